What follows belongs to an exercise in optimizing a design on an open flow for small area, a short achievable clock period and few clock cycles; a production flow would make more cautious choices.
At most, simulation tests tie the RTL to the original design; equivalence was not proved.
The runs stand in the order in which they began. Some may have run side by side, so a run need not build on the results above it, and the first need not be the original design.
Some runs may be left out. An edit can pass the tests and still lose a function that they never use.
Function not checked in run 2: the RTL went through the layout flow alone.
Power and IR drop assume default switching activity.

===== flow/config.mk =====
export PLATFORM = sky130hd
export DESIGN_NAME = sh_real32
export DESIGN_NICKNAME = sh_real32
export VERILOG_FILES = /design/flow/design.v
export SDC_FILE = /design/flow/constraint.sdc
export NUM_CORES = 4
export LEC_CHECK = 0
export CAP_MARGIN = 20
export CORE_MARGIN = 2
export CORE_UTILIZATION = 40
export SLEW_MARGIN = 20

===== flow/constraint.sdc =====
create_clock -name core_clock -period 18.0 [get_ports {clk}]
set_input_delay 3.6000 -clock core_clock [delete_from_list [all_inputs] [get_ports {clk}]]
set_output_delay 3.6000 -clock core_clock [all_outputs]
set_load 0.01 [all_outputs]

===== flow/design.v =====
module fp_round (
    input  wire               sign,
    input  wire signed [11:0] exp,      
    input  wire        [23:0] mant,
    input  wire               guard,
    input  wire               sticky,
    output reg         [31:0] result
);
    wire        round_up = guard & (sticky | mant[0]);
    wire [24:0] m1       = {1'b0, mant} + {24'd0, round_up};
    wire signed [11:0] e1 = m1[24] ? exp + 12'sd1 : exp;
    wire [22:0] frac     = m1[24] ? m1[23:1] : m1[22:0];
    always @* begin
        if (e1 >= 12'sd255)
            result = {sign, 8'hFF, 23'd0};
        else if (e1 <= 12'sd0)
            result = {sign, 31'd0};
        else
            result = {sign, e1[7:0], frac};
    end
endmodule
module fp_cmp (
    input  wire [31:0] x,
    input  wire [31:0] y,
    output wire        lt,       
    output wire        eq        
);
    wire x_zero = (x[30:0] == 31'd0);
    wire y_zero = (y[30:0] == 31'd0);
    wire both_zero = x_zero & y_zero;
    assign eq = both_zero | (x == y);
    reg lt_r;
    always @* begin
        if (both_zero)
            lt_r = 1'b0;
        else if (x[31] != y[31])
            lt_r = x[31];
        else if (!x[31])
            lt_r = x[30:0] < y[30:0];
        else
            lt_r = x[30:0] > y[30:0];
    end
    assign lt = lt_r;
endmodule
module sh_real32 (
    input  wire        clk,
    input  wire        rst,
    input  wire        in_valid,
    output wire        in_ready,
    input  wire [3:0]  in_op,
    input  wire [3:0]  in_cond,
    input  wire [31:0] in_a,
    input  wire [31:0] in_b,
    input  wire [31:0] in_c,
    output reg         out_valid,
    output reg  [31:0] out_result,
    output reg         out_inv,
    output reg         out_dz
);
    localparam [3:0] OP_FADD = 4'h0, OP_FSUB = 4'h1, OP_FMUL = 4'h2,
                     OP_FDIV = 4'h3, OP_FSQRT = 4'h4, OP_FMIN = 4'h5,
                     OP_FMAX = 4'h6, OP_FABS = 4'h7, OP_FNEG = 4'h8,
                     OP_FCMP = 4'h9, OP_FTOI = 4'hA, OP_ITOF = 4'hB,
                     OP_FLIM = 4'hC, OP_FSCALE = 4'hD;
    localparam [31:0] QNAN = 32'h7FC0_0000;
    localparam [1:0] S_IDLE = 2'd0, S_EXEC = 2'd1, S_ITER = 2'd2, S_FIN = 2'd3;
    reg [1:0]  state;
    reg [3:0]  op_r;
    reg [3:0]  cond_r;
    reg [31:0] a_r, b_r, c_r;
    assign in_ready = (state == S_IDLE);
    wire       sa = a_r[31], sb = b_r[31], sc = c_r[31];
    wire [7:0] ea = a_r[30:23], eb = b_r[30:23], ec = c_r[30:23];
    wire [22:0] fa = a_r[22:0], fb = b_r[22:0], fc = c_r[22:0];
    wire a_zero = (ea == 8'd0);
    wire b_zero = (eb == 8'd0);
    wire a_inf  = (ea == 8'hFF) && (fa == 23'd0);
    wire b_inf  = (eb == 8'hFF) && (fb == 23'd0);
    wire a_nan  = (ea == 8'hFF) && (fa != 23'd0);
    wire b_nan  = (eb == 8'hFF) && (fb != 23'd0);
    wire c_nan  = (ec == 8'hFF) && (fc != 23'd0);
    wire a_snan = a_nan && !fa[22];
    wire b_snan = b_nan && !fb[22];
    wire a_qnan = a_nan && fa[22];
    wire b_qnan = b_nan && fb[22];
    wire [31:0] a_fl = a_zero ? {sa, 31'd0} : a_r;
    wire [31:0] b_fl = b_zero ? {sb, 31'd0} : b_r;
    wire [31:0] c_fl = (ec == 8'd0) ? {sc, 31'd0} : c_r;
    wire [23:0] ma = a_zero ? 24'd0 : {1'b1, fa};
    wire [23:0] mb = b_zero ? 24'd0 : {1'b1, fb};
    wire        sb_eff = (op_r == OP_FSUB) ? ~sb : sb;
    wire        a_big  = (ea > eb) || ((ea == eb) && (ma >= mb));
    wire        sx     = a_big ? sa : sb_eff;
    wire        sy     = a_big ? sb_eff : sa;
    wire [7:0]  ex     = a_big ? ea : eb;
    wire [7:0]  ey     = a_big ? eb : ea;
    wire [23:0] mx     = a_big ? ma : mb;
    wire [23:0] my     = a_big ? mb : ma;
    wire [7:0]  d      = ex - ey;
    wire [5:0]  d_cl   = (d > 8'd31) ? 6'd31 : d[5:0];
    wire [53:0] my_wide = {my, 3'b000, 27'd0} >> d_cl;
    wire [26:0] my_sh  = {my_wide[53:28], my_wide[27] | (|my_wide[26:0])};
    wire [26:0] mx_ext = {mx, 3'b000};
    wire        eff_sub = sx ^ sy;
    wire [27:0] sum    = eff_sub ? ({1'b0, mx_ext} - {1'b0, my_sh})
                                 : ({1'b0, mx_ext} + {1'b0, my_sh});
    reg  [4:0]  add_lz;
    integer i;
    always @* begin
        add_lz = 5'd27;
        for (i = 0; i <= 26; i = i + 1)
            if (sum[i]) add_lz = 26 - i;
    end
    wire [26:0] add_norm = sum[26:0] << add_lz;
    wire        add_carry = sum[27];
    wire [23:0] add_mant  = add_carry ? sum[27:4] : add_norm[26:3];
    wire        add_guard = add_carry ? sum[3] : add_norm[2];
    wire        add_stk   = add_carry ? (|sum[2:0]) : (|add_norm[1:0]);
    wire signed [11:0] add_exp = add_carry ? $signed({4'd0, ex}) + 12'sd1
                                           : $signed({4'd0, ex}) - $signed({7'd0, add_lz});
    wire [31:0] add_rnd;
    fp_round u_round_add (
        .sign(sx), .exp(add_exp), .mant(add_mant), .guard(add_guard),
        .sticky(add_stk), .result(add_rnd)
    );
    reg [31:0] add_res;
    reg        add_inv;
    always @* begin
        add_inv = 1'b0;
        if (a_snan || b_snan) begin
            add_res = QNAN; add_inv = 1'b1;
        end else if (a_qnan || b_qnan) begin
            add_res = QNAN;
        end else if (a_inf && b_inf) begin
            if (sa != sb_eff) begin
                add_res = QNAN; add_inv = 1'b1;
            end else
                add_res = {sa, 8'hFF, 23'd0};
        end else if (a_inf)
            add_res = {sa, 8'hFF, 23'd0};
        else if (b_inf)
            add_res = {sb_eff, 8'hFF, 23'd0};
        else if (sum == 28'd0)
            add_res = {sa & sb_eff, 31'd0};
        else
            add_res = add_rnd;
    end
    wire        s_xor = sa ^ sb;
    wire [47:0] prod  = ma * mb;
    wire        mul_hi = prod[47];
    wire [23:0] mul_mant  = mul_hi ? prod[47:24] : prod[46:23];
    wire        mul_guard = mul_hi ? prod[23] : prod[22];
    wire        mul_stk   = mul_hi ? (|prod[22:0]) : (|prod[21:0]);
    wire signed [11:0] mul_exp = $signed({4'd0, ea}) + $signed({4'd0, eb}) - 12'sd127
                               + (mul_hi ? 12'sd1 : 12'sd0);
    wire [31:0] mul_rnd;
    fp_round u_round_mul (
        .sign(s_xor), .exp(mul_exp), .mant(mul_mant), .guard(mul_guard),
        .sticky(mul_stk), .result(mul_rnd)
    );
    reg [31:0] mul_res;
    reg        mul_inv;
    always @* begin
        mul_inv = 1'b0;
        if (a_snan || b_snan) begin
            mul_res = QNAN; mul_inv = 1'b1;
        end else if (a_qnan || b_qnan) begin
            mul_res = QNAN;
        end else if ((a_inf && b_zero) || (b_inf && a_zero)) begin
            mul_res = QNAN; mul_inv = 1'b1;
        end else if (a_inf || b_inf)
            mul_res = {s_xor, 8'hFF, 23'd0};
        else if (a_zero || b_zero)
            mul_res = {s_xor, 31'd0};
        else
            mul_res = mul_rnd;
    end
    reg [31:0] div_sp_res;
    reg        div_sp_inv, div_sp_dz, div_special;
    always @* begin
        div_sp_inv = 1'b0; div_sp_dz = 1'b0; div_special = 1'b1;
        div_sp_res = QNAN;
        if (a_snan || b_snan) begin
            div_sp_inv = 1'b1;
        end else if (a_qnan || b_qnan) begin
            div_sp_res = QNAN;
        end else if (a_inf && b_inf) begin
            div_sp_inv = 1'b1;
        end else if (a_inf)
            div_sp_res = {s_xor, 8'hFF, 23'd0};
        else if (b_inf)
            div_sp_res = {s_xor, 31'd0};
        else if (b_zero) begin
            if (a_zero)
                div_sp_inv = 1'b1;
            else begin
                div_sp_res = {s_xor, 8'hFF, 23'd0}; div_sp_dz = 1'b1;
            end
        end else if (a_zero)
            div_sp_res = {s_xor, 31'd0};
        else
            div_special = 1'b0;
    end
    reg [31:0] sqrt_sp_res;
    reg        sqrt_sp_inv, sqrt_special;
    always @* begin
        sqrt_sp_inv = 1'b0; sqrt_special = 1'b1;
        sqrt_sp_res = QNAN;
        if (a_snan)
            sqrt_sp_inv = 1'b1;
        else if (a_qnan)
            sqrt_sp_res = QNAN;
        else if (a_inf) begin
            if (sa) sqrt_sp_inv = 1'b1;
            else    sqrt_sp_res = {1'b0, 8'hFF, 23'd0};
        end else if (a_zero)
            sqrt_sp_res = {sa, 31'd0};
        else if (sa)
            sqrt_sp_inv = 1'b1;
        else
            sqrt_special = 1'b0;
    end
    wire ab_lt, ab_eq, ba_lt, ba_eq;
    wire al_lt, al_eq, ha_lt, ha_eq, hl_lt, hl_eq;
    fp_cmp u_cmp_ab (.x(a_fl), .y(b_fl), .lt(ab_lt), .eq(ab_eq));
    fp_cmp u_cmp_ba (.x(b_fl), .y(a_fl), .lt(ba_lt), .eq(ba_eq));
    fp_cmp u_cmp_al (.x(a_fl), .y(b_fl), .lt(al_lt), .eq(al_eq));   
    fp_cmp u_cmp_ha (.x(c_fl), .y(a_fl), .lt(ha_lt), .eq(ha_eq));   
    fp_cmp u_cmp_hl (.x(c_fl), .y(b_fl), .lt(hl_lt), .eq(hl_eq));   
    reg [31:0] mm_res;
    reg        mm_inv;
    wire       is_min = (op_r == OP_FMIN);
    always @* begin
        mm_inv = 1'b0;
        if (a_snan || b_snan) begin
            mm_res = QNAN; mm_inv = 1'b1;
        end else if (a_nan && b_nan)
            mm_res = QNAN;
        else if (a_nan)
            mm_res = b_fl;
        else if (b_nan)
            mm_res = a_fl;
        else if (ab_eq) begin
            if (a_zero)
                mm_res = {is_min ? (sa | sb) : (sa & sb), 31'd0};
            else
                mm_res = a_fl;
        end else if (is_min)
            mm_res = ab_lt ? a_fl : b_fl;
        else
            mm_res = ba_lt ? a_fl : b_fl;
    end
    reg cmp_bit;
    always @* begin
        if (a_nan || b_nan)
            cmp_bit = (cond_r == 4'h1) || (cond_r == 4'hA);
        else begin
            case (cond_r)
                4'h0:    cmp_bit = ab_eq;
                4'h1:    cmp_bit = !ab_eq;
                4'h2:    cmp_bit = ab_lt;
                4'h3:    cmp_bit = !ab_lt;
                4'h4:    cmp_bit = ab_lt || ab_eq;
                4'h5:    cmp_bit = ba_lt;
                4'hB:    cmp_bit = 1'b1;
                default: cmp_bit = 1'b0;
            endcase
        end
    end
    wire cmp_inv = a_snan || b_snan;
    reg [31:0] lim_res;
    reg        lim_inv;
    always @* begin
        lim_inv = 1'b0;
        if (a_nan || b_nan || c_nan) begin
            lim_res = QNAN; lim_inv = 1'b1;
        end else if (hl_lt)
            lim_res = c_fl;
        else if (al_lt)
            lim_res = b_fl;
        else if (ha_lt)
            lim_res = c_fl;
        else
            lim_res = a_fl;
    end
    wire [31:0] sgn_src = a_nan ? a_r : a_fl;
    wire [31:0] abs_res = {1'b0, sgn_src[30:0]};
    wire [31:0] neg_res = {~sgn_src[31], sgn_src[30:0]};
    wire signed [9:0] ue = $signed({2'b00, ea}) - 10'sd127;
    wire [5:0]  ftoi_sh  = ue[5:0] + 6'd9;             
    wire [63:0] ftoi_fix = {40'd0, ma} << ftoi_sh;
    wire [31:0] ftoi_int = ftoi_fix[63:32];
    wire        ftoi_up  = ftoi_fix[31] & ((|ftoi_fix[30:0]) | ftoi_int[0]);
    wire [31:0] ftoi_mag = ftoi_int + {31'd0, ftoi_up};
    reg [31:0] ftoi_res;
    reg        ftoi_inv;
    always @* begin
        ftoi_inv = 1'b0;
        if (a_nan) begin
            ftoi_res = 32'd0; ftoi_inv = 1'b1;
        end else if (a_zero || ue < -10'sd1)
            ftoi_res = 32'd0;
        else if (ue >= 10'sd31) begin
            if (sa && ue == 10'sd31 && fa == 23'd0)
                ftoi_res = 32'h8000_0000;
            else begin
                ftoi_res = sa ? 32'h8000_0000 : 32'h7FFF_FFFF;
                ftoi_inv = 1'b1;
            end
        end else
            ftoi_res = sa ? (32'd0 - ftoi_mag) : ftoi_mag;
    end
    wire [31:0] itof_mag = sa ? (32'd0 - a_r) : a_r;
    reg  [5:0]  itof_lz;
    always @* begin
        itof_lz = 6'd32;
        for (i = 0; i <= 31; i = i + 1)
            if (itof_mag[i]) itof_lz = 31 - i;
    end
    wire [31:0] itof_norm = itof_mag << itof_lz[4:0];
    wire signed [11:0] itof_exp = 12'sd158 - $signed({6'd0, itof_lz});
    wire [31:0] itof_rnd;
    fp_round u_round_itof (
        .sign(sa), .exp(itof_exp), .mant(itof_norm[31:8]), .guard(itof_norm[7]),
        .sticky(|itof_norm[6:0]), .result(itof_rnd)
    );
    wire [31:0] itof_res = (itof_mag == 32'd0) ? 32'd0 : itof_rnd;
    wire signed [33:0] sc_exp = $signed({26'd0, ea}) + $signed({{2{b_r[31]}}, b_r});
    reg [31:0] scale_res;
    reg        scale_inv;
    always @* begin
        scale_inv = 1'b0;
        if (a_snan) begin
            scale_res = QNAN; scale_inv = 1'b1;
        end else if (a_qnan)
            scale_res = QNAN;
        else if (a_inf || a_zero)
            scale_res = a_fl;
        else if (sc_exp >= 34'sd255)
            scale_res = {sa, 8'hFF, 23'd0};
        else if (sc_exp <= 34'sd0)
            scale_res = {sa, 31'd0};
        else
            scale_res = {sa, sc_exp[7:0], fa};
    end
    reg        it_sqrt;        
    reg [4:0]  it_cnt;
    reg [24:0] it_q;           
    reg [26:0] it_rem;         
    reg [23:0] it_div;         
    reg [47:0] it_rad;         
    reg        it_sign;
    reg signed [11:0] it_exp;
    wire        dv_ge   = it_rem >= {3'd0, it_div};
    wire [26:0] dv_rem1 = dv_ge ? (it_rem - {3'd0, it_div}) : it_rem;
    wire [26:0] sq_rem0  = {it_rem[24:0], it_rad[47:46]};
    wire [26:0] sq_trial = {it_q[24:0], 2'b01};
    wire        sq_ge    = sq_rem0 >= sq_trial;
    wire [26:0] sq_rem1  = sq_ge ? (sq_rem0 - sq_trial) : sq_rem0;
    wire        dv_pre  = ma < mb;
    wire signed [11:0] dv_exp = $signed({4'd0, ea}) - $signed({4'd0, eb}) + 12'sd127
                              - (dv_pre ? 12'sd1 : 12'sd0);
    wire        sq_odd  = ~ea[0];
    wire signed [11:0] sq_exp = ((($signed({4'd0, ea}) - 12'sd127) - (sq_odd ? 12'sd1 : 12'sd0)) >>> 1)
                              + 12'sd127;
    wire [31:0] it_rnd;
    fp_round u_round_it (
        .sign(it_sign), .exp(it_exp), .mant(it_q[24:1]), .guard(it_q[0]),
        .sticky(it_rem != 27'd0), .result(it_rnd)
    );
    reg [31:0] exec_res;
    reg        exec_inv, exec_dz;
    always @* begin
        exec_res = 32'd0; exec_inv = 1'b0; exec_dz = 1'b0;
        case (op_r)
            OP_FADD, OP_FSUB: begin exec_res = add_res;   exec_inv = add_inv;   end
            OP_FMUL:          begin exec_res = mul_res;   exec_inv = mul_inv;   end
            OP_FDIV:          begin exec_res = div_sp_res; exec_inv = div_sp_inv; exec_dz = div_sp_dz; end
            OP_FSQRT:         begin exec_res = sqrt_sp_res; exec_inv = sqrt_sp_inv; end
            OP_FMIN, OP_FMAX: begin exec_res = mm_res;    exec_inv = mm_inv;    end
            OP_FABS:          exec_res = abs_res;
            OP_FNEG:          exec_res = neg_res;
            OP_FCMP:          begin exec_res = {31'd0, cmp_bit}; exec_inv = cmp_inv; end
            OP_FTOI:          begin exec_res = ftoi_res;  exec_inv = ftoi_inv;  end
            OP_ITOF:          exec_res = itof_res;
            OP_FLIM:          begin exec_res = lim_res;   exec_inv = lim_inv;   end
            OP_FSCALE:        begin exec_res = scale_res; exec_inv = scale_inv; end
            default:          exec_res = 32'd0;
        endcase
    end
    wire go_iter = ((op_r == OP_FDIV) && !div_special) ||
                   ((op_r == OP_FSQRT) && !sqrt_special);
    always @(posedge clk) begin
        if (rst) begin
            state     <= S_IDLE;
            out_valid <= 1'b0;
        end else begin
            out_valid <= 1'b0;
            case (state)
                S_IDLE: begin
                    if (in_valid) begin
                        op_r   <= in_op;
                        cond_r <= in_cond;
                        a_r    <= in_a;
                        b_r    <= in_b;
                        c_r    <= in_c;
                        state  <= S_EXEC;
                    end
                end
                S_EXEC: begin
                    if (go_iter) begin
                        it_cnt  <= 5'd0;
                        it_q    <= 25'd0;
                        if (op_r == OP_FSQRT) begin
                            it_sqrt <= 1'b1;
                            it_sign <= 1'b0;
                            it_exp  <= sq_exp;
                            it_rem  <= 27'd0;
                            it_rad  <= sq_odd ? {ma, 24'd0} : {1'b0, ma, 23'd0};
                        end else begin
                            it_sqrt <= 1'b0;
                            it_sign <= s_xor;
                            it_exp  <= dv_exp;
                            it_rem  <= dv_pre ? {2'b00, ma, 1'b0} : {3'b000, ma};
                            it_div  <= mb;
                        end
                        state <= S_ITER;
                    end else begin
                        out_result <= exec_res;
                        out_inv    <= exec_inv;
                        out_dz     <= exec_dz;
                        out_valid  <= 1'b1;
                        state      <= S_IDLE;
                    end
                end
                S_ITER: begin
                    if (it_sqrt) begin
                        it_q   <= {it_q[23:0], sq_ge};
                        it_rem <= sq_rem1;
                        it_rad <= {it_rad[45:0], 2'b00};
                    end else begin
                        it_q   <= {it_q[23:0], dv_ge};
                        it_rem <= {dv_rem1[25:0], 1'b0};
                    end
                    it_cnt <= it_cnt + 5'd1;
                    if (it_cnt == 5'd24)
                        state <= S_FIN;
                end
                S_FIN: begin
                    out_result <= it_rnd;
                    out_inv    <= 1'b0;
                    out_dz     <= 1'b0;
                    out_valid  <= 1'b1;
                    state      <= S_IDLE;
                end
                default: state <= S_IDLE;
            endcase
        end
    end
endmodule

===== flow/run.sh =====
#!/bin/bash
# synth_recipe.tcl (not shown) runs the flow's synth.tcl, then flattens the netlist and writes it again
# the make line also repeats each setting of config.mk as NAME=value (left out here)
make -C /OpenROAD-flow-scripts/flow DESIGN_CONFIG=/design/flow/config.mk WORK_HOME=/design/flow/orfs CLKGATE_MAP_FILE= SYNTH_SCRIPT=/design/flow/synth_recipe.tcl finish

==> impl_metrics.csv, run 1 <==
group,metric,value,unit
global_routing,antenna_found_initial,14,
sta,whs,528.1,ps
clock_network,cts_made_buffers,37,
die,rows,140,
worst_setup_path,crit_path_start_kind,"flop",
placement,portBuffers,142,
flow_run,cap_violations,0,
clock_network,clockBufferDepth,3,
logic_synthesis,synth.avg_cell_area,7.721,um2
layout,ff_latch_area,7777,um2
global_routing,grt_usage,38.63,%
clock_network,clk_latency,650,ps
routing,ant_nets,0,
die,coreArea,145900,um2
status,outcome,"finished clean",
global_routing,grt_overflow_total,0,
worst_setup_path,r2r_end,"out_result[7]",
logic_synthesis,syn_nets,8691,
routing,drtIter0Drc,8290,
sta,rsz0062_at_grt,"false",
worst_setup_path,path_class,"reg2reg",
clock_network,ctsResizeCount,0,
routing,dr.pass1.iters,6,
clock_network,post_cts_buffers,0,
sta,max_slew_margin,15.53,%
worst_setup_path,reg2reg_slack,1140,ps
logic_synthesis,ys_async_sr_fraction,0,%
global_routing,grt_max_degree,69,
sta,min_period,16860,ps
logic_synthesis,yosys_warnings,3,
die,die-height,387.8,um
clock_network,root_buffer,"clkbuf_16",
placement,gp_congestion,1.091,
die,start_util,40.37,%
clock_network,htree_levels,2,
sta,setup_viol,0,
routing,vias,60870,
sta,fmax,59.32,MHz
global_routing,grt_pass1_wl,425500,um
worst_setup_path,r2r_start,"a_r[25]",
global_routing,grt_pass1_vias,57870,
clock_network,clk_pin_slew,60,ps
sta,worst_slew_pin_slew,1254,ps
worst_setup_path,slowest_delay,690,ps
routing,routed_wl,297000,um
worst_setup_path,cp.arrival,17300,ps
worst_setup_path,required,18450,ps
layout,fillers,14740,
worst_setup_path,crit_fanout,30,
layout,fin_cells,9605,
die,die_x,387.8,um
worst_setup_path,worstRegToRegCells,65,
logic_synthesis,synthesis.instances,7630,
min_path,hp-class,"reg2reg",
layout,layout-drive-gt1-share,6.839,%
logic_synthesis,synth_seq_cells,260,
sta,hold_violations,0,
placement,placed_cells,9528,
die,pin_count,143,
layout,area_delta_synth_final,9.549,%
placement,place_hpwl,237700,um
logic_synthesis,ys.flop_type,"edfxtp_1",
worst_setup_path,cp-endpoint,"out_result[7]",
routing,drc,0,
clock_network,clock-sinks,260,
clock_network,cts_tree,"done",
sta,skew,61.88,ps
worst_setup_path,endpoint_kind,"flop",
logic_synthesis,yosysUniqueCellTypes,126,
sta,tns,0,ps
logic_synthesis,synth_edf_count,257,
clock_network,cts_hold_buf,0,
routing,drt-wirelength-per-cell,30.92,um
layout,nets,8711,
sta,post-route-period-util,93.65,%
logic_synthesis,yosysSeqAreaShare,13.20,%
routing,routed_via_density,6.338,
worst_setup_path,cp_slowest_cell,"or4_1",
layout,multi_input_comb_area,46380,um2
sta,drv_slew,0,
die,die_area,150400,um2
worst_setup_path,critPathLaunch,"a_r[25]",
logic_synthesis,syn_area,58910,um2
[state kept, by name, indices dropped and copies added (netlist names), 24 cells and up, named ones only]
register    count
out_result     32
it_rem         27
b_r            32
it_rad         25
it_div         24
a_r            32
it_q           25
c_r            32
[cells in the final DEF, fill, tap and decap left out, types with 67 or more instances in the layout]
| cell type | netlist | final |
|---|---|---|
| nand2_1 | 1035 | 1035 |
| inv_1 | 818 | 818 |
| nor2_1 | 561 | 558 |
| fa_1 | 489 | 489 |
| ha_1 | 465 | 463 |
| a21oi_1 | 453 | 451 |
| o21ai_0 | 391 | 373 |
| buf_4 | 6 | 298 |
| edfxtp_1 | 257 | 257 |
| and2_1 | 210 | 210 |
| nand3_1 | 210 | 209 |
| xnor2_1 | 210 | 207 |
| mux2i_1 | 197 | 196 |
| nor3_1 | 173 | 171 |
| clkdlybuf4s50_1 | 0 | 142 |
| xor2_1 | 136 | 133 |
| a21o_1 | 114 | 114 |
| a31oi_1 | 87 | 87 |
| nand4_1 | 84 | 84 |
| o22ai_1 | 84 | 84 |
| nor2b_1 | 72 | 71 |
| o31ai_1 | 67 | 67 |
[cells in the mapped netlist, types with 32 or more instances]
master / instances / share of area [%]
o22ai_1: 84 / 0.89
mux2i_1: 197 / 3.3
a21o_1: 114 / 1.5
xor2_1: 136 / 2.0
clkbuf_1: 374 / 2.4
o21ai_0: 391 / 3.3
a221oi_1: 37 / 0.55
fa_1: 489 / 17
or3_1: 50 / 0.53
inv_1: 818 / 5.2
a21oi_1: 453 / 3.8
o21a_1: 32 / 0.41
o21bai_1: 43 / 0.55
edfxtp_1: 257 / 13
xnor2_1: 210 / 3.1
nand2_1: 1035 / 6.6
buf_1: 44 / 0.28
a31oi_1: 87 / 0.92
nor2_1: 561 / 3.6
and3_1: 64 / 0.68
nand3_1: 210 / 1.8
nor3_1: 173 / 1.5
o31ai_1: 67 / 0.85
nor2b_1: 72 / 0.76
and2_1: 210 / 2.2
ha_1: 465 / 9.9
o221ai_1: 60 / 0.89
nand4_1: 84 / 0.89
nand2b_1: 64 / 0.68
a22oi_1: 45 / 0.57
nor4_1: 64 / 0.68
o211ai_1: 60 / 0.76
a211oi_1: 50 / 0.64
[final cells by class]
type                    instances  share of cell area, %
repair buffers                440                  5.669
well taps                    1917                  3.716
multi-input cells            6084                  71.86
clock inverters                19                 0.3063
clock buffers                  47                  1.539
inverters                     827                  4.814
flip-flops and latches        260                  12.05
diodes                         11                0.04265
[routing by layer]
layer	vias to the layer above	share of wire (%)	wire length (um)	track usage, %
met5	-	0.013	39	0
met4	6	6.4	19020	19.91
met3	661	10	29600	7.825
met2	3634	42	124000	57.12
met1	29990	42	124300	53.11
li1	26590	-	-	-
[how the worst min path moves through the flow]
stage / start / slack, ps / end / cells after the start
floorplan: it_rad[23] / 500 / it_rad[25] / 2
global placement: it_rad[32] / 500 / it_rad[34] / 2
detailed placement: it_rad[33] / 520 / it_rad[35] / 2
CTS: it_rad[33] / 530 / it_rad[35] / 2
global route: it_rad[33] / 540 / it_rad[35] / 2
finish: it_rad[37] / 530 / it_rad[39] / 2
[critical path: cells and delay by family, from the launching register on]
family	cells	cell delay [ps]
AOI/OAI and AO/OA	30	6580
and+or+nand+nor	18	5260
buffers and inverters	10	2260
muxes	3	1100
adders and majority gates	4	1060
DFF	1	380
[cells by family after synthesis]
logic type	count (synthesis)	share of synthesized area, %
XOR/XNOR	346	5.144
adder cells (fa/ha/maj)	954	26.49
AO/OA/AOI/OAI	1838	20.60
AND/OR/NAND/NOR	2711	21.68
buffers and inverters	1286	8.391
flip-flops	260	13.20
multiplexers	235	4.494
[metrics by stage]
| step | instance area, um2 | util [%] | setup WS (ps) |
|---|---|---|---|
| final | 64540 | 44.23 | 1144 |
| after global routing | 64510 | 44.21 | 156.3 |
| after CTS | 64500 | 44.20 | 1659 |
| after detailed placement | 63300 | 43.38 | 1702 |
| after global placement | 63300 | 43.38 | 1941 |
| after floorplan | 58910 | - | 1731 |
Testbench counts, summed over its fixed seeds: cycles 132,518.
Power of run 1 is not shown: the default activity estimate is doubtful for this run.
==> run 2: changes to the inputs <==
==> flow/design.v (replaced) <==
module fp_round (
    input  wire               sign,
    input  wire signed [11:0] exp,      
    input  wire        [23:0] mant,
    input  wire               guard,
    input  wire               sticky,
    output reg         [31:0] result
);
    wire        round_up = guard & (sticky | mant[0]);
    wire [24:0] m1       = {1'b0, mant} + {24'd0, round_up};
    wire signed [11:0] e1 = m1[24] ? exp + 12'sd1 : exp;
    wire [22:0] frac     = m1[24] ? m1[23:1] : m1[22:0];
    always @* begin
        if (e1 >= 12'sd255)
            result = {sign, 8'hFF, 23'd0};
        else if (e1 <= 12'sd0)
            result = {sign, 31'd0};
        else
            result = {sign, e1[7:0], frac};
    end
endmodule
module fp_cmp (
    input  wire [31:0] x,
    input  wire [31:0] y,
    output wire        lt,       
    output wire        eq        
);
    wire x_zero = (x[30:0] == 31'd0);
    wire y_zero = (y[30:0] == 31'd0);
    wire both_zero = x_zero & y_zero;
    assign eq = both_zero | (x == y);
    reg lt_r;
    always @* begin
        if (both_zero)
            lt_r = 1'b0;
        else if (x[31] != y[31])
            lt_r = x[31];
        else if (!x[31])
            lt_r = x[30:0] < y[30:0];
        else
            lt_r = x[30:0] > y[30:0];
    end
    assign lt = lt_r;
endmodule
module sh_real32 (
    input  wire        clk,
    input  wire        rst,
    input  wire        in_valid,
    output wire        in_ready,
    input  wire [3:0]  in_op,
    input  wire [3:0]  in_cond,
    input  wire [31:0] in_a,
    input  wire [31:0] in_b,
    input  wire [31:0] in_c,
    output reg         out_valid,
    output reg  [31:0] out_result,
    output reg         out_inv,
    output reg         out_dz
);
    localparam [3:0] OP_FADD = 4'h0, OP_FSUB = 4'h1, OP_FMUL = 4'h2,
                     OP_FDIV = 4'h3, OP_FSQRT = 4'h4, OP_FMIN = 4'h5,
                     OP_FMAX = 4'h6, OP_FABS = 4'h7, OP_FNEG = 4'h8,
                     OP_FCMP = 4'h9, OP_FTOI = 4'hA, OP_ITOF = 4'hB,
                     OP_FLIM = 4'hC, OP_FSCALE = 4'hD;
    localparam [31:0] QNAN = 32'h7FC0_0000;
    localparam [1:0] K_FIN = 2'd0, K_ADD = 2'd1, K_MUL = 2'd2, K_CVT = 2'd3;
    localparam integer ITER_K = 2;
    localparam integer ITER_N = 24 / ITER_K;
    localparam integer DL_N = ITER_N - 2;
    integer i, j;
    reg        v1, it1;
    reg [3:0]  op_r, cond_r;
    reg [31:0] a_r, b_r, c_r;
    wire       blocked;
    assign in_ready = ~blocked;
    always @(posedge clk) begin
        if (!blocked) begin
            op_r   <= in_op;
            cond_r <= in_cond;
            a_r    <= in_a;
            b_r    <= in_b;
            c_r    <= in_c;
            it1    <= (in_op == OP_FDIV) || (in_op == OP_FSQRT);
        end
        if (rst)
            v1 <= 1'b0;
        else
            v1 <= (in_valid & ~blocked) | blocked;
    end
    wire       sa = a_r[31], sb = b_r[31], sc = c_r[31];
    wire [7:0] ea = a_r[30:23], eb = b_r[30:23], ec = c_r[30:23];
    wire [22:0] fa = a_r[22:0], fb = b_r[22:0], fc = c_r[22:0];
    wire a_zero = (ea == 8'd0);
    wire b_zero = (eb == 8'd0);
    wire a_inf  = (ea == 8'hFF) && (fa == 23'd0);
    wire b_inf  = (eb == 8'hFF) && (fb == 23'd0);
    wire a_nan  = (ea == 8'hFF) && (fa != 23'd0);
    wire b_nan  = (eb == 8'hFF) && (fb != 23'd0);
    wire c_nan  = (ec == 8'hFF) && (fc != 23'd0);
    wire a_snan = a_nan && !fa[22];
    wire b_snan = b_nan && !fb[22];
    wire a_qnan = a_nan && fa[22];
    wire b_qnan = b_nan && fb[22];
    wire [31:0] a_fl = a_zero ? {sa, 31'd0} : a_r;
    wire [31:0] b_fl = b_zero ? {sb, 31'd0} : b_r;
    wire [31:0] c_fl = (ec == 8'd0) ? {sc, 31'd0} : c_r;
    wire [23:0] ma = a_zero ? 24'd0 : {1'b1, fa};
    wire [23:0] mb = b_zero ? 24'd0 : {1'b1, fb};
    wire ab_mlt = a_fl[30:0] < b_fl[30:0];           
    wire ab_meq = a_fl[30:0] == b_fl[30:0];
    wire ab_bz  = a_zero & b_zero;
    wire ab_eq  = ab_bz | (ab_meq & (sa == sb));
    reg  ab_lt;
    always @* begin
        if (ab_bz)
            ab_lt = 1'b0;
        else if (sa != sb)
            ab_lt = sa;
        else if (!sa)
            ab_lt = ab_mlt;
        else
            ab_lt = !ab_mlt && !ab_meq;
    end
    wire ba_lt = !ab_lt && !ab_eq;
    wire ca_lt, ca_eq, cb_lt, cb_eq;
    fp_cmp u_cmp_ca (.x(c_fl), .y(a_fl), .lt(ca_lt), .eq(ca_eq));   
    fp_cmp u_cmp_cb (.x(c_fl), .y(b_fl), .lt(cb_lt), .eq(cb_eq));   
    wire        sb_eff = (op_r == OP_FSUB) ? ~sb : sb;
    wire        a_big  = !ab_mlt;
    wire        sx     = a_big ? sa : sb_eff;
    wire        sy     = a_big ? sb_eff : sa;
    wire [7:0]  ex     = a_big ? ea : eb;
    wire [23:0] mx     = a_big ? ma : mb;
    wire [23:0] my     = a_big ? mb : ma;
    wire [7:0]  d_ab   = ea - eb;
    wire [7:0]  d_ba   = eb - ea;
    wire [7:0]  d      = a_big ? d_ab : d_ba;
    wire [4:0]  d_cl   = (d > 8'd31) ? 5'd31 : d[4:0];
    reg [31:0] add_sp_res;
    reg        add_sp_inv, add_special;
    always @* begin
        add_sp_inv = 1'b0; add_special = 1'b1; add_sp_res = QNAN;
        if (a_snan || b_snan)
            add_sp_inv = 1'b1;
        else if (a_qnan || b_qnan)
            add_sp_res = QNAN;
        else if (a_inf && b_inf) begin
            if (sa != sb_eff) add_sp_inv = 1'b1;
            else              add_sp_res = {sa, 8'hFF, 23'd0};
        end else if (a_inf)
            add_sp_res = {sa, 8'hFF, 23'd0};
        else if (b_inf)
            add_sp_res = {sb_eff, 8'hFF, 23'd0};
        else
            add_special = 1'b0;
    end
    wire        s_xor = sa ^ sb;
    wire [31:0] pp0 = ma * mb[7:0];
    wire [31:0] pp1 = ma * mb[15:8];
    wire [31:0] pp2 = ma * mb[23:16];
    reg [31:0] mul_sp_res;
    reg        mul_sp_inv, mul_special;
    always @* begin
        mul_sp_inv = 1'b0; mul_special = 1'b1; mul_sp_res = QNAN;
        if (a_snan || b_snan)
            mul_sp_inv = 1'b1;
        else if (a_qnan || b_qnan)
            mul_sp_res = QNAN;
        else if ((a_inf && b_zero) || (b_inf && a_zero))
            mul_sp_inv = 1'b1;
        else if (a_inf || b_inf)
            mul_sp_res = {s_xor, 8'hFF, 23'd0};
        else if (a_zero || b_zero)
            mul_sp_res = {s_xor, 31'd0};
        else
            mul_special = 1'b0;
    end
    reg [31:0] div_sp_res;
    reg        div_sp_inv, div_sp_dz, div_special;
    always @* begin
        div_sp_inv = 1'b0; div_sp_dz = 1'b0; div_special = 1'b1;
        div_sp_res = QNAN;
        if (a_snan || b_snan)
            div_sp_inv = 1'b1;
        else if (a_qnan || b_qnan)
            div_sp_res = QNAN;
        else if (a_inf && b_inf)
            div_sp_inv = 1'b1;
        else if (a_inf)
            div_sp_res = {s_xor, 8'hFF, 23'd0};
        else if (b_inf)
            div_sp_res = {s_xor, 31'd0};
        else if (b_zero) begin
            if (a_zero)
                div_sp_inv = 1'b1;
            else begin
                div_sp_res = {s_xor, 8'hFF, 23'd0}; div_sp_dz = 1'b1;
            end
        end else if (a_zero)
            div_sp_res = {s_xor, 31'd0};
        else
            div_special = 1'b0;
    end
    reg [31:0] sqrt_sp_res;
    reg        sqrt_sp_inv, sqrt_special;
    always @* begin
        sqrt_sp_inv = 1'b0; sqrt_special = 1'b1;
        sqrt_sp_res = QNAN;
        if (a_snan)
            sqrt_sp_inv = 1'b1;
        else if (a_qnan)
            sqrt_sp_res = QNAN;
        else if (a_inf) begin
            if (sa) sqrt_sp_inv = 1'b1;
            else    sqrt_sp_res = {1'b0, 8'hFF, 23'd0};
        end else if (a_zero)
            sqrt_sp_res = {sa, 31'd0};
        else if (sa)
            sqrt_sp_inv = 1'b1;
        else
            sqrt_special = 1'b0;
    end
    reg [31:0] mm_res;
    reg        mm_inv;
    wire       is_min = (op_r == OP_FMIN);
    always @* begin
        mm_inv = 1'b0;
        if (a_snan || b_snan) begin
            mm_res = QNAN; mm_inv = 1'b1;
        end else if (a_nan && b_nan)
            mm_res = QNAN;
        else if (a_nan)
            mm_res = b_fl;
        else if (b_nan)
            mm_res = a_fl;
        else if (ab_eq) begin
            if (a_zero)
                mm_res = {is_min ? (sa | sb) : (sa & sb), 31'd0};
            else
                mm_res = a_fl;
        end else if (is_min)
            mm_res = ab_lt ? a_fl : b_fl;
        else
            mm_res = ba_lt ? a_fl : b_fl;
    end
    reg cmp_bit;
    always @* begin
        if (a_nan || b_nan)
            cmp_bit = (cond_r == 4'h1) || (cond_r == 4'hA);
        else begin
            case (cond_r)
                4'h0:    cmp_bit = ab_eq;
                4'h1:    cmp_bit = !ab_eq;
                4'h2:    cmp_bit = ab_lt;
                4'h3:    cmp_bit = !ab_lt;
                4'h4:    cmp_bit = ab_lt || ab_eq;
                4'h5:    cmp_bit = ba_lt;
                4'hB:    cmp_bit = 1'b1;
                default: cmp_bit = 1'b0;
            endcase
        end
    end
    wire cmp_inv = a_snan || b_snan;
    reg [31:0] lim_res;
    reg        lim_inv;
    always @* begin
        lim_inv = 1'b0;
        if (a_nan || b_nan || c_nan) begin
            lim_res = QNAN; lim_inv = 1'b1;
        end else if (cb_lt)
            lim_res = c_fl;
        else if (ab_lt)
            lim_res = b_fl;
        else if (ca_lt)
            lim_res = c_fl;
        else
            lim_res = a_fl;
    end
    wire [31:0] sgn_src = a_nan ? a_r : a_fl;
    wire [31:0] abs_res = {1'b0, sgn_src[30:0]};
    wire [31:0] neg_res = {~sgn_src[31], sgn_src[30:0]};
    wire signed [9:0] ue = $signed({2'b00, ea}) - 10'sd127;
    wire [5:0]  ftoi_sh  = ue[5:0] + 6'd9;             
    wire [63:0] ftoi_fix = {40'd0, ma} << ftoi_sh;
    wire [31:0] itof_mag = sa ? (32'd0 - a_r) : a_r;
    wire signed [33:0] sc_exp = $signed({26'd0, ea}) + $signed({{2{b_r[31]}}, b_r});
    reg [31:0] scale_res;
    reg        scale_inv;
    always @* begin
        scale_inv = 1'b0;
        if (a_snan) begin
            scale_res = QNAN; scale_inv = 1'b1;
        end else if (a_qnan)
            scale_res = QNAN;
        else if (a_inf || a_zero)
            scale_res = a_fl;
        else if (sc_exp >= 34'sd255)
            scale_res = {sa, 8'hFF, 23'd0};
        else if (sc_exp <= 34'sd0)
            scale_res = {sa, 31'd0};
        else
            scale_res = {sa, sc_exp[7:0], fa};
    end
    reg  [1:0]  s1_kind;
    reg         s1_s, s1_inv, s1_dz, s1_g, s1_st, s1_ftoi;
    reg  [31:0] s1_w;
    always @* begin
        s1_kind = K_FIN; s1_s = 1'b0; s1_inv = 1'b0; s1_dz = 1'b0;
        s1_g = 1'b0; s1_st = 1'b0; s1_ftoi = 1'b0; s1_w = 32'd0;
        case (op_r)
            OP_FADD, OP_FSUB: begin
                if (add_special) begin
                    s1_w = add_sp_res; s1_inv = add_sp_inv;
                end else
                    s1_kind = K_ADD;
            end
            OP_FMUL: begin
                if (mul_special) begin
                    s1_w = mul_sp_res; s1_inv = mul_sp_inv;
                end else begin
                    s1_kind = K_MUL; s1_s = s_xor;
                end
            end
            OP_FDIV:  begin s1_w = div_sp_res; s1_inv = div_sp_inv; s1_dz = div_sp_dz; end
            OP_FSQRT: begin s1_w = sqrt_sp_res; s1_inv = sqrt_sp_inv; end
            OP_FMIN, OP_FMAX: begin s1_w = mm_res; s1_inv = mm_inv; end
            OP_FABS:  s1_w = abs_res;
            OP_FNEG:  s1_w = neg_res;
            OP_FCMP:  begin s1_w = {31'd0, cmp_bit}; s1_inv = cmp_inv; end
            OP_FTOI: begin
                if (a_nan) begin
                    s1_w = 32'd0; s1_inv = 1'b1;
                end else if (a_zero || ue < -10'sd1)
                    s1_w = 32'd0;
                else if (ue >= 10'sd31) begin
                    if (sa && ue == 10'sd31 && fa == 23'd0)
                        s1_w = 32'h8000_0000;
                    else begin
                        s1_w = sa ? 32'h8000_0000 : 32'h7FFF_FFFF;
                        s1_inv = 1'b1;
                    end
                end else begin
                    s1_kind = K_CVT; s1_ftoi = 1'b1; s1_s = sa;
                    s1_w = ftoi_fix[63:32]; s1_g = ftoi_fix[31]; s1_st = |ftoi_fix[30:0];
                end
            end
            OP_ITOF: begin
                s1_kind = K_CVT; s1_s = sa; s1_w = itof_mag;
            end
            OP_FLIM:   begin s1_w = lim_res; s1_inv = lim_inv; end
            OP_FSCALE: begin s1_w = scale_res; s1_inv = scale_inv; end
            default: ;
        endcase
    end
    wire go_div  = (op_r == OP_FDIV)  && !div_special;
    wire go_sqrt = (op_r == OP_FSQRT) && !sqrt_special;
    wire go_it   = v1 && (go_div || go_sqrt);
    wire [24:0] dv_d1   = {1'b0, ma} - {1'b0, mb};
    wire        dv_pre  = dv_d1[24];                   
    wire [24:0] dv_d2   = {ma, 1'b0} - {1'b0, mb};
    wire [24:0] dv_r1   = dv_pre ? dv_d2 : dv_d1;      
    wire signed [9:0] dv_exp = $signed({2'b00, ea}) - $signed({2'b00, eb}) + 10'sd127
                             - (dv_pre ? 10'sd1 : 10'sd0);
    wire        sq_odd  = ~ea[0];
    wire signed [9:0] sq_exp = ((($signed({2'b00, ea}) - 10'sd127) - (sq_odd ? 10'sd1 : 10'sd0)) >>> 1)
                             + 10'sd127;
    wire [1:0]  sq_top  = sq_odd ? {1'b1, fa[22]} : 2'b01;
    wire [23:0] sq_rest = sq_odd ? {fa[21:0], 2'b00} : {fa, 1'b0};
    wire        u0_busy, u1_busy, u0_rnd, u1_rnd;
    assign blocked = v1 && it1 && u0_busy && u1_busy;
    wire start0  = go_it && !u0_busy;
    wire start1  = go_it && u0_busy && !u1_busy;
    wire s1_go   = v1 && !go_it && !blocked;
    wire        st_sign = go_sqrt ? 1'b0 : s_xor;
    wire [9:0]  st_exp  = go_sqrt ? sq_exp : dv_exp;
    wire [26:0] st_rem  = go_sqrt ? {25'd0, sq_top - 2'b01} : {1'b0, dv_r1, 1'b0};
    wire [23:0] st_dr   = go_sqrt ? sq_rest : mb;
    wire        u0_sign, u1_sign;
    wire [9:0]  u0_exp, u1_exp;
    wire [24:0] u0_q, u1_q;
    wire        u0_st, u1_st;
    fp_divsqrt_unit #(.ITER_K(ITER_K), .ITER_N(ITER_N)) u_it0 (
        .clk(clk), .rst(rst), .start(start0), .sqrt(go_sqrt), .sign(st_sign),
        .exp(st_exp), .rem(st_rem), .dr(st_dr), .busy(u0_busy), .rnd(u0_rnd),
        .q_sign(u0_sign), .q_exp(u0_exp), .q(u0_q), .q_st(u0_st)
    );
    fp_divsqrt_unit #(.ITER_K(ITER_K), .ITER_N(ITER_N)) u_it1 (
        .clk(clk), .rst(rst), .start(start1), .sqrt(go_sqrt), .sign(st_sign),
        .exp(st_exp), .rem(st_rem), .dr(st_dr), .busy(u1_busy), .rnd(u1_rnd),
        .q_sign(u1_sign), .q_exp(u1_exp), .q(u1_q), .q_st(u1_st)
    );
    wire        ur_sign = u1_rnd ? u1_sign : u0_sign;
    wire [9:0]  ur_exp  = u1_rnd ? u1_exp : u0_exp;
    wire [24:0] ur_q    = u1_rnd ? u1_q : u0_q;
    wire        ur_st   = u1_rnd ? u1_st : u0_st;
    wire [31:0] it_res;
    fp_round u_round_it (
        .sign(ur_sign), .exp({{2{ur_exp[9]}}, ur_exp}), .mant(ur_q[24:1]), .guard(ur_q[0]),
        .sticky(ur_st), .result(it_res)
    );
    reg        v2;
    reg [1:0]  kind2;
    reg        s2, inv2, dz2, g2, st2, ftoi2;
    reg [31:0] w2;
    reg        sx2, zs2, sub2;
    reg [7:0]  ex2;
    reg [23:0] mx2, my2;
    reg [4:0]  d2;
    reg [31:0] pp0_2, pp1_2, pp2_2;
    reg signed [9:0] me2;
    always @(posedge clk) begin
        if (rst)
            v2 <= 1'b0;
        else
            v2 <= s1_go;
        kind2 <= s1_kind; s2 <= s1_s; inv2 <= s1_inv; dz2 <= s1_dz;
        g2 <= s1_g; st2 <= s1_st; ftoi2 <= s1_ftoi; w2 <= s1_w;
        sx2 <= sx; zs2 <= sa & sb_eff; sub2 <= sx ^ sy;
        ex2 <= ex; mx2 <= mx; my2 <= my; d2 <= d_cl;
        pp0_2 <= pp0; pp1_2 <= pp1; pp2_2 <= pp2;
        me2 <= $signed({2'b00, ea}) + $signed({2'b00, eb}) - 10'sd126;
    end
    wire [53:0] my_wide = {my2, 30'd0} >> d2;
    wire [26:0] my_sh   = {my_wide[53:28], |my_wide[27:0]};
    wire [26:0] mx_ext  = {mx2, 3'b000};
    wire [27:0] sum     = sub2 ? ({1'b0, mx_ext} - {1'b0, my_sh})
                               : ({1'b0, mx_ext} + {1'b0, my_sh});
    wire [47:0] pa = {16'd0, pp0_2};
    wire [47:0] pb = {8'd0, pp1_2, 8'd0};
    wire [47:0] pc = {pp2_2, 16'd0};
    wire [47:0] cs_s = pa ^ pb ^ pc;
    wire [47:0] cs_c = {(pa[46:0] & pb[46:0]) | (pa[46:0] & pc[46:0]) | (pb[46:0] & pc[46:0]), 1'b0};
    wire [47:0] prod = cs_s + cs_c;
    wire        ftoi_up  = g2 & (st2 | w2[0]);
    wire [31:0] ftoi_mag = w2 + {31'd0, ftoi_up};
    wire [31:0] ftoi_res = s2 ? (32'd0 - ftoi_mag) : ftoi_mag;
    reg        v3, fin3, s3, zs3, st3, inv3, dz3;
    reg signed [9:0] e3;
    reg [31:0] x3;
    always @(posedge clk) begin
        if (rst)
            v3 <= 1'b0;
        else
            v3 <= v2;
        inv3 <= inv2; dz3 <= dz2;
        case (kind2)
            K_ADD: begin
                fin3 <= 1'b0; s3 <= sx2; zs3 <= zs2; st3 <= 1'b0;
                e3 <= $signed({2'b00, ex2}) + 10'sd1; x3 <= {sum, 4'd0};
            end
            K_MUL: begin
                fin3 <= 1'b0; s3 <= s2; zs3 <= 1'b0; st3 <= |prod[15:0];
                e3 <= me2; x3 <= prod[47:16];
            end
            K_CVT: begin
                fin3 <= ftoi2; s3 <= s2; zs3 <= 1'b0; st3 <= 1'b0;
                e3 <= 10'sd158; x3 <= ftoi2 ? ftoi_res : w2;
            end
            default: begin
                fin3 <= 1'b1; s3 <= 1'b0; zs3 <= 1'b0; st3 <= 1'b0;
                e3 <= 10'sd0; x3 <= w2;
            end
        endcase
    end
    reg [5:0] lz;
    always @* begin
        lz = 6'd32;
        for (i = 0; i <= 31; i = i + 1)
            if (x3[i]) lz = 31 - i;
    end
    wire [31:0] nx = x3 << lz[4:0];
    reg        v4, fin4, s4, z4, inv4, dz4;
    reg signed [11:0] e4;
    reg [31:0] x4;           
    always @(posedge clk) begin
        if (rst)
            v4 <= 1'b0;
        else
            v4 <= v3;
        fin4 <= fin3; inv4 <= inv3; dz4 <= dz3;
        z4 <= (x3 == 32'd0);
        s4 <= (x3 == 32'd0) ? zs3 : s3;
        e4 <= $signed({{2{e3[9]}}, e3}) - $signed({6'd0, lz});
        x4 <= fin3 ? x3 : {nx[31:7], (|nx[6:0]) | st3, 6'd0};
    end
    wire [31:0] fp_rnd;
    fp_round u_round (
        .sign(s4), .exp(e4), .mant(x4[31:8]), .guard(x4[7]),
        .sticky(x4[6]), .result(fp_rnd)
    );
    wire [31:0] s4_res = fin4 ? x4 : z4 ? {s4, 31'd0} : fp_rnd;
    reg [DL_N-1:0]    dl_v;
    reg [34*DL_N-1:0] dl_d;
    always @(posedge clk) begin
        if (rst)
            dl_v <= {DL_N{1'b0}};
        else
            dl_v <= {dl_v[DL_N-2:0], v4};
        dl_d <= {dl_d[34*DL_N-35:0], inv4, dz4, s4_res};
        if (rst)
            out_valid <= 1'b0;
        else
            out_valid <= dl_v[DL_N-1] | u0_rnd | u1_rnd;
        if (u0_rnd | u1_rnd) begin
            out_result <= it_res;
            out_inv    <= 1'b0;
            out_dz     <= 1'b0;
        end else begin
            {out_inv, out_dz, out_result} <= dl_d[34*DL_N-1 -: 34];
        end
    end
endmodule
module fp_divsqrt_unit #(
    parameter integer ITER_K = 2,
    parameter integer ITER_N = 12
) (
    input  wire        clk,
    input  wire        rst,
    input  wire        start,
    input  wire        sqrt,
    input  wire        sign,
    input  wire [9:0]  exp,
    input  wire [26:0] rem,
    input  wire [23:0] dr,
    output wire        busy,
    output wire        rnd,
    output reg         q_sign,
    output reg  [9:0]  q_exp,
    output reg  [24:0] q,
    output wire        q_st
);
    integer j;
    reg        act, is_sqrt;
    reg [3:0]  cnt;
    reg [26:0] r;
    reg [23:0] d;
    assign busy = act && (cnt != 4'd0);
    assign rnd  = act && (cnt == 4'd0);
    assign q_st = (r != 27'd0);
    reg [26:0] ch_rem, ch_a, ch_b;
    reg [24:0] ch_q;
    reg [23:0] ch_dr;
    reg [27:0] ch_diff;
    always @* begin
        ch_rem = r; ch_q = q; ch_dr = d;
        for (j = 0; j < ITER_K; j = j + 1) begin
            ch_a    = is_sqrt ? {ch_rem[24:0], ch_dr[23:22]} : ch_rem;
            ch_b    = is_sqrt ? {ch_q[24:0], 2'b01} : {3'd0, ch_dr};
            ch_diff = {1'b0, ch_a} - {1'b0, ch_b};
            ch_q    = {ch_q[23:0], ~ch_diff[27]};
            if (is_sqrt) begin
                ch_rem = ch_diff[27] ? ch_a : ch_diff[26:0];
                ch_dr  = {ch_dr[21:0], 2'b00};
            end else
                ch_rem = ch_diff[27] ? {ch_a[25:0], 1'b0} : {ch_diff[25:0], 1'b0};
        end
    end
    always @(posedge clk) begin
        if (rst)
            act <= 1'b0;
        else if (start)
            act <= 1'b1;
        else if (rnd)
            act <= 1'b0;
        if (start) begin
            cnt     <= ITER_N[3:0];
            is_sqrt <= sqrt;
            q       <= 25'd1;
            q_sign  <= sign;
            q_exp   <= exp;
            r       <= rem;
            d       <= dr;
        end else if (busy) begin
            cnt <= cnt - 4'd1;
            q   <= ch_q;
            r   <= ch_rem;
            d   <= ch_dr;
        end
    end
endmodule
==> impl_metrics.csv, run 2 <==
group,metric,value,unit
status,outcome,"finished clean",
routing,drtIter0Drc,7840,
sta,tns,0,ps
worst_setup_path,crit_path_frequent_cell,"o21ai_0",
clock_network,cts_hold_buf,0,
worst_setup_path,r2r_start,"u_it1.is_sqrt",
global_routing,antenna_found_initial,24,
layout,final_util,44.37,%
logic_synthesis,ys.flop_type,"dfxtp_1",
die,die_area,200800,um2
clock_network,clk_pin_slew,60,ps
clock_network,cts_tree,"done",
clock_network,clk_latency,790,ps
clock_network,htree_levels,3,
pwr,max-vdd-ir-drop,0.0001947,V
logic_synthesis,synthesis.instances,9196,
worst_setup_path,cp.arrival,10250,ps
pwr,power.internal,6.554,mW
pwr,seqPwrFrac,28.4,%
global_routing,grt_pass1_vias,67770,
worst_setup_path,required,18490,ps
layout,nets,10270,
clock_network,root_buffer,"clkbuf_16",
routing,dr.pass1.iters,7,
sta,worst_slew_pin_slew,1334,ps
worst_setup_path,path_class,"reg2reg",
worst_setup_path,crit_path_start_kind,"flop",
die,die_x,448.1,um
sta,min_period,9754,ps
clock_network,clock-sinks,986,
pwr,power.density,132.9,nW/um2
sta,post-route-period-util,54.19,%
worst_setup_path,slowest_delay,810,ps
layout,finalInstanceArea,87230,um2
layout,top_register,"dl_d",
die,pin_count,143,
worst_setup_path,cp_slowest_cell,"buf_4",
pwr,power_leakage,36.31,nW
sta,whs,303.8,ps
placement,post_dp_cell_area,83300,um2
logic_synthesis,synth_seq_cells,986,
placement,portBuffers,142,
min_path,hp-class,"reg2reg",
die,coreArea,196600,um2
logic_synthesis,synth_top_area_share,19.16,%
routing,drc,0,
pwr,p_sw_share,43.47,%
sta,skew,54.02,ps
sta,setup_viol,0,
global_routing,grt_usage,29.62,%
min_path,hp-start,"dl_d[88]",
die,rows,163,
sta,setup_slack,8246,ps
layout,mostFrequentLayoutCell,"nand2_1",
placement,placed_cells,11670,
routing,drt-wirelength-per-cell,25.51,um
placement,dpl_worst_slack,8429,ps
sta,hold_violations,0,
layout,largest_reg_flops,340,
pwr,p_clk_share,20.5,%
flow_run,cap_violations,0,
sta,max_slew_margin,10.12,%
placement,gp_congestion,1.016,
sta,rsz0062_at_grt,"false",
global_routing,grt_overflow_total,0,
layout,fin_cells,11880,
sta,fmax,102.5,MHz
die,die-height,448.1,um
logic_synthesis,yosys_warnings,4,
routing,routed_via_density,5.923,
logic_synthesis,synth.most_common_cell,"nand2_1",
logic_synthesis,synth_area_leader_cell,"dfxtp_1",
logic_synthesis,synth_edf_count,231,
logic_synthesis,synthTopCellsByArea,"dfxtp_1 19%, fa_1 11%, ha_1 9.5%",
clock_network,cts_made_buffers,106,
layout,area_delta_synth_final,10.56,%
global_routing,grt_max_degree,99,
logic_synthesis,yosysUniqueCellTypes,104,
routing,ant_nets,0,
clock_network,clockBufferDepth,3,
logic_synthesis,syn_nets,10330,
routing,routed_wl,303200,um
clock_network,post_cts_buffers,0,
layout,fillers,19260,
clock_network,ctsResizeCount,0,
logic_synthesis,yosysSeqAreaShare,27.95,%
pwr,p_sw,5.040,mW
layout,layout-drive-gt1-share,6.867,%
worst_setup_path,critPathLaunch,"u_it1.is_sqrt",
routing,vias,70380,
pwr,pwr-share-comb,51.1,%
worst_setup_path,endpoint_kind,"flop",
logic_synthesis,synth_common_cells,"1134 x nand2_1, 755 x dfxtp_1, 705 x a21oi_1",
placement,place_hpwl,232200,um
worst_setup_path,crit_fanout,94,
die,start_util,40.13,%
global_routing,grt_pass1_wl,444700,um
logic_synthesis,syn_area,78900,um2
logic_synthesis,synth.avg_cell_area,8.580,um2
logic_synthesis,ys_async_sr_fraction,0,%
pwr,power,11.59,mW
sta,drv_slew,0,
layout,mostFrequentLayoutCells,"1133 x nand2_1, 752 x dfxtp_1, 702 x a21oi_1",
==> run 2: changes by cell type after synthesis, sizes merged, moves of 74 or more <==
cell | previous run | this run
a21oi | 457 | 707
nand2 | 1036 | 1135
dfxtp | 3 | 755
mux2 | 16 | 90
ha | 465 | 600
xnor2 | 210 | 311
inv | 822 | 661
o21ai | 418 | 570
==> run 2: power by group through the flow <==
| stage | sequential [mW] | clock [mW] | combinational (mW) |
|---|---|---|---|
| 2_1_floorplan | 3.14 | 0 | 3.97 |
| 3_3_place_gp | 3.32 | 0 | 5.71 |
| 3_5_place_dp | 3.33 | 0 | 5.78 |
| 4_1_cts | 3.29 | 2.42 | 5.83 |
| 5_1_grt | 3.34 | 2.51 | 6.46 |
| 6_report | 3.29 | 2.38 | 5.93 |
==> run 2: area by class of cell <==
type                    instances  area [um2]  share of cell area, %
repair buffers                319        2750                  3.153
inverters                     672        2522                  2.892
clock buffers                 132        2958                  3.391
well taps                    2640        3303                  3.787
diodes                         10       25.02                0.02869
flip-flops and latches        986       22050                  25.28
multi-input cells            7054       52710                  60.43
clock inverters                70       903.4                  1.036
==> run 2: per-layer routing <==
metal	track usage [%]	vias to the layer above	wire (um)
met5	0	-	95
li1	-	32170	-
met2	45.80	3405	132800
met1	37.75	34020	121300
met3	5.613	769	25880
met4	19.44	16	23100
==> run 2: kinds of logic after synthesis <==
logic type | share of synthesized area [%]
DFF | 27.95
adders and majority gates | 20.32
and+or+nand+nor | 17.53
buffers and inverters | 5.571
xor gates and xnor gates | 4.829
AOI/OAI and AO/OA | 18.30
muxes | 5.499
==> run 2: worst max-delay path: cells and delay by family, from the launching register on <==
family	cells	cell delay [ps]
AND/OR/NAND/NOR	5	1010
adder cells (fa/ha/maj)	2	580
buffers and inverters	4	2010
AO/OA/AOI/OAI	21	5470
flip-flops	1	360
==> run 2: worst paths after layout <==
check | endpoint | slack, ps | cells past startpoint
hold reg to reg | dl_d[122] | 300 | 0
setup reg to reg | u_it1.r[10] | 8250 | 32
setup / recovery | u_it1.r[10] | 8250 | 32
hold / removal | dl_d[122] | 300 | 0
==> run 3: changes to the inputs <==
--- a/flow/design.v
+++ b/flow/design.v
@@ -566,15 +566,11 @@
             cnt     <= ITER_N[3:0];
             is_sqrt <= sqrt;
-            q       <= 25'd1;
             q_sign  <= sign;
             q_exp   <= exp;
-            r       <= rem;
-            d       <= dr;
-        end else if (busy) begin
+        end else if (busy)
             cnt <= cnt - 4'd1;
-            q   <= ch_q;
-            r   <= ch_rem;
-            d   <= ch_dr;
-        end
+        q <= start ? 25'd1 : ch_q;
+        r <= start ? rem : ch_rem;
+        d <= start ? dr : ch_dr;
     end
 endmodule
==> flow/flow/run.sh (new file) <==
#!/bin/bash
# Standard layout (standard.sh: standard synthesis, floorplan, place,
# CTS, route, finish) with timing repair aimed at a setup margin, so that the
# repair also shortens paths that already meet the clock period.
set -euo pipefail
export SETUP_SLACK_MARGIN=${MARGIN:-11}
bash standard.sh > standard_make.log 2>&1
==> flow/standard.sh (new file) <==
#!/bin/bash
# synth_recipe.tcl (not shown) runs the flow's synth.tcl, then flattens the netlist and writes it again
# the make line also repeats each setting of config.mk as NAME=value (left out here)
make -C /OpenROAD-flow-scripts/flow DESIGN_CONFIG=/design/flow/config.mk WORK_HOME=/design/flow/orfs CLKGATE_MAP_FILE= SYNTH_SCRIPT=/design/flow/synth_recipe.tcl "${@:-finish}"
removed: flow/run.sh
==> impl_metrics.csv, run 3 <==
group,metric,value,unit
pwr,max-vdd-ir-drop,0.0001766,V
worst_setup_path,path_class,"reg2reg",
logic_synthesis,synth.most_common_cell,"nand2_1",
die,die_area,198400,um2
placement,placed_cells,11650,
layout,ff_latch_area,21040,um2
logic_synthesis,synthTopCellsByArea,"dfxtp_1 22%, fa_1 11%, ha_1 9.6%",
logic_synthesis,ys_async_sr_fraction,0,%
sta,rsz0062_at_grt,"true",
placement,gp_congestion,1.043,
routing,vias,72670,
placement,place_hpwl,247100,um
worst_setup_path,cpLargestDelayFamily,"adder cells",
global_routing,grt_usage,32.17,%
routing,drc,0,
sta,skew,98.67,ps
logic_synthesis,syn_nets,10400,
clock_network,cts_tree,"done",
sta,worst_slew_pin_slew,1306,ps
die,start_util,40.13,%
logic_synthesis,syn_area,77920,um2
worst_setup_path,required,18710,ps
logic_synthesis,synth_seq_cells,986,
die,die-height,445.4,um
sta,post-route-period-util,38.53,%
layout,largest_reg_flops,340,
logic_synthesis,yosysUniqueCellTypes,99,
routing,drtIter0Drc,7792,
routing,routed_wl,329800,um
routing,routed_via_density,6.017,
clock_network,root_buffer,"clkbuf_16",
clock_network,clk_pin_slew,60,ps
pwr,p_sw_share,47.96,%
clock_network,clockBufferDepth,3,
worst_setup_path,crit_path_frequent_cell,"fa_1",
status,outcome,"finished clean",
worst_setup_path,critPathLaunch,"b_r[28]",
pwr,power.density,190.8,nW/um2
worst_setup_path,worstRegToRegCells,25,
logic_synthesis,synth.avg_cell_area,8.410,um2
worst_setup_path,cp_slowest_cell,"or4b_4",
layout,top_register,"dl_d",
routing,ant_nets,0,
clock_network,clk_latency,830,ps
sta,tns,0,ps
die,rows,162,
logic_synthesis,synth_area_leader_cell,"dfxtp_1",
pwr,pwr-share-comb,65.4,%
layout,layout-drive-gt1-share,10.70,%
sta,setup_viol,0,
sta,max_slew_margin,12.03,%
pwr,p_clk_share,13.8,%
worst_setup_path,slowest_delay,550,ps
worst_setup_path,cp_num_cells,25,
global_routing,antenna_found_initial,30,
logic_synthesis,synth_top_area_share,22.02,%
logic_synthesis,synthesis.instances,9266,
logic_synthesis,synth_edf_count,129,
logic_synthesis,yosysSeqAreaShare,26.99,%
flow_run,cap_violations,0,
pwr,power_leakage,38.51,nW
min_path,worstHoldPathCells,0,
global_routing,grt_pass1_vias,69880,
logic_synthesis,yosys_warnings,4,
global_routing,grt_overflow_total,0,
layout,area_delta_synth_final,15.72,%
worst_setup_path,reg2reg_slack,11070,ps
pwr,power.internal,8.956,mW
sta,hold_violations,0,
die,coreArea,194200,um2
layout,fin_cells,12080,
logic_synthesis,ys.flop_type,"dfxtp_1",
clock_network,htree_levels,3,
layout,mostFrequentLayoutCells,"1012 x nand2_1, 853 x dfxtp_1, 677 x a21oi_1",
layout,fillers,18880,
worst_setup_path,endpoint_kind,"flop",
clock_network,clock-sinks,986,
routing,drt-wirelength-per-cell,27.31,um
sta,fmax,144.2,MHz
worst_setup_path,cp.arrival,7650,ps
worst_setup_path,crit_fanout,10,
global_routing,grt_pass1_wl,474100,um
worst_setup_path,crit_buf_inv,6,
min_path,hp-start,"dl_d[2]",
sta,drv_slew,0,
pwr,p_sw,8.252,mW
sta,min_period,6935,ps
clock_network,cts_made_buffers,109,
routing,dr.pass1.iters,6,
pwr,seqPwrFrac,20.8,%
placement,portBuffers,142,
die,die_x,445.4,um
layout,nets,10550,
global_routing,grt_max_degree,94,
logic_synthesis,synth_common_cells,"1044 x nand2_1, 857 x dfxtp_1, 708 x a21oi_1",
layout,multi_input_comb_area,54060,um2
layout,mostFrequentLayoutCell,"nand2_1",
min_path,hp-class,"reg2reg",
worst_setup_path,crit_path_start_kind,"flop",
worst_setup_path,r2r_start,"b_r[28]",
die,pin_count,143,
==> run 3: cell count changes after synthesis, moves of 39 or more <==
cell      previous run  this run
and3_1              96       185
dfxtp_1            755       857
edfxtp_1           231       129
mux2i_1            199       243
nand2_1           1134      1044
nand2b_1            61       100
o211ai_1           105        60
==> run 3: power by group through the flow <==
stage,registers (mW),clock network [mW],logic [mW]
3_3_place_gp,3.61,0,9.69
3_5_place_dp,3.62,0,9.77
4_1_cts,3.57,2.42,10.2
6_report,3.59,2.37,11.3
5_1_grt,3.64,2.51,12.2
2_1_floorplan,3.33,0,6.98
==> run 3: timing repair <==
| item | CTS | global route |
|---|---|---|
| setup buffers | 65 | 99 |
| hold buffers | 0 | 0 |
| gates cloned | 21 | 15 |
| resized for setup | 186 | 227 |
| pin swaps | 26 | 94 |
| setup endpoints to repair | 187 | 96 |
==> run 3: kinds of logic after synthesis <==
logic type	Yosys count	synth area share, %
AO/OA/AOI/OAI	2252	18.10
adder cells (fa/ha/maj)	1024	20.55
flip-flops	986	26.99
AND/OR/NAND/NOR	3052	18.72
XOR/XNOR	424	4.766
buffers and inverters	1164	5.670
multiplexers	364	5.202
==> run 3: cell type report <==
cell class	count	area share, %
Tap cell	2542	3.527
Timing Repair Buffer	521	5.883
Sequential cell	986	23.33
Inverter	677	2.939
Multi-Input combinational cell	7121	59.95
Antenna cell	23	0.06383
Clock inverter	64	0.8256
Clock buffer	143	3.483
==> run 3: stage by stage <==
step / hold WS [ps] / power [mW] / worst slack (ps) / area, um2 / util [%]
floorplan: 309.6 / 10.32 / 11000 / 78040 / -
global placement: 310.7 / 13.30 / 8982 / 82220 / 42.34
detailed placement: 312.1 / 13.39 / 8978 / 82240 / 42.35
CTS: 298.1 / 16.24 / 10920 / 88000 / 45.32
global route: 295.0 / 18.35 / 10860 / 90160 / 46.43
finish: 311.2 / 17.21 / 11070 / 90180 / 46.44
==> run 3: final timing paths <==
path / endpoint
worst max-delay path: pp1_2[30]
worst min-delay path: dl_d[36]
worst max register to register: pp1_2[30]
worst min register to register: dl_d[36]
==> run 3: layer usage <==
layer,vias up,share of wire [%],GRT usage (%)
met2,3794,44,49.48
li1,32720,-,-
met5,-,0.048,0
met3,1015,8.5,5.614
met1,35120,39,40.32
met4,24,9.0,24.21
Testbench counts for the RTL of run 3, summed over its fixed seeds: cycles 35,014.
==> run 4: changes to the inputs <==
--- a/flow/design.v
+++ b/flow/design.v
@@ -65,6 +65,5 @@
     localparam [31:0] QNAN = 32'h7FC0_0000;
     localparam [1:0] K_FIN = 2'd0, K_ADD = 2'd1, K_MUL = 2'd2, K_CVT = 2'd3;
-    localparam integer ITER_K = 2;
-    localparam integer ITER_N = 24 / ITER_K;
+    localparam integer ITER_N = 12;
     localparam integer DL_N = ITER_N - 2;
     integer i, j;
@@ -72,6 +71,9 @@
     reg [3:0]  op_r, cond_r;
     reg [31:0] a_r, b_r, c_r;
-    wire       blocked;
-    assign in_ready = ~blocked;
+    reg        a_e0, a_e1, a_f0, b_e0, b_e1, b_f0, c_e0, c_e1, c_f0;
+    reg        rdy;
+    wire       blocked = ~rdy;
+    wire       blocked_nx;
+    assign in_ready = rdy;
     always @(posedge clk) begin
         if (!blocked) begin
@@ -82,20 +84,32 @@
             c_r    <= in_c;
             it1    <= (in_op == OP_FDIV) || (in_op == OP_FSQRT);
+            a_e0   <= (in_a[30:23] == 8'h00);
+            a_e1   <= (in_a[30:23] == 8'hFF);
+            a_f0   <= (in_a[22:0] == 23'd0);
+            b_e0   <= (in_b[30:23] == 8'h00);
+            b_e1   <= (in_b[30:23] == 8'hFF);
+            b_f0   <= (in_b[22:0] == 23'd0);
+            c_e0   <= (in_c[30:23] == 8'h00);
+            c_e1   <= (in_c[30:23] == 8'hFF);
+            c_f0   <= (in_c[22:0] == 23'd0);
+        end
+        if (rst) begin
+            v1  <= 1'b0;
+            rdy <= 1'b1;
+        end else begin
+            v1  <= (in_valid & ~blocked) | blocked;
+            rdy <= ~blocked_nx;
         end
-        if (rst)
-            v1 <= 1'b0;
-        else
-            v1 <= (in_valid & ~blocked) | blocked;
     end
     wire       sa = a_r[31], sb = b_r[31], sc = c_r[31];
     wire [7:0] ea = a_r[30:23], eb = b_r[30:23], ec = c_r[30:23];
     wire [22:0] fa = a_r[22:0], fb = b_r[22:0], fc = c_r[22:0];
-    wire a_zero = (ea == 8'd0);
-    wire b_zero = (eb == 8'd0);
-    wire a_inf  = (ea == 8'hFF) && (fa == 23'd0);
-    wire b_inf  = (eb == 8'hFF) && (fb == 23'd0);
-    wire a_nan  = (ea == 8'hFF) && (fa != 23'd0);
-    wire b_nan  = (eb == 8'hFF) && (fb != 23'd0);
-    wire c_nan  = (ec == 8'hFF) && (fc != 23'd0);
+    wire a_zero = a_e0;
+    wire b_zero = b_e0;
+    wire a_inf  = a_e1 && a_f0;
+    wire b_inf  = b_e1 && b_f0;
+    wire a_nan  = a_e1 && !a_f0;
+    wire b_nan  = b_e1 && !b_f0;
+    wire c_nan  = c_e1 && !c_f0;
     wire a_snan = a_nan && !fa[22];
     wire b_snan = b_nan && !fb[22];
@@ -104,5 +118,5 @@
     wire [31:0] a_fl = a_zero ? {sa, 31'd0} : a_r;
     wire [31:0] b_fl = b_zero ? {sb, 31'd0} : b_r;
-    wire [31:0] c_fl = (ec == 8'd0) ? {sc, 31'd0} : c_r;
+    wire [31:0] c_fl = c_e0 ? {sc, 31'd0} : c_r;
     wire [23:0] ma = a_zero ? 24'd0 : {1'b1, fa};
     wire [23:0] mb = b_zero ? 24'd0 : {1'b1, fb};
@@ -156,7 +170,9 @@
     end
     wire        s_xor = sa ^ sb;
-    wire [31:0] pp0 = ma * mb[7:0];
-    wire [31:0] pp1 = ma * mb[15:8];
-    wire [31:0] pp2 = ma * mb[23:16];
+    wire [23:0] ma_n = {1'b1, fa};
+    wire [23:0] mb_n = {1'b1, fb};
+    wire [31:0] pp0 = ma_n * mb_n[7:0];
+    wire [31:0] pp1 = ma_n * mb_n[15:8];
+    wire [31:0] pp2 = ma_n * mb_n[23:16];
     reg [31:0] mul_sp_res;
     reg        mul_sp_inv, mul_special;
@@ -281,6 +297,5 @@
     wire [31:0] neg_res = {~sgn_src[31], sgn_src[30:0]};
     wire signed [9:0] ue = $signed({2'b00, ea}) - 10'sd127;
-    wire [5:0]  ftoi_sh  = ue[5:0] + 6'd9;             
-    wire [63:0] ftoi_fix = {40'd0, ma} << ftoi_sh;
+    wire [4:0]  ftoi_sh  = 5'd30 - ue[4:0];            
     wire [31:0] itof_mag = sa ? (32'd0 - a_r) : a_r;
     wire signed [33:0] sc_exp = $signed({26'd0, ea}) + $signed({{2{b_r[31]}}, b_r});
@@ -342,5 +357,5 @@
                 end else begin
                     s1_kind = K_CVT; s1_ftoi = 1'b1; s1_s = sa;
-                    s1_w = ftoi_fix[63:32]; s1_g = ftoi_fix[31]; s1_st = |ftoi_fix[30:0];
+                    s1_w = {3'd0, ftoi_sh, ma};
                 end
             end
@@ -360,6 +375,7 @@
     wire [24:0] dv_d2   = {ma, 1'b0} - {1'b0, mb};
     wire [24:0] dv_r1   = dv_pre ? dv_d2 : dv_d1;      
-    wire signed [9:0] dv_exp = $signed({2'b00, ea}) - $signed({2'b00, eb}) + 10'sd127
-                             - (dv_pre ? 10'sd1 : 10'sd0);
+    wire signed [9:0] dv_exp0 = $signed({2'b00, ea}) - $signed({2'b00, eb}) + 10'sd127;
+    wire signed [9:0] dv_exp1 = $signed({2'b00, ea}) - $signed({2'b00, eb}) + 10'sd126;
+    wire signed [9:0] dv_exp  = dv_pre ? dv_exp1 : dv_exp0;
     wire        sq_odd  = ~ea[0];
     wire signed [9:0] sq_exp = ((($signed({2'b00, ea}) - 10'sd127) - (sq_odd ? 10'sd1 : 10'sd0)) >>> 1)
@@ -367,25 +383,29 @@
     wire [1:0]  sq_top  = sq_odd ? {1'b1, fa[22]} : 2'b01;
     wire [23:0] sq_rest = sq_odd ? {fa[21:0], 2'b00} : {fa, 1'b0};
-    wire        u0_busy, u1_busy, u0_rnd, u1_rnd;
-    assign blocked = v1 && it1 && u0_busy && u1_busy;
+    wire        u0_busy, u1_busy, u0_rnd, u1_rnd, u0_busy_nx, u1_busy_nx;
     wire start0  = go_it && !u0_busy;
     wire start1  = go_it && u0_busy && !u1_busy;
     wire s1_go   = v1 && !go_it && !blocked;
+    wire v1_nx   = (in_valid & ~blocked) | blocked;
+    wire it1_nx  = blocked ? it1 : ((in_op == OP_FDIV) || (in_op == OP_FSQRT));
+    assign blocked_nx = v1_nx && it1_nx && u0_busy_nx && u1_busy_nx;
     wire        st_sign = go_sqrt ? 1'b0 : s_xor;
     wire [9:0]  st_exp  = go_sqrt ? sq_exp : dv_exp;
-    wire [26:0] st_rem  = go_sqrt ? {25'd0, sq_top - 2'b01} : {1'b0, dv_r1, 1'b0};
+    wire [25:0] st_rem  = go_sqrt ? {24'd0, sq_top - 2'b01} : {1'b0, dv_r1};
     wire [23:0] st_dr   = go_sqrt ? sq_rest : mb;
+    wire [25:0] dv_3d   = {2'b00, mb} + {1'b0, mb, 1'b0};
+    wire [25:0] st_t3   = go_sqrt ? 26'd4 : dv_3d;
     wire        u0_sign, u1_sign;
     wire [9:0]  u0_exp, u1_exp;
     wire [24:0] u0_q, u1_q;
     wire        u0_st, u1_st;
-    fp_divsqrt_unit #(.ITER_K(ITER_K), .ITER_N(ITER_N)) u_it0 (
+    fp_divsqrt_unit #(.ITER_N(ITER_N)) u_it0 (
         .clk(clk), .rst(rst), .start(start0), .sqrt(go_sqrt), .sign(st_sign),
-        .exp(st_exp), .rem(st_rem), .dr(st_dr), .busy(u0_busy), .rnd(u0_rnd),
+        .exp(st_exp), .rem(st_rem), .dr(st_dr), .t3(st_t3), .busy(u0_busy), .rnd(u0_rnd), .busy_nx(u0_busy_nx),
         .q_sign(u0_sign), .q_exp(u0_exp), .q(u0_q), .q_st(u0_st)
     );
-    fp_divsqrt_unit #(.ITER_K(ITER_K), .ITER_N(ITER_N)) u_it1 (
+    fp_divsqrt_unit #(.ITER_N(ITER_N)) u_it1 (
         .clk(clk), .rst(rst), .start(start1), .sqrt(go_sqrt), .sign(st_sign),
-        .exp(st_exp), .rem(st_rem), .dr(st_dr), .busy(u1_busy), .rnd(u1_rnd),
+        .exp(st_exp), .rem(st_rem), .dr(st_dr), .t3(st_t3), .busy(u1_busy), .rnd(u1_rnd), .busy_nx(u1_busy_nx),
         .q_sign(u1_sign), .q_exp(u1_exp), .q(u1_q), .q_st(u1_st)
     );
@@ -421,6 +441,8 @@
         me2 <= $signed({2'b00, ea}) + $signed({2'b00, eb}) - 10'sd126;
     end
-    wire [53:0] my_wide = {my2, 30'd0} >> d2;
-    wire [26:0] my_sh   = {my_wide[53:28], |my_wide[27:0]};
+    wire [23:0] sh_m    = ftoi2 ? w2[23:0] : my2;
+    wire [4:0]  sh_d    = ftoi2 ? w2[28:24] : d2;
+    wire [54:0] my_wide = {sh_m, 31'd0} >> sh_d;
+    wire [26:0] my_sh   = {my_wide[54:29], |my_wide[28:0]};
     wire [26:0] mx_ext  = {mx2, 3'b000};
     wire [27:0] sum     = sub2 ? ({1'b0, mx_ext} - {1'b0, my_sh})
@@ -432,8 +454,5 @@
     wire [47:0] cs_c = {(pa[46:0] & pb[46:0]) | (pa[46:0] & pc[46:0]) | (pb[46:0] & pc[46:0]), 1'b0};
     wire [47:0] prod = cs_s + cs_c;
-    wire        ftoi_up  = g2 & (st2 | w2[0]);
-    wire [31:0] ftoi_mag = w2 + {31'd0, ftoi_up};
-    wire [31:0] ftoi_res = s2 ? (32'd0 - ftoi_mag) : ftoi_mag;
-    reg        v3, fin3, s3, zs3, st3, inv3, dz3;
+    reg        v3, fin3, ftoi3, s3, zs3, g3, st3, inv3, dz3;
     reg signed [9:0] e3;
     reg [31:0] x3;
@@ -444,4 +463,6 @@
             v3 <= v2;
         inv3 <= inv2; dz3 <= dz2;
+        ftoi3 <= (kind2 == K_CVT) && ftoi2;
+        g3 <= my_wide[23];
         case (kind2)
             K_ADD: begin
@@ -454,6 +475,6 @@
             end
             K_CVT: begin
-                fin3 <= ftoi2; s3 <= s2; zs3 <= 1'b0; st3 <= 1'b0;
-                e3 <= 10'sd158; x3 <= ftoi2 ? ftoi_res : w2;
+                fin3 <= ftoi2; s3 <= s2; zs3 <= 1'b0; st3 <= ftoi2 & (|my_wide[22:0]);
+                e3 <= 10'sd158; x3 <= ftoi2 ? {1'b0, my_wide[54:24]} : w2;
             end
             default: begin
@@ -470,4 +491,7 @@
     end
     wire [31:0] nx = x3 << lz[4:0];
+    wire        ftoi_up  = g3 & (st3 | x3[0]);
+    wire [31:0] ftoi_mag = x3 + {31'd0, ftoi_up};
+    wire [31:0] ftoi_res = s3 ? (32'd0 - ftoi_mag) : ftoi_mag;
     reg        v4, fin4, s4, z4, inv4, dz4;
     reg signed [11:0] e4;
@@ -482,5 +506,5 @@
         s4 <= (x3 == 32'd0) ? zs3 : s3;
         e4 <= $signed({{2{e3[9]}}, e3}) - $signed({6'd0, lz});
-        x4 <= fin3 ? x3 : {nx[31:7], (|nx[6:0]) | st3, 6'd0};
+        x4 <= ftoi3 ? ftoi_res : fin3 ? x3 : {nx[31:7], (|nx[6:0]) | st3, 6'd0};
     end
     wire [31:0] fp_rnd;
@@ -512,5 +536,4 @@
 endmodule
 module fp_divsqrt_unit #(
-    parameter integer ITER_K = 2,
     parameter integer ITER_N = 12
 ) (
@@ -521,8 +544,10 @@
     input  wire        sign,
     input  wire [9:0]  exp,
-    input  wire [26:0] rem,
+    input  wire [25:0] rem,
     input  wire [23:0] dr,
+    input  wire [25:0] t3,
     output wire        busy,
     output wire        rnd,
+    output wire        busy_nx,      
     output reg         q_sign,
     output reg  [9:0]  q_exp,
@@ -530,30 +555,30 @@
     output wire        q_st
 );
-    integer j;
     reg        act, is_sqrt;
     reg [3:0]  cnt;
-    reg [26:0] r;
+    reg [25:0] r;
     reg [23:0] d;
+    reg [25:0] k3;
     assign busy = act && (cnt != 4'd0);
     assign rnd  = act && (cnt == 4'd0);
-    assign q_st = (r != 27'd0);
-    reg [26:0] ch_rem, ch_a, ch_b;
-    reg [24:0] ch_q;
-    reg [23:0] ch_dr;
-    reg [27:0] ch_diff;
-    always @* begin
-        ch_rem = r; ch_q = q; ch_dr = d;
-        for (j = 0; j < ITER_K; j = j + 1) begin
-            ch_a    = is_sqrt ? {ch_rem[24:0], ch_dr[23:22]} : ch_rem;
-            ch_b    = is_sqrt ? {ch_q[24:0], 2'b01} : {3'd0, ch_dr};
-            ch_diff = {1'b0, ch_a} - {1'b0, ch_b};
-            ch_q    = {ch_q[23:0], ~ch_diff[27]};
-            if (is_sqrt) begin
-                ch_rem = ch_diff[27] ? ch_a : ch_diff[26:0];
-                ch_dr  = {ch_dr[21:0], 2'b00};
-            end else
-                ch_rem = ch_diff[27] ? {ch_a[25:0], 1'b0} : {ch_diff[25:0], 1'b0};
-        end
-    end
+    assign busy_nx = start || (busy && (cnt != 4'd1));
+    assign q_st = (r != 26'd0);
+    wire [28:0] op_a  = is_sqrt ? {r[24:0], d[23:20]} : {3'd0, r[23:0], 2'b00};
+    wire [28:0] op_b1 = is_sqrt ? {1'b0, q[24:0], 3'b001}       : {5'd0, d};
+    wire [28:0] op_b2 = is_sqrt ? {q[24:0], 4'b0100}            : {4'd0, d, 1'b0};
+    wire [28:0] op_b3 = is_sqrt ? {k3[25:0], 3'b001}            : {3'd0, k3};
+    wire [29:0] df1   = {1'b0, op_a} - {1'b0, op_b1};
+    wire [29:0] df2   = {1'b0, op_a} - {1'b0, op_b2};
+    wire [29:0] df3   = {1'b0, op_a} - {1'b0, op_b3};
+    wire        ge1   = ~df1[29];
+    wire        ge2   = ~df2[29];
+    wire        ge3   = ~df3[29];
+    wire [1:0]  dig   = ge3 ? 2'd3 : ge2 ? 2'd2 : ge1 ? 2'd1 : 2'd0;
+    wire [25:0] r_nx  = ge3 ? df3[25:0] : ge2 ? df2[25:0] : ge1 ? df1[25:0] : op_a[25:0];
+    wire [25:0] k3_dn = k3 - 26'd1;
+    wire [25:0] k3_up = k3 + 26'd1;
+    wire [25:0] k3_nx = (dig == 2'd0) ? {k3_dn[23:0], 2'b01} :
+                        (dig == 2'd1) ? {k3[23:0], 2'b00} :
+                        (dig == 2'd2) ? {k3[23:0], 2'b11} : {k3_up[23:0], 2'b10};
     always @(posedge clk) begin
         if (rst)
@@ -570,7 +595,8 @@
         end else if (busy)
             cnt <= cnt - 4'd1;
-        q <= start ? 25'd1 : ch_q;
-        r <= start ? rem : ch_rem;
-        d <= start ? dr : ch_dr;
+        q  <= start ? 25'd1 : {q[22:0], dig};
+        r  <= start ? rem : r_nx;
+        d  <= start ? dr : (is_sqrt ? {d[19:0], 4'd0} : d);
+        k3 <= start ? t3 : (is_sqrt ? k3_nx : k3);
     end
 endmodule
--- a/flow/flow/run.sh
+++ b/flow/flow/run.sh
@@ -4,4 +4,4 @@
 # repair also shortens paths that already meet the clock period.
 set -euo pipefail
-export SETUP_SLACK_MARGIN=${MARGIN:-11}
+export SETUP_SLACK_MARGIN=${MARGIN:-12.5}
 bash standard.sh > standard_make.log 2>&1
==> impl_metrics.csv, run 4 <==
group,metric,value,unit
routing,drc,0,
routing,drtIter0Drc,7205,
routing,routed_wl,341600,um
sta,drv_slew,0,
global_routing,grt_pass1_vias,73110,
global_routing,grt_pass1_wl,489900,um
pwr,p_sw_share,45.46,%
layout,mostFrequentLayoutCells,"1106 x nand2_1, 799 x dfxtp_1, 637 x inv_1",
routing,drt-wirelength-per-cell,27.11,um
sta,skew,108.5,ps
worst_setup_path,cp.arrival,6460,ps
routing,dr.pass1.iters,9,
clock_network,cts_tree,"done",
global_routing,grt_usage,31.26,%
logic_synthesis,syn_nets,10830,
sta,rsz0062_at_grt,"true",
layout,finalInstanceArea,95490,um2
clock_network,cts_hold_buf,0,
placement,post_dp_cell_area,87540,um2
clock_network,clockBufferDepth,3,
sta,max_slew_margin,15.20,%
pwr,pwr-share-comb,58.0,%
logic_synthesis,syn_area,83010,um2
die,die-height,459.6,um
worst_setup_path,crit_path_start_kind,"flop",
clock_network,htree_levels,3,
logic_synthesis,synth.avg_cell_area,8.603,um2
pwr,power.internal,8.254,mW
clock_network,clock-sinks,1046,
die,coreArea,206700,um2
logic_synthesis,ys.flop_type,"dfxtp_1",
logic_synthesis,synthTopCellsByArea,"dfxtp_1 20%, fa_1 10%, ha_1 9.7%",
logic_synthesis,synth.most_common_cell,"nand2_1",
sta,tns,0,ps
placement,portBuffers,142,
pwr,seqPwrFrac,24.8,%
sta,fmax,174.4,MHz
logic_synthesis,synth_top_area_share,19.51,%
worst_setup_path,endpoint_kind,"flop",
layout,area_delta_synth_final,15.02,%
flow_run,cap_violations,0,
pwr,power_leakage,39.88,nW
logic_synthesis,yosysUniqueCellTypes,107,
clock_network,root_buffer,"clkbuf_16",
logic_synthesis,yosys_warnings,4,
layout,nets,10950,
sta,worst_slew_pin_slew,1259,ps
pwr,power.density,158.5,nW/um2
logic_synthesis,synth_common_cells,"1116 x nand2_1, 809 x dfxtp_1, 651 x inv_1",
worst_setup_path,required,18720,ps
logic_synthesis,yosysSeqAreaShare,28.08,%
min_path,hp-class,"reg2reg",
global_routing,grt_overflow_total,0,
logic_synthesis,synth_seq_cells,1046,
layout,top_register,"dl_d",
die,rows,167,
logic_synthesis,ys_async_sr_fraction,0,%
sta,min_period,5736,ps
logic_synthesis,synthesis.instances,9649,
sta,setup_viol,0,
clock_network,clk_pin_slew,70,ps
die,pin_count,143,
logic_synthesis,synth_area_leader_cell,"dfxtp_1",
placement,gp_congestion,1.024,
die,start_util,40.17,%
layout,layout-drive-gt1-share,10.43,%
worst_setup_path,crit_fanout,5,
pwr,p_clk_share,17.2,%
routing,vias,75000,
die,die_area,211200,um2
layout,largest_reg_flops,340,
pwr,max-vdd-ir-drop,0.0001178,V
die,die_x,459.6,um
clock_network,clk_latency,840,ps
placement,place_hpwl,255300,um
sta,post-route-period-util,31.86,%
pwr,p_sw,6.881,mW
sta,hold_violations,0,
routing,ant_nets,0,
status,outcome,"finished clean",
global_routing,antenna_found_initial,34,
logic_synthesis,synth_edf_count,237,
routing,routed_via_density,5.951,
clock_network,cts_made_buffers,116,
layout,mostFrequentLayoutCell,"nand2_1",
worst_setup_path,path_class,"reg2reg",
global_routing,grt_max_degree,85,
-- run 4: metrics by stage --
stage | cells | power, mW | util (%) | setup WS (ps) | hold slack, ps
finish | 12600 | 15.14 | 46.21 | 12260 | 307.4
global placement | 12180 | 11.73 | 42.35 | 11210 | 309.7
detailed placement | 12180 | 11.87 | 42.36 | 11100 | 312.1
floorplan | 9649 | 9.308 | - | 12190 | 309.6
global route | 12600 | 16.14 | 46.20 | 12040 | 304.4
CTS | 12500 | 14.79 | 45.35 | 12270 | 302.7
-- run 4: final cells by class --
cell class / instances / area [um2]
antenna: 26 / 65.06
clock buffer: 149 / 3242
clock inverter: 72 / 994.7
fill: 19950 / 111200
inverter: 659 / 2505
multi-input combinational: 7455 / 56960
sequential: 1046 / 23340
tap: 2704 / 3383
timing repair buffer: 492 / 4996
-- run 4: kinds of logic after synthesis --
| kind of cell | count (synthesis) | share of synthesized area (%) |
|---|---|---|
| compound gates | 2227 | 17.25 |
| flops | 1046 | 28.08 |
| mux | 365 | 4.805 |
| buf+inv | 1152 | 5.289 |
| xor+xnor | 539 | 5.687 |
| simple gates | 3250 | 18.93 |
| fa+ha+maj | 1070 | 19.96 |
-- run 4: routing by layer --
layer / share of wire, % / GRT usage, % / vias to the layer above
li1: - / - / 34210
met1: 40 / 39.03 / 36470
met2: 45 / 50.11 / 3464
met3: 7.6 / 5.137 / 847
met4: 7.6 / 19.91 / 8
met5: 0.017 / 0 / -
-- run 4: worst max-delay path, cell delays in order, from the launching register on --
cell      delay, ps
edfxtp_1        450
buf_12          190
and2_1          180
fa_1            540
inv_1            60
fa_1            570
fa_1            440
fa_1            500
inv_1            50
ha_2            200
a21oi_2         120
nor2b_1          60
or4_1           400
o211a_1         310
a31o_4          260
o41ai_4         230
o211ai_1        170
o41a_1          350
a21oi_2         160
nor2b_1          60
o21ai_1         150
nor2b_2         170
xnor2_1         120
-- run 4: worst paths after layout --
path                                 from   endpoint  slack, ps  depth (start not counted)
worst min-delay path            dl_d[261]  dl_d[295]        310                          0
worst min register to register  dl_d[261]  dl_d[295]        310                          0
worst max register to register     a_r[8]  pp2_2[28]      12260                         22
worst max-delay path               a_r[8]  pp2_2[28]      12260                         22
-- run 4: power by group through the flow --
stage / Clock (mW) / Sequential (mW) / Combinational, mW
2_1_floorplan: 0 / 3.46 / 5.85
3_3_place_gp: 0 / 3.78 / 7.95
3_5_place_dp: 0 / 3.80 / 8.07
4_1_cts: 2.65 / 3.74 / 8.39
5_1_grt: 2.73 / 3.81 / 9.59
6_report: 2.60 / 3.75 / 8.78
-- run 4: what timing repair did --
action	4_1_cts	5_1_grt
pin swaps	37	87
setup buffers	82	64
gates cloned	13	14
setup endpoints to repair	289	178
resized for setup	191	211
Testbench counts for the RTL of run 4, summed over its fixed seeds: cycles 35,014.
==> run 5: changes to the inputs <==
--- a/flow/design.v
+++ b/flow/design.v
@@ -76,4 +76,8 @@
     wire       blocked_nx;
     assign in_ready = rdy;
+    wire in_a_sp = (in_a[30:23] == 8'h00) || (in_a[30:23] == 8'hFF);
+    wire in_b_sp = (in_b[30:23] == 8'h00) || (in_b[30:23] == 8'hFF);
+    wire it_in   = ((in_op == OP_FDIV) && !in_a_sp && !in_b_sp) ||
+                   ((in_op == OP_FSQRT) && !in_a_sp && !in_a[31]);
     always @(posedge clk) begin
         if (!blocked) begin
@@ -83,5 +87,5 @@
             b_r    <= in_b;
             c_r    <= in_c;
-            it1    <= (in_op == OP_FDIV) || (in_op == OP_FSQRT);
+            it1    <= it_in;
             a_e0   <= (in_a[30:23] == 8'h00);
             a_e1   <= (in_a[30:23] == 8'hFF);
@@ -172,7 +176,6 @@
     wire [23:0] ma_n = {1'b1, fa};
     wire [23:0] mb_n = {1'b1, fb};
-    wire [31:0] pp0 = ma_n * mb_n[7:0];
-    wire [31:0] pp1 = ma_n * mb_n[15:8];
-    wire [31:0] pp2 = ma_n * mb_n[23:16];
+    wire [47:0] mul_s, mul_c;
+    fp_mul_csa u_mul (.a(ma_n), .b(mb_n), .s(mul_s), .c(mul_c));
     reg [31:0] mul_sp_res;
     reg        mul_sp_inv, mul_special;
@@ -357,5 +360,5 @@
                 end else begin
                     s1_kind = K_CVT; s1_ftoi = 1'b1; s1_s = sa;
-                    s1_w = {3'd0, ftoi_sh, ma};
+                    s1_w = 32'd0;
                 end
             end
@@ -370,5 +373,5 @@
     wire go_div  = (op_r == OP_FDIV)  && !div_special;
     wire go_sqrt = (op_r == OP_FSQRT) && !sqrt_special;
-    wire go_it   = v1 && (go_div || go_sqrt);
+    wire go_it   = v1 && it1;
     wire [24:0] dv_d1   = {1'b0, ma} - {1'b0, mb};
     wire        dv_pre  = dv_d1[24];                   
@@ -384,16 +387,17 @@
     wire [23:0] sq_rest = sq_odd ? {fa[21:0], 2'b00} : {fa, 1'b0};
     wire        u0_busy, u1_busy, u0_rnd, u1_rnd, u0_busy_nx, u1_busy_nx;
-    wire start0  = go_it && !u0_busy;
-    wire start1  = go_it && u0_busy && !u1_busy;
+    wire is_sq   = (op_r == OP_FSQRT);
+    wire start0  = v1 && it1 && !u0_busy;
+    wire start1  = v1 && it1 && u0_busy && !u1_busy;
     wire s1_go   = v1 && !go_it && !blocked;
     wire v1_nx   = (in_valid & ~blocked) | blocked;
-    wire it1_nx  = blocked ? it1 : ((in_op == OP_FDIV) || (in_op == OP_FSQRT));
+    wire it1_nx  = blocked ? it1 : it_in;
     assign blocked_nx = v1_nx && it1_nx && u0_busy_nx && u1_busy_nx;
-    wire        st_sign = go_sqrt ? 1'b0 : s_xor;
-    wire [9:0]  st_exp  = go_sqrt ? sq_exp : dv_exp;
-    wire [25:0] st_rem  = go_sqrt ? {24'd0, sq_top - 2'b01} : {1'b0, dv_r1};
-    wire [23:0] st_dr   = go_sqrt ? sq_rest : mb;
+    wire        st_sign = is_sq ? 1'b0 : s_xor;
+    wire [9:0]  st_exp  = is_sq ? sq_exp : dv_exp;
+    wire [25:0] st_rem  = is_sq ? {24'd0, sq_top - 2'b01} : {1'b0, dv_r1};
+    wire [23:0] st_dr   = is_sq ? sq_rest : mb;
     wire [25:0] dv_3d   = {2'b00, mb} + {1'b0, mb, 1'b0};
-    wire [25:0] st_t3   = go_sqrt ? 26'd4 : dv_3d;
+    wire [25:0] st_t3   = is_sq ? 26'd4 : dv_3d;
     wire        u0_sign, u1_sign;
     wire [9:0]  u0_exp, u1_exp;
@@ -401,10 +405,10 @@
     wire        u0_st, u1_st;
     fp_divsqrt_unit #(.ITER_N(ITER_N)) u_it0 (
-        .clk(clk), .rst(rst), .start(start0), .sqrt(go_sqrt), .sign(st_sign),
+        .clk(clk), .rst(rst), .start(start0), .sqrt(is_sq), .sign(st_sign),
         .exp(st_exp), .rem(st_rem), .dr(st_dr), .t3(st_t3), .busy(u0_busy), .rnd(u0_rnd), .busy_nx(u0_busy_nx),
         .q_sign(u0_sign), .q_exp(u0_exp), .q(u0_q), .q_st(u0_st)
     );
     fp_divsqrt_unit #(.ITER_N(ITER_N)) u_it1 (
-        .clk(clk), .rst(rst), .start(start1), .sqrt(go_sqrt), .sign(st_sign),
+        .clk(clk), .rst(rst), .start(start1), .sqrt(is_sq), .sign(st_sign),
         .exp(st_exp), .rem(st_rem), .dr(st_dr), .t3(st_t3), .busy(u1_busy), .rnd(u1_rnd), .busy_nx(u1_busy_nx),
         .q_sign(u1_sign), .q_exp(u1_exp), .q(u1_q), .q_st(u1_st)
@@ -427,5 +431,5 @@
     reg [23:0] mx2, my2;
     reg [4:0]  d2;
-    reg [31:0] pp0_2, pp1_2, pp2_2;
+    reg [47:0] ms2, mc2;
     reg signed [9:0] me2;
     always @(posedge clk) begin
@@ -437,21 +441,16 @@
         g2 <= s1_g; st2 <= s1_st; ftoi2 <= s1_ftoi; w2 <= s1_w;
         sx2 <= sx; zs2 <= sa & sb_eff; sub2 <= sx ^ sy;
-        ex2 <= ex; mx2 <= mx; my2 <= my; d2 <= d_cl;
-        pp0_2 <= pp0; pp1_2 <= pp1; pp2_2 <= pp2;
+        ex2 <= ex; mx2 <= mx;
+        my2 <= (op_r == OP_FTOI) ? ma : my;
+        d2  <= (op_r == OP_FTOI) ? ftoi_sh : d_cl;
+        ms2 <= mul_s; mc2 <= mul_c;
         me2 <= $signed({2'b00, ea}) + $signed({2'b00, eb}) - 10'sd126;
     end
-    wire [23:0] sh_m    = ftoi2 ? w2[23:0] : my2;
-    wire [4:0]  sh_d    = ftoi2 ? w2[28:24] : d2;
-    wire [54:0] my_wide = {sh_m, 31'd0} >> sh_d;
+    wire [54:0] my_wide = {my2, 31'd0} >> d2;
     wire [26:0] my_sh   = {my_wide[54:29], |my_wide[28:0]};
     wire [26:0] mx_ext  = {mx2, 3'b000};
     wire [27:0] sum     = sub2 ? ({1'b0, mx_ext} - {1'b0, my_sh})
                                : ({1'b0, mx_ext} + {1'b0, my_sh});
-    wire [47:0] pa = {16'd0, pp0_2};
-    wire [47:0] pb = {8'd0, pp1_2, 8'd0};
-    wire [47:0] pc = {pp2_2, 16'd0};
-    wire [47:0] cs_s = pa ^ pb ^ pc;
-    wire [47:0] cs_c = {(pa[46:0] & pb[46:0]) | (pa[46:0] & pc[46:0]) | (pb[46:0] & pc[46:0]), 1'b0};
-    wire [47:0] prod = cs_s + cs_c;
+    wire [47:0] prod = ms2 + mc2;
     reg        v3, fin3, ftoi3, s3, zs3, g3, st3, inv3, dz3;
     reg signed [9:0] e3;
@@ -555,5 +554,5 @@
     output wire        q_st
 );
-    reg        act, is_sqrt;
+    reg        act, is_sqrt, rnd_r;
     reg [3:0]  cnt;
     reg [25:0] r;
@@ -561,5 +560,6 @@
     reg [25:0] k3;
     assign busy = act && (cnt != 4'd0);
-    assign rnd  = act && (cnt == 4'd0);
+    wire   fin  = act && (cnt == 4'd0);
+    assign rnd  = rnd_r;
     assign busy_nx = start || (busy && (cnt != 4'd1));
     assign q_st = (r != 26'd0);
@@ -586,6 +586,10 @@
         else if (start)
             act <= 1'b1;
-        else if (rnd)
+        else if (fin)
             act <= 1'b0;
+        if (rst)
+            rnd_r <= 1'b0;
+        else
+            rnd_r <= busy && (cnt == 4'd1);
         if (start) begin
             cnt     <= ITER_N[3:0];
@@ -601,2 +605,1124 @@
     end
 endmodule
+module fp_mul_csa (
+    input  wire [23:0] a,
+    input  wire [23:0] b,
+    output wire [47:0] s,
+    output wire [47:0] c
+);
+    wire [23:0] pp [0:23];
+    genvar gi;
+    generate
+        for (gi = 0; gi < 24; gi = gi + 1) begin : g_pp
+            assign pp[gi] = a & {24{b[gi]}};
+        end
+    endgenerate
+    wire hs0 = pp[0][19] ^ pp[1][18];
+    wire hc0 = pp[0][19] & pp[1][18];
+    wire fs1 = pp[0][20] ^ pp[1][19] ^ pp[2][18];
+    wire fc1 = (pp[0][20] & pp[1][19]) | (pp[0][20] & pp[2][18]) | (pp[1][19] & pp[2][18]);
+    wire hs2 = pp[3][17] ^ pp[4][16];
+    wire hc2 = pp[3][17] & pp[4][16];
+    wire fs3 = pp[0][21] ^ pp[1][20] ^ pp[2][19];
+    wire fc3 = (pp[0][21] & pp[1][20]) | (pp[0][21] & pp[2][19]) | (pp[1][20] & pp[2][19]);
+    wire fs4 = pp[3][18] ^ pp[4][17] ^ pp[5][16];
+    wire fc4 = (pp[3][18] & pp[4][17]) | (pp[3][18] & pp[5][16]) | (pp[4][17] & pp[5][16]);
+    wire hs5 = pp[6][15] ^ pp[7][14];
+    wire hc5 = pp[6][15] & pp[7][14];
+    wire fs6 = pp[0][22] ^ pp[1][21] ^ pp[2][20];
+    wire fc6 = (pp[0][22] & pp[1][21]) | (pp[0][22] & pp[2][20]) | (pp[1][21] & pp[2][20]);
+    wire fs7 = pp[3][19] ^ pp[4][18] ^ pp[5][17];
+    wire fc7 = (pp[3][19] & pp[4][18]) | (pp[3][19] & pp[5][17]) | (pp[4][18] & pp[5][17]);
+    wire fs8 = pp[6][16] ^ pp[7][15] ^ pp[8][14];
+    wire fc8 = (pp[6][16] & pp[7][15]) | (pp[6][16] & pp[8][14]) | (pp[7][15] & pp[8][14]);
+    wire hs9 = pp[9][13] ^ pp[10][12];
+    wire hc9 = pp[9][13] & pp[10][12];
+    wire fs10 = pp[0][23] ^ pp[1][22] ^ pp[2][21];
+    wire fc10 = (pp[0][23] & pp[1][22]) | (pp[0][23] & pp[2][21]) | (pp[1][22] & pp[2][21]);
+    wire fs11 = pp[3][20] ^ pp[4][19] ^ pp[5][18];
+    wire fc11 = (pp[3][20] & pp[4][19]) | (pp[3][20] & pp[5][18]) | (pp[4][19] & pp[5][18]);
+    wire fs12 = pp[6][17] ^ pp[7][16] ^ pp[8][15];
+    wire fc12 = (pp[6][17] & pp[7][16]) | (pp[6][17] & pp[8][15]) | (pp[7][16] & pp[8][15]);
+    wire fs13 = pp[9][14] ^ pp[10][13] ^ pp[11][12];
+    wire fc13 = (pp[9][14] & pp[10][13]) | (pp[9][14] & pp[11][12]) | (pp[10][13] & pp[11][12]);
+    wire hs14 = pp[12][11] ^ pp[13][10];
+    wire hc14 = pp[12][11] & pp[13][10];
+    wire fs15 = pp[1][23] ^ pp[2][22] ^ pp[3][21];
+    wire fc15 = (pp[1][23] & pp[2][22]) | (pp[1][23] & pp[3][21]) | (pp[2][22] & pp[3][21]);
+    wire fs16 = pp[4][20] ^ pp[5][19] ^ pp[6][18];
+    wire fc16 = (pp[4][20] & pp[5][19]) | (pp[4][20] & pp[6][18]) | (pp[5][19] & pp[6][18]);
+    wire fs17 = pp[7][17] ^ pp[8][16] ^ pp[9][15];
+    wire fc17 = (pp[7][17] & pp[8][16]) | (pp[7][17] & pp[9][15]) | (pp[8][16] & pp[9][15]);
+    wire fs18 = pp[10][14] ^ pp[11][13] ^ pp[12][12];
+    wire fc18 = (pp[10][14] & pp[11][13]) | (pp[10][14] & pp[12][12]) | (pp[11][13] & pp[12][12]);
+    wire hs19 = pp[13][11] ^ pp[14][10];
+    wire hc19 = pp[13][11] & pp[14][10];
+    wire fs20 = pp[2][23] ^ pp[3][22] ^ pp[4][21];
+    wire fc20 = (pp[2][23] & pp[3][22]) | (pp[2][23] & pp[4][21]) | (pp[3][22] & pp[4][21]);
+    wire fs21 = pp[5][20] ^ pp[6][19] ^ pp[7][18];
+    wire fc21 = (pp[5][20] & pp[6][19]) | (pp[5][20] & pp[7][18]) | (pp[6][19] & pp[7][18]);
+    wire fs22 = pp[8][17] ^ pp[9][16] ^ pp[10][15];
+    wire fc22 = (pp[8][17] & pp[9][16]) | (pp[8][17] & pp[10][15]) | (pp[9][16] & pp[10][15]);
+    wire fs23 = pp[11][14] ^ pp[12][13] ^ pp[13][12];
+    wire fc23 = (pp[11][14] & pp[12][13]) | (pp[11][14] & pp[13][12]) | (pp[12][13] & pp[13][12]);
+    wire fs24 = pp[3][23] ^ pp[4][22] ^ pp[5][21];
+    wire fc24 = (pp[3][23] & pp[4][22]) | (pp[3][23] & pp[5][21]) | (pp[4][22] & pp[5][21]);
+    wire fs25 = pp[6][20] ^ pp[7][19] ^ pp[8][18];
+    wire fc25 = (pp[6][20] & pp[7][19]) | (pp[6][20] & pp[8][18]) | (pp[7][19] & pp[8][18]);
+    wire fs26 = pp[9][17] ^ pp[10][16] ^ pp[11][15];
+    wire fc26 = (pp[9][17] & pp[10][16]) | (pp[9][17] & pp[11][15]) | (pp[10][16] & pp[11][15]);
+    wire fs27 = pp[4][23] ^ pp[5][22] ^ pp[6][21];
+    wire fc27 = (pp[4][23] & pp[5][22]) | (pp[4][23] & pp[6][21]) | (pp[5][22] & pp[6][21]);
+    wire fs28 = pp[7][20] ^ pp[8][19] ^ pp[9][18];
+    wire fc28 = (pp[7][20] & pp[8][19]) | (pp[7][20] & pp[9][18]) | (pp[8][19] & pp[9][18]);
+    wire fs29 = pp[5][23] ^ pp[6][22] ^ pp[7][21];
+    wire fc29 = (pp[5][23] & pp[6][22]) | (pp[5][23] & pp[7][21]) | (pp[6][22] & pp[7][21]);
+    wire hs30 = pp[0][13] ^ pp[1][12];
+    wire hc30 = pp[0][13] & pp[1][12];
+    wire fs31 = pp[0][14] ^ pp[1][13] ^ pp[2][12];
+    wire fc31 = (pp[0][14] & pp[1][13]) | (pp[0][14] & pp[2][12]) | (pp[1][13] & pp[2][12]);
+    wire hs32 = pp[3][11] ^ pp[4][10];
+    wire hc32 = pp[3][11] & pp[4][10];
+    wire fs33 = pp[0][15] ^ pp[1][14] ^ pp[2][13];
+    wire fc33 = (pp[0][15] & pp[1][14]) | (pp[0][15] & pp[2][13]) | (pp[1][14] & pp[2][13]);
+    wire fs34 = pp[3][12] ^ pp[4][11] ^ pp[5][10];
+    wire fc34 = (pp[3][12] & pp[4][11]) | (pp[3][12] & pp[5][10]) | (pp[4][11] & pp[5][10]);
+    wire hs35 = pp[6][9] ^ pp[7][8];
+    wire hc35 = pp[6][9] & pp[7][8];
+    wire fs36 = pp[0][16] ^ pp[1][15] ^ pp[2][14];
+    wire fc36 = (pp[0][16] & pp[1][15]) | (pp[0][16] & pp[2][14]) | (pp[1][15] & pp[2][14]);
+    wire fs37 = pp[3][13] ^ pp[4][12] ^ pp[5][11];
+    wire fc37 = (pp[3][13] & pp[4][12]) | (pp[3][13] & pp[5][11]) | (pp[4][12] & pp[5][11]);
+    wire fs38 = pp[6][10] ^ pp[7][9] ^ pp[8][8];
+    wire fc38 = (pp[6][10] & pp[7][9]) | (pp[6][10] & pp[8][8]) | (pp[7][9] & pp[8][8]);
+    wire hs39 = pp[9][7] ^ pp[10][6];
+    wire hc39 = pp[9][7] & pp[10][6];
+    wire fs40 = pp[0][17] ^ pp[1][16] ^ pp[2][15];
+    wire fc40 = (pp[0][17] & pp[1][16]) | (pp[0][17] & pp[2][15]) | (pp[1][16] & pp[2][15]);
+    wire fs41 = pp[3][14] ^ pp[4][13] ^ pp[5][12];
+    wire fc41 = (pp[3][14] & pp[4][13]) | (pp[3][14] & pp[5][12]) | (pp[4][13] & pp[5][12]);
+    wire fs42 = pp[6][11] ^ pp[7][10] ^ pp[8][9];
+    wire fc42 = (pp[6][11] & pp[7][10]) | (pp[6][11] & pp[8][9]) | (pp[7][10] & pp[8][9]);
+    wire fs43 = pp[9][8] ^ pp[10][7] ^ pp[11][6];
+    wire fc43 = (pp[9][8] & pp[10][7]) | (pp[9][8] & pp[11][6]) | (pp[10][7] & pp[11][6]);
+    wire hs44 = pp[12][5] ^ pp[13][4];
+    wire hc44 = pp[12][5] & pp[13][4];
+    wire fs45 = pp[0][18] ^ pp[1][17] ^ pp[2][16];
+    wire fc45 = (pp[0][18] & pp[1][17]) | (pp[0][18] & pp[2][16]) | (pp[1][17] & pp[2][16]);
+    wire fs46 = pp[3][15] ^ pp[4][14] ^ pp[5][13];
+    wire fc46 = (pp[3][15] & pp[4][14]) | (pp[3][15] & pp[5][13]) | (pp[4][14] & pp[5][13]);
+    wire fs47 = pp[6][12] ^ pp[7][11] ^ pp[8][10];
+    wire fc47 = (pp[6][12] & pp[7][11]) | (pp[6][12] & pp[8][10]) | (pp[7][11] & pp[8][10]);
+    wire fs48 = pp[9][9] ^ pp[10][8] ^ pp[11][7];
+    wire fc48 = (pp[9][9] & pp[10][8]) | (pp[9][9] & pp[11][7]) | (pp[10][8] & pp[11][7]);
+    wire fs49 = pp[12][6] ^ pp[13][5] ^ pp[14][4];
+    wire fc49 = (pp[12][6] & pp[13][5]) | (pp[12][6] & pp[14][4]) | (pp[13][5] & pp[14][4]);
+    wire hs50 = pp[15][3] ^ pp[16][2];
+    wire hc50 = pp[15][3] & pp[16][2];
+    wire fs51 = hs0 ^ pp[2][17] ^ pp[3][16];
+    wire fc51 = (hs0 & pp[2][17]) | (hs0 & pp[3][16]) | (pp[2][17] & pp[3][16]);
+    wire fs52 = pp[4][15] ^ pp[5][14] ^ pp[6][13];
+    wire fc52 = (pp[4][15] & pp[5][14]) | (pp[4][15] & pp[6][13]) | (pp[5][14] & pp[6][13]);
+    wire fs53 = pp[7][12] ^ pp[8][11] ^ pp[9][10];
+    wire fc53 = (pp[7][12] & pp[8][11]) | (pp[7][12] & pp[9][10]) | (pp[8][11] & pp[9][10]);
+    wire fs54 = pp[10][9] ^ pp[11][8] ^ pp[12][7];
+    wire fc54 = (pp[10][9] & pp[11][8]) | (pp[10][9] & pp[12][7]) | (pp[11][8] & pp[12][7]);
+    wire fs55 = pp[13][6] ^ pp[14][5] ^ pp[15][4];
+    wire fc55 = (pp[13][6] & pp[14][5]) | (pp[13][6] & pp[15][4]) | (pp[14][5] & pp[15][4]);
+    wire fs56 = pp[16][3] ^ pp[17][2] ^ pp[18][1];
+    wire fc56 = (pp[16][3] & pp[17][2]) | (pp[16][3] & pp[18][1]) | (pp[17][2] & pp[18][1]);
+    wire fs57 = fs1 ^ hs2 ^ pp[5][15];
+    wire fc57 = (fs1 & hs2) | (fs1 & pp[5][15]) | (hs2 & pp[5][15]);
+    wire fs58 = pp[6][14] ^ pp[7][13] ^ pp[8][12];
+    wire fc58 = (pp[6][14] & pp[7][13]) | (pp[6][14] & pp[8][12]) | (pp[7][13] & pp[8][12]);
+    wire fs59 = pp[9][11] ^ pp[10][10] ^ pp[11][9];
+    wire fc59 = (pp[9][11] & pp[10][10]) | (pp[9][11] & pp[11][9]) | (pp[10][10] & pp[11][9]);
+    wire fs60 = pp[12][8] ^ pp[13][7] ^ pp[14][6];
+    wire fc60 = (pp[12][8] & pp[13][7]) | (pp[12][8] & pp[14][6]) | (pp[13][7] & pp[14][6]);
+    wire fs61 = pp[15][5] ^ pp[16][4] ^ pp[17][3];
+    wire fc61 = (pp[15][5] & pp[16][4]) | (pp[15][5] & pp[17][3]) | (pp[16][4] & pp[17][3]);
+    wire fs62 = pp[18][2] ^ pp[19][1] ^ pp[20][0];
+    wire fc62 = (pp[18][2] & pp[19][1]) | (pp[18][2] & pp[20][0]) | (pp[19][1] & pp[20][0]);
+    wire fs63 = fs3 ^ fs4 ^ hs5;
+    wire fc63 = (fs3 & fs4) | (fs3 & hs5) | (fs4 & hs5);
+    wire fs64 = pp[8][13] ^ pp[9][12] ^ pp[10][11];
+    wire fc64 = (pp[8][13] & pp[9][12]) | (pp[8][13] & pp[10][11]) | (pp[9][12] & pp[10][11]);
+    wire fs65 = pp[11][10] ^ pp[12][9] ^ pp[13][8];
+    wire fc65 = (pp[11][10] & pp[12][9]) | (pp[11][10] & pp[13][8]) | (pp[12][9] & pp[13][8]);
+    wire fs66 = pp[14][7] ^ pp[15][6] ^ pp[16][5];
+    wire fc66 = (pp[14][7] & pp[15][6]) | (pp[14][7] & pp[16][5]) | (pp[15][6] & pp[16][5]);
+    wire fs67 = pp[17][4] ^ pp[18][3] ^ pp[19][2];
+    wire fc67 = (pp[17][4] & pp[18][3]) | (pp[17][4] & pp[19][2]) | (pp[18][3] & pp[19][2]);
+    wire fs68 = pp[20][1] ^ pp[21][0] ^ fc1;
+    wire fc68 = (pp[20][1] & pp[21][0]) | (pp[20][1] & fc1) | (pp[21][0] & fc1);
+    wire fs69 = fs6 ^ fs7 ^ fs8;
+    wire fc69 = (fs6 & fs7) | (fs6 & fs8) | (fs7 & fs8);
+    wire fs70 = hs9 ^ pp[11][11] ^ pp[12][10];
+    wire fc70 = (hs9 & pp[11][11]) | (hs9 & pp[12][10]) | (pp[11][11] & pp[12][10]);
+    wire fs71 = pp[13][9] ^ pp[14][8] ^ pp[15][7];
+    wire fc71 = (pp[13][9] & pp[14][8]) | (pp[13][9] & pp[15][7]) | (pp[14][8] & pp[15][7]);
+    wire fs72 = pp[16][6] ^ pp[17][5] ^ pp[18][4];
+    wire fc72 = (pp[16][6] & pp[17][5]) | (pp[16][6] & pp[18][4]) | (pp[17][5] & pp[18][4]);
+    wire fs73 = pp[19][3] ^ pp[20][2] ^ pp[21][1];
+    wire fc73 = (pp[19][3] & pp[20][2]) | (pp[19][3] & pp[21][1]) | (pp[20][2] & pp[21][1]);
+    wire fs74 = pp[22][0] ^ fc3 ^ fc4;
+    wire fc74 = (pp[22][0] & fc3) | (pp[22][0] & fc4) | (fc3 & fc4);
+    wire fs75 = fs10 ^ fs11 ^ fs12;
+    wire fc75 = (fs10 & fs11) | (fs10 & fs12) | (fs11 & fs12);
+    wire fs76 = fs13 ^ hs14 ^ pp[14][9];
+    wire fc76 = (fs13 & hs14) | (fs13 & pp[14][9]) | (hs14 & pp[14][9]);
+    wire fs77 = pp[15][8] ^ pp[16][7] ^ pp[17][6];
+    wire fc77 = (pp[15][8] & pp[16][7]) | (pp[15][8] & pp[17][6]) | (pp[16][7] & pp[17][6]);
+    wire fs78 = pp[18][5] ^ pp[19][4] ^ pp[20][3];
+    wire fc78 = (pp[18][5] & pp[19][4]) | (pp[18][5] & pp[20][3]) | (pp[19][4] & pp[20][3]);
+    wire fs79 = pp[21][2] ^ pp[22][1] ^ pp[23][0];
+    wire fc79 = (pp[21][2] & pp[22][1]) | (pp[21][2] & pp[23][0]) | (pp[22][1] & pp[23][0]);
+    wire fs80 = fc6 ^ fc7 ^ fc8;
+    wire fc80 = (fc6 & fc7) | (fc6 & fc8) | (fc7 & fc8);
+    wire fs81 = fs15 ^ fs16 ^ fs17;
+    wire fc81 = (fs15 & fs16) | (fs15 & fs17) | (fs16 & fs17);
+    wire fs82 = fs18 ^ hs19 ^ pp[15][9];
+    wire fc82 = (fs18 & hs19) | (fs18 & pp[15][9]) | (hs19 & pp[15][9]);
+    wire fs83 = pp[16][8] ^ pp[17][7] ^ pp[18][6];
+    wire fc83 = (pp[16][8] & pp[17][7]) | (pp[16][8] & pp[18][6]) | (pp[17][7] & pp[18][6]);
+    wire fs84 = pp[19][5] ^ pp[20][4] ^ pp[21][3];
+    wire fc84 = (pp[19][5] & pp[20][4]) | (pp[19][5] & pp[21][3]) | (pp[20][4] & pp[21][3]);
+    wire fs85 = pp[22][2] ^ pp[23][1] ^ fc10;
+    wire fc85 = (pp[22][2] & pp[23][1]) | (pp[22][2] & fc10) | (pp[23][1] & fc10);
+    wire fs86 = fc11 ^ fc12 ^ fc13;
+    wire fc86 = (fc11 & fc12) | (fc11 & fc13) | (fc12 & fc13);
+    wire fs87 = fs20 ^ fs21 ^ fs22;
+    wire fc87 = (fs20 & fs21) | (fs20 & fs22) | (fs21 & fs22);
+    wire fs88 = fs23 ^ pp[14][11] ^ pp[15][10];
+    wire fc88 = (fs23 & pp[14][11]) | (fs23 & pp[15][10]) | (pp[14][11] & pp[15][10]);
+    wire fs89 = pp[16][9] ^ pp[17][8] ^ pp[18][7];
+    wire fc89 = (pp[16][9] & pp[17][8]) | (pp[16][9] & pp[18][7]) | (pp[17][8] & pp[18][7]);
+    wire fs90 = pp[19][6] ^ pp[20][5] ^ pp[21][4];
+    wire fc90 = (pp[19][6] & pp[20][5]) | (pp[19][6] & pp[21][4]) | (pp[20][5] & pp[21][4]);
+    wire fs91 = pp[22][3] ^ pp[23][2] ^ fc15;
+    wire fc91 = (pp[22][3] & pp[23][2]) | (pp[22][3] & fc15) | (pp[23][2] & fc15);
+    wire fs92 = fc16 ^ fc17 ^ fc18;
+    wire fc92 = (fc16 & fc17) | (fc16 & fc18) | (fc17 & fc18);
+    wire fs93 = fs24 ^ fs25 ^ fs26;
+    wire fc93 = (fs24 & fs25) | (fs24 & fs26) | (fs25 & fs26);
+    wire fs94 = pp[12][14] ^ pp[13][13] ^ pp[14][12];
+    wire fc94 = (pp[12][14] & pp[13][13]) | (pp[12][14] & pp[14][12]) | (pp[13][13] & pp[14][12]);
+    wire fs95 = pp[15][11] ^ pp[16][10] ^ pp[17][9];
+    wire fc95 = (pp[15][11] & pp[16][10]) | (pp[15][11] & pp[17][9]) | (pp[16][10] & pp[17][9]);
+    wire fs96 = pp[18][8] ^ pp[19][7] ^ pp[20][6];
+    wire fc96 = (pp[18][8] & pp[19][7]) | (pp[18][8] & pp[20][6]) | (pp[19][7] & pp[20][6]);
+    wire fs97 = pp[21][5] ^ pp[22][4] ^ pp[23][3];
+    wire fc97 = (pp[21][5] & pp[22][4]) | (pp[21][5] & pp[23][3]) | (pp[22][4] & pp[23][3]);
+    wire fs98 = fc20 ^ fc21 ^ fc22;
+    wire fc98 = (fc20 & fc21) | (fc20 & fc22) | (fc21 & fc22);
+    wire fs99 = fs27 ^ fs28 ^ pp[10][17];
+    wire fc99 = (fs27 & fs28) | (fs27 & pp[10][17]) | (fs28 & pp[10][17]);
+    wire fs100 = pp[11][16] ^ pp[12][15] ^ pp[13][14];
+    wire fc100 = (pp[11][16] & pp[12][15]) | (pp[11][16] & pp[13][14]) | (pp[12][15] & pp[13][14]);
+    wire fs101 = pp[14][13] ^ pp[15][12] ^ pp[16][11];
+    wire fc101 = (pp[14][13] & pp[15][12]) | (pp[14][13] & pp[16][11]) | (pp[15][12] & pp[16][11]);
+    wire fs102 = pp[17][10] ^ pp[18][9] ^ pp[19][8];
+    wire fc102 = (pp[17][10] & pp[18][9]) | (pp[17][10] & pp[19][8]) | (pp[18][9] & pp[19][8]);
+    wire fs103 = pp[20][7] ^ pp[21][6] ^ pp[22][5];
+    wire fc103 = (pp[20][7] & pp[21][6]) | (pp[20][7] & pp[22][5]) | (pp[21][6] & pp[22][5]);
+    wire fs104 = pp[23][4] ^ fc24 ^ fc25;
+    wire fc104 = (pp[23][4] & fc24) | (pp[23][4] & fc25) | (fc24 & fc25);
+    wire fs105 = fs29 ^ pp[8][20] ^ pp[9][19];
+    wire fc105 = (fs29 & pp[8][20]) | (fs29 & pp[9][19]) | (pp[8][20] & pp[9][19]);
+    wire fs106 = pp[10][18] ^ pp[11][17] ^ pp[12][16];
+    wire fc106 = (pp[10][18] & pp[11][17]) | (pp[10][18] & pp[12][16]) | (pp[11][17] & pp[12][16]);
+    wire fs107 = pp[13][15] ^ pp[14][14] ^ pp[15][13];
+    wire fc107 = (pp[13][15] & pp[14][14]) | (pp[13][15] & pp[15][13]) | (pp[14][14] & pp[15][13]);
+    wire fs108 = pp[16][12] ^ pp[17][11] ^ pp[18][10];
+    wire fc108 = (pp[16][12] & pp[17][11]) | (pp[16][12] & pp[18][10]) | (pp[17][11] & pp[18][10]);
+    wire fs109 = pp[19][9] ^ pp[20][8] ^ pp[21][7];
+    wire fc109 = (pp[19][9] & pp[20][8]) | (pp[19][9] & pp[21][7]) | (pp[20][8] & pp[21][7]);
+    wire fs110 = pp[22][6] ^ pp[23][5] ^ fc27;
+    wire fc110 = (pp[22][6] & pp[23][5]) | (pp[22][6] & fc27) | (pp[23][5] & fc27);
+    wire fs111 = pp[6][23] ^ pp[7][22] ^ pp[8][21];
+    wire fc111 = (pp[6][23] & pp[7][22]) | (pp[6][23] & pp[8][21]) | (pp[7][22] & pp[8][21]);
+    wire fs112 = pp[9][20] ^ pp[10][19] ^ pp[11][18];
+    wire fc112 = (pp[9][20] & pp[10][19]) | (pp[9][20] & pp[11][18]) | (pp[10][19] & pp[11][18]);
+    wire fs113 = pp[12][17] ^ pp[13][16] ^ pp[14][15];
+    wire fc113 = (pp[12][17] & pp[13][16]) | (pp[12][17] & pp[14][15]) | (pp[13][16] & pp[14][15]);
+    wire fs114 = pp[15][14] ^ pp[16][13] ^ pp[17][12];
+    wire fc114 = (pp[15][14] & pp[16][13]) | (pp[15][14] & pp[17][12]) | (pp[16][13] & pp[17][12]);
+    wire fs115 = pp[18][11] ^ pp[19][10] ^ pp[20][9];
+    wire fc115 = (pp[18][11] & pp[19][10]) | (pp[18][11] & pp[20][9]) | (pp[19][10] & pp[20][9]);
+    wire fs116 = pp[21][8] ^ pp[22][7] ^ pp[23][6];
+    wire fc116 = (pp[21][8] & pp[22][7]) | (pp[21][8] & pp[23][6]) | (pp[22][7] & pp[23][6]);
+    wire fs117 = pp[7][23] ^ pp[8][22] ^ pp[9][21];
+    wire fc117 = (pp[7][23] & pp[8][22]) | (pp[7][23] & pp[9][21]) | (pp[8][22] & pp[9][21]);
+    wire fs118 = pp[10][20] ^ pp[11][19] ^ pp[12][18];
+    wire fc118 = (pp[10][20] & pp[11][19]) | (pp[10][20] & pp[12][18]) | (pp[11][19] & pp[12][18]);
+    wire fs119 = pp[13][17] ^ pp[14][16] ^ pp[15][15];
+    wire fc119 = (pp[13][17] & pp[14][16]) | (pp[13][17] & pp[15][15]) | (pp[14][16] & pp[15][15]);
+    wire fs120 = pp[16][14] ^ pp[17][13] ^ pp[18][12];
+    wire fc120 = (pp[16][14] & pp[17][13]) | (pp[16][14] & pp[18][12]) | (pp[17][13] & pp[18][12]);
+    wire fs121 = pp[19][11] ^ pp[20][10] ^ pp[21][9];
+    wire fc121 = (pp[19][11] & pp[20][10]) | (pp[19][11] & pp[21][9]) | (pp[20][10] & pp[21][9]);
+    wire fs122 = pp[8][23] ^ pp[9][22] ^ pp[10][21];
+    wire fc122 = (pp[8][23] & pp[9][22]) | (pp[8][23] & pp[10][21]) | (pp[9][22] & pp[10][21]);
+    wire fs123 = pp[11][20] ^ pp[12][19] ^ pp[13][18];
+    wire fc123 = (pp[11][20] & pp[12][19]) | (pp[11][20] & pp[13][18]) | (pp[12][19] & pp[13][18]);
+    wire fs124 = pp[14][17] ^ pp[15][16] ^ pp[16][15];
+    wire fc124 = (pp[14][17] & pp[15][16]) | (pp[14][17] & pp[16][15]) | (pp[15][16] & pp[16][15]);
+    wire fs125 = pp[17][14] ^ pp[18][13] ^ pp[19][12];
+    wire fc125 = (pp[17][14] & pp[18][13]) | (pp[17][14] & pp[19][12]) | (pp[18][13] & pp[19][12]);
+    wire fs126 = pp[9][23] ^ pp[10][22] ^ pp[11][21];
+    wire fc126 = (pp[9][23] & pp[10][22]) | (pp[9][23] & pp[11][21]) | (pp[10][22] & pp[11][21]);
+    wire fs127 = pp[12][20] ^ pp[13][19] ^ pp[14][18];
+    wire fc127 = (pp[12][20] & pp[13][19]) | (pp[12][20] & pp[14][18]) | (pp[13][19] & pp[14][18]);
+    wire fs128 = pp[15][17] ^ pp[16][16] ^ pp[17][15];
+    wire fc128 = (pp[15][17] & pp[16][16]) | (pp[15][17] & pp[17][15]) | (pp[16][16] & pp[17][15]);
+    wire fs129 = pp[10][23] ^ pp[11][22] ^ pp[12][21];
+    wire fc129 = (pp[10][23] & pp[11][22]) | (pp[10][23] & pp[12][21]) | (pp[11][22] & pp[12][21]);
+    wire fs130 = pp[13][20] ^ pp[14][19] ^ pp[15][18];
+    wire fc130 = (pp[13][20] & pp[14][19]) | (pp[13][20] & pp[15][18]) | (pp[14][19] & pp[15][18]);
+    wire fs131 = pp[11][23] ^ pp[12][22] ^ pp[13][21];
+    wire fc131 = (pp[11][23] & pp[12][22]) | (pp[11][23] & pp[13][21]) | (pp[12][22] & pp[13][21]);
+    wire hs132 = pp[0][9] ^ pp[1][8];
+    wire hc132 = pp[0][9] & pp[1][8];
+    wire fs133 = pp[0][10] ^ pp[1][9] ^ pp[2][8];
+    wire fc133 = (pp[0][10] & pp[1][9]) | (pp[0][10] & pp[2][8]) | (pp[1][9] & pp[2][8]);
+    wire hs134 = pp[3][7] ^ pp[4][6];
+    wire hc134 = pp[3][7] & pp[4][6];
+    wire fs135 = pp[0][11] ^ pp[1][10] ^ pp[2][9];
+    wire fc135 = (pp[0][11] & pp[1][10]) | (pp[0][11] & pp[2][9]) | (pp[1][10] & pp[2][9]);
+    wire fs136 = pp[3][8] ^ pp[4][7] ^ pp[5][6];
+    wire fc136 = (pp[3][8] & pp[4][7]) | (pp[3][8] & pp[5][6]) | (pp[4][7] & pp[5][6]);
+    wire hs137 = pp[6][5] ^ pp[7][4];
+    wire hc137 = pp[6][5] & pp[7][4];
+    wire fs138 = pp[0][12] ^ pp[1][11] ^ pp[2][10];
+    wire fc138 = (pp[0][12] & pp[1][11]) | (pp[0][12] & pp[2][10]) | (pp[1][11] & pp[2][10]);
+    wire fs139 = pp[3][9] ^ pp[4][8] ^ pp[5][7];
+    wire fc139 = (pp[3][9] & pp[4][8]) | (pp[3][9] & pp[5][7]) | (pp[4][8] & pp[5][7]);
+    wire fs140 = pp[6][6] ^ pp[7][5] ^ pp[8][4];
+    wire fc140 = (pp[6][6] & pp[7][5]) | (pp[6][6] & pp[8][4]) | (pp[7][5] & pp[8][4]);
+    wire hs141 = pp[9][3] ^ pp[10][2];
+    wire hc141 = pp[9][3] & pp[10][2];
+    wire fs142 = hs30 ^ pp[2][11] ^ pp[3][10];
+    wire fc142 = (hs30 & pp[2][11]) | (hs30 & pp[3][10]) | (pp[2][11] & pp[3][10]);
+    wire fs143 = pp[4][9] ^ pp[5][8] ^ pp[6][7];
+    wire fc143 = (pp[4][9] & pp[5][8]) | (pp[4][9] & pp[6][7]) | (pp[5][8] & pp[6][7]);
+    wire fs144 = pp[7][6] ^ pp[8][5] ^ pp[9][4];
+    wire fc144 = (pp[7][6] & pp[8][5]) | (pp[7][6] & pp[9][4]) | (pp[8][5] & pp[9][4]);
+    wire fs145 = pp[10][3] ^ pp[11][2] ^ pp[12][1];
+    wire fc145 = (pp[10][3] & pp[11][2]) | (pp[10][3] & pp[12][1]) | (pp[11][2] & pp[12][1]);
+    wire fs146 = fs31 ^ hs32 ^ pp[5][9];
+    wire fc146 = (fs31 & hs32) | (fs31 & pp[5][9]) | (hs32 & pp[5][9]);
+    wire fs147 = pp[6][8] ^ pp[7][7] ^ pp[8][6];
+    wire fc147 = (pp[6][8] & pp[7][7]) | (pp[6][8] & pp[8][6]) | (pp[7][7] & pp[8][6]);
+    wire fs148 = pp[9][5] ^ pp[10][4] ^ pp[11][3];
+    wire fc148 = (pp[9][5] & pp[10][4]) | (pp[9][5] & pp[11][3]) | (pp[10][4] & pp[11][3]);
+    wire fs149 = pp[12][2] ^ pp[13][1] ^ pp[14][0];
+    wire fc149 = (pp[12][2] & pp[13][1]) | (pp[12][2] & pp[14][0]) | (pp[13][1] & pp[14][0]);
+    wire fs150 = fs33 ^ fs34 ^ hs35;
+    wire fc150 = (fs33 & fs34) | (fs33 & hs35) | (fs34 & hs35);
+    wire fs151 = pp[8][7] ^ pp[9][6] ^ pp[10][5];
+    wire fc151 = (pp[8][7] & pp[9][6]) | (pp[8][7] & pp[10][5]) | (pp[9][6] & pp[10][5]);
+    wire fs152 = pp[11][4] ^ pp[12][3] ^ pp[13][2];
+    wire fc152 = (pp[11][4] & pp[12][3]) | (pp[11][4] & pp[13][2]) | (pp[12][3] & pp[13][2]);
+    wire fs153 = pp[14][1] ^ pp[15][0] ^ fc31;
+    wire fc153 = (pp[14][1] & pp[15][0]) | (pp[14][1] & fc31) | (pp[15][0] & fc31);
+    wire fs154 = fs36 ^ fs37 ^ fs38;
+    wire fc154 = (fs36 & fs37) | (fs36 & fs38) | (fs37 & fs38);
+    wire fs155 = hs39 ^ pp[11][5] ^ pp[12][4];
+    wire fc155 = (hs39 & pp[11][5]) | (hs39 & pp[12][4]) | (pp[11][5] & pp[12][4]);
+    wire fs156 = pp[13][3] ^ pp[14][2] ^ pp[15][1];
+    wire fc156 = (pp[13][3] & pp[14][2]) | (pp[13][3] & pp[15][1]) | (pp[14][2] & pp[15][1]);
+    wire fs157 = pp[16][0] ^ fc33 ^ fc34;
+    wire fc157 = (pp[16][0] & fc33) | (pp[16][0] & fc34) | (fc33 & fc34);
+    wire fs158 = fs40 ^ fs41 ^ fs42;
+    wire fc158 = (fs40 & fs41) | (fs40 & fs42) | (fs41 & fs42);
+    wire fs159 = fs43 ^ hs44 ^ pp[14][3];
+    wire fc159 = (fs43 & hs44) | (fs43 & pp[14][3]) | (hs44 & pp[14][3]);
+    wire fs160 = pp[15][2] ^ pp[16][1] ^ pp[17][0];
+    wire fc160 = (pp[15][2] & pp[16][1]) | (pp[15][2] & pp[17][0]) | (pp[16][1] & pp[17][0]);
+    wire fs161 = fc36 ^ fc37 ^ fc38;
+    wire fc161 = (fc36 & fc37) | (fc36 & fc38) | (fc37 & fc38);
+    wire fs162 = fs45 ^ fs46 ^ fs47;
+    wire fc162 = (fs45 & fs46) | (fs45 & fs47) | (fs46 & fs47);
+    wire fs163 = fs48 ^ fs49 ^ hs50;
+    wire fc163 = (fs48 & fs49) | (fs48 & hs50) | (fs49 & hs50);
+    wire fs164 = pp[17][1] ^ pp[18][0] ^ fc40;
+    wire fc164 = (pp[17][1] & pp[18][0]) | (pp[17][1] & fc40) | (pp[18][0] & fc40);
+    wire fs165 = fc41 ^ fc42 ^ fc43;
+    wire fc165 = (fc41 & fc42) | (fc41 & fc43) | (fc42 & fc43);
+    wire fs166 = fs51 ^ fs52 ^ fs53;
+    wire fc166 = (fs51 & fs52) | (fs51 & fs53) | (fs52 & fs53);
+    wire fs167 = fs54 ^ fs55 ^ fs56;
+    wire fc167 = (fs54 & fs55) | (fs54 & fs56) | (fs55 & fs56);
+    wire fs168 = pp[19][0] ^ fc45 ^ fc46;
+    wire fc168 = (pp[19][0] & fc45) | (pp[19][0] & fc46) | (fc45 & fc46);
+    wire fs169 = fc47 ^ fc48 ^ fc49;
+    wire fc169 = (fc47 & fc48) | (fc47 & fc49) | (fc48 & fc49);
+    wire fs170 = fs57 ^ fs58 ^ fs59;
+    wire fc170 = (fs57 & fs58) | (fs57 & fs59) | (fs58 & fs59);
+    wire fs171 = fs60 ^ fs61 ^ fs62;
+    wire fc171 = (fs60 & fs61) | (fs60 & fs62) | (fs61 & fs62);
+    wire fs172 = hc0 ^ fc51 ^ fc52;
+    wire fc172 = (hc0 & fc51) | (hc0 & fc52) | (fc51 & fc52);
+    wire fs173 = fc53 ^ fc54 ^ fc55;
+    wire fc173 = (fc53 & fc54) | (fc53 & fc55) | (fc54 & fc55);
+    wire fs174 = fs63 ^ fs64 ^ fs65;
+    wire fc174 = (fs63 & fs64) | (fs63 & fs65) | (fs64 & fs65);
+    wire fs175 = fs66 ^ fs67 ^ fs68;
+    wire fc175 = (fs66 & fs67) | (fs66 & fs68) | (fs67 & fs68);
+    wire fs176 = hc2 ^ fc57 ^ fc58;
+    wire fc176 = (hc2 & fc57) | (hc2 & fc58) | (fc57 & fc58);
+    wire fs177 = fc59 ^ fc60 ^ fc61;
+    wire fc177 = (fc59 & fc60) | (fc59 & fc61) | (fc60 & fc61);
+    wire fs178 = fs69 ^ fs70 ^ fs71;
+    wire fc178 = (fs69 & fs70) | (fs69 & fs71) | (fs70 & fs71);
+    wire fs179 = fs72 ^ fs73 ^ fs74;
+    wire fc179 = (fs72 & fs73) | (fs72 & fs74) | (fs73 & fs74);
+    wire fs180 = hc5 ^ fc63 ^ fc64;
+    wire fc180 = (hc5 & fc63) | (hc5 & fc64) | (fc63 & fc64);
+    wire fs181 = fc65 ^ fc66 ^ fc67;
+    wire fc181 = (fc65 & fc66) | (fc65 & fc67) | (fc66 & fc67);
+    wire fs182 = fs75 ^ fs76 ^ fs77;
+    wire fc182 = (fs75 & fs76) | (fs75 & fs77) | (fs76 & fs77);
+    wire fs183 = fs78 ^ fs79 ^ fs80;
+    wire fc183 = (fs78 & fs79) | (fs78 & fs80) | (fs79 & fs80);
+    wire fs184 = hc9 ^ fc69 ^ fc70;
+    wire fc184 = (hc9 & fc69) | (hc9 & fc70) | (fc69 & fc70);
+    wire fs185 = fc71 ^ fc72 ^ fc73;
+    wire fc185 = (fc71 & fc72) | (fc71 & fc73) | (fc72 & fc73);
+    wire fs186 = fs81 ^ fs82 ^ fs83;
+    wire fc186 = (fs81 & fs82) | (fs81 & fs83) | (fs82 & fs83);
+    wire fs187 = fs84 ^ fs85 ^ fs86;
+    wire fc187 = (fs84 & fs85) | (fs84 & fs86) | (fs85 & fs86);
+    wire fs188 = hc14 ^ fc75 ^ fc76;
+    wire fc188 = (hc14 & fc75) | (hc14 & fc76) | (fc75 & fc76);
+    wire fs189 = fc77 ^ fc78 ^ fc79;
+    wire fc189 = (fc77 & fc78) | (fc77 & fc79) | (fc78 & fc79);
+    wire fs190 = fs87 ^ fs88 ^ fs89;
+    wire fc190 = (fs87 & fs88) | (fs87 & fs89) | (fs88 & fs89);
+    wire fs191 = fs90 ^ fs91 ^ fs92;
+    wire fc191 = (fs90 & fs91) | (fs90 & fs92) | (fs91 & fs92);
+    wire fs192 = hc19 ^ fc81 ^ fc82;
+    wire fc192 = (hc19 & fc81) | (hc19 & fc82) | (fc81 & fc82);
+    wire fs193 = fc83 ^ fc84 ^ fc85;
+    wire fc193 = (fc83 & fc84) | (fc83 & fc85) | (fc84 & fc85);
+    wire fs194 = fs93 ^ fs94 ^ fs95;
+    wire fc194 = (fs93 & fs94) | (fs93 & fs95) | (fs94 & fs95);
+    wire fs195 = fs96 ^ fs97 ^ fs98;
+    wire fc195 = (fs96 & fs97) | (fs96 & fs98) | (fs97 & fs98);
+    wire fs196 = fc23 ^ fc87 ^ fc88;
+    wire fc196 = (fc23 & fc87) | (fc23 & fc88) | (fc87 & fc88);
+    wire fs197 = fc89 ^ fc90 ^ fc91;
+    wire fc197 = (fc89 & fc90) | (fc89 & fc91) | (fc90 & fc91);
+    wire fs198 = fs99 ^ fs100 ^ fs101;
+    wire fc198 = (fs99 & fs100) | (fs99 & fs101) | (fs100 & fs101);
+    wire fs199 = fs102 ^ fs103 ^ fs104;
+    wire fc199 = (fs102 & fs103) | (fs102 & fs104) | (fs103 & fs104);
+    wire fs200 = fc26 ^ fc93 ^ fc94;
+    wire fc200 = (fc26 & fc93) | (fc26 & fc94) | (fc93 & fc94);
+    wire fs201 = fc95 ^ fc96 ^ fc97;
+    wire fc201 = (fc95 & fc96) | (fc95 & fc97) | (fc96 & fc97);
+    wire fs202 = fs105 ^ fs106 ^ fs107;
+    wire fc202 = (fs105 & fs106) | (fs105 & fs107) | (fs106 & fs107);
+    wire fs203 = fs108 ^ fs109 ^ fs110;
+    wire fc203 = (fs108 & fs109) | (fs108 & fs110) | (fs109 & fs110);
+    wire fs204 = fc28 ^ fc99 ^ fc100;
+    wire fc204 = (fc28 & fc99) | (fc28 & fc100) | (fc99 & fc100);
+    wire fs205 = fc101 ^ fc102 ^ fc103;
+    wire fc205 = (fc101 & fc102) | (fc101 & fc103) | (fc102 & fc103);
+    wire fs206 = fs111 ^ fs112 ^ fs113;
+    wire fc206 = (fs111 & fs112) | (fs111 & fs113) | (fs112 & fs113);
+    wire fs207 = fs114 ^ fs115 ^ fs116;
+    wire fc207 = (fs114 & fs115) | (fs114 & fs116) | (fs115 & fs116);
+    wire fs208 = fc29 ^ fc105 ^ fc106;
+    wire fc208 = (fc29 & fc105) | (fc29 & fc106) | (fc105 & fc106);
+    wire fs209 = fc107 ^ fc108 ^ fc109;
+    wire fc209 = (fc107 & fc108) | (fc107 & fc109) | (fc108 & fc109);
+    wire fs210 = fs117 ^ fs118 ^ fs119;
+    wire fc210 = (fs117 & fs118) | (fs117 & fs119) | (fs118 & fs119);
+    wire fs211 = fs120 ^ fs121 ^ pp[22][8];
+    wire fc211 = (fs120 & fs121) | (fs120 & pp[22][8]) | (fs121 & pp[22][8]);
+    wire fs212 = pp[23][7] ^ fc111 ^ fc112;
+    wire fc212 = (pp[23][7] & fc111) | (pp[23][7] & fc112) | (fc111 & fc112);
+    wire fs213 = fc113 ^ fc114 ^ fc115;
+    wire fc213 = (fc113 & fc114) | (fc113 & fc115) | (fc114 & fc115);
+    wire fs214 = fs122 ^ fs123 ^ fs124;
+    wire fc214 = (fs122 & fs123) | (fs122 & fs124) | (fs123 & fs124);
+    wire fs215 = fs125 ^ pp[20][11] ^ pp[21][10];
+    wire fc215 = (fs125 & pp[20][11]) | (fs125 & pp[21][10]) | (pp[20][11] & pp[21][10]);
+    wire fs216 = pp[22][9] ^ pp[23][8] ^ fc117;
+    wire fc216 = (pp[22][9] & pp[23][8]) | (pp[22][9] & fc117) | (pp[23][8] & fc117);
+    wire fs217 = fc118 ^ fc119 ^ fc120;
+    wire fc217 = (fc118 & fc119) | (fc118 & fc120) | (fc119 & fc120);
+    wire fs218 = fs126 ^ fs127 ^ fs128;
+    wire fc218 = (fs126 & fs127) | (fs126 & fs128) | (fs127 & fs128);
+    wire fs219 = pp[18][14] ^ pp[19][13] ^ pp[20][12];
+    wire fc219 = (pp[18][14] & pp[19][13]) | (pp[18][14] & pp[20][12]) | (pp[19][13] & pp[20][12]);
+    wire fs220 = pp[21][11] ^ pp[22][10] ^ pp[23][9];
+    wire fc220 = (pp[21][11] & pp[22][10]) | (pp[21][11] & pp[23][9]) | (pp[22][10] & pp[23][9]);
+    wire fs221 = fc122 ^ fc123 ^ fc124;
+    wire fc221 = (fc122 & fc123) | (fc122 & fc124) | (fc123 & fc124);
+    wire fs222 = fs129 ^ fs130 ^ pp[16][17];
+    wire fc222 = (fs129 & fs130) | (fs129 & pp[16][17]) | (fs130 & pp[16][17]);
+    wire fs223 = pp[17][16] ^ pp[18][15] ^ pp[19][14];
+    wire fc223 = (pp[17][16] & pp[18][15]) | (pp[17][16] & pp[19][14]) | (pp[18][15] & pp[19][14]);
+    wire fs224 = pp[20][13] ^ pp[21][12] ^ pp[22][11];
+    wire fc224 = (pp[20][13] & pp[21][12]) | (pp[20][13] & pp[22][11]) | (pp[21][12] & pp[22][11]);
+    wire fs225 = pp[23][10] ^ fc126 ^ fc127;
+    wire fc225 = (pp[23][10] & fc126) | (pp[23][10] & fc127) | (fc126 & fc127);
+    wire fs226 = fs131 ^ pp[14][20] ^ pp[15][19];
+    wire fc226 = (fs131 & pp[14][20]) | (fs131 & pp[15][19]) | (pp[14][20] & pp[15][19]);
+    wire fs227 = pp[16][18] ^ pp[17][17] ^ pp[18][16];
+    wire fc227 = (pp[16][18] & pp[17][17]) | (pp[16][18] & pp[18][16]) | (pp[17][17] & pp[18][16]);
+    wire fs228 = pp[19][15] ^ pp[20][14] ^ pp[21][13];
+    wire fc228 = (pp[19][15] & pp[20][14]) | (pp[19][15] & pp[21][13]) | (pp[20][14] & pp[21][13]);
+    wire fs229 = pp[22][12] ^ pp[23][11] ^ fc129;
+    wire fc229 = (pp[22][12] & pp[23][11]) | (pp[22][12] & fc129) | (pp[23][11] & fc129);
+    wire fs230 = pp[12][23] ^ pp[13][22] ^ pp[14][21];
+    wire fc230 = (pp[12][23] & pp[13][22]) | (pp[12][23] & pp[14][21]) | (pp[13][22] & pp[14][21]);
+    wire fs231 = pp[15][20] ^ pp[16][19] ^ pp[17][18];
+    wire fc231 = (pp[15][20] & pp[16][19]) | (pp[15][20] & pp[17][18]) | (pp[16][19] & pp[17][18]);
+    wire fs232 = pp[18][17] ^ pp[19][16] ^ pp[20][15];
+    wire fc232 = (pp[18][17] & pp[19][16]) | (pp[18][17] & pp[20][15]) | (pp[19][16] & pp[20][15]);
+    wire fs233 = pp[21][14] ^ pp[22][13] ^ pp[23][12];
+    wire fc233 = (pp[21][14] & pp[22][13]) | (pp[21][14] & pp[23][12]) | (pp[22][13] & pp[23][12]);
+    wire fs234 = pp[13][23] ^ pp[14][22] ^ pp[15][21];
+    wire fc234 = (pp[13][23] & pp[14][22]) | (pp[13][23] & pp[15][21]) | (pp[14][22] & pp[15][21]);
+    wire fs235 = pp[16][20] ^ pp[17][19] ^ pp[18][18];
+    wire fc235 = (pp[16][20] & pp[17][19]) | (pp[16][20] & pp[18][18]) | (pp[17][19] & pp[18][18]);
+    wire fs236 = pp[19][17] ^ pp[20][16] ^ pp[21][15];
+    wire fc236 = (pp[19][17] & pp[20][16]) | (pp[19][17] & pp[21][15]) | (pp[20][16] & pp[21][15]);
+    wire fs237 = pp[14][23] ^ pp[15][22] ^ pp[16][21];
+    wire fc237 = (pp[14][23] & pp[15][22]) | (pp[14][23] & pp[16][21]) | (pp[15][22] & pp[16][21]);
+    wire fs238 = pp[17][20] ^ pp[18][19] ^ pp[19][18];
+    wire fc238 = (pp[17][20] & pp[18][19]) | (pp[17][20] & pp[19][18]) | (pp[18][19] & pp[19][18]);
+    wire fs239 = pp[15][23] ^ pp[16][22] ^ pp[17][21];
+    wire fc239 = (pp[15][23] & pp[16][22]) | (pp[15][23] & pp[17][21]) | (pp[16][22] & pp[17][21]);
+    wire hs240 = pp[0][6] ^ pp[1][5];
+    wire hc240 = pp[0][6] & pp[1][5];
+    wire fs241 = pp[0][7] ^ pp[1][6] ^ pp[2][5];
+    wire fc241 = (pp[0][7] & pp[1][6]) | (pp[0][7] & pp[2][5]) | (pp[1][6] & pp[2][5]);
+    wire hs242 = pp[3][4] ^ pp[4][3];
+    wire hc242 = pp[3][4] & pp[4][3];
+    wire fs243 = pp[0][8] ^ pp[1][7] ^ pp[2][6];
+    wire fc243 = (pp[0][8] & pp[1][7]) | (pp[0][8] & pp[2][6]) | (pp[1][7] & pp[2][6]);
+    wire fs244 = pp[3][5] ^ pp[4][4] ^ pp[5][3];
+    wire fc244 = (pp[3][5] & pp[4][4]) | (pp[3][5] & pp[5][3]) | (pp[4][4] & pp[5][3]);
+    wire hs245 = pp[6][2] ^ pp[7][1];
+    wire hc245 = pp[6][2] & pp[7][1];
+    wire fs246 = hs132 ^ pp[2][7] ^ pp[3][6];
+    wire fc246 = (hs132 & pp[2][7]) | (hs132 & pp[3][6]) | (pp[2][7] & pp[3][6]);
+    wire fs247 = pp[4][5] ^ pp[5][4] ^ pp[6][3];
+    wire fc247 = (pp[4][5] & pp[5][4]) | (pp[4][5] & pp[6][3]) | (pp[5][4] & pp[6][3]);
+    wire fs248 = pp[7][2] ^ pp[8][1] ^ pp[9][0];
+    wire fc248 = (pp[7][2] & pp[8][1]) | (pp[7][2] & pp[9][0]) | (pp[8][1] & pp[9][0]);
+    wire fs249 = fs133 ^ hs134 ^ pp[5][5];
+    wire fc249 = (fs133 & hs134) | (fs133 & pp[5][5]) | (hs134 & pp[5][5]);
+    wire fs250 = pp[6][4] ^ pp[7][3] ^ pp[8][2];
+    wire fc250 = (pp[6][4] & pp[7][3]) | (pp[6][4] & pp[8][2]) | (pp[7][3] & pp[8][2]);
+    wire fs251 = pp[9][1] ^ pp[10][0] ^ hc132;
+    wire fc251 = (pp[9][1] & pp[10][0]) | (pp[9][1] & hc132) | (pp[10][0] & hc132);
+    wire fs252 = fs135 ^ fs136 ^ hs137;
+    wire fc252 = (fs135 & fs136) | (fs135 & hs137) | (fs136 & hs137);
+    wire fs253 = pp[8][3] ^ pp[9][2] ^ pp[10][1];
+    wire fc253 = (pp[8][3] & pp[9][2]) | (pp[8][3] & pp[10][1]) | (pp[9][2] & pp[10][1]);
+    wire fs254 = pp[11][0] ^ fc133 ^ hc134;
+    wire fc254 = (pp[11][0] & fc133) | (pp[11][0] & hc134) | (fc133 & hc134);
+    wire fs255 = fs138 ^ fs139 ^ fs140;
+    wire fc255 = (fs138 & fs139) | (fs138 & fs140) | (fs139 & fs140);
+    wire fs256 = hs141 ^ pp[11][1] ^ pp[12][0];
+    wire fc256 = (hs141 & pp[11][1]) | (hs141 & pp[12][0]) | (pp[11][1] & pp[12][0]);
+    wire fs257 = fc135 ^ fc136 ^ hc137;
+    wire fc257 = (fc135 & fc136) | (fc135 & hc137) | (fc136 & hc137);
+    wire fs258 = fs142 ^ fs143 ^ fs144;
+    wire fc258 = (fs142 & fs143) | (fs142 & fs144) | (fs143 & fs144);
+    wire fs259 = fs145 ^ pp[13][0] ^ fc138;
+    wire fc259 = (fs145 & pp[13][0]) | (fs145 & fc138) | (pp[13][0] & fc138);
+    wire fs260 = fc139 ^ fc140 ^ hc141;
+    wire fc260 = (fc139 & fc140) | (fc139 & hc141) | (fc140 & hc141);
+    wire fs261 = fs146 ^ fs147 ^ fs148;
+    wire fc261 = (fs146 & fs147) | (fs146 & fs148) | (fs147 & fs148);
+    wire fs262 = fs149 ^ hc30 ^ fc142;
+    wire fc262 = (fs149 & hc30) | (fs149 & fc142) | (hc30 & fc142);
+    wire fs263 = fc143 ^ fc144 ^ fc145;
+    wire fc263 = (fc143 & fc144) | (fc143 & fc145) | (fc144 & fc145);
+    wire fs264 = fs150 ^ fs151 ^ fs152;
+    wire fc264 = (fs150 & fs151) | (fs150 & fs152) | (fs151 & fs152);
+    wire fs265 = fs153 ^ hc32 ^ fc146;
+    wire fc265 = (fs153 & hc32) | (fs153 & fc146) | (hc32 & fc146);
+    wire fs266 = fc147 ^ fc148 ^ fc149;
+    wire fc266 = (fc147 & fc148) | (fc147 & fc149) | (fc148 & fc149);
+    wire fs267 = fs154 ^ fs155 ^ fs156;
+    wire fc267 = (fs154 & fs155) | (fs154 & fs156) | (fs155 & fs156);
+    wire fs268 = fs157 ^ hc35 ^ fc150;
+    wire fc268 = (fs157 & hc35) | (fs157 & fc150) | (hc35 & fc150);
+    wire fs269 = fc151 ^ fc152 ^ fc153;
+    wire fc269 = (fc151 & fc152) | (fc151 & fc153) | (fc152 & fc153);
+    wire fs270 = fs158 ^ fs159 ^ fs160;
+    wire fc270 = (fs158 & fs159) | (fs158 & fs160) | (fs159 & fs160);
+    wire fs271 = fs161 ^ hc39 ^ fc154;
+    wire fc271 = (fs161 & hc39) | (fs161 & fc154) | (hc39 & fc154);
+    wire fs272 = fc155 ^ fc156 ^ fc157;
+    wire fc272 = (fc155 & fc156) | (fc155 & fc157) | (fc156 & fc157);
+    wire fs273 = fs162 ^ fs163 ^ fs164;
+    wire fc273 = (fs162 & fs163) | (fs162 & fs164) | (fs163 & fs164);
+    wire fs274 = fs165 ^ hc44 ^ fc158;
+    wire fc274 = (fs165 & hc44) | (fs165 & fc158) | (hc44 & fc158);
+    wire fs275 = fc159 ^ fc160 ^ fc161;
+    wire fc275 = (fc159 & fc160) | (fc159 & fc161) | (fc160 & fc161);
+    wire fs276 = fs166 ^ fs167 ^ fs168;
+    wire fc276 = (fs166 & fs167) | (fs166 & fs168) | (fs167 & fs168);
+    wire fs277 = fs169 ^ hc50 ^ fc162;
+    wire fc277 = (fs169 & hc50) | (fs169 & fc162) | (hc50 & fc162);
+    wire fs278 = fc163 ^ fc164 ^ fc165;
+    wire fc278 = (fc163 & fc164) | (fc163 & fc165) | (fc164 & fc165);
+    wire fs279 = fs170 ^ fs171 ^ fs172;
+    wire fc279 = (fs170 & fs171) | (fs170 & fs172) | (fs171 & fs172);
+    wire fs280 = fs173 ^ fc56 ^ fc166;
+    wire fc280 = (fs173 & fc56) | (fs173 & fc166) | (fc56 & fc166);
+    wire fs281 = fc167 ^ fc168 ^ fc169;
+    wire fc281 = (fc167 & fc168) | (fc167 & fc169) | (fc168 & fc169);
+    wire fs282 = fs174 ^ fs175 ^ fs176;
+    wire fc282 = (fs174 & fs175) | (fs174 & fs176) | (fs175 & fs176);
+    wire fs283 = fs177 ^ fc62 ^ fc170;
+    wire fc283 = (fs177 & fc62) | (fs177 & fc170) | (fc62 & fc170);
+    wire fs284 = fc171 ^ fc172 ^ fc173;
+    wire fc284 = (fc171 & fc172) | (fc171 & fc173) | (fc172 & fc173);
+    wire fs285 = fs178 ^ fs179 ^ fs180;
+    wire fc285 = (fs178 & fs179) | (fs178 & fs180) | (fs179 & fs180);
+    wire fs286 = fs181 ^ fc68 ^ fc174;
+    wire fc286 = (fs181 & fc68) | (fs181 & fc174) | (fc68 & fc174);
+    wire fs287 = fc175 ^ fc176 ^ fc177;
+    wire fc287 = (fc175 & fc176) | (fc175 & fc177) | (fc176 & fc177);
+    wire fs288 = fs182 ^ fs183 ^ fs184;
+    wire fc288 = (fs182 & fs183) | (fs182 & fs184) | (fs183 & fs184);
+    wire fs289 = fs185 ^ fc74 ^ fc178;
+    wire fc289 = (fs185 & fc74) | (fs185 & fc178) | (fc74 & fc178);
+    wire fs290 = fc179 ^ fc180 ^ fc181;
+    wire fc290 = (fc179 & fc180) | (fc179 & fc181) | (fc180 & fc181);
+    wire fs291 = fs186 ^ fs187 ^ fs188;
+    wire fc291 = (fs186 & fs187) | (fs186 & fs188) | (fs187 & fs188);
+    wire fs292 = fs189 ^ fc80 ^ fc182;
+    wire fc292 = (fs189 & fc80) | (fs189 & fc182) | (fc80 & fc182);
+    wire fs293 = fc183 ^ fc184 ^ fc185;
+    wire fc293 = (fc183 & fc184) | (fc183 & fc185) | (fc184 & fc185);
+    wire fs294 = fs190 ^ fs191 ^ fs192;
+    wire fc294 = (fs190 & fs191) | (fs190 & fs192) | (fs191 & fs192);
+    wire fs295 = fs193 ^ fc86 ^ fc186;
+    wire fc295 = (fs193 & fc86) | (fs193 & fc186) | (fc86 & fc186);
+    wire fs296 = fc187 ^ fc188 ^ fc189;
+    wire fc296 = (fc187 & fc188) | (fc187 & fc189) | (fc188 & fc189);
+    wire fs297 = fs194 ^ fs195 ^ fs196;
+    wire fc297 = (fs194 & fs195) | (fs194 & fs196) | (fs195 & fs196);
+    wire fs298 = fs197 ^ fc92 ^ fc190;
+    wire fc298 = (fs197 & fc92) | (fs197 & fc190) | (fc92 & fc190);
+    wire fs299 = fc191 ^ fc192 ^ fc193;
+    wire fc299 = (fc191 & fc192) | (fc191 & fc193) | (fc192 & fc193);
+    wire fs300 = fs198 ^ fs199 ^ fs200;
+    wire fc300 = (fs198 & fs199) | (fs198 & fs200) | (fs199 & fs200);
+    wire fs301 = fs201 ^ fc98 ^ fc194;
+    wire fc301 = (fs201 & fc98) | (fs201 & fc194) | (fc98 & fc194);
+    wire fs302 = fc195 ^ fc196 ^ fc197;
+    wire fc302 = (fc195 & fc196) | (fc195 & fc197) | (fc196 & fc197);
+    wire fs303 = fs202 ^ fs203 ^ fs204;
+    wire fc303 = (fs202 & fs203) | (fs202 & fs204) | (fs203 & fs204);
+    wire fs304 = fs205 ^ fc104 ^ fc198;
+    wire fc304 = (fs205 & fc104) | (fs205 & fc198) | (fc104 & fc198);
+    wire fs305 = fc199 ^ fc200 ^ fc201;
+    wire fc305 = (fc199 & fc200) | (fc199 & fc201) | (fc200 & fc201);
+    wire fs306 = fs206 ^ fs207 ^ fs208;
+    wire fc306 = (fs206 & fs207) | (fs206 & fs208) | (fs207 & fs208);
+    wire fs307 = fs209 ^ fc110 ^ fc202;
+    wire fc307 = (fs209 & fc110) | (fs209 & fc202) | (fc110 & fc202);
+    wire fs308 = fc203 ^ fc204 ^ fc205;
+    wire fc308 = (fc203 & fc204) | (fc203 & fc205) | (fc204 & fc205);
+    wire fs309 = fs210 ^ fs211 ^ fs212;
+    wire fc309 = (fs210 & fs211) | (fs210 & fs212) | (fs211 & fs212);
+    wire fs310 = fs213 ^ fc116 ^ fc206;
+    wire fc310 = (fs213 & fc116) | (fs213 & fc206) | (fc116 & fc206);
+    wire fs311 = fc207 ^ fc208 ^ fc209;
+    wire fc311 = (fc207 & fc208) | (fc207 & fc209) | (fc208 & fc209);
+    wire fs312 = fs214 ^ fs215 ^ fs216;
+    wire fc312 = (fs214 & fs215) | (fs214 & fs216) | (fs215 & fs216);
+    wire fs313 = fs217 ^ fc121 ^ fc210;
+    wire fc313 = (fs217 & fc121) | (fs217 & fc210) | (fc121 & fc210);
+    wire fs314 = fc211 ^ fc212 ^ fc213;
+    wire fc314 = (fc211 & fc212) | (fc211 & fc213) | (fc212 & fc213);
+    wire fs315 = fs218 ^ fs219 ^ fs220;
+    wire fc315 = (fs218 & fs219) | (fs218 & fs220) | (fs219 & fs220);
+    wire fs316 = fs221 ^ fc125 ^ fc214;
+    wire fc316 = (fs221 & fc125) | (fs221 & fc214) | (fc125 & fc214);
+    wire fs317 = fc215 ^ fc216 ^ fc217;
+    wire fc317 = (fc215 & fc216) | (fc215 & fc217) | (fc216 & fc217);
+    wire fs318 = fs222 ^ fs223 ^ fs224;
+    wire fc318 = (fs222 & fs223) | (fs222 & fs224) | (fs223 & fs224);
+    wire fs319 = fs225 ^ fc128 ^ fc218;
+    wire fc319 = (fs225 & fc128) | (fs225 & fc218) | (fc128 & fc218);
+    wire fs320 = fc219 ^ fc220 ^ fc221;
+    wire fc320 = (fc219 & fc220) | (fc219 & fc221) | (fc220 & fc221);
+    wire fs321 = fs226 ^ fs227 ^ fs228;
+    wire fc321 = (fs226 & fs227) | (fs226 & fs228) | (fs227 & fs228);
+    wire fs322 = fs229 ^ fc130 ^ fc222;
+    wire fc322 = (fs229 & fc130) | (fs229 & fc222) | (fc130 & fc222);
+    wire fs323 = fc223 ^ fc224 ^ fc225;
+    wire fc323 = (fc223 & fc224) | (fc223 & fc225) | (fc224 & fc225);
+    wire fs324 = fs230 ^ fs231 ^ fs232;
+    wire fc324 = (fs230 & fs231) | (fs230 & fs232) | (fs231 & fs232);
+    wire fs325 = fs233 ^ fc131 ^ fc226;
+    wire fc325 = (fs233 & fc131) | (fs233 & fc226) | (fc131 & fc226);
+    wire fs326 = fc227 ^ fc228 ^ fc229;
+    wire fc326 = (fc227 & fc228) | (fc227 & fc229) | (fc228 & fc229);
+    wire fs327 = fs234 ^ fs235 ^ fs236;
+    wire fc327 = (fs234 & fs235) | (fs234 & fs236) | (fs235 & fs236);
+    wire fs328 = pp[22][14] ^ pp[23][13] ^ fc230;
+    wire fc328 = (pp[22][14] & pp[23][13]) | (pp[22][14] & fc230) | (pp[23][13] & fc230);
+    wire fs329 = fc231 ^ fc232 ^ fc233;
+    wire fc329 = (fc231 & fc232) | (fc231 & fc233) | (fc232 & fc233);
+    wire fs330 = fs237 ^ fs238 ^ pp[20][17];
+    wire fc330 = (fs237 & fs238) | (fs237 & pp[20][17]) | (fs238 & pp[20][17]);
+    wire fs331 = pp[21][16] ^ pp[22][15] ^ pp[23][14];
+    wire fc331 = (pp[21][16] & pp[22][15]) | (pp[21][16] & pp[23][14]) | (pp[22][15] & pp[23][14]);
+    wire fs332 = fc234 ^ fc235 ^ fc236;
+    wire fc332 = (fc234 & fc235) | (fc234 & fc236) | (fc235 & fc236);
+    wire fs333 = fs239 ^ pp[18][20] ^ pp[19][19];
+    wire fc333 = (fs239 & pp[18][20]) | (fs239 & pp[19][19]) | (pp[18][20] & pp[19][19]);
+    wire fs334 = pp[20][18] ^ pp[21][17] ^ pp[22][16];
+    wire fc334 = (pp[20][18] & pp[21][17]) | (pp[20][18] & pp[22][16]) | (pp[21][17] & pp[22][16]);
+    wire fs335 = pp[23][15] ^ fc237 ^ fc238;
+    wire fc335 = (pp[23][15] & fc237) | (pp[23][15] & fc238) | (fc237 & fc238);
+    wire fs336 = pp[16][23] ^ pp[17][22] ^ pp[18][21];
+    wire fc336 = (pp[16][23] & pp[17][22]) | (pp[16][23] & pp[18][21]) | (pp[17][22] & pp[18][21]);
+    wire fs337 = pp[19][20] ^ pp[20][19] ^ pp[21][18];
+    wire fc337 = (pp[19][20] & pp[20][19]) | (pp[19][20] & pp[21][18]) | (pp[20][19] & pp[21][18]);
+    wire fs338 = pp[22][17] ^ pp[23][16] ^ fc239;
+    wire fc338 = (pp[22][17] & pp[23][16]) | (pp[22][17] & fc239) | (pp[23][16] & fc239);
+    wire fs339 = pp[17][23] ^ pp[18][22] ^ pp[19][21];
+    wire fc339 = (pp[17][23] & pp[18][22]) | (pp[17][23] & pp[19][21]) | (pp[18][22] & pp[19][21]);
+    wire fs340 = pp[20][20] ^ pp[21][19] ^ pp[22][18];
+    wire fc340 = (pp[20][20] & pp[21][19]) | (pp[20][20] & pp[22][18]) | (pp[21][19] & pp[22][18]);
+    wire fs341 = pp[18][23] ^ pp[19][22] ^ pp[20][21];
+    wire fc341 = (pp[18][23] & pp[19][22]) | (pp[18][23] & pp[20][21]) | (pp[19][22] & pp[20][21]);
+    wire hs342 = pp[0][4] ^ pp[1][3];
+    wire hc342 = pp[0][4] & pp[1][3];
+    wire fs343 = pp[0][5] ^ pp[1][4] ^ pp[2][3];
+    wire fc343 = (pp[0][5] & pp[1][4]) | (pp[0][5] & pp[2][3]) | (pp[1][4] & pp[2][3]);
+    wire hs344 = pp[3][2] ^ pp[4][1];
+    wire hc344 = pp[3][2] & pp[4][1];
+    wire fs345 = hs240 ^ pp[2][4] ^ pp[3][3];
+    wire fc345 = (hs240 & pp[2][4]) | (hs240 & pp[3][3]) | (pp[2][4] & pp[3][3]);
+    wire fs346 = pp[4][2] ^ pp[5][1] ^ pp[6][0];
+    wire fc346 = (pp[4][2] & pp[5][1]) | (pp[4][2] & pp[6][0]) | (pp[5][1] & pp[6][0]);
+    wire fs347 = fs241 ^ hs242 ^ pp[5][2];
+    wire fc347 = (fs241 & hs242) | (fs241 & pp[5][2]) | (hs242 & pp[5][2]);
+    wire fs348 = pp[6][1] ^ pp[7][0] ^ hc240;
+    wire fc348 = (pp[6][1] & pp[7][0]) | (pp[6][1] & hc240) | (pp[7][0] & hc240);
+    wire fs349 = fs243 ^ fs244 ^ hs245;
+    wire fc349 = (fs243 & fs244) | (fs243 & hs245) | (fs244 & hs245);
+    wire fs350 = pp[8][0] ^ fc241 ^ hc242;
+    wire fc350 = (pp[8][0] & fc241) | (pp[8][0] & hc242) | (fc241 & hc242);
+    wire fs351 = fs246 ^ fs247 ^ fs248;
+    wire fc351 = (fs246 & fs247) | (fs246 & fs248) | (fs247 & fs248);
+    wire fs352 = fc243 ^ fc244 ^ hc245;
+    wire fc352 = (fc243 & fc244) | (fc243 & hc245) | (fc244 & hc245);
+    wire fs353 = fs249 ^ fs250 ^ fs251;
+    wire fc353 = (fs249 & fs250) | (fs249 & fs251) | (fs250 & fs251);
+    wire fs354 = fc246 ^ fc247 ^ fc248;
+    wire fc354 = (fc246 & fc247) | (fc246 & fc248) | (fc247 & fc248);
+    wire fs355 = fs252 ^ fs253 ^ fs254;
+    wire fc355 = (fs252 & fs253) | (fs252 & fs254) | (fs253 & fs254);
+    wire fs356 = fc249 ^ fc250 ^ fc251;
+    wire fc356 = (fc249 & fc250) | (fc249 & fc251) | (fc250 & fc251);
+    wire fs357 = fs255 ^ fs256 ^ fs257;
+    wire fc357 = (fs255 & fs256) | (fs255 & fs257) | (fs256 & fs257);
+    wire fs358 = fc252 ^ fc253 ^ fc254;
+    wire fc358 = (fc252 & fc253) | (fc252 & fc254) | (fc253 & fc254);
+    wire fs359 = fs258 ^ fs259 ^ fs260;
+    wire fc359 = (fs258 & fs259) | (fs258 & fs260) | (fs259 & fs260);
+    wire fs360 = fc255 ^ fc256 ^ fc257;
+    wire fc360 = (fc255 & fc256) | (fc255 & fc257) | (fc256 & fc257);
+    wire fs361 = fs261 ^ fs262 ^ fs263;
+    wire fc361 = (fs261 & fs262) | (fs261 & fs263) | (fs262 & fs263);
+    wire fs362 = fc258 ^ fc259 ^ fc260;
+    wire fc362 = (fc258 & fc259) | (fc258 & fc260) | (fc259 & fc260);
+    wire fs363 = fs264 ^ fs265 ^ fs266;
+    wire fc363 = (fs264 & fs265) | (fs264 & fs266) | (fs265 & fs266);
+    wire fs364 = fc261 ^ fc262 ^ fc263;
+    wire fc364 = (fc261 & fc262) | (fc261 & fc263) | (fc262 & fc263);
+    wire fs365 = fs267 ^ fs268 ^ fs269;
+    wire fc365 = (fs267 & fs268) | (fs267 & fs269) | (fs268 & fs269);
+    wire fs366 = fc264 ^ fc265 ^ fc266;
+    wire fc366 = (fc264 & fc265) | (fc264 & fc266) | (fc265 & fc266);
+    wire fs367 = fs270 ^ fs271 ^ fs272;
+    wire fc367 = (fs270 & fs271) | (fs270 & fs272) | (fs271 & fs272);
+    wire fs368 = fc267 ^ fc268 ^ fc269;
+    wire fc368 = (fc267 & fc268) | (fc267 & fc269) | (fc268 & fc269);
+    wire fs369 = fs273 ^ fs274 ^ fs275;
+    wire fc369 = (fs273 & fs274) | (fs273 & fs275) | (fs274 & fs275);
+    wire fs370 = fc270 ^ fc271 ^ fc272;
+    wire fc370 = (fc270 & fc271) | (fc270 & fc272) | (fc271 & fc272);
+    wire fs371 = fs276 ^ fs277 ^ fs278;
+    wire fc371 = (fs276 & fs277) | (fs276 & fs278) | (fs277 & fs278);
+    wire fs372 = fc273 ^ fc274 ^ fc275;
+    wire fc372 = (fc273 & fc274) | (fc273 & fc275) | (fc274 & fc275);
+    wire fs373 = fs279 ^ fs280 ^ fs281;
+    wire fc373 = (fs279 & fs280) | (fs279 & fs281) | (fs280 & fs281);
+    wire fs374 = fc276 ^ fc277 ^ fc278;
+    wire fc374 = (fc276 & fc277) | (fc276 & fc278) | (fc277 & fc278);
+    wire fs375 = fs282 ^ fs283 ^ fs284;
+    wire fc375 = (fs282 & fs283) | (fs282 & fs284) | (fs283 & fs284);
+    wire fs376 = fc279 ^ fc280 ^ fc281;
+    wire fc376 = (fc279 & fc280) | (fc279 & fc281) | (fc280 & fc281);
+    wire fs377 = fs285 ^ fs286 ^ fs287;
+    wire fc377 = (fs285 & fs286) | (fs285 & fs287) | (fs286 & fs287);
+    wire fs378 = fc282 ^ fc283 ^ fc284;
+    wire fc378 = (fc282 & fc283) | (fc282 & fc284) | (fc283 & fc284);
+    wire fs379 = fs288 ^ fs289 ^ fs290;
+    wire fc379 = (fs288 & fs289) | (fs288 & fs290) | (fs289 & fs290);
+    wire fs380 = fc285 ^ fc286 ^ fc287;
+    wire fc380 = (fc285 & fc286) | (fc285 & fc287) | (fc286 & fc287);
+    wire fs381 = fs291 ^ fs292 ^ fs293;
+    wire fc381 = (fs291 & fs292) | (fs291 & fs293) | (fs292 & fs293);
+    wire fs382 = fc288 ^ fc289 ^ fc290;
+    wire fc382 = (fc288 & fc289) | (fc288 & fc290) | (fc289 & fc290);
+    wire fs383 = fs294 ^ fs295 ^ fs296;
+    wire fc383 = (fs294 & fs295) | (fs294 & fs296) | (fs295 & fs296);
+    wire fs384 = fc291 ^ fc292 ^ fc293;
+    wire fc384 = (fc291 & fc292) | (fc291 & fc293) | (fc292 & fc293);
+    wire fs385 = fs297 ^ fs298 ^ fs299;
+    wire fc385 = (fs297 & fs298) | (fs297 & fs299) | (fs298 & fs299);
+    wire fs386 = fc294 ^ fc295 ^ fc296;
+    wire fc386 = (fc294 & fc295) | (fc294 & fc296) | (fc295 & fc296);
+    wire fs387 = fs300 ^ fs301 ^ fs302;
+    wire fc387 = (fs300 & fs301) | (fs300 & fs302) | (fs301 & fs302);
+    wire fs388 = fc297 ^ fc298 ^ fc299;
+    wire fc388 = (fc297 & fc298) | (fc297 & fc299) | (fc298 & fc299);
+    wire fs389 = fs303 ^ fs304 ^ fs305;
+    wire fc389 = (fs303 & fs304) | (fs303 & fs305) | (fs304 & fs305);
+    wire fs390 = fc300 ^ fc301 ^ fc302;
+    wire fc390 = (fc300 & fc301) | (fc300 & fc302) | (fc301 & fc302);
+    wire fs391 = fs306 ^ fs307 ^ fs308;
+    wire fc391 = (fs306 & fs307) | (fs306 & fs308) | (fs307 & fs308);
+    wire fs392 = fc303 ^ fc304 ^ fc305;
+    wire fc392 = (fc303 & fc304) | (fc303 & fc305) | (fc304 & fc305);
+    wire fs393 = fs309 ^ fs310 ^ fs311;
+    wire fc393 = (fs309 & fs310) | (fs309 & fs311) | (fs310 & fs311);
+    wire fs394 = fc306 ^ fc307 ^ fc308;
+    wire fc394 = (fc306 & fc307) | (fc306 & fc308) | (fc307 & fc308);
+    wire fs395 = fs312 ^ fs313 ^ fs314;
+    wire fc395 = (fs312 & fs313) | (fs312 & fs314) | (fs313 & fs314);
+    wire fs396 = fc309 ^ fc310 ^ fc311;
+    wire fc396 = (fc309 & fc310) | (fc309 & fc311) | (fc310 & fc311);
+    wire fs397 = fs315 ^ fs316 ^ fs317;
+    wire fc397 = (fs315 & fs316) | (fs315 & fs317) | (fs316 & fs317);
+    wire fs398 = fc312 ^ fc313 ^ fc314;
+    wire fc398 = (fc312 & fc313) | (fc312 & fc314) | (fc313 & fc314);
+    wire fs399 = fs318 ^ fs319 ^ fs320;
+    wire fc399 = (fs318 & fs319) | (fs318 & fs320) | (fs319 & fs320);
+    wire fs400 = fc315 ^ fc316 ^ fc317;
+    wire fc400 = (fc315 & fc316) | (fc315 & fc317) | (fc316 & fc317);
+    wire fs401 = fs321 ^ fs322 ^ fs323;
+    wire fc401 = (fs321 & fs322) | (fs321 & fs323) | (fs322 & fs323);
+    wire fs402 = fc318 ^ fc319 ^ fc320;
+    wire fc402 = (fc318 & fc319) | (fc318 & fc320) | (fc319 & fc320);
+    wire fs403 = fs324 ^ fs325 ^ fs326;
+    wire fc403 = (fs324 & fs325) | (fs324 & fs326) | (fs325 & fs326);
+    wire fs404 = fc321 ^ fc322 ^ fc323;
+    wire fc404 = (fc321 & fc322) | (fc321 & fc323) | (fc322 & fc323);
+    wire fs405 = fs327 ^ fs328 ^ fs329;
+    wire fc405 = (fs327 & fs328) | (fs327 & fs329) | (fs328 & fs329);
+    wire fs406 = fc324 ^ fc325 ^ fc326;
+    wire fc406 = (fc324 & fc325) | (fc324 & fc326) | (fc325 & fc326);
+    wire fs407 = fs330 ^ fs331 ^ fs332;
+    wire fc407 = (fs330 & fs331) | (fs330 & fs332) | (fs331 & fs332);
+    wire fs408 = fc327 ^ fc328 ^ fc329;
+    wire fc408 = (fc327 & fc328) | (fc327 & fc329) | (fc328 & fc329);
+    wire fs409 = fs333 ^ fs334 ^ fs335;
+    wire fc409 = (fs333 & fs334) | (fs333 & fs335) | (fs334 & fs335);
+    wire fs410 = fc330 ^ fc331 ^ fc332;
+    wire fc410 = (fc330 & fc331) | (fc330 & fc332) | (fc331 & fc332);
+    wire fs411 = fs336 ^ fs337 ^ fs338;
+    wire fc411 = (fs336 & fs337) | (fs336 & fs338) | (fs337 & fs338);
+    wire fs412 = fc333 ^ fc334 ^ fc335;
+    wire fc412 = (fc333 & fc334) | (fc333 & fc335) | (fc334 & fc335);
+    wire fs413 = fs339 ^ fs340 ^ pp[23][17];
+    wire fc413 = (fs339 & fs340) | (fs339 & pp[23][17]) | (fs340 & pp[23][17]);
+    wire fs414 = fc336 ^ fc337 ^ fc338;
+    wire fc414 = (fc336 & fc337) | (fc336 & fc338) | (fc337 & fc338);
+    wire fs415 = fs341 ^ pp[21][20] ^ pp[22][19];
+    wire fc415 = (fs341 & pp[21][20]) | (fs341 & pp[22][19]) | (pp[21][20] & pp[22][19]);
+    wire fs416 = pp[23][18] ^ fc339 ^ fc340;
+    wire fc416 = (pp[23][18] & fc339) | (pp[23][18] & fc340) | (fc339 & fc340);
+    wire fs417 = pp[19][23] ^ pp[20][22] ^ pp[21][21];
+    wire fc417 = (pp[19][23] & pp[20][22]) | (pp[19][23] & pp[21][21]) | (pp[20][22] & pp[21][21]);
+    wire fs418 = pp[22][20] ^ pp[23][19] ^ fc341;
+    wire fc418 = (pp[22][20] & pp[23][19]) | (pp[22][20] & fc341) | (pp[23][19] & fc341);
+    wire fs419 = pp[20][23] ^ pp[21][22] ^ pp[22][21];
+    wire fc419 = (pp[20][23] & pp[21][22]) | (pp[20][23] & pp[22][21]) | (pp[21][22] & pp[22][21]);
+    wire hs420 = pp[0][3] ^ pp[1][2];
+    wire hc420 = pp[0][3] & pp[1][2];
+    wire fs421 = hs342 ^ pp[2][2] ^ pp[3][1];
+    wire fc421 = (hs342 & pp[2][2]) | (hs342 & pp[3][1]) | (pp[2][2] & pp[3][1]);
+    wire fs422 = fs343 ^ hs344 ^ pp[5][0];
+    wire fc422 = (fs343 & hs344) | (fs343 & pp[5][0]) | (hs344 & pp[5][0]);
+    wire fs423 = fs345 ^ fs346 ^ fc343;
+    wire fc423 = (fs345 & fs346) | (fs345 & fc343) | (fs346 & fc343);
+    wire fs424 = fs347 ^ fs348 ^ fc345;
+    wire fc424 = (fs347 & fs348) | (fs347 & fc345) | (fs348 & fc345);
+    wire fs425 = fs349 ^ fs350 ^ fc347;
+    wire fc425 = (fs349 & fs350) | (fs349 & fc347) | (fs350 & fc347);
+    wire fs426 = fs351 ^ fs352 ^ fc349;
+    wire fc426 = (fs351 & fs352) | (fs351 & fc349) | (fs352 & fc349);
+    wire fs427 = fs353 ^ fs354 ^ fc351;
+    wire fc427 = (fs353 & fs354) | (fs353 & fc351) | (fs354 & fc351);
+    wire fs428 = fs355 ^ fs356 ^ fc353;
+    wire fc428 = (fs355 & fs356) | (fs355 & fc353) | (fs356 & fc353);
+    wire fs429 = fs357 ^ fs358 ^ fc355;
+    wire fc429 = (fs357 & fs358) | (fs357 & fc355) | (fs358 & fc355);
+    wire fs430 = fs359 ^ fs360 ^ fc357;
+    wire fc430 = (fs359 & fs360) | (fs359 & fc357) | (fs360 & fc357);
+    wire fs431 = fs361 ^ fs362 ^ fc359;
+    wire fc431 = (fs361 & fs362) | (fs361 & fc359) | (fs362 & fc359);
+    wire fs432 = fs363 ^ fs364 ^ fc361;
+    wire fc432 = (fs363 & fs364) | (fs363 & fc361) | (fs364 & fc361);
+    wire fs433 = fs365 ^ fs366 ^ fc363;
+    wire fc433 = (fs365 & fs366) | (fs365 & fc363) | (fs366 & fc363);
+    wire fs434 = fs367 ^ fs368 ^ fc365;
+    wire fc434 = (fs367 & fs368) | (fs367 & fc365) | (fs368 & fc365);
+    wire fs435 = fs369 ^ fs370 ^ fc367;
+    wire fc435 = (fs369 & fs370) | (fs369 & fc367) | (fs370 & fc367);
+    wire fs436 = fs371 ^ fs372 ^ fc369;
+    wire fc436 = (fs371 & fs372) | (fs371 & fc369) | (fs372 & fc369);
+    wire fs437 = fs373 ^ fs374 ^ fc371;
+    wire fc437 = (fs373 & fs374) | (fs373 & fc371) | (fs374 & fc371);
+    wire fs438 = fs375 ^ fs376 ^ fc373;
+    wire fc438 = (fs375 & fs376) | (fs375 & fc373) | (fs376 & fc373);
+    wire fs439 = fs377 ^ fs378 ^ fc375;
+    wire fc439 = (fs377 & fs378) | (fs377 & fc375) | (fs378 & fc375);
+    wire fs440 = fs379 ^ fs380 ^ fc377;
+    wire fc440 = (fs379 & fs380) | (fs379 & fc377) | (fs380 & fc377);
+    wire fs441 = fs381 ^ fs382 ^ fc379;
+    wire fc441 = (fs381 & fs382) | (fs381 & fc379) | (fs382 & fc379);
+    wire fs442 = fs383 ^ fs384 ^ fc381;
+    wire fc442 = (fs383 & fs384) | (fs383 & fc381) | (fs384 & fc381);
+    wire fs443 = fs385 ^ fs386 ^ fc383;
+    wire fc443 = (fs385 & fs386) | (fs385 & fc383) | (fs386 & fc383);
+    wire fs444 = fs387 ^ fs388 ^ fc385;
+    wire fc444 = (fs387 & fs388) | (fs387 & fc385) | (fs388 & fc385);
+    wire fs445 = fs389 ^ fs390 ^ fc387;
+    wire fc445 = (fs389 & fs390) | (fs389 & fc387) | (fs390 & fc387);
+    wire fs446 = fs391 ^ fs392 ^ fc389;
+    wire fc446 = (fs391 & fs392) | (fs391 & fc389) | (fs392 & fc389);
+    wire fs447 = fs393 ^ fs394 ^ fc391;
+    wire fc447 = (fs393 & fs394) | (fs393 & fc391) | (fs394 & fc391);
+    wire fs448 = fs395 ^ fs396 ^ fc393;
+    wire fc448 = (fs395 & fs396) | (fs395 & fc393) | (fs396 & fc393);
+    wire fs449 = fs397 ^ fs398 ^ fc395;
+    wire fc449 = (fs397 & fs398) | (fs397 & fc395) | (fs398 & fc395);
+    wire fs450 = fs399 ^ fs400 ^ fc397;
+    wire fc450 = (fs399 & fs400) | (fs399 & fc397) | (fs400 & fc397);
+    wire fs451 = fs401 ^ fs402 ^ fc399;
+    wire fc451 = (fs401 & fs402) | (fs401 & fc399) | (fs402 & fc399);
+    wire fs452 = fs403 ^ fs404 ^ fc401;
+    wire fc452 = (fs403 & fs404) | (fs403 & fc401) | (fs404 & fc401);
+    wire fs453 = fs405 ^ fs406 ^ fc403;
+    wire fc453 = (fs405 & fs406) | (fs405 & fc403) | (fs406 & fc403);
+    wire fs454 = fs407 ^ fs408 ^ fc405;
+    wire fc454 = (fs407 & fs408) | (fs407 & fc405) | (fs408 & fc405);
+    wire fs455 = fs409 ^ fs410 ^ fc407;
+    wire fc455 = (fs409 & fs410) | (fs409 & fc407) | (fs410 & fc407);
+    wire fs456 = fs411 ^ fs412 ^ fc409;
+    wire fc456 = (fs411 & fs412) | (fs411 & fc409) | (fs412 & fc409);
+    wire fs457 = fs413 ^ fs414 ^ fc411;
+    wire fc457 = (fs413 & fs414) | (fs413 & fc411) | (fs414 & fc411);
+    wire fs458 = fs415 ^ fs416 ^ fc413;
+    wire fc458 = (fs415 & fs416) | (fs415 & fc413) | (fs416 & fc413);
+    wire fs459 = fs417 ^ fs418 ^ fc415;
+    wire fc459 = (fs417 & fs418) | (fs417 & fc415) | (fs418 & fc415);
+    wire fs460 = fs419 ^ pp[23][20] ^ fc417;
+    wire fc460 = (fs419 & pp[23][20]) | (fs419 & fc417) | (pp[23][20] & fc417);
+    wire fs461 = pp[21][23] ^ pp[22][22] ^ pp[23][21];
+    wire fc461 = (pp[21][23] & pp[22][22]) | (pp[21][23] & pp[23][21]) | (pp[22][22] & pp[23][21]);
+    wire hs462 = pp[0][2] ^ pp[1][1];
+    wire hc462 = pp[0][2] & pp[1][1];
+    wire fs463 = hs420 ^ pp[2][1] ^ pp[3][0];
+    wire fc463 = (hs420 & pp[2][1]) | (hs420 & pp[3][0]) | (pp[2][1] & pp[3][0]);
+    wire fs464 = fs421 ^ pp[4][0] ^ hc420;
+    wire fc464 = (fs421 & pp[4][0]) | (fs421 & hc420) | (pp[4][0] & hc420);
+    wire fs465 = fs422 ^ hc342 ^ fc421;
+    wire fc465 = (fs422 & hc342) | (fs422 & fc421) | (hc342 & fc421);
+    wire fs466 = fs423 ^ hc344 ^ fc422;
+    wire fc466 = (fs423 & hc344) | (fs423 & fc422) | (hc344 & fc422);
+    wire fs467 = fs424 ^ fc346 ^ fc423;
+    wire fc467 = (fs424 & fc346) | (fs424 & fc423) | (fc346 & fc423);
+    wire fs468 = fs425 ^ fc348 ^ fc424;
+    wire fc468 = (fs425 & fc348) | (fs425 & fc424) | (fc348 & fc424);
+    wire fs469 = fs426 ^ fc350 ^ fc425;
+    wire fc469 = (fs426 & fc350) | (fs426 & fc425) | (fc350 & fc425);
+    wire fs470 = fs427 ^ fc352 ^ fc426;
+    wire fc470 = (fs427 & fc352) | (fs427 & fc426) | (fc352 & fc426);
+    wire fs471 = fs428 ^ fc354 ^ fc427;
+    wire fc471 = (fs428 & fc354) | (fs428 & fc427) | (fc354 & fc427);
+    wire fs472 = fs429 ^ fc356 ^ fc428;
+    wire fc472 = (fs429 & fc356) | (fs429 & fc428) | (fc356 & fc428);
+    wire fs473 = fs430 ^ fc358 ^ fc429;
+    wire fc473 = (fs430 & fc358) | (fs430 & fc429) | (fc358 & fc429);
+    wire fs474 = fs431 ^ fc360 ^ fc430;
+    wire fc474 = (fs431 & fc360) | (fs431 & fc430) | (fc360 & fc430);
+    wire fs475 = fs432 ^ fc362 ^ fc431;
+    wire fc475 = (fs432 & fc362) | (fs432 & fc431) | (fc362 & fc431);
+    wire fs476 = fs433 ^ fc364 ^ fc432;
+    wire fc476 = (fs433 & fc364) | (fs433 & fc432) | (fc364 & fc432);
+    wire fs477 = fs434 ^ fc366 ^ fc433;
+    wire fc477 = (fs434 & fc366) | (fs434 & fc433) | (fc366 & fc433);
+    wire fs478 = fs435 ^ fc368 ^ fc434;
+    wire fc478 = (fs435 & fc368) | (fs435 & fc434) | (fc368 & fc434);
+    wire fs479 = fs436 ^ fc370 ^ fc435;
+    wire fc479 = (fs436 & fc370) | (fs436 & fc435) | (fc370 & fc435);
+    wire fs480 = fs437 ^ fc372 ^ fc436;
+    wire fc480 = (fs437 & fc372) | (fs437 & fc436) | (fc372 & fc436);
+    wire fs481 = fs438 ^ fc374 ^ fc437;
+    wire fc481 = (fs438 & fc374) | (fs438 & fc437) | (fc374 & fc437);
+    wire fs482 = fs439 ^ fc376 ^ fc438;
+    wire fc482 = (fs439 & fc376) | (fs439 & fc438) | (fc376 & fc438);
+    wire fs483 = fs440 ^ fc378 ^ fc439;
+    wire fc483 = (fs440 & fc378) | (fs440 & fc439) | (fc378 & fc439);
+    wire fs484 = fs441 ^ fc380 ^ fc440;
+    wire fc484 = (fs441 & fc380) | (fs441 & fc440) | (fc380 & fc440);
+    wire fs485 = fs442 ^ fc382 ^ fc441;
+    wire fc485 = (fs442 & fc382) | (fs442 & fc441) | (fc382 & fc441);
+    wire fs486 = fs443 ^ fc384 ^ fc442;
+    wire fc486 = (fs443 & fc384) | (fs443 & fc442) | (fc384 & fc442);
+    wire fs487 = fs444 ^ fc386 ^ fc443;
+    wire fc487 = (fs444 & fc386) | (fs444 & fc443) | (fc386 & fc443);
+    wire fs488 = fs445 ^ fc388 ^ fc444;
+    wire fc488 = (fs445 & fc388) | (fs445 & fc444) | (fc388 & fc444);
+    wire fs489 = fs446 ^ fc390 ^ fc445;
+    wire fc489 = (fs446 & fc390) | (fs446 & fc445) | (fc390 & fc445);
+    wire fs490 = fs447 ^ fc392 ^ fc446;
+    wire fc490 = (fs447 & fc392) | (fs447 & fc446) | (fc392 & fc446);
+    wire fs491 = fs448 ^ fc394 ^ fc447;
+    wire fc491 = (fs448 & fc394) | (fs448 & fc447) | (fc394 & fc447);
+    wire fs492 = fs449 ^ fc396 ^ fc448;
+    wire fc492 = (fs449 & fc396) | (fs449 & fc448) | (fc396 & fc448);
+    wire fs493 = fs450 ^ fc398 ^ fc449;
+    wire fc493 = (fs450 & fc398) | (fs450 & fc449) | (fc398 & fc449);
+    wire fs494 = fs451 ^ fc400 ^ fc450;
+    wire fc494 = (fs451 & fc400) | (fs451 & fc450) | (fc400 & fc450);
+    wire fs495 = fs452 ^ fc402 ^ fc451;
+    wire fc495 = (fs452 & fc402) | (fs452 & fc451) | (fc402 & fc451);
+    wire fs496 = fs453 ^ fc404 ^ fc452;
+    wire fc496 = (fs453 & fc404) | (fs453 & fc452) | (fc404 & fc452);
+    wire fs497 = fs454 ^ fc406 ^ fc453;
+    wire fc497 = (fs454 & fc406) | (fs454 & fc453) | (fc406 & fc453);
+    wire fs498 = fs455 ^ fc408 ^ fc454;
+    wire fc498 = (fs455 & fc408) | (fs455 & fc454) | (fc408 & fc454);
+    wire fs499 = fs456 ^ fc410 ^ fc455;
+    wire fc499 = (fs456 & fc410) | (fs456 & fc455) | (fc410 & fc455);
+    wire fs500 = fs457 ^ fc412 ^ fc456;
+    wire fc500 = (fs457 & fc412) | (fs457 & fc456) | (fc412 & fc456);
+    wire fs501 = fs458 ^ fc414 ^ fc457;
+    wire fc501 = (fs458 & fc414) | (fs458 & fc457) | (fc414 & fc457);
+    wire fs502 = fs459 ^ fc416 ^ fc458;
+    wire fc502 = (fs459 & fc416) | (fs459 & fc458) | (fc416 & fc458);
+    wire fs503 = fs460 ^ fc418 ^ fc459;
+    wire fc503 = (fs460 & fc418) | (fs460 & fc459) | (fc418 & fc459);
+    wire fs504 = fs461 ^ fc419 ^ fc460;
+    wire fc504 = (fs461 & fc419) | (fs461 & fc460) | (fc419 & fc460);
+    wire fs505 = pp[22][23] ^ pp[23][22] ^ fc461;
+    wire fc505 = (pp[22][23] & pp[23][22]) | (pp[22][23] & fc461) | (pp[23][22] & fc461);
+    assign s[0] = pp[0][0];
+    assign c[0] = 1'b0;
+    assign s[1] = pp[0][1];
+    assign c[1] = pp[1][0];
+    assign s[2] = hs462;
+    assign c[2] = pp[2][0];
+    assign s[3] = fs463;
+    assign c[3] = hc462;
+    assign s[4] = fs464;
+    assign c[4] = fc463;
+    assign s[5] = fs465;
+    assign c[5] = fc464;
+    assign s[6] = fs466;
+    assign c[6] = fc465;
+    assign s[7] = fs467;
+    assign c[7] = fc466;
+    assign s[8] = fs468;
+    assign c[8] = fc467;
+    assign s[9] = fs469;
+    assign c[9] = fc468;
+    assign s[10] = fs470;
+    assign c[10] = fc469;
+    assign s[11] = fs471;
+    assign c[11] = fc470;
+    assign s[12] = fs472;
+    assign c[12] = fc471;
+    assign s[13] = fs473;
+    assign c[13] = fc472;
+    assign s[14] = fs474;
+    assign c[14] = fc473;
+    assign s[15] = fs475;
+    assign c[15] = fc474;
+    assign s[16] = fs476;
+    assign c[16] = fc475;
+    assign s[17] = fs477;
+    assign c[17] = fc476;
+    assign s[18] = fs478;
+    assign c[18] = fc477;
+    assign s[19] = fs479;
+    assign c[19] = fc478;
+    assign s[20] = fs480;
+    assign c[20] = fc479;
+    assign s[21] = fs481;
+    assign c[21] = fc480;
+    assign s[22] = fs482;
+    assign c[22] = fc481;
+    assign s[23] = fs483;
+    assign c[23] = fc482;
+    assign s[24] = fs484;
+    assign c[24] = fc483;
+    assign s[25] = fs485;
+    assign c[25] = fc484;
+    assign s[26] = fs486;
+    assign c[26] = fc485;
+    assign s[27] = fs487;
+    assign c[27] = fc486;
+    assign s[28] = fs488;
+    assign c[28] = fc487;
+    assign s[29] = fs489;
+    assign c[29] = fc488;
+    assign s[30] = fs490;
+    assign c[30] = fc489;
+    assign s[31] = fs491;
+    assign c[31] = fc490;
+    assign s[32] = fs492;
+    assign c[32] = fc491;
+    assign s[33] = fs493;
+    assign c[33] = fc492;
+    assign s[34] = fs494;
+    assign c[34] = fc493;
+    assign s[35] = fs495;
+    assign c[35] = fc494;
+    assign s[36] = fs496;
+    assign c[36] = fc495;
+    assign s[37] = fs497;
+    assign c[37] = fc496;
+    assign s[38] = fs498;
+    assign c[38] = fc497;
+    assign s[39] = fs499;
+    assign c[39] = fc498;
+    assign s[40] = fs500;
+    assign c[40] = fc499;
+    assign s[41] = fs501;
+    assign c[41] = fc500;
+    assign s[42] = fs502;
+    assign c[42] = fc501;
+    assign s[43] = fs503;
+    assign c[43] = fc502;
+    assign s[44] = fs504;
+    assign c[44] = fc503;
+    assign s[45] = fs505;
+    assign c[45] = fc504;
+    assign s[46] = pp[23][23];
+    assign c[46] = fc505;
+    assign s[47] = 1'b0;
+    assign c[47] = 1'b0;
+endmodule
==> flow/flow/run.sh (replaced) <==
#!/bin/bash
# Standard layout (standard.sh: standard synthesis, floorplan, place,
# CTS, route, finish) with two changes to how it is made:
#  - timing repair aims at a setup margin, so that it also shortens paths
#    that already meet the clock period;
#  - the port buffers are buf_4 cells rather than the default delay buffers.
set -euo pipefail
export SETUP_SLACK_MARGIN=${MARGIN:-13}
export BUFFER_PORTS_ARGS="-buffer_cell sky130_fd_sc_hd__buf_4"
bash standard.sh > standard_make.log 2>&1
--- a/flow/config.mk
+++ b/flow/config.mk
@@ -8,4 +8,4 @@
 export CAP_MARGIN = 20
 export CORE_MARGIN = 2
-export CORE_UTILIZATION = 40
+export CORE_UTILIZATION = 60
 export SLEW_MARGIN = 20
==> impl_metrics.csv, run 5 <==
group,metric,value,unit
placement,place_hpwl,233400,um
layout,layout-drive-gt1-share,11.99,%
logic_synthesis,synth_edf_count,237,
routing,ant_nets,0,
worst_setup_path,required,18620,ps
clock_network,cts_made_buffers,108,
layout,top_regs,"dl_d x340, mc2 x46, ms2 x46",
global_routing,antenna_found_initial,19,
pwr,power_leakage,39.60,nW
pwr,max-vdd-ir-drop,0.0002600,V
logic_synthesis,synth_common_cells,"807 x dfxtp_1, 794 x nand2_1, 776 x inv_1",
logic_synthesis,yosysUniqueCellTypes,106,
logic_synthesis,syn_nets,10250,
global_routing,grt_max_degree,80,
sta,max_slew_margin,13.66,%
logic_synthesis,synth_area_leader_cell,"dfxtp_1",
die,die_x,370.9,um
global_routing,grt_overflow_total,0,
sta,hold_violations,0,
logic_synthesis,yosys_warnings,5,
logic_synthesis,yosysSeqAreaShare,28.82,%
layout,finalInstanceArea,91140,um2
routing,drt-wirelength-per-cell,29.89,um
logic_synthesis,synthTopCellsByArea,"dfxtp_1 20%, fa_1 12%, edfxtp_1 8.8%",
die,start_util,60.51,%
logic_synthesis,synthesis.instances,9136,
routing,dr.pass1.iters,9,
worst_setup_path,endpoint_kind,"flop",
logic_synthesis,synth.avg_cell_area,8.839,um2
worst_setup_path,cp.arrival,5690,ps
placement,portBuffers,142,
routing,routed_wl,333000,um
worst_setup_path,crit_path_start_kind,"flop",
die,coreArea,133500,um2
logic_synthesis,synth_seq_cells,1044,
placement,gp_congestion,1.056,
sta,post-route-period-util,28.16,%
worst_setup_path,path_class,"reg2reg",
clock_network,root_buffer,"clkbuf_16",
sta,worst_slew_pin_slew,1282,ps
routing,drc,0,
pwr,power,14.06,mW
layout,nets,10380,
layout,top_register,"dl_d",
sta,drv_slew,0,
worst_setup_path,reg2reg_slack,12930,ps
logic_synthesis,synth_top_area_share,20.01,%
clock_network,clk_latency,810,ps
layout,mostFrequentLayoutCell,"dfxtp_1",
routing,vias,74480,
status,outcome,"finished clean",
die,die-height,370.9,um
clock_network,htree_levels,3,
clock_network,clockBufferDepth,3,
sta,rsz0062_at_grt,"true",
die,die_area,137500,um2
sta,fmax,197.3,MHz
min_path,hp-class,"reg2reg",
clock_network,cts_tree,"done",
global_routing,grt_pass1_wl,468200,um
sta,min_period,5070,ps
worst_setup_path,crit_fanout,26,
global_routing,grt_pass1_vias,70780,
layout,mostFrequentLayoutCells,"799 x dfxtp_1, 767 x nand2_1, 749 x inv_1",
die,pin_count,143,
logic_synthesis,ys.flop_type,"dfxtp_1",
die,rows,134,
sta,skew,99.03,ps
sta,tns,0,ps
layout,largest_reg_flops,340,
logic_synthesis,syn_area,80750,um2
sta,setup_viol,0,
clock_network,clk_pin_slew,70,ps
placement,post_dp_cell_area,83380,um2
routing,drtIter0Drc,10060,
logic_synthesis,synth.most_common_cell,"dfxtp_1",
layout,area_delta_synth_final,12.86,%
flow_run,cap_violations,0,
global_routing,grt_usage,46.17,%
routing,routed_via_density,6.685,
clock_network,clock-sinks,1044,
logic_synthesis,ys_async_sr_fraction,0,%
pwr,power.density,154.3,nW/um2
## run 5: path summary, 6_finish.rpt
| check | from | to | depth (start not counted) |
|---|---|---|---|
| min | dl_d[100] | dl_d[134] | 0 |
| max reg2reg | b_r[17] | w2[28] | 13 |
| min reg2reg | dl_d[100] | dl_d[134] | 0 |
| max | b_r[17] | w2[28] | 13 |
## run 5: per-layer routing
layer  vias to the layer above  GRT usage, %  share of wire (%)
met5                         -             0              0.097
met4                        22         34.44                9.6
met3                      1506         14.20                 13
met2                      5421         68.46                 42
met1                     35550         56.52                 36
li1                      31980             -                  -
## run 5: critical path, stage by stage, from the launching register on
cell and delay [ps]:
edfxtp_1 610, buf_6 360, nand2_1 230, or3_1 450, or3_1 470, a2111oi_0 620
o221ai_1 240, nor4_1 250, and4_1 290, nand2_1 110, nand2_1 280, a21oi_1 110
nor4_1 650, o221ai_1 270
## run 5: what timing repair did
item | 4_1_cts | 5_1_grt
pin swaps | 14 | 51
endpoints found under the setup margin | 308 | 252
hold buffers | 0 | 0
gates resized for setup | 194 | 231
gates cloned | 10 | 23
setup buffers | 70 | 101
## run 5: cell type report
| cell class | instances | area, um2 |
|---|---|---|
| multi-input cells | 6838 | 54000 |
| fillers | 10210 | 42320 |
| flip-flops and latches | 1044 | 23290 |
| repair buffers | 480 | 4664 |
| inverters | 783 | 3020 |
| clock buffers | 139 | 3015 |
| well taps | 1768 | 2212 |
| clock inverters | 66 | 858.3 |
| diodes | 17 | 42.54 |
| repair inverters | 6 | 37.54 |
## run 5: cells by family (layout without fill, tap and decap cells)
group / Yosys count / count (layout) / share of synthesized area [%]
DFF: 1044 / 1044 / 28.82
muxes: 421 / 422 / 5.892
adders and majority gates: 1008 / 1008 / 20.22
other: 0 / 17 / 0
and+or+nand+nor: 2880 / 2880 / 17.68
xor gates and xnor gates: 468 / 468 / 5.076
AOI/OAI and AO/OA: 2060 / 2060 / 16.40
buffers and inverters: 1255 / 1474 / 5.917
## run 5: metrics by stage
stage	worst slack [ps]	hold slack [ps]	std cells	util, %
after global placement	11380	309.6	10710	62.48
final	12930	242.3	11140	68.29
after global routing	12850	244.2	11130	68.27
after detailed placement	11220	312.1	10710	62.48
after CTS	13000	235.9	11000	66.54
after floorplan	13000	309.6	9136	-
## run 5: report_power, final
part	leakage [nW]	total [mW]	switching, mW	internal [mW]
Clock	1.89	2.46	1.10	1.36
Sequential	9.16	3.78	0.615	3.17
Combinational	28.5	7.82	4.65	3.16
Testbench counts for the RTL of run 5, summed over its fixed seeds: cycles 34,516.
==> run 6: changes to the inputs <==
--- a/flow/design.v
+++ b/flow/design.v
@@ -388,10 +388,11 @@
     wire        u0_busy, u1_busy, u0_rnd, u1_rnd, u0_busy_nx, u1_busy_nx;
     wire is_sq   = (op_r == OP_FSQRT);
-    wire start0  = v1 && it1 && !u0_busy;
-    wire start1  = v1 && it1 && u0_busy && !u1_busy;
+    wire start1  = v1 && it1 && !is_sq && !u1_busy;
+    wire start0  = v1 && it1 && !u0_busy && (is_sq || u1_busy);
     wire s1_go   = v1 && !go_it && !blocked;
     wire v1_nx   = (in_valid & ~blocked) | blocked;
     wire it1_nx  = blocked ? it1 : it_in;
-    assign blocked_nx = v1_nx && it1_nx && u0_busy_nx && u1_busy_nx;
+    wire sq_nx   = blocked ? is_sq : (in_op == OP_FSQRT);
+    assign blocked_nx = v1_nx && it1_nx && u0_busy_nx && (sq_nx || u1_busy_nx);
     wire        st_sign = is_sq ? 1'b0 : s_xor;
     wire [9:0]  st_exp  = is_sq ? sq_exp : dv_exp;
@@ -409,5 +410,5 @@
         .q_sign(u0_sign), .q_exp(u0_exp), .q(u0_q), .q_st(u0_st)
     );
-    fp_divsqrt_unit #(.ITER_N(ITER_N)) u_it1 (
+    fp_divsqrt_unit #(.ITER_N(ITER_N), .SQRT(0)) u_it1 (
         .clk(clk), .rst(rst), .start(start1), .sqrt(is_sq), .sign(st_sign),
         .exp(st_exp), .rem(st_rem), .dr(st_dr), .t3(st_t3), .busy(u1_busy), .rnd(u1_rnd), .busy_nx(u1_busy_nx),
@@ -535,5 +536,6 @@
 endmodule
 module fp_divsqrt_unit #(
-    parameter integer ITER_N = 12
+    parameter integer ITER_N = 12,
+    parameter integer SQRT   = 1       
 ) (
     input  wire        clk,
@@ -594,5 +596,5 @@
         if (start) begin
             cnt     <= ITER_N[3:0];
-            is_sqrt <= sqrt;
+            is_sqrt <= (SQRT != 0) && sqrt;
             q_sign  <= sign;
             q_exp   <= exp;
==> impl_metrics.csv, run 6 <==
group,metric,value,unit
status,outcome,"finished clean",
logic_synthesis,synth_top_area_share,20.20,%
logic_synthesis,synth.avg_cell_area,8.830,um2
clock_network,root_buffer,"clkbuf_16",
die,die_x,369.1,um
logic_synthesis,synth_area_leader_cell,"dfxtp_1",
logic_synthesis,yosysUniqueCellTypes,115,
layout,largest_reg_flops,340,
routing,drt-wirelength-per-cell,28.51,um
pwr,power_leakage,38.01,nW
logic_synthesis,ys_async_sr_fraction,0,%
worst_setup_path,cpLargestDelayFamily,"flip-flops",
min_path,min_delay_worst_endpoint,"dl_d[71]",
die,die_area,136200,um2
routing,vias,72940,
clock_network,clk_pin_slew,60,ps
global_routing,grt_overflow_total,0,
routing,drtIter0Drc,9976,
layout,fin_cells,10900,
logic_synthesis,syn_area,79970,um2
placement,gp_congestion,1.108,
logic_synthesis,synthesis.instances,9057,
sta,worst_slew_pin_slew,1336,ps
worst_setup_path,crit_buf_inv,1,
die,coreArea,132000,um2
sta,post-route-period-util,27.51,%
pwr,power,13.28,mW
layout,nets,10140,
logic_synthesis,syn_nets,10160,
layout,finalInstanceArea,87790,um2
logic_synthesis,yosys_warnings,6,
logic_synthesis,ys.flop_type,"dfxtp_1",
sta,fmax,201.9,MHz
worst_setup_path,crit_path_start_kind,"flop",
routing,routed_via_density,6.689,
worst_setup_path,required,14400,ps
logic_synthesis,yosysSeqAreaShare,29.03,%
die,rows,133,
sta,max_slew_margin,8.616,%
pwr,power.density,151.3,nW/um2
clock_network,clockBufferDepth,3,
min_path,hp-start,"dl_d[37]",
min_path,hp-class,"reg2reg",
sta,setup_viol,0,
die,die-height,369.1,um
sta,tns,0,ps
pwr,max-vdd-ir-drop,0.0001040,V
layout,mostFrequentLayoutCells,"806 x inv_1, 801 x dfxtp_1, 772 x nand2_1",
layout,top_register,"dl_d",
global_routing,grt_max_degree,81,
global_routing,grt_usage,44.43,%
worst_setup_path,r2r_end,"ms2[17]",
logic_synthesis,synthTopCellsByArea,"dfxtp_1 20%, fa_1 12%, edfxtp_1 8.8%",
sta,setup_slack,13050,ps
placement,dpl_worst_slack,11630,ps
placement,portBuffers,142,
clock_network,htree_levels,3,
clock_network,clk_latency,800,ps
sta,hold_violations,0,
min_path,worstHoldPathCells,0,
clock_network,clock-sinks,1042,
clock_network,cts_hold_buf,0,
sta,min_period,4952,ps
worst_setup_path,r2r_start,"a_r[16]",
global_routing,antenna_found_initial,33,
placement,placed_cells,10630,
flow_run,cap_violations,0,
sta,drv_slew,0,
routing,routed_wl,310900,um
layout,area_delta_synth_final,9.775,%
logic_synthesis,synth_common_cells,"816 x inv_1, 807 x dfxtp_1, 782 x nand2_1",
worst_setup_path,path_class,"reg2out",
die,pin_count,143,
worst_setup_path,cp_slowest_cell,"dfxtp_4",
routing,dr.pass1.iters,8,
placement,post_dp_cell_area,82510,um2
die,start_util,60.60,%
worst_setup_path,reg2reg_slack,13070,ps
routing,ant_nets,0,
global_routing,grt_pass1_wl,450100,um
worst_setup_path,path_cells,"buf_6",
logic_synthesis,synth_seq_cells,1042,
clock_network,cts_made_buffers,109,
layout,final_util,66.53,%
sta,whs,268.3,ps
layout,top_regs,"dl_d x340, mc2 x46, ms2 x46",
layout,mostFrequentLayoutCell,"inv_1",
clock_network,cts_tree,"done",
sta,skew,80.79,ps
worst_setup_path,cp.arrival,1350,ps
worst_setup_path,slowest_delay,420,ps
routing,drc,0,
layout,layout-drive-gt1-share,8.903,%
logic_synthesis,synth_edf_count,235,
placement,place_hpwl,225700,um
global_routing,grt_pass1_vias,69720,
worst_setup_path,endpoint_kind,"output port",
worst_setup_path,crit_fanout,2,
sta,rsz0062_at_grt,"true",
worst_setup_path,worstRegToRegCells,13,
logic_synthesis,synth.most_common_cell,"inv_1",
[run 6: power breakdown]
part	switching (mW)	total, mW	internal (mW)
registers	0.623	3.74	3.12
clock network	1.09	2.41	1.32
logic	4.29	7.14	2.84
[run 6: worst max path at each step]
stage / cells past startpoint / start / end / slack, ps
after floorplan: 19 / u_it0.is_sqrt / u_it0.k3[24] / 13040
after global placement: 15 / a_e0 / w2[0] / 11760
after detailed placement: 15 / a_e0 / w2[0] / 11630
after CTS: 18 / b_e0 / w2[24] / 12920
after global routing: 16 / u_it0.is_sqrt / u_it0.k3[15] / 12920
final: 1 / rdy / in_ready / 13050
[run 6: cell type report]
| cell class | count | area, um2 |
|---|---|---|
| Clock inverter | 72 | 850.8 |
| Timing Repair Buffer | 327 | 2985 |
| Antenna cell | 17 | 42.54 |
| Multi-Input combinational cell | 6729 | 52390 |
| Sequential cell | 1042 | 23220 |
| Clock buffer | 133 | 2965 |
| Inverter | 829 | 3139 |
| Fill cell | 10560 | 44170 |
| Tap cell | 1755 | 2196 |
[run 6: timing repair]
action	CTS	global route
resized for setup	84	124
cloned	1	8
setup buffers	19	29
endpoints found under the setup margin	245	144
pin swaps	2	9
endpoints found under the hold margin	0	0
[run 6: cells by family (layout without fill, tap and decap cells)]
family                   Yosys count  after routing  synth area share (%)
flip-flops                      1042           1042                 29.03
multiplexers                     297            297                 4.526
adder cells (fa/ha/maj)          994            994                 20.20
XOR/XNOR                         414            414                 4.534
AO/OA/AOI/OAI                   2095           2096                 17.12
buffers and inverters           1287           1361                 6.158
other                              0             17                     0
AND/OR/NAND/NOR                 2928           2928                 18.44
[run 6: layer usage]
layer  track usage [%]  routed length (um)  up-vias
met5                 0                 172        -
met4             32.10               28100       18
met3             11.61               38770     1282
met2             65.49              130400     5113
met1             56.49              113400    34940
li1                  -                   -    31590
Testbench counts for the RTL of run 6, summed over its fixed seeds: cycles 35,122.
==> run 7: changes to the inputs <==
--- a/flow/design.v
+++ b/flow/design.v
@@ -388,11 +388,10 @@
     wire        u0_busy, u1_busy, u0_rnd, u1_rnd, u0_busy_nx, u1_busy_nx;
     wire is_sq   = (op_r == OP_FSQRT);
-    wire start1  = v1 && it1 && !is_sq && !u1_busy;
-    wire start0  = v1 && it1 && !u0_busy && (is_sq || u1_busy);
+    wire start0  = v1 && it1 && !u0_busy;
+    wire start1  = v1 && it1 && u0_busy && !u1_busy;
     wire s1_go   = v1 && !go_it && !blocked;
     wire v1_nx   = (in_valid & ~blocked) | blocked;
     wire it1_nx  = blocked ? it1 : it_in;
-    wire sq_nx   = blocked ? is_sq : (in_op == OP_FSQRT);
-    assign blocked_nx = v1_nx && it1_nx && u0_busy_nx && (sq_nx || u1_busy_nx);
+    assign blocked_nx = v1_nx && it1_nx && u0_busy_nx && u1_busy_nx;
     wire        st_sign = is_sq ? 1'b0 : s_xor;
     wire [9:0]  st_exp  = is_sq ? sq_exp : dv_exp;
@@ -410,5 +409,5 @@
         .q_sign(u0_sign), .q_exp(u0_exp), .q(u0_q), .q_st(u0_st)
     );
-    fp_divsqrt_unit #(.ITER_N(ITER_N), .SQRT(0)) u_it1 (
+    fp_divsqrt_unit #(.ITER_N(ITER_N)) u_it1 (
         .clk(clk), .rst(rst), .start(start1), .sqrt(is_sq), .sign(st_sign),
         .exp(st_exp), .rem(st_rem), .dr(st_dr), .t3(st_t3), .busy(u1_busy), .rnd(u1_rnd), .busy_nx(u1_busy_nx),
@@ -536,6 +535,5 @@
 endmodule
 module fp_divsqrt_unit #(
-    parameter integer ITER_N = 12,
-    parameter integer SQRT   = 1       
+    parameter integer ITER_N = 12
 ) (
     input  wire        clk,
@@ -596,5 +594,5 @@
         if (start) begin
             cnt     <= ITER_N[3:0];
-            is_sqrt <= (SQRT != 0) && sqrt;
+            is_sqrt <= sqrt;
             q_sign  <= sign;
             q_exp   <= exp;
--- a/flow/config.mk
+++ b/flow/config.mk
@@ -8,4 +8,5 @@
 export CAP_MARGIN = 20
 export CORE_MARGIN = 2
-export CORE_UTILIZATION = 60
+export CORE_UTILIZATION = 65
+export PLACE_DENSITY = 0.72
 export SLEW_MARGIN = 20
==> impl_metrics.csv, run 7 <==
group,metric,value,unit
clock_network,clk_pin_slew,80,ps
layout,mostFrequentLayoutCell,"dfxtp_1",
die,die-height,356.5,um
worst_setup_path,required,18640,ps
routing,routed_via_density,6.773,
worst_setup_path,path_class,"reg2reg",
pwr,power_leakage,39.04,nW
logic_synthesis,syn_nets,10250,
routing,wl_met1,108200,um
sta,max_slew_margin,5.637,%
logic_synthesis,synth_area_leader_cell,"dfxtp_1",
placement,portBuffers,142,
worst_setup_path,r2r_start,"u_it1.rnd_r",
logic_synthesis,ys.flop_type,"dfxtp_1",
global_routing,grt_max_degree,91,
clock_network,clock-sinks,1044,
placement,place_hpwl,222900,um
logic_synthesis,syn_area,80750,um2
placement,gp_congestion,1.091,
worst_setup_path,slowest_delay,570,ps
layout,mostFrequentLayoutCells,"800 x dfxtp_1, 775 x nand2_1, 755 x inv_1",
routing,drc,0,
pwr,power.density,154.8,nW/um2
pwr,power,13.89,mW
sta,hold_violations,0,
worst_setup_path,cp.arrival,5630,ps
sta,skew,63.21,ps
clock_network,cts_made_buffers,105,
logic_synthesis,synth_common_cells,"807 x dfxtp_1, 794 x nand2_1, 776 x inv_1",
sta,rsz0062_at_grt,"true",
sta,worst_slew_pin_slew,1401,ps
layout,top_regs,"dl_d x340, mc2 x46, ms2 x46",
logic_synthesis,synth_edf_count,237,
layout,layout-drive-gt1-share,10.80,%
routing,vias,73910,
clock_network,cts_tree,"done",
routing,route.met2.wl,132700,um
logic_synthesis,synth_top_area_share,20.01,%
worst_setup_path,cp_slowest_cell,"or3_4",
worst_setup_path,path_cells,"buf_8, buf_12, nand3_1, o21ai_0, ha_1, inv_1, a221oi_4, nand4b_1, or3_4, nor4_1, xnor2_1, nand2_1, nor4_1, nand3_1, o21ai_4, a311o_2, buf_4, o21ai_0",
placement,post_dp_cell_area,83230,um2
global_routing,grt_overflow_total,0,
layout,final_util,72.68,%
die,die_x,356.5,um
flow_run,cap_violations,0,
logic_synthesis,yosys_warnings,5,
logic_synthesis,synth.avg_cell_area,8.839,um2
layout,top_register,"dl_d",
die,coreArea,123500,um2
clock_network,htree_levels,3,
die,pin_count,143,
global_routing,grt_pass1_vias,71340,
logic_synthesis,yosysSeqAreaShare,28.82,%
worst_setup_path,reg2reg_slack,13010,ps
logic_synthesis,synth_seq_cells,1044,
pwr,max-vdd-ir-drop,0.0002230,V
placement,placed_cells,10590,
sta,drv_slew,0,
status,outcome,"finished clean",
worst_setup_path,cp_num_cells,18,
min_path,hp-class,"reg2reg",
clock_network,clockBufferDepth,3,
routing,drtIter0Drc,9957,
sta,fmax,200.3,MHz
logic_synthesis,synthTopCellsByArea,"dfxtp_1 20%, fa_1 12%, edfxtp_1 8.8%",
routing,routed_wl,313100,um
routing,ant_nets,0,
worst_setup_path,crit_fanout,40,
global_routing,antenna_found_initial,23,
layout,nets,10290,
sta,tns,0,ps
global_routing,grt_usage,47.64,%
logic_synthesis,synthesis.instances,9136,
clock_network,clk_latency,820,ps
worst_setup_path,r2r_end,"out_result[22]",
routing,dr.pass1.iters,9,
logic_synthesis,ys_async_sr_fraction,0,%
worst_setup_path,cpLargestDelayFamily,"simple AND/OR/NAND/NOR gates",
routing,drt-wirelength-per-cell,28.69,um
die,die_area,127100,um2
logic_synthesis,synth.most_common_cell,"dfxtp_1",
worst_setup_path,crit_buf_inv,4,
sta,post-route-period-util,27.73,%
layout,finalInstanceArea,89740,um2
worst_setup_path,worstRegToRegCells,18,
routing,wl_met3,39150,um
clock_network,root_buffer,"clkbuf_16",
global_routing,grt_pass1_wl,451500,um
worst_setup_path,endpoint_kind,"flop",
logic_synthesis,yosysUniqueCellTypes,106,
worst_setup_path,critPathLaunch,"u_it1.rnd_r",
sta,setup_viol,0,
layout,largest_reg_flops,340,
clock_network,cts_hold_buf,0,
worst_setup_path,crit_path_start_kind,"flop",
layout,area_delta_synth_final,11.13,%
layout,fin_cells,10910,
sta,min_period,4992,ps
die,rows,129,
die,start_util,65.40,%
worst_setup_path,cp-endpoint,"out_result[22]",
routing,topRoutingLayerUsed,"met5",
run 7: changes by cell type in the layout (fill, tap and decap cells not counted), moves of 37 or more:
cell     before  now
buf_4       273  325
a21oi_1     490  527
inv_1       806  755
xnor2_1     267  306
nor2_1      582  619
mux2i_1     177  279
nor3_1      192  142
nor2b_1      98  148
run 7: per-stage QoR:
| stage | setup WS, ps | hold WS, ps |
|---|---|---|
| after detailed placement | 11580 | 312.1 |
| final | 13010 | 311.4 |
| after CTS | 12900 | 308.9 |
| after floorplan | 13000 | 309.6 |
| after global routing | 12920 | 317.9 |
| after global placement | 11640 | 309.5 |
run 7: logic make-up after synthesis:
group	synth area share, %
xor gates and xnor gates	5.076
buffers and inverters	5.917
DFF	28.82
adders and majority gates	20.22
AOI/OAI and AO/OA	16.40
muxes	5.892
and+or+nand+nor	17.68
run 7: repair_timing:
item                       4_1_cts  5_1_grt
cloned                          10       13
setup endpoints to repair      289      250
setup buffers                   46       48
resized for setup              171      189
pin swaps                       14       41
run 7: cell type report:
| type | instances | area (um2) |
|---|---|---|
| fillers | 8988 | 33730 |
| diodes | 9 | 22.52 |
| clock buffers | 139 | 2973 |
| repair buffers | 397 | 3722 |
| flip-flops and latches | 1044 | 23290 |
| inverters | 783 | 3000 |
| repair inverters | 4 | 25.02 |
| multi-input cells | 6839 | 53840 |
| well taps | 1637 | 2048 |
| clock inverters | 60 | 827.0 |
run 7: worst min-delay path by stage:
stage / slack, ps / depth (start not counted) / endpoint / from
after global placement: 310 / 0 / dl_d[198] / dl_d[164]
after CTS: 310 / 0 / inv4 / inv3
after floorplan: 310 / 0 / dl_d[100] / dl_d[66]
final: 310 / 0 / dl_d[262] / dl_d[228]
after detailed placement: 310 / 0 / dl_d[139] / dl_d[105]
after global routing: 320 / 0 / dl_d[262] / dl_d[228]
run 7: report_power, final:
part,switching [mW],leakage [nW],total [mW],internal [mW]
Combinational,4.64,28.1,7.71,3.07
Sequential,0.595,9.16,3.76,3.17
Clock,1.08,1.82,2.42,1.34
run 7: metal layers:
metal  vias to the layer above  GRT usage [%]
met5                         -          1.111
met4                        36          38.76
met3                      1630          14.15
met2                      5328          71.91
met1                     35120          56.31
li1                      31800              -
Testbench counts for the RTL of run 7, summed over its fixed seeds: cycles 34,516.
==> run 8: changes to the inputs <==
--- a/flow/design.v
+++ b/flow/design.v
@@ -388,10 +388,11 @@
     wire        u0_busy, u1_busy, u0_rnd, u1_rnd, u0_busy_nx, u1_busy_nx;
     wire is_sq   = (op_r == OP_FSQRT);
-    wire start0  = v1 && it1 && !u0_busy;
-    wire start1  = v1 && it1 && u0_busy && !u1_busy;
+    wire start1  = v1 && it1 && !is_sq && !u1_busy;
+    wire start0  = v1 && it1 && !u0_busy && (is_sq || u1_busy);
     wire s1_go   = v1 && !go_it && !blocked;
     wire v1_nx   = (in_valid & ~blocked) | blocked;
     wire it1_nx  = blocked ? it1 : it_in;
-    assign blocked_nx = v1_nx && it1_nx && u0_busy_nx && u1_busy_nx;
+    wire sq_nx   = blocked ? is_sq : (in_op == OP_FSQRT);
+    assign blocked_nx = v1_nx && it1_nx && u0_busy_nx && (sq_nx || u1_busy_nx);
     wire        st_sign = is_sq ? 1'b0 : s_xor;
     wire [9:0]  st_exp  = is_sq ? sq_exp : dv_exp;
@@ -409,5 +410,5 @@
         .q_sign(u0_sign), .q_exp(u0_exp), .q(u0_q), .q_st(u0_st)
     );
-    fp_divsqrt_unit #(.ITER_N(ITER_N)) u_it1 (
+    fp_divsqrt_unit #(.ITER_N(ITER_N), .SQRT(0)) u_it1 (
         .clk(clk), .rst(rst), .start(start1), .sqrt(is_sq), .sign(st_sign),
         .exp(st_exp), .rem(st_rem), .dr(st_dr), .t3(st_t3), .busy(u1_busy), .rnd(u1_rnd), .busy_nx(u1_busy_nx),
@@ -535,5 +536,6 @@
 endmodule
 module fp_divsqrt_unit #(
-    parameter integer ITER_N = 12
+    parameter integer ITER_N = 12,
+    parameter integer SQRT   = 1       
 ) (
     input  wire        clk,
@@ -594,5 +596,5 @@
         if (start) begin
             cnt     <= ITER_N[3:0];
-            is_sqrt <= sqrt;
+            is_sqrt <= (SQRT != 0) && sqrt;
             q_sign  <= sign;
             q_exp   <= exp;
--- a/flow/flow/run.sh
+++ b/flow/flow/run.sh
@@ -6,5 +6,5 @@
 #  - the port buffers are buf_4 cells rather than the default delay buffers.
 set -euo pipefail
-export SETUP_SLACK_MARGIN=${MARGIN:-13}
+export SETUP_SLACK_MARGIN=${MARGIN:-13.25}
 export BUFFER_PORTS_ARGS="-buffer_cell sky130_fd_sc_hd__buf_4"
 bash standard.sh > standard_make.log 2>&1
==> impl_metrics.csv, run 8 <==
group,metric,value,unit
clock_network,clock-sinks,1042,
die,die_x,354.8,um
clock_network,htree_levels,3,
logic_synthesis,ys.flop_type,"dfxtp_1",
logic_synthesis,synth.most_common_cell,"inv_1",
logic_synthesis,synth.avg_cell_area,8.830,um2
logic_synthesis,synth_common_cells,"816 x inv_1, 807 x dfxtp_1, 782 x nand2_1",
placement,portBuffers,142,
global_routing,grt_overflow_total,22,
placement,gp_congestion,1.103,
logic_synthesis,synth_edf_count,235,
status,stop_error,"[ERROR GRT-0232] Routing congestion too high. Check the congestion heatmap in the GUI.",
placement,place_hpwl,235900,um
logic_synthesis,synth_seq_cells,1042,
status,outcome,"did not finish",
clock_network,root_buffer,"clkbuf_16",
global_routing,grt_max_degree,80,
global_routing,grt_usage,71.73,%
die,rows,128,
logic_synthesis,syn_area,79970,um2
logic_synthesis,yosys_warnings,6,
clock_network,clockBufferDepth,3,
logic_synthesis,yosysSeqAreaShare,29.03,%
logic_synthesis,synth_top_area_share,20.20,%
logic_synthesis,syn_nets,10160,
logic_synthesis,yosysUniqueCellTypes,115,
die,start_util,65.62,%
status,lastStage,"global routing",
logic_synthesis,synth_area_leader_cell,"dfxtp_1",
clock_network,cts_hold_buf,0,
logic_synthesis,synthesis.instances,9057,
logic_synthesis,ys_async_sr_fraction,0,%
die,pin_count,143,
clock_network,cts_made_buffers,107,
logic_synthesis,synthTopCellsByArea,"dfxtp_1 20%, fa_1 12%, edfxtp_1 8.8%",
die,die-height,354.8,um
placement,dpl_worst_slack,11390,ps
==> run 8: kinds of logic after synthesis <==
| group | after synthesis | synth area share, % |
|---|---|---|
| fa+ha+maj | 994 | 20.20 |
| xor+xnor | 414 | 4.534 |
| buf+inv | 1287 | 6.158 |
| mux | 297 | 4.526 |
| simple gates | 2928 | 18.44 |
| compound gates | 2095 | 17.12 |
| flops | 1042 | 29.03 |
==> run 8: metrics by stage <==
step                      instances  area [um2]  hold WS [ps]  util, %
after CTS                     10830       88870         245.4    72.92
after detailed placement      10500       82360         312.1    67.58
after global placement        10500       82360         309.8    67.58
after floorplan                9057       80080         309.6        -
==> run 8: per-layer routing <==
layer  overflow  global-route usage (%)
met2          6                   87.02
met3          3                   56.06
met1          3                   74.94
met5          0                   37.43
met4         10                   63.99
==> run 8: repair_timing <==
item / 4_1_cts
gates resized for setup: 314
setup buffers: 99
pin swaps: 53
cloned: 28
setup endpoints to repair: 346
==> run 8: worst min path at each step <==
stage | start | cells after the start | to | slack, ps
after floorplan | dl_d[66] | 0 | dl_d[100] | 310
after global placement | dl_d[239] | 0 | dl_d[273] | 310
after detailed placement | dl_d[90] | 0 | dl_d[124] | 310
after CTS | dl_d[33] | 0 | dl_d[67] | 250
Testbench counts for the RTL of run 8, summed over its fixed seeds: cycles 35,122.

[port drivers added, routing unchanged]
How much do the figures lean on ideal ports? The routed layouts below were timed once more, with nothing changed but the port constraints.
Step 1: set_driving_cell puts a clkbuf_16 on clk and a buf_2 on each other input, an assumption about the parent block.
Step 2 moves the port delays by t, midway between the first and last clock arrival at a register: inputs arrive t later, outputs are due t later. That takes back most of the time a late clock gives input paths.
Three values: ideal ports, drivers, drivers and shift; two values: the first two.
run | shift t [ns] | slack for setup (ns) | worst setup path after step 2 | worst data-port slew with drivers (ns) | cell pins on the clock port's net
run 1 | 0.710 | 1.144 / 1.144 / 1.144 | register to register | 0.06 | 1
run 2 | 0.857 | 8.246 / 8.246 / 8.246 | register to register | 0.13 | 1
run 3 | 0.875 | 11.065 / 11.065 / 11.065 | register to register | 0.06 | 1
run 4 | 0.875 | 12.264 / 12.264 / 12.264 | register to register | 0.23 | 1
run 5 | 0.853 | 12.930 / 12.930 / 12.595 | input to register | 0.13 | 1
run 6 | 0.858 | 13.048 / 12.957 / 12.217 | input to register | 0.24 | 1
run 7 | 0.875 | 13.009 / 12.961 / 12.741 | input to register | 0.12 | 1
After both steps every run listed still meets setup and hold. The setup slack of run 6, which loses most, moves by -0.091 ns with the drivers and by -0.831 ns with both steps.
